This is an optimization exercise on Yosys and OpenROAD, whose aim is small area, a short achievable clock period and few clock cycles per item, not a production implementation.
Only simulation tests tie the RTL to the original design; equivalence was not proved.
Order is by start time. A run may have started before the one above it ended, and the first run may already hold edits.
Some runs may be left out. An edit can pass the tests and still lose a function that they never use.

==> flow/design.v <==
module pv_sha256 (
    input  wire         clk,
    input  wire         rst,
    input  wire         in_valid,
    output wire         in_ready,
    input  wire         in_first,
    input  wire [511:0] in_block,
    output reg          out_valid,
    output wire [255:0] out_digest
);
    localparam [1:0] S_IDLE  = 2'd0;
    localparam [1:0] S_ROUND = 2'd1;
    localparam [1:0] S_FINAL = 2'd2;
    localparam [255:0] IV = {
        32'h6a09e667, 32'hbb67ae85, 32'h3c6ef372, 32'ha54ff53a,
        32'h510e527f, 32'h9b05688c, 32'h1f83d9ab, 32'h5be0cd19
    };
    reg [1:0]   state;
    reg [5:0]   round;
    reg [511:0] sched;
    reg [31:0]  a, b, c, d, e, f, g, h;
    reg [255:0] hv;
    function [31:0] rotr;
        input [31:0] x;
        input [4:0]  n;
        begin
            rotr = (x >> n) | (x << (6'd32 - {1'b0, n}));
        end
    endfunction
    reg [31:0] k_t;
    always @(*) begin
        case (round)
            6'd0:  k_t = 32'h428a2f98;  6'd1:  k_t = 32'h71374491;
            6'd2:  k_t = 32'hb5c0fbcf;  6'd3:  k_t = 32'he9b5dba5;
            6'd4:  k_t = 32'h3956c25b;  6'd5:  k_t = 32'h59f111f1;
            6'd6:  k_t = 32'h923f82a4;  6'd7:  k_t = 32'hab1c5ed5;
            6'd8:  k_t = 32'hd807aa98;  6'd9:  k_t = 32'h12835b01;
            6'd10: k_t = 32'h243185be;  6'd11: k_t = 32'h550c7dc3;
            6'd12: k_t = 32'h72be5d74;  6'd13: k_t = 32'h80deb1fe;
            6'd14: k_t = 32'h9bdc06a7;  6'd15: k_t = 32'hc19bf174;
            6'd16: k_t = 32'he49b69c1;  6'd17: k_t = 32'hefbe4786;
            6'd18: k_t = 32'h0fc19dc6;  6'd19: k_t = 32'h240ca1cc;
            6'd20: k_t = 32'h2de92c6f;  6'd21: k_t = 32'h4a7484aa;
            6'd22: k_t = 32'h5cb0a9dc;  6'd23: k_t = 32'h76f988da;
            6'd24: k_t = 32'h983e5152;  6'd25: k_t = 32'ha831c66d;
            6'd26: k_t = 32'hb00327c8;  6'd27: k_t = 32'hbf597fc7;
            6'd28: k_t = 32'hc6e00bf3;  6'd29: k_t = 32'hd5a79147;
            6'd30: k_t = 32'h06ca6351;  6'd31: k_t = 32'h14292967;
            6'd32: k_t = 32'h27b70a85;  6'd33: k_t = 32'h2e1b2138;
            6'd34: k_t = 32'h4d2c6dfc;  6'd35: k_t = 32'h53380d13;
            6'd36: k_t = 32'h650a7354;  6'd37: k_t = 32'h766a0abb;
            6'd38: k_t = 32'h81c2c92e;  6'd39: k_t = 32'h92722c85;
            6'd40: k_t = 32'ha2bfe8a1;  6'd41: k_t = 32'ha81a664b;
            6'd42: k_t = 32'hc24b8b70;  6'd43: k_t = 32'hc76c51a3;
            6'd44: k_t = 32'hd192e819;  6'd45: k_t = 32'hd6990624;
            6'd46: k_t = 32'hf40e3585;  6'd47: k_t = 32'h106aa070;
            6'd48: k_t = 32'h19a4c116;  6'd49: k_t = 32'h1e376c08;
            6'd50: k_t = 32'h2748774c;  6'd51: k_t = 32'h34b0bcb5;
            6'd52: k_t = 32'h391c0cb3;  6'd53: k_t = 32'h4ed8aa4a;
            6'd54: k_t = 32'h5b9cca4f;  6'd55: k_t = 32'h682e6ff3;
            6'd56: k_t = 32'h748f82ee;  6'd57: k_t = 32'h78a5636f;
            6'd58: k_t = 32'h84c87814;  6'd59: k_t = 32'h8cc70208;
            6'd60: k_t = 32'h90befffa;  6'd61: k_t = 32'ha4506ceb;
            6'd62: k_t = 32'hbef9a3f7;  default: k_t = 32'hc67178f2;
        endcase
    end
    wire [31:0] w_t    = sched[511:480];
    wire [31:0] bsig1  = rotr(e, 5'd6) ^ rotr(e, 5'd11) ^ rotr(e, 5'd25);
    wire [31:0] ch     = (e & f) ^ (~e & g);
    wire [31:0] t1     = h + bsig1 + ch + k_t + w_t;
    wire [31:0] bsig0  = rotr(a, 5'd2) ^ rotr(a, 5'd13) ^ rotr(a, 5'd22);
    wire [31:0] maj    = (a & b) ^ (a & c) ^ (b & c);
    wire [31:0] t2     = bsig0 + maj;
    wire [31:0] w_1    = sched[479:448];
    wire [31:0] w_9    = sched[223:192];
    wire [31:0] w_14   = sched[63:32];
    wire [31:0] ssig0  = rotr(w_1, 5'd7) ^ rotr(w_1, 5'd18) ^ (w_1 >> 3);
    wire [31:0] ssig1  = rotr(w_14, 5'd17) ^ rotr(w_14, 5'd19) ^ (w_14 >> 10);
    wire [31:0] w_new  = ssig1 + w_9 + ssig0 + w_t;
    wire [255:0] chain = in_first ? IV : hv;
    assign in_ready   = (state == S_IDLE);
    assign out_digest = hv;
    always @(posedge clk) begin
        if (rst) begin
            state     <= S_IDLE;
            round     <= 6'd0;
            out_valid <= 1'b0;
        end else begin
            out_valid <= 1'b0;
            case (state)
                S_IDLE: begin
                    if (in_valid) begin
                        sched <= in_block;
                        hv    <= chain;
                        {a, b, c, d, e, f, g, h} <= chain;
                        round <= 6'd0;
                        state <= S_ROUND;
                    end
                end
                S_ROUND: begin
                    h <= g;
                    g <= f;
                    f <= e;
                    e <= d + t1;
                    d <= c;
                    c <= b;
                    b <= a;
                    a <= t1 + t2;
                    sched <= {sched[479:0], w_new};
                    round <= round + 6'd1;
                    if (round == 6'd63)
                        state <= S_FINAL;
                end
                default: begin
                    hv <= {hv[255:224] + a, hv[223:192] + b,
                           hv[191:160] + c, hv[159:128] + d,
                           hv[127:96]  + e, hv[95:64]   + f,
                           hv[63:32]   + g, hv[31:0]    + h};
                    out_valid <= 1'b1;
                    state     <= S_IDLE;
                end
            endcase
        end
    end
endmodule
==> flow/run.sh <==
#!/bin/bash
# synth_recipe.tcl (not shown) runs the flow's synth.tcl, then flattens the netlist and writes it again
# the make line also repeats each setting of config.mk as NAME=value (left out here)
make -C /OpenROAD-flow-scripts/flow DESIGN_CONFIG=/design/flow/config.mk WORK_HOME=/design/flow/orfs CLKGATE_MAP_FILE= SYNTH_SCRIPT=/design/flow/synth_recipe.tcl finish
==> flow/config.mk <==
export PLATFORM = sky130hd
export DESIGN_NAME = pv_sha256
export DESIGN_NICKNAME = pv_sha256
export VERILOG_FILES = /design/flow/design.v
export SDC_FILE = /design/flow/constraint.sdc
export NUM_CORES = 4
export LEC_CHECK = 0
export CAP_MARGIN = 30
export CORE_MARGIN = 2
export CORE_UTILIZATION = 40
export SLEW_MARGIN = 40
==> flow/constraint.sdc <==
create_clock -name core_clock -period 8.5 [get_ports {clk}]
set_input_delay 1.7000 -clock core_clock [delete_from_list [all_inputs] [get_ports {clk}]]
set_output_delay 1.7000 -clock core_clock [all_outputs]
set_load 0.01 [all_outputs]
==> results by group, run 1 <==
Outcome
  – Status: no timing/DRC/antenna violations

Worst setup path
  – CP Data Arrival Time: slightly above 8000 ps
  – Most Frequent Cell on Critical Path: a21oi_1
  – Crit-path slowest cell: fa_1
  – Crit path required time: roughly 9000 ps
  – Startpoint types: flip-flop
  – Critical-path maximum fanout: 6
  – Slowest stage delay, CP: ~570 ps
  – Crit Path Category: reg -> reg
  – CP Capture Type: flip-flop

Synth
  – Mean post-synth cell area: roughly 9 um^2
  – Syn_nets: between 9000 and 10000
  – Async set-reset flop share out of synthesis: 0%
  – Ys flop type: edfxtp_1
  – Number of flops mapped to enable cells by yosys: 1024
  – Synth warnings: 1
  – Mapped Cells: between 7000 and 8000
  – Post-synthesis register bit count: around 1100
  – Synthesized area: ~0.073 mm^2
  – Seq/Total Area, Yosys: 43.3%
  – Yosys cell types: 85

Routing
  – Total number of vias: approximately 63000
  – DR WL/cell: ~27 um
  – Residual DRC: 0
  – Routed Antenna Nets: 0
  – DR vias/cell: approximately 5.7
  – Total Routed Length: 301000 um
  – Iter 0 DRT Violations: 7929
  – Detailed Routing Iterations Pass 1: 8

Place
  – PortBufs: between 700 and 800
  – Routability Congestion: about 0.97
  – Placement-stage cell area: roughly 0.083 mm^2
  – Post-DP HPWL: approximately 230000 um

STA
  – Clock Skew: slightly above 40 ps
  – Fin. Hold Viols: 0
  – Final setup viols: 0
  – Setup repair after global routing missed its margin: false
  – Peak Freq: around 130 MHz
  – Fin. max-slew vios: 0
  – Worst Tran Pin Value: just under 1000 ps
  – Rel. slew slack: 35.0%
  – Final Cycle Share: around nine tenths
  – Final Critical Period: between 7000 and 8000 ps

Hold path
  – Worst Hold Class: reg -> reg

Clocking
  – Clock buffer depth: 3
  – H-tree depth: 4
  – CTS tree: done
  – Clk slew on worst S/H paths: 70 ps
  – Clock sink count: 1065
  – Post-CTS Resized: 0
  – Worst-Skew Late Latency: roughly 800 ps
  – Clock root buffer: clkbuf_16
  – Setup Fix Bufs, Post-CTS: 0
  – Num CTS Buffers: approximately 130
  – Cts hold-fix bufs: 0

Final layout
  – Most common cell after layout, fill and taps aside: nand2_1
  – Area Overhead vs Synth: 19.5%
  – Nets: about 9600
  – Fillers: ~17000
  – Most frequent cells in the layout: nand2_1 (1864), edfxtp_1 (1024), clkdlybuf4s50_1 (772), a21oi_1 (588), inv_1 (509)
  – Final instance area: 0.0871 mm^2
  – Layout cell share with drive strength beyond 1: 3.58%

Floorplanning
  – IO Pins: 774
  – Core area: roughly 0.18 mm^2
  – Die W: 431 um
  – Die Y: 431 um
  – Initial core utilization: 40.3%
  – Die area: 0.186 mm^2
  – Num rows: about 160

Global route
  – Gr usage total: between 30% and 40%
  – Total gr overflow: 0
  – Initial antenna violation count: 32
  – Vias in the first global route: a little over 60000
  – Global-route wire length before repair: ~430000 um
  – Largest net degree at the start of global routing: ~190

Job
  – Max cap viols: 0
[Yosys cell counts (49+ instances only)]
library cell  number  share of area, %
a21oi_1          589               4.0
edfxtp_1        1024                42
nand2_1         1864               9.6
clkbuf_1         368               1.9
nor2_1           501               2.6
nand2b_1          66              0.57
inv_1            511               2.6
o21ai_1          121              0.83
a211oi_1          51              0.53
nor3_1           131              0.90
o21bai_1          49              0.51
a31oi_1           50              0.43
o21ai_0          420               2.9
fa_1             195               5.4
ha_1             389               6.7
nand3_1          105              0.72
mux2i_1           49              0.67
a21o_1           237               2.4
xnor2_1          341               4.1
xor2_1           202               2.4
o21a_1            54              0.56
[layout make-up]
type | count | area [um^2] | area share, %
antenna | 23 | 57.6 | 0.0661
clock buffer | 171 | 3540 | 4.07
clock inverter | 68 | 524 | 0.602
inverter | 516 | 1950 | 2.24
multi-input combinational | 5982 | 37900 | 43.5
sequential | 1065 | 31600 | 36.3
tap | 2370 | 2970 | 3.41
timing repair buffer | 848 | 8560 | 9.83
[worst max-delay path, delay by kind of cell (launching register included)]
kind / cells / cell delay [ps]
compound gates: 18 / 3690
flops: 1 / 530
fa+ha+maj: 5 / 2210
buf+inv: 3 / 150
xor+xnor: 4 / 750
[cells by family after synthesis]
group,synth area share [%]
buffers and inverters,4.74
AO/OA/AOI/OAI,15.8
flip-flops,43.3
AND/OR/NAND/NOR,16.5
adder cells (fa/ha/maj),12.1
XOR/XNOR,6.53
multiplexers,0.952
[per-stage QoR]
stage	worst slack (ps)	util, %	setup TNS, ps	cells	hold WS (ps)
2_1_floorplan	-5110	-	-3929450	7967	484
6_report	896	48.2	0	11043	501
5_1_grt	408	48.2	0	11039	516
3_3_place_gp	1030	45.8	0	10774	487
4_1_cts	975	48.1	0	11018	496
3_5_place_dp	1010	45.8	0	10779	490
[flip-flops by register name (all words and copies together), names as in the netlist]
register and count:
sched 512, hv 256, a 32, b 32
c 32, d 32, e 32, f 32
g 32, h 32, k_t 32, round 6
state 2, out_valid 1
[worst paths after layout]
path                       startpoint  cells past startpoint                  end  slack, ps
setup / recovery      e[27]$_DFFE_PP_                     30      a[31]$_DFFE_PP_        900
hold / removal    sched[21]$_DFFE_PP_                      2  sched[53]$_DFFE_PP_        500
setup reg to reg      e[27]$_DFFE_PP_                     30      a[31]$_DFFE_PP_        900
hold reg to reg   sched[21]$_DFFE_PP_                      2  sched[53]$_DFFE_PP_        500
[layer usage]
layer / share of wire [%] / wire [um] / track usage [%]
met5: 0.015 / 44 / 0
met2: 45 / 136000 / 49.2
met3: 7.9 / 23900 / 5.16
met4: 4.5 / 13500 / 13.5
met1: 42 / 128000 / 43.7
Testbench counts, summed over its fixed seeds: cycles 25,352, blocks 384.
Power of run 1 is not shown: default switching activity piles up to over one toggle a cycle in this logic, so the estimate is an artifact.
==> run 2, diff against run 1 <==
==> flow/design.v (replaced) <==
module pv_sha256 (
    input  wire         clk,
    input  wire         rst,
    input  wire         in_valid,
    output wire         in_ready,
    input  wire         in_first,
    input  wire [511:0] in_block,
    output reg          out_valid,
    output wire [255:0] out_digest
);
    localparam [255:0] IV = {
        32'h6a09e667, 32'hbb67ae85, 32'h3c6ef372, 32'ha54ff53a,
        32'h510e527f, 32'h9b05688c, 32'h1f83d9ab, 32'h5be0cd19
    };
    function [31:0] rotr;
        input [31:0] x;
        input [4:0]  n;
        begin
            rotr = (x >> n) | (x << (6'd32 - {1'b0, n}));
        end
    endfunction
    function [31:0] kconst;
        input [5:0] i;
        begin
            case (i)
                6'd0:  kconst = 32'h428a2f98;  6'd1:  kconst = 32'h71374491;
                6'd2:  kconst = 32'hb5c0fbcf;  6'd3:  kconst = 32'he9b5dba5;
                6'd4:  kconst = 32'h3956c25b;  6'd5:  kconst = 32'h59f111f1;
                6'd6:  kconst = 32'h923f82a4;  6'd7:  kconst = 32'hab1c5ed5;
                6'd8:  kconst = 32'hd807aa98;  6'd9:  kconst = 32'h12835b01;
                6'd10: kconst = 32'h243185be;  6'd11: kconst = 32'h550c7dc3;
                6'd12: kconst = 32'h72be5d74;  6'd13: kconst = 32'h80deb1fe;
                6'd14: kconst = 32'h9bdc06a7;  6'd15: kconst = 32'hc19bf174;
                6'd16: kconst = 32'he49b69c1;  6'd17: kconst = 32'hefbe4786;
                6'd18: kconst = 32'h0fc19dc6;  6'd19: kconst = 32'h240ca1cc;
                6'd20: kconst = 32'h2de92c6f;  6'd21: kconst = 32'h4a7484aa;
                6'd22: kconst = 32'h5cb0a9dc;  6'd23: kconst = 32'h76f988da;
                6'd24: kconst = 32'h983e5152;  6'd25: kconst = 32'ha831c66d;
                6'd26: kconst = 32'hb00327c8;  6'd27: kconst = 32'hbf597fc7;
                6'd28: kconst = 32'hc6e00bf3;  6'd29: kconst = 32'hd5a79147;
                6'd30: kconst = 32'h06ca6351;  6'd31: kconst = 32'h14292967;
                6'd32: kconst = 32'h27b70a85;  6'd33: kconst = 32'h2e1b2138;
                6'd34: kconst = 32'h4d2c6dfc;  6'd35: kconst = 32'h53380d13;
                6'd36: kconst = 32'h650a7354;  6'd37: kconst = 32'h766a0abb;
                6'd38: kconst = 32'h81c2c92e;  6'd39: kconst = 32'h92722c85;
                6'd40: kconst = 32'ha2bfe8a1;  6'd41: kconst = 32'ha81a664b;
                6'd42: kconst = 32'hc24b8b70;  6'd43: kconst = 32'hc76c51a3;
                6'd44: kconst = 32'hd192e819;  6'd45: kconst = 32'hd6990624;
                6'd46: kconst = 32'hf40e3585;  6'd47: kconst = 32'h106aa070;
                6'd48: kconst = 32'h19a4c116;  6'd49: kconst = 32'h1e376c08;
                6'd50: kconst = 32'h2748774c;  6'd51: kconst = 32'h34b0bcb5;
                6'd52: kconst = 32'h391c0cb3;  6'd53: kconst = 32'h4ed8aa4a;
                6'd54: kconst = 32'h5b9cca4f;  6'd55: kconst = 32'h682e6ff3;
                6'd56: kconst = 32'h748f82ee;  6'd57: kconst = 32'h78a5636f;
                6'd58: kconst = 32'h84c87814;  6'd59: kconst = 32'h8cc70208;
                6'd60: kconst = 32'h90befffa;  6'd61: kconst = 32'ha4506ceb;
                6'd62: kconst = 32'hbef9a3f7;  default: kconst = 32'hc67178f2;
            endcase
        end
    endfunction
    reg        run;         
    reg [6:0]  cnt;         
    reg        ready_q;     
    reg        prep;        
    reg        fin;         
    reg        first_q;     
    reg        first_f;     
    wire accept = in_valid & ready_q;
    assign in_ready = ready_q;
    always @(posedge clk) begin
        if (rst) begin
            run       <= 1'b0;
            cnt       <= 7'd0;
            ready_q   <= 1'b1;
            prep      <= 1'b0;
            fin       <= 1'b0;
            out_valid <= 1'b0;
        end else begin
            fin       <= run & (cnt == 7'd64);
            out_valid <= fin;
            prep      <= accept;
            if (accept) begin
                run     <= 1'b1;
                cnt     <= 7'd0;
                ready_q <= 1'b0;
            end else if (run) begin
                cnt <= cnt + 7'd1;
                if (cnt == 7'd63)
                    ready_q <= 1'b1;
                if (cnt == 7'd64)
                    run <= 1'b0;
            end
        end
    end
    always @(posedge clk) begin
        if (accept)
            first_q <= in_first;
        first_f <= first_q;
    end
    reg [31:0] a, b, c, d, e, f, g, h;
    reg [31:0] p;                   
    reg [511:0] w;                  
    reg [31:0] r0, r1, r2, r3;      
    reg [31:0] q0, q1, q2, q3;      
    wire ph_rot = run & (cnt == 7'd1);
    wire ph_add = run & (cnt >= 7'd62) & (cnt <= 7'd64);
    wire ga     = ph_add | fin;
    wire use_iv = (ph_add & first_q) | (fin & first_f);
    reg [31:0] iv_r, iv_q;
    always @(*) begin
        if (fin) begin
            iv_r = IV[255:224]; iv_q = IV[127:96];
        end else begin
            case (cnt[1:0])
                2'd2:    begin iv_r = IV[159:128]; iv_q = IV[31:0];  end   
                2'd3:    begin iv_r = IV[191:160]; iv_q = IV[63:32]; end   
                default: begin iv_r = IV[223:192]; iv_q = IV[95:64]; end   
            endcase
        end
    end
    wire [31:0] xr = use_iv ? iv_r : r3;
    wire [31:0] xq = use_iv ? iv_q : q3;
    wire [31:0] sr = xr + (ga ? a : 32'd0);
    wire [31:0] sq = xq + (ga ? e : 32'd0);
    always @(posedge clk) begin
        if (ph_rot | ph_add) begin
            r0 <= sr; r1 <= r0; r2 <= r1; r3 <= r2;
            q0 <= sq; q1 <= q0; q2 <= q1; q3 <= q2;
        end else if (fin) begin
            r3 <= sr;
            q3 <= sq;
        end
    end
    assign out_digest = {r3, r0, r1, r2, q3, q0, q1, q2};
    wire [255:0] chain = first_q ? IV : {sr, r0, r1, r2, sq, q0, q1, q2};
    wire [31:0] s1 = rotr(e, 5'd6) ^ rotr(e, 5'd11) ^ rotr(e, 5'd25);
    wire [31:0] ch = (e & f) ^ (~e & g);
    wire [31:0] s0 = rotr(a, 5'd2) ^ rotr(a, 5'd13) ^ rotr(a, 5'd22);
    wire [31:0] mj = (a & b) | (c & (a | b));
    wire [31:0] x1s = p ^ ch ^ mj;
    wire [31:0] x1c = (p & ch) | (mj & (p | ch));
    wire [31:0] x1cc = {x1c[30:0], 1'b0};
    wire [31:0] x2s = x1s ^ x1cc ^ s1;
    wire [31:0] x2c = (x1s & x1cc) | (s1 & (x1s | x1cc));
    wire [31:0] x2cc = {x2c[30:0], 1'b0};
    wire [31:0] x3s = x2s ^ x2cc ^ s0;
    wire [31:0] x3c = (x2s & x2cc) | (s0 & (x2s | x2cc));
    wire [31:0] a_n = x3s + {x3c[30:0], 1'b0};
    wire [31:0] y1s = p ^ ch ^ d;
    wire [31:0] y1c = (p & ch) | (d & (p | ch));
    wire [31:0] y1cc = {y1c[30:0], 1'b0};
    wire [31:0] y2s = y1s ^ y1cc ^ s1;
    wire [31:0] y2c = (y1s & y1cc) | (s1 & (y1s | y1cc));
    wire [31:0] e_n = y2s + {y2c[30:0], 1'b0};
    wire [31:0] w0  = w[511:480];
    wire [31:0] w1  = w[479:448];
    wire [31:0] w9  = w[223:192];
    wire [31:0] w14 = w[63:32];
    wire [31:0] ss0 = rotr(w1, 5'd7) ^ rotr(w1, 5'd18) ^ (w1 >> 3);
    wire [31:0] ss1 = rotr(w14, 5'd17) ^ rotr(w14, 5'd19) ^ (w14 >> 10);
    wire [31:0] z1s = w0 ^ w9 ^ ss0;
    wire [31:0] z1c = (w0 & w9) | (ss0 & (w0 | w9));
    wire [31:0] z1cc = {z1c[30:0], 1'b0};
    wire [31:0] z2s = z1s ^ z1cc ^ ss1;
    wire [31:0] z2c = (z1s & z1cc) | (ss1 & (z1s | z1cc));
    wire [31:0] w_n = z2s + {z2c[30:0], 1'b0};
    wire [31:0] hsrc = prep ? chain[31:0] : g;
    wire [31:0] kt   = kconst(cnt[5:0]);
    wire [31:0] u1s  = hsrc ^ kt ^ w0;
    wire [31:0] u1c  = (hsrc & kt) | (w0 & (hsrc | kt));
    wire [31:0] p_n  = u1s + {u1c[30:0], 1'b0};
    always @(posedge clk) begin
        if (ready_q)
            w <= in_block;
        else
            w <= {w[479:0], w_n};
        p <= p_n;
        if (prep) begin
            {a, b, c, d, e, f, g, h} <= chain;
        end else begin
            a <= a_n; b <= a; c <= b; d <= c;
            e <= e_n; f <= e; g <= f; h <= g;
        end
    end
endmodule
==> run 2 against run 1 <==
Effect of this change:
- global-route usage shrank 0.57 points
- sequential share of layout area is 1.8 points lower
- maximum frequency grew 17%
- count of clock-buffer cells in the layout fell by 25
- synthesized cell count decreased by 34%
- cell area is 20% lower
- critical path depth shrank 8
- critical endpoint is now r3[30]$_DFFE_PP_
- utilization grew 1.9 points
==> results by group, run 2 <==
Clocking
  – Worst-Skew Late Latency: 780 ps (-20 ps)
  – Setup Fix Bufs, Post-CTS: 0 (unchanged)
  – Num CTS Buffers: 115 (-14%)
  – Post-CTS Resized: 0 (unchanged)
  – H-tree depth: 3 (-1)
  – Clock buffer depth: 3 (unchanged)
  – Clock sink count: 1070 (+0.47%)
  – CTS tree: done
  – Clk slew on worst S/H paths: 60 ps (about the same)
  – Clock root buffer: clkbuf_16
  – Cts hold-fix bufs: 0 (unchanged)

Final layout
  – Fillers: 12580 (-27%)
  – Layout Cells excl Fill: 7904 (-28%)
  – Area Overhead vs Synth: 24.8%
  – Layout cell share with drive strength beyond 1: 13.4% (+9.8 points)
  – Most common cell after layout, fill and taps aside: dfxtp_1
  – Biggest register: w
  – Most frequent cells in the layout: dfxtp_1 (811), clkdlybuf4s50_1 (773), inv_1 (548), mux2_2 (490), nand2_1 (293)
  – Nets: 6889 (-29%)
  – Largest register FFs: 512 (unchanged)

Floorplanning
  – Num rows: 137 (-12%)
  – IO Pins: 774 (unchanged)
  – Die Y: 377 um (-12%)
  – Die W: 377 um (-12%)
  – Core area: 0.139 mm^2 (-23%)
  – Initial core utilization: 40.1% (-0.16 points)
  – Die area: 0.142 mm^2 (-23%)

STA
  – Fin. max-slew vios: 0 (unchanged)
  – Fin. Hold Viols: 0 (unchanged)
  – Final Critical Period: 6500 ps (-1100 ps)
  – Worst hold slack: 398 ps (-103 ps)
  – Clock Skew: 80.3 ps (+39.5 ps)
  – Setup tns final: 0 ps (unchanged)
  – Final setup viols: 0 (unchanged)
  – Final Cycle Share: 76.5% (-13 points)
  – Final setup margin: 2000 ps (+1100 ps)
  – Peak Freq: 154 MHz (+17%)
  – Worst Tran Pin Value: 912 ps (-62.9 ps)
  – Setup repair after global routing missed its margin: false
  – Rel. slew slack: 38.9% (+4.0 points)

Routing
  – Iter 0 DRT Violations: 4137 (-48%)
  – Routed Antenna Nets: 0 (unchanged)
  – DR WL/cell: 28.6 um (+4.6%)
  – DR vias/cell: 5.42 (-5.2%)
  – Total Routed Length: 226000 um (-25%)
  – Residual DRC: 0 (unchanged)
  – Detailed Routing Iterations Pass 1: 6 (-2)
  – Total number of vias: 42858 (-32%)

Synth
  – Number of flops mapped to enable cells by yosys: 257 (-75%)
  – Post-synthesis register bit count: 1070 (+0.47%)
  – Syn_nets: 6217 (-31%)
  – Async set-reset flop share out of synthesis: 0% (unchanged)
  – Seq/Total Area, Yosys: 43.0% (-0.34 points)
  – Most frequent cells after synthesis: dfxtp_1 (813), inv_1 (549), mux2_2 (490)
  – Synth top area share: 29.2% (-13 points)
  – Ys flop type: dfxtp_1
  – Mean post-synth cell area: 10.6 um^2 (+16%)
  – Synthesized area: 0.0558 mm^2 (-23%)
  – Mapped Cells: 5244 (-34%)
  – Yosys cell types: 97 (+14%)
  – Post-synth top area cell: dfxtp_1
  – Synth top area cells: dfxtp_1 (29%), edfxtp_1 (14%), mux2_2 (9.9%), fa_1 (9.0%), ha_1 (4.6%)
  – Synth warnings: 1 (unchanged)
  – Most frequent cell after synthesis: dfxtp_1

Worst setup path
  – Reg-to-reg startpoint: cnt[0]$_SDFFE_PP0P_
  – CP cell instances: inv_1 -> ha_1 -> nor2_1 -> nor3_1 -> o21ai_2 -> inv_1 -> nand2_1 -> nand2_1 -> buf_4 -> o21a_1 -> ha_1 -> fa_1 -> a21o_1 -> a21oi_1 -> o21a_1 -> or3_1 -> a21o_1 -> a211oi_1 -> a2111oi_1 -> o21ai_1 -> xnor2_1 -> o21ai_0
  – Critical-path maximum fanout: 13 (+7)
  – Crit-path slowest cell: a2111oi_1
  – Setup slack, reg-to-reg: 2000 ps (+1100 ps)
  – CP Capture Type: flip-flop
  – Crit Path Category: reg -> reg
  – Crit path required time: 9010 ps (about the same)
  – CP Data Arrival Time: 7010 ps (-1110 ps)
  – Slowest stage delay, CP: 630 ps (+60 ps)
  – Startpoint types: flip-flop
  – Worst setup path start: cnt[0]$_SDFFE_PP0P_

Outcome
  – Status: no timing/DRC/antenna violations

Place
  – Placed Instances: 7673 (-29%)
  – Post-DP HPWL: 181000 um (-22%)
  – Routability Congestion: 0.976 (+0.29%)
  – PortBufs: 773 (unchanged)
  – Pre-CTS setup slack: 2020 ps (+1010 ps)

Job
  – Max cap viols: 0 (unchanged)

Global route
  – Largest net degree at the start of global routing: 155 (-17%)
  – Global-route wire length before repair: 314000 um (-26%)
  – Initial antenna violation count: 29 (-9.4%)
  – Total gr overflow: 0 (unchanged)
  – Gr usage total: 31.1% (-0.57 points)
  – Vias in the first global route: 42384 (-30%)

Hold path
  – Worst Hold Launch: w[6]$_DFF_P_
  – Worst Hold Class: reg -> reg
==> run 2: cell count changes after synthesis, moves of 84 or more <==
| cell | previous run | this run |
|---|---|---|
| mux2_2 | 10 | 490 |
| nand2_1 | 1864 | 297 |
| ha_1 | 389 | 207 |
| a21o_1 | 237 | 91 |
| a21oi_1 | 589 | 215 |
| clkbuf_1 | 368 | 245 |
| o21ai_1 | 121 | 8 |
| o21ai_0 | 420 | 246 |
| o22a_1 | 2 | 102 |
| edfxtp_1 | 1024 | 257 |
| xnor2_1 | 341 | 257 |
| dfxtp_1 | 41 | 813 |
| nor2_1 | 501 | 211 |
==> run 2: logic make-up after synthesis <==
| family | after synthesis | share of synthesized area [%] |
|---|---|---|
| fa+ha+maj | 473 | 13.9 |
| flops | 1070 | 43.0 |
| xor+xnor | 417 | 6.55 |
| buf+inv | 837 | 5.69 |
| simple gates | 832 | 6.97 |
| mux | 517 | 10.5 |
| compound gates | 1098 | 13.4 |
==> run 2: cell type report <==
type,count,area (um^2),area share (%)
Multi-Input combinational cell,3337,28700,41.2
Antenna cell,10,25.0,0.0359
Inverter,551,2070,2.97
Clock inverter,73,876,1.26
Timing Repair Buffer,841,8400,12.1
Sequential cell,1070,24000,34.5
Clock buffer,146,3200,4.60
Tap cell,1876,2350,3.37
==> run 2: per-layer routing <==
layer / wire [um] / global-route usage, % / up-vias
met1: 99800 / 43.2 / 21274
li1: - / - / 19390
met4: 6850 / 8.70 / 22
met5: 164 / 0 / -
met2: 101000 / 48.8 / 1863
met3: 18100 / 6.60 / 309
==> run 2: final timing paths <==
kind	endpoint	cells after the start
max	r3[30]$_DFFE_PP_	22
min	w[38]$_DFF_P_	1
max reg2reg	r3[30]$_DFFE_PP_	22
min reg2reg	w[38]$_DFF_P_	1
==> run 2: per-stage QoR <==
step	cell area [um^2]	util [%]
after floorplan	55800	-
after global placement	65400	47.0
after detailed placement	65500	47.1
after CTS	69500	50.0
after global routing	69600	50.1
final	69600	50.1
==> run 2: critical path, delay by kind of cell, from the launching register on <==
kind	cells	cell delay [ps]
xor+xnor	1	280
compound gates	10	2520
buf+inv	3	750
fa+ha+maj	3	1080
flops	1	520
simple gates	5	1050
Testbench counts for the RTL of run 2, summed over its fixed seeds: cycles 24,984, blocks 384.
Power of run 2 is left out for the same reason.
==> run 3, diff against run 2 <==
--- a/flow/design.v
+++ b/flow/design.v
@@ -64,7 +64,6 @@
     reg        prep;        
     reg        fin;         
     reg        first_q;     
-    reg        first_f;     
     wire accept = in_valid & ready_q;
     assign in_ready = ready_q;
     always @(posedge clk) begin
@@ -95,35 +94,34 @@
     always @(posedge clk) begin
         if (accept)
             first_q <= in_first;
-        first_f <= first_q;
     end
     reg [31:0] a, b, c, d, e, f, g, h;
     reg [31:0] p;                   
     reg [511:0] w;                  
     reg [31:0] r0, r1, r2, r3;      
     reg [31:0] q0, q1, q2, q3;      
-    wire ph_rot = run & (cnt == 7'd1);
-    wire ph_add = run & (cnt >= 7'd62) & (cnt <= 7'd64);
-    wire ga     = ph_add | fin;
-    wire use_iv = (ph_add & first_q) | (fin & first_f);
-    reg [31:0] iv_r, iv_q;
-    always @(*) begin
-        if (fin) begin
-            iv_r = IV[255:224]; iv_q = IV[127:96];
-        end else begin
-            case (cnt[1:0])
-                2'd2:    begin iv_r = IV[159:128]; iv_q = IV[31:0];  end   
-                2'd3:    begin iv_r = IV[191:160]; iv_q = IV[63:32]; end   
-                default: begin iv_r = IV[223:192]; iv_q = IV[95:64]; end   
-            endcase
-        end
+    reg        ph_sh;       
+    reg        ga;          
+    reg        use_iv;      
+    reg  [2:0] ivs;         
+    wire c61_63 = run & (cnt >= 7'd61) & (cnt <= 7'd63);
+    wire c64    = run & (cnt == 7'd64);
+    always @(posedge clk) begin
+        ph_sh  <= prep | c61_63;
+        ga     <= c61_63 | c64;
+        use_iv <= first_q & (c61_63 | c64);
+        ivs    <= {cnt == 7'd63, cnt == 7'd62, cnt == 7'd61};
     end
+    wire [31:0] iv_r = ivs[0] ? IV[159:128] : ivs[1] ? IV[191:160] :
+                       ivs[2] ? IV[223:192] : IV[255:224];
+    wire [31:0] iv_q = ivs[0] ? IV[31:0]    : ivs[1] ? IV[63:32]   :
+                       ivs[2] ? IV[95:64]   : IV[127:96];
     wire [31:0] xr = use_iv ? iv_r : r3;
     wire [31:0] xq = use_iv ? iv_q : q3;
     wire [31:0] sr = xr + (ga ? a : 32'd0);
     wire [31:0] sq = xq + (ga ? e : 32'd0);
     always @(posedge clk) begin
-        if (ph_rot | ph_add) begin
+        if (ph_sh) begin
             r0 <= sr; r1 <= r0; r2 <= r1; r3 <= r2;
             q0 <= sq; q1 <= q0; q2 <= q1; q3 <= q2;
         end else if (fin) begin
==> run 3 against run 2 <==
Effect of this change:
- non-clock buffer count fell by 15
- final cell count rose by 3.7%
- largest cell class unchanged
- utilization fell by 0.089 points
- hold slack improved by 47 ps
==> results by group, run 3 <==
Outcome
  – Status: no timing/DRC/antenna violations

Routing
  – Routed met2 length: 99000 um (-1.8%)
  – Met3 wire length: 21000 um (+16%)
  – Met1 Wirelength: 102000 um (+1.8%)
  – Detailed Routing Iterations Pass 1: 8 (+2)
  – DR top layer: met5
  – DR vias/cell: 5.38 (-0.77%)
  – Total number of vias: 44093 (+2.9%)
  – Total Routed Length: 228000 um (+0.96%)
  – Residual DRC: 0 (unchanged)
  – DR WL/cell: 27.8 um (-2.6%)
  – Routed Antenna Nets: 0 (unchanged)
  – Iter 0 DRT Violations: 4942 (+19%)

STA
  – Rel. slew slack: 31.9% (-7.0 points)
  – Setup repair after global routing missed its margin: false
  – Final setup margin: 2930 ps (+927 ps)
  – Clock Skew: 51.2 ps (-29.1 ps)
  – Setup tns final: 0 ps (unchanged)
  – Final Critical Period: 5570 ps (-927 ps)
  – Worst Tran Pin Value: 1010 ps (+97.9 ps)
  – Fin. max-slew vios: 0 (unchanged)
  – Fin. Hold Viols: 0 (unchanged)
  – Peak Freq: 179 MHz (+17%)
  – Final Cycle Share: 65.6% (-11 points)
  – Final setup viols: 0 (unchanged)

Synth
  – Post-synth top area cell: dfxtp_1
  – Mean post-synth cell area: 10.3 um^2 (-3.4%)
  – Yosys cell types: 91 (-6.2%)
  – Most frequent cell after synthesis: dfxtp_1
  – Synth warnings: 1 (unchanged)
  – Post-synthesis register bit count: 1075 (+0.47%)
  – Synth top area share: 28.9% (-0.28 points)
  – Most frequent cells after synthesis: dfxtp_1 (818), inv_1 (649), mux2_2 (486)
  – Async set-reset flop share out of synthesis: 0% (unchanged)
  – Seq/Total Area, Yosys: 42.5% (-0.49 points)
  – Number of flops mapped to enable cells by yosys: 257 (unchanged)
  – Ys flop type: dfxtp_1
  – Synth top area cells: dfxtp_1 (29%), edfxtp_1 (14%), mux2_2 (9.7%), fa_1 (8.8%), ha_1 (4.6%)
  – Syn_nets: 6490 (+4.4%)
  – Mapped Cells: 5517 (+5.2%)
  – Synthesized area: 0.0567 mm^2 (+1.6%)

Worst setup path
  – Crit Path Category: reg -> reg
  – Slowest stage delay, CP: 640 ps (about the same)
  – Worst setup path start: e[28]$_DFF_P_
  – Startpoint types: flip-flop
  – Crit path required time: 9130 ps (+120 ps)
  – Crit-path slowest cell: a2111oi_1
  – Critical-path maximum fanout: 6 (-7)
  – CP Capture Type: flip-flop
  – CP Data Arrival Time: 6200 ps (-810 ps)
  – CP cell instances: xnor2_1 -> xnor2_1 -> inv_1 -> fa_1 -> inv_1 -> fa_1 -> inv_1 -> ha_1 -> nor2b_1 -> o31a_1 -> o221a_2 -> o21bai_1 -> o2111ai_1 -> a2111oi_1 -> o31ai_1 -> xnor2_1 -> o22ai_1
  – Reg-to-reg startpoint: e[28]$_DFF_P_

Clocking
  – H-tree depth: 3 (unchanged)
  – Cts hold-fix bufs: 0 (unchanged)
  – Clock sink count: 1075 (+0.47%)
  – Setup Fix Bufs, Post-CTS: 0 (unchanged)
  – Clock root buffer: clkbuf_16
  – Post-CTS Resized: 0 (unchanged)
  – Num CTS Buffers: 120 (+4.3%)
  – Clock buffer depth: 3 (unchanged)
  – CTS tree: done
  – Worst-Skew Late Latency: 780 ps (about the same)
  – Clk slew on worst S/H paths: 60 ps (about the same)

Place
  – Placed Instances: 7945 (+3.5%)
  – Pre-CTS setup slack: 2580 ps (+554 ps)
  – PortBufs: 773 (unchanged)
  – Post-DP HPWL: 182000 um (+0.56%)
  – Routability Congestion: 0.982 (+0.58%)
  – Placement-stage cell area: 0.0663 mm^2 (+1.3%)

Floorplanning
  – IO Pins: 774 (unchanged)
  – Core area: 0.141 mm^2 (+1.5%)
  – Initial core utilization: 40.2% (+0.043 points)
  – Die Y: 380 um (+0.78%)
  – Die W: 380 um (+0.78%)
  – Num rows: 138 (+0.73%)
  – Die area: 0.145 mm^2 (+1.6%)

Global route
  – Total gr overflow: 0 (unchanged)
  – Largest net degree at the start of global routing: 165 (+6.5%)
  – Gr usage total: 30.7% (-0.44 points)
  – Vias in the first global route: 42979 (+1.4%)
  – Initial antenna violation count: 36 (+24%)
  – Global-route wire length before repair: 318000 um (+1.4%)

Job
  – Max cap viols: 0 (unchanged)

Final layout
  – Most common cell after layout, fill and taps aside: dfxtp_1
  – Most frequent cells in the layout: dfxtp_1 (813), clkdlybuf4s50_1 (773), inv_1 (648), mux2_2 (486), nand2_1 (384)
  – Largest register FFs: 512 (unchanged)
  – Biggest register: w
  – Layout Cells excl Fill: 8195 (+3.7%)
  – Final instance area: 0.0705 mm^2 (+1.3%)
  – Area Overhead vs Synth: 24.4%
  – Nets: 7153 (+3.8%)
  – Layout cell share with drive strength beyond 1: 12.6% (-0.78 points)

Hold path
  – Worst Hold Launch: q1[31]$_DFFE_PP_
  – Worst Hold Class: reg -> reg
## run 3: changes by cell type after synthesis, sizes merged, moves of 22 or more
cell,change
o21ai,+122
inv,+99
nand2,+88
a22o,-84
and2,+49
nor2b,-49
xnor2,+22
## run 3: logic make-up after synthesis
kind of cell	share of synthesized area, %
AOI/OAI and AO/OA	13.6
xor gates and xnor gates	6.49
adders and majority gates	13.6
buffers and inverters	6.24
DFF	42.5
muxes	10.2
and+or+nand+nor	7.39
## run 3: area by class of cell
type                            instances  area (um^2)
Clock buffer                          170         3490
Antenna cell                           19         47.5
Timing Repair Buffer                  826         8260
Fill cell                           12939        70500
Multi-Input combinational cell       3504        29200
Tap cell                             1890         2360
Inverter                              653         2450
Sequential cell                      1075        24100
Clock inverter                         58          621
## run 3: critical path, delay by kind of cell, from the launching register on
family,cells,cell delay (ps)
buffers and inverters,3,220
AND/OR/NAND/NOR,1,170
adder cells (fa/ha/maj),3,1350
AO/OA/AOI/OAI,7,2270
XOR/XNOR,3,870
flip-flops,1,590
## run 3: per-layer routing
| metal | vias up | global-route usage [%] |
|---|---|---|
| li1 | 20157 | - |
| met1 | 21640 | 43.5 |
| met2 | 1994 | 46.5 |
| met3 | 282 | 7.32 |
| met4 | 20 | 8.26 |
| met5 | - | 0 |
## run 3: worst paths after layout
kind | end | slack (ps) | depth (start not counted)
setup reg to reg | a[31]$_DFF_P_ | 2930 | 17
hold / removal | q2[31]$_DFFE_PP_ | 440 | 0
setup / recovery | a[31]$_DFF_P_ | 2930 | 17
hold reg to reg | q2[31]$_DFFE_PP_ | 440 | 0
## run 3: metrics by stage
step           util [%]  hold slack [ps]
3_5_place_dp       47.0              440
6_report           50.0              445
2_1_floorplan         -              427
3_3_place_gp       46.9              436
4_1_cts            49.9              438
5_1_grt            50.0              454
Testbench counts for the RTL of run 3, summed over its fixed seeds: cycles 24,984, blocks 384.
Power of run 3 is left out for the same reason.
==> run 4, diff against run 3 <==
--- a/flow/config.mk
+++ b/flow/config.mk
@@ -7,5 +7,6 @@
 export LEC_CHECK = 0
 export CAP_MARGIN = 30
 export CORE_MARGIN = 2
-export CORE_UTILIZATION = 40
+export CORE_UTILIZATION = 55
+export SETUP_SLACK_MARGIN = 4.5
 export SLEW_MARGIN = 40
==> run 4 against run 3 <==
Effect of this change:
- non-clock buffer count is 148 higher
- hold slack barely moved
- synthesized cell count is the same
- still clean
- clock skew fell by 21 ps
- sequential cell count unchanged
- utilization up 22 points
- cell area rose by 3.9%
- via count grew 5.2%
- die area is 27% lower
- routed wire length down 3.6%
- critical path depth is the same
==> results by group, run 4 <==
Place
  – Routability Congestion: 1.03 (+5.0%)
  – Post-DP HPWL: 165000 um (-9.5%)
  – PortBufs: 773 (unchanged)

Worst setup path
  – CP Capture Type: flip-flop
  – CP cell instances: mux2i_4 -> fa_1 -> fa_1 -> fa_1 -> inv_2 -> ha_4 -> inv_2 -> fa_2 -> nor2b_2 -> o31a_1 -> o221a_4 -> o21bai_4 -> o2111ai_4 -> a2111oi_4 -> nor2_1 -> xor2_1 -> a2bb2oi_1
  – Worst setup path start: e[1]$_DFF_P_
  – CP delay by family, top: adder cells
  – Startpoint types: flip-flop
  – Critical-path maximum fanout: 3 (-3)
  – CP Depth: 17 (unchanged)
  – Crit path required time: 9100 ps (-30 ps)
  – R2R Path End: a[29]$_DFF_P_
  – Reg-to-reg startpoint: e[1]$_DFF_P_
  – Most Frequent Cell on Critical Path: fa_1
  – Crit Path Category: reg -> reg
  – Critical Path End: a[29]$_DFF_P_
  – Crit-path slowest cell: fa_1
  – Slowest stage delay, CP: 510 ps (-130 ps)
  – CP Data Arrival Time: 5160 ps (-1040 ps)
  – Worst Path Buf+Inv: 2 (-1)
  – Worst R2R Path Depth: 17 (unchanged)
  – Setup slack, reg-to-reg: 3950 ps (+1020 ps)

Clocking
  – CTS tree: done
  – Clock sink count: 1075 (unchanged)
  – Cts hold-fix bufs: 0 (unchanged)
  – Clock buffer depth: 3 (unchanged)
  – Num CTS Buffers: 110 (-8.3%)
  – Worst-Skew Late Latency: 720 ps (-60 ps)
  – Clock root buffer: clkbuf_16
  – Clk slew on worst S/H paths: 70 ps (about the same)
  – H-tree depth: 3 (unchanged)

Floorplanning
  – Num rows: 117 (-15%)
  – Core area: 0.102 mm^2 (-28%)
  – Initial core utilization: 55.5% (+15 points)
  – Die area: 0.106 mm^2 (-27%)
  – Die W: 325 um (-15%)
  – IO Pins: 774 (unchanged)
  – Die Y: 325 um (-15%)

STA
  – Final Critical Period: 4550 ps (-1020 ps)
  – Setup repair after global routing missed its margin: true
  – Peak Freq: 220 MHz (+22%)
  – Clock Skew: 29.9 ps (-21.3 ps)
  – Final setup viols: 0 (unchanged)
  – Rel. slew slack: 31.2% (-0.72 points)
  – Fin. max-slew vios: 0 (unchanged)
  – Final Cycle Share: 53.6% (-12 points)
  – Setup tns final: 0 ps (unchanged)
  – Worst Tran Pin Value: 1020 ps (+10.7 ps)
  – Fin. Hold Viols: 0 (unchanged)

Synth
  – Ys flop type: dfxtp_1
  – Synth top area cells: dfxtp_1 (29%), edfxtp_1 (14%), mux2_2 (9.7%), fa_1 (8.8%), ha_1 (4.6%)
  – Most frequent cells after synthesis: dfxtp_1 (818), inv_1 (649), mux2_2 (486)
  – Synth top area share: 28.9% (unchanged)
  – Post-synth top area cell: dfxtp_1
  – Mean post-synth cell area: 10.3 um^2 (unchanged)
  – Syn_nets: 6490 (unchanged)
  – Most frequent cell after synthesis: dfxtp_1
  – Yosys cell types: 91 (unchanged)
  – Async set-reset flop share out of synthesis: 0% (unchanged)
  – Number of flops mapped to enable cells by yosys: 257 (unchanged)
  – Mapped Cells: 5517 (unchanged)
  – Post-synthesis register bit count: 1075 (unchanged)
  – Synthesized area: 0.0567 mm^2 (unchanged)
  – Seq/Total Area, Yosys: 42.5% (unchanged)
  – Synth warnings: 1 (unchanged)

Routing
  – DR WL/cell: 28.1 um (+1.1%)
  – Residual DRC: 0 (unchanged)
  – Routed Antenna Nets: 0 (unchanged)
  – DR vias/cell: 5.94 (+10%)
  – Total number of vias: 46390 (+5.2%)
  – Total Routed Length: 220000 um (-3.6%)
  – Detailed Routing Iterations Pass 1: 8 (unchanged)
  – Iter 0 DRT Violations: 5524 (+12%)

Final layout
  – Biggest register: w
  – Storage element area: 0.0243 mm^2 (+1.0%)
  – Nets: 7293 (+2.0%)
  – Most common cell after layout, fill and taps aside: clkdlybuf4s50_1
  – Area Overhead vs Synth: 29.2%
  – Largest register FFs: 512 (unchanged)
  – Multi-input gate area: 0.0311 mm^2 (+6.8%)
  – Fillers: 7383 (-43%)
  – Most frequent cells in the layout: clkdlybuf4s50_1 (773), dfxtp_1 (727), inv_1 (632), mux2_2 (485), nand2_1 (377)
  – Layout cell share with drive strength beyond 1: 20.0% (+7.3 points)

Global route
  – Global-route wire length before repair: 309000 um (-2.9%)
  – Largest net degree at the start of global routing: 151 (-8.5%)
  – Gr usage total: 40.1% (+9.4 points)
  – Total gr overflow: 0 (unchanged)
  – Vias in the first global route: 44723 (+4.1%)
  – Initial antenna violation count: 43 (+19%)

Hold path
  – Worst Hold Class: reg -> reg

Outcome
  – Status: no timing/DRC/antenna violations

Job
  – Max cap viols: 0 (unchanged)
run 4: cell counts after synthesis:
No cell type changed its count.
run 4: routing by layer:
| layer | global-route usage [%] | up-vias | part of all wire, % |
|---|---|---|---|
| met5 | 0 | - | 0.032 |
| met4 | 16.3 | 10 | 4.7 |
| met3 | 9.31 | 477 | 11 |
| met2 | 60.6 | 2787 | 44 |
| met1 | 55.5 | 22666 | 41 |
| li1 | - | 20450 | - |
run 4: final cells by class:
type	count	share of cell area [%]
multi-input cells	3506	42.5
flip-flops and latches	1075	33.2
repair buffers	974	13.2
clock buffers	157	4.32
inverters	653	3.38
well taps	1368	2.34
clock inverters	46	0.854
diodes	33	0.113
run 4: worst min-delay path by stage:
stage                        start             end  slack (ps)  depth (start not counted)
finish               w[20]$_DFF_P_   w[52]$_DFF_P_         440                          1
detailed placement   w[29]$_DFF_P_   w[61]$_DFF_P_         440                          1
global route        w[248]$_DFF_P_  w[280]$_DFF_P_         460                          1
floorplan            f[21]$_DFF_P_   g[21]$_DFF_P_         430                          2
CTS                 w[256]$_DFF_P_  w[288]$_DFF_P_         450                          1
global placement    w[275]$_DFF_P_  w[307]$_DFF_P_         440                          1
run 4: cell families (layout without fill, tap and decap cells):
group	Yosys count	after routing	share of synthesized area, %
AOI/OAI and AO/OA	1189	1189	13.6
xor gates and xnor gates	419	419	6.49
adders and majority gates	470	470	13.6
buffers and inverters	938	1830	6.24
DFF	1075	1075	42.5
muxes	514	514	10.2
other	0	33	0
and+or+nand+nor	912	914	7.39
run 4: per-stage QoR:
step	instances	area, um^2	hold slack [ps]	utilization (%)	worst slack (ps)
2_1_floorplan	5517	56900	427	-	4260
3_5_place_dp	7421	65700	440	64.4	2880
6_report	7812	73200	444	71.8	3950
4_1_cts	7712	71600	445	70.2	4080
3_3_place_gp	7420	65700	437	64.4	2980
5_1_grt	7803	73200	456	71.8	3750
run 4: what timing repair did:
item                                    CTS  global route
resized for setup                       380           211
setup buffers                            84            62
endpoints found under the setup margin  191           116
cloned                                    4             3
pin swaps                                93           101
Power of run 4 is left out for the same reason.
==> run 5, diff against run 4 <==
--- a/flow/design.v
+++ b/flow/design.v
@@ -64,35 +64,48 @@
     reg        prep;        
     reg        fin;         
     reg        first_q;     
-    wire accept = in_valid & ready_q;
+    reg [3:0]  wi;          
+    reg        insel;       
+    wire free  = ~run | (cnt == 7'd64);
+    wire start = in_valid & free;
     assign in_ready = ready_q;
+    reg       run_n;
+    reg [6:0] cnt_n;
+    always @(*) begin
+        run_n = run;
+        cnt_n = cnt;
+        if (start) begin
+            run_n = 1'b1;
+            cnt_n = 7'd0;
+        end else if (run) begin
+            cnt_n = cnt + 7'd1;
+            if (cnt == 7'd64)
+                run_n = 1'b0;
+        end
+    end
     always @(posedge clk) begin
         if (rst) begin
             run       <= 1'b0;
             cnt       <= 7'd0;
-            ready_q   <= 1'b1;
+            ready_q   <= 1'b0;
             prep      <= 1'b0;
             fin       <= 1'b0;
             out_valid <= 1'b0;
+            wi        <= 4'd0;
+            insel     <= 1'b1;
         end else begin
             fin       <= run & (cnt == 7'd64);
             out_valid <= fin;
-            prep      <= accept;
-            if (accept) begin
-                run     <= 1'b1;
-                cnt     <= 7'd0;
-                ready_q <= 1'b0;
-            end else if (run) begin
-                cnt <= cnt + 7'd1;
-                if (cnt == 7'd63)
-                    ready_q <= 1'b1;
-                if (cnt == 7'd64)
-                    run <= 1'b0;
-            end
-        end
-    end
-    always @(posedge clk) begin
-        if (accept)
+            prep      <= start;
+            run       <= run_n;
+            cnt       <= cnt_n;
+            ready_q   <= run & (cnt == 7'd13);
+            wi        <= start ? 4'd1 : ((wi == 4'd0) | (wi == 4'd15)) ? 4'd0 : wi + 4'd1;
+            insel     <= ~run_n | (cnt_n <= 7'd14) | (cnt_n == 7'd64);
+        end
+    end
+    always @(posedge clk) begin
+        if (start)
             first_q <= in_first;
     end
     reg [31:0] a, b, c, d, e, f, g, h;
@@ -150,28 +163,47 @@
     wire [31:0] y2s = y1s ^ y1cc ^ s1;
     wire [31:0] y2c = (y1s & y1cc) | (s1 & (y1s | y1cc));
     wire [31:0] e_n = y2s + {y2c[30:0], 1'b0};
-    wire [31:0] w0  = w[511:480];
-    wire [31:0] w1  = w[479:448];
-    wire [31:0] w9  = w[223:192];
-    wire [31:0] w14 = w[63:32];
-    wire [31:0] ss0 = rotr(w1, 5'd7) ^ rotr(w1, 5'd18) ^ (w1 >> 3);
-    wire [31:0] ss1 = rotr(w14, 5'd17) ^ rotr(w14, 5'd19) ^ (w14 >> 10);
-    wire [31:0] z1s = w0 ^ w9 ^ ss0;
-    wire [31:0] z1c = (w0 & w9) | (ss0 & (w0 | w9));
+    wire [31:0] w0  = w[31:0];
+    wire [31:0] w1  = w[63:32];
+    wire [31:0] w6  = w[223:192];
+    wire [31:0] w14 = w[479:448];
+    wire [31:0] w15 = w[511:480];
+    wire [31:0] ss0 = rotr(w14, 5'd7) ^ rotr(w14, 5'd18) ^ (w14 >> 3);
+    wire [31:0] ss1 = rotr(w1, 5'd17) ^ rotr(w1, 5'd19) ^ (w1 >> 10);
+    wire [31:0] z1s = w15 ^ w6 ^ ss0;
+    wire [31:0] z1c = (w15 & w6) | (ss0 & (w15 | w6));
     wire [31:0] z1cc = {z1c[30:0], 1'b0};
     wire [31:0] z2s = z1s ^ z1cc ^ ss1;
     wire [31:0] z2c = (z1s & z1cc) | (ss1 & (z1s | z1cc));
     wire [31:0] w_n = z2s + {z2c[30:0], 1'b0};
+    reg [31:0] w_in;
+    always @(*) begin
+        case (wi)
+            4'd0: w_in = in_block[511:480];
+            4'd1: w_in = in_block[479:448];
+            4'd2: w_in = in_block[447:416];
+            4'd3: w_in = in_block[415:384];
+            4'd4: w_in = in_block[383:352];
+            4'd5: w_in = in_block[351:320];
+            4'd6: w_in = in_block[319:288];
+            4'd7: w_in = in_block[287:256];
+            4'd8: w_in = in_block[255:224];
+            4'd9: w_in = in_block[223:192];
+            4'd10: w_in = in_block[191:160];
+            4'd11: w_in = in_block[159:128];
+            4'd12: w_in = in_block[127:96];
+            4'd13: w_in = in_block[95:64];
+            4'd14: w_in = in_block[63:32];
+            default: w_in = in_block[31:0];
+        endcase
+    end
     wire [31:0] hsrc = prep ? chain[31:0] : g;
     wire [31:0] kt   = kconst(cnt[5:0]);
     wire [31:0] u1s  = hsrc ^ kt ^ w0;
     wire [31:0] u1c  = (hsrc & kt) | (w0 & (hsrc | kt));
     wire [31:0] p_n  = u1s + {u1c[30:0], 1'b0};
     always @(posedge clk) begin
-        if (ready_q)
-            w <= in_block;
-        else
-            w <= {w[479:0], w_n};
+        w <= {w[479:0], insel ? w_in : w_n};
         p <= p_n;
         if (prep) begin
             {a, b, c, d, e, f, g, h} <= chain;
==> run 5 against run 4 <==
Effect of this change:
- the run now fails in 5_1_grt
- synthesized area is 5.4% lower
- synthesized cell count fell by 6.2%
==> results by group, run 5 <==
Synth
  – Xor/xnor share of the synthesized area: 6.91% (+0.42 points)
  – Post-synth top area cell: dfxtp_1
  – Mean post-synth cell area: 10.4 um^2 (+0.89%)
  – Most frequent cells after synthesis: dfxtp_1 (823), inv_1 (582), xnor2_1 (258)
  – Most frequent cell after synthesis: dfxtp_1
  – Post-synthesis mux area share: 1.37% (-8.8 points)
  – Async set-reset flop share out of synthesis: 0% (unchanged)
  – Ys flop type: dfxtp_1
  – Area fraction in compound gates after synthesis: 18.1% (+4.5 points)
  – Post-synthesis adder-cell area fraction: 14.5% (+0.90 points)
  – Combinational family with the most area after synthesis: compound AO/OA/AOI/OAI gates
  – Synth top area share: 30.7% (+1.8 points)
  – Synth top area cells: dfxtp_1 (31%), edfxtp_1 (14%), fa_1 (9.3%), ha_1 (4.9%), xnor2_1 (4.2%)
  – Syn_nets: 6149 (-5.3%)
  – Synthesized area: 0.0536 mm^2 (-5.4%)
  – Post-synthesis register bit count: 1080 (+0.47%)
  – Mapped Cells: 5173 (-6.2%)
  – Yosys cell types: 87 (-4.4%)
  – Post-synthesis simple-gate area fraction: 7.76% (+0.38 points)
  – Seq/Total Area, Yosys: 45.1% (+2.6 points)
  – Synth warnings: 1 (unchanged)
  – Number of flops mapped to enable cells by yosys: 257 (unchanged)

Floorplanning
  – Die Y: 316 um (-2.7%)
  – IO Pins: 774 (unchanged)
  – Num rows: 114 (-2.6%)
  – Initial core utilization: 55.4% (-0.11 points)
  – Die W: 316 um (-2.7%)

STA
  – WEP type: register input
  – Worst endpoint, post-GRT repair: a[31]$_DFF_P_/D

Clocking
  – Clock root buffer: clkbuf_16
  – Cts hold-fix bufs: 0 (unchanged)
  – Num CTS Buffers: 101 (-8.2%)
  – Clock buffer depth: 3 (unchanged)
  – H-tree depth: 3 (unchanged)
  – Clock sink count: 1080 (+0.47%)

Place
  – PortBufs: 773 (unchanged)
  – Routability Congestion: 1.07 (+3.5%)
  – Post-DP HPWL: 201000 um (+22%)

Outcome
  – Error msg: [ERROR GRT-0232] Routing congestion too high. Check the congestion heatmap in the GUI.
  – Status: did not finish
  – Last stage: 5_1_grt

Global route
  – Total gr overflow: 29
  – Largest net degree at the start of global routing: 81
  – Initial antenna violation count: ~110
  – Gr usage total: 72.7%
==> run 5: cell families after synthesis <==
kind of cell / count (synthesis)
flip-flops: 1080
XOR/XNOR: 423
buffers and inverters: 881
AO/OA/AOI/OAI: 1382
adder cells (fa/ha/maj): 476
multiplexers: 68
AND/OR/NAND/NOR: 863
==> run 5: worst max-delay path by stage <==
stage / from / to / slack, ps / cells after the start
CTS: b[1]$_DFF_P_ / a[31]$_DFF_P_ / 3790 / 20
detailed placement: use_iv$_DFF_P_ / r3[28]$_DFFE_PP_ / 2740 / 18
global placement: in_valid / kt[16]$_DFF_P_ / 2660 / 7
floorplan: a[17]$_DFF_P_ / a[31]$_DFF_P_ / 4080 / 19
==> run 5: metal layers <==
metal  track usage [%]  GRT overflow
met1              77.4             0
met2              85.0            15
met3              62.6             0
met4              59.0            14
met5              36.8             0
==> run 5: timing repair <==
action	in CTS
resized for setup	563
hold endpoints to repair	0
pin swaps	193
setup buffers	155
gates cloned	7
endpoints found under the setup margin	243
==> run 5: stage by stage <==
stage	hold WS [ps]	utilization, %	cell area, um^2	instances	worst slack (ps)
detailed placement	312	64.6	62500	6985	2740
global placement	310	64.6	62400	6983	2660
CTS	299	72.1	69700	7339	3790
floorplan	310	-	53900	5173	4080
Testbench counts for the RTL of run 5, summed over its fixed seeds: cycles 24,984, blocks 384.
==> run 6, diff against run 5 <==
--- a/flow/config.mk
+++ b/flow/config.mk
@@ -8,5 +8,5 @@
 export CAP_MARGIN = 30
 export CORE_MARGIN = 2
 export CORE_UTILIZATION = 55
-export SETUP_SLACK_MARGIN = 4.5
+export SETUP_SLACK_MARGIN = 5
 export SLEW_MARGIN = 40
==> run 6 against run 5 <==
Effect of this change:
- synthesized cell count unchanged
- synthesized area unchanged
- the run again fails in 5_1_grt
==> results by group, run 6 <==
Outcome
  – Status: did not finish
  – Last stage: 5_1_grt
  – Error msg: [ERROR GRT-0232] Routing congestion too high. Check the congestion heatmap in the GUI.

Synth
  – Synthesized area: 0.0536 mm^2 (unchanged)
  – Mapped Cells: 5173 (unchanged)
  – Synth top area share: 30.7% (unchanged)
  – Most frequent cells after synthesis: dfxtp_1 (823), inv_1 (582), xnor2_1 (258)
  – Most frequent cell after synthesis: dfxtp_1
  – Yosys cell types: 87 (unchanged)
  – Mean post-synth cell area: 10.4 um^2 (unchanged)
  – Syn_nets: 6149 (unchanged)
  – Post-synthesis register bit count: 1080 (unchanged)
  – Synth warnings: 1 (unchanged)
  – Synth top area cells: dfxtp_1 (31%), edfxtp_1 (14%), fa_1 (9.3%), ha_1 (4.9%), xnor2_1 (4.2%)
  – Async set-reset flop share out of synthesis: 0% (unchanged)
  – Post-synth top area cell: dfxtp_1
  – Seq/Total Area, Yosys: 45.1% (unchanged)
  – Number of flops mapped to enable cells by yosys: 257 (unchanged)
  – Ys flop type: dfxtp_1

Place
  – Post-DP HPWL: 198000 um (-1.5%)
  – PortBufs: 773 (unchanged)
  – Routability Congestion: 1.05 (-1.2%)

Floorplanning
  – Num rows: 114 (unchanged)
  – Die W: 316 um (unchanged)
  – IO Pins: 774 (unchanged)
  – Initial core utilization: 55.4% (unchanged)
  – Die Y: 316 um (unchanged)

Clocking
  – Clock buffer depth: 3 (unchanged)
  – Clock root buffer: clkbuf_16
  – Clock sink count: 1080 (unchanged)
  – Num CTS Buffers: 99 (-2.0%)
  – H-tree depth: 3 (unchanged)

Global route
  – Total gr overflow: 10
  – Gr usage total: between 70% and 80%
  – Largest net degree at the start of global routing: approximately 160
-- run 6: what timing repair did --
action	CTS
resized for setup	776
setup endpoints to repair	304
cloned	8
setup buffers	328
pin swaps	272
hold buffers	0
-- run 6: logic make-up after synthesis --
group	count (synthesis)	share of synthesized area (%)
xor+xnor	423	6.91
compound gates	1382	18.1
fa+ha+maj	476	14.5
mux	68	1.37
simple gates	863	7.76
flops	1080	45.1
buf+inv	881	6.24
-- run 6: metrics by stage --
step | instances | hold slack (ps) | area, um^2 | utilization (%) | worst slack (ps)
after floorplan | 5173 | 310 | 54900 | - | 4080
after global placement | 6976 | 310 | 63100 | 65.3 | 2920
after detailed placement | 6978 | 312 | 63200 | 65.3 | 2830
after CTS | 7501 | 321 | 72600 | 75.1 | 3750
-- run 6: worst max-delay path by stage --
stage | startpoint | to | slack [ps] | cells past startpoint
after floorplan | a[2]$_DFF_P_ | a[24]$_DFF_P_ | 4080 | 20
after global placement | in_valid | kt[21]$_DFF_P_ | 2920 | 10
after detailed placement | in_valid | kt[21]$_DFF_P_ | 2830 | 10
after CTS | c[12]$_DFF_P_ | a[30]$_DFF_P_ | 3750 | 18
-- run 6: layer usage --
layer | global-route usage [%] | GRT overflow
met5 | 51.4 | 0
met4 | 69.7 | 7
met3 | 70.7 | 0
met2 | 90.7 | 3
met1 | 82.4 | 0
==> run 7, diff against run 6 <==
--- a/flow/design.v
+++ b/flow/design.v
@@ -148,21 +148,30 @@
     wire [31:0] ch = (e & f) ^ (~e & g);
     wire [31:0] s0 = rotr(a, 5'd2) ^ rotr(a, 5'd13) ^ rotr(a, 5'd22);
     wire [31:0] mj = (a & b) | (c & (a | b));
-    wire [31:0] x1s = p ^ ch ^ mj;
-    wire [31:0] x1c = (p & ch) | (mj & (p | ch));
-    wire [31:0] x1cc = {x1c[30:0], 1'b0};
-    wire [31:0] x2s = x1s ^ x1cc ^ s1;
-    wire [31:0] x2c = (x1s & x1cc) | (s1 & (x1s | x1cc));
-    wire [31:0] x2cc = {x2c[30:0], 1'b0};
-    wire [31:0] x3s = x2s ^ x2cc ^ s0;
-    wire [31:0] x3c = (x2s & x2cc) | (s0 & (x2s | x2cc));
-    wire [31:0] a_n = x3s + {x3c[30:0], 1'b0};
-    wire [31:0] y1s = p ^ ch ^ d;
-    wire [31:0] y1c = (p & ch) | (d & (p | ch));
-    wire [31:0] y1cc = {y1c[30:0], 1'b0};
-    wire [31:0] y2s = y1s ^ y1cc ^ s1;
-    wire [31:0] y2c = (y1s & y1cc) | (s1 & (y1s | y1cc));
-    wire [31:0] e_n = y2s + {y2c[30:0], 1'b0};
+    function [31:0] bsel;
+        input [31:0] m, x, y;
+        begin
+            bsel = (m & x) | (~m & y);
+        end
+    endfunction
+    wire [31:0] u12 = ch ^ mj;
+    wire [31:0] uco = bsel(u12, p, ch);                    
+    wire [31:0] ut  = u12 ^ (p ^ s1);
+    wire [31:0] uci = {uco[30:0], 1'b0};
+    wire [31:0] usm = ut ^ uci;
+    wire [31:0] ucy = bsel(ut, uci, s1);
+    wire [31:0] ucc = {ucy[30:0], 1'b0};
+    wire [31:0] uv  = usm ^ ucc;
+    wire [31:0] afs = uv ^ s0;
+    wire [31:0] afc = bsel(uv, s0, usm);
+    wire [31:0] a_n = afs + {afc[30:0], 1'b0};
+    wire [31:0] v12 = ch ^ d;
+    wire [31:0] vco = bsel(v12, p, ch);                    
+    wire [31:0] vt  = v12 ^ (p ^ s1);
+    wire [31:0] vci = {vco[30:0], 1'b0};
+    wire [31:0] vsm = vt ^ vci;
+    wire [31:0] vcy = bsel(vt, vci, s1);
+    wire [31:0] e_n = vsm + {vcy[30:0], 1'b0};
     wire [31:0] w0  = w[31:0];
     wire [31:0] w1  = w[63:32];
     wire [31:0] w6  = w[223:192];
--- a/flow/config.mk
+++ b/flow/config.mk
@@ -7,6 +7,6 @@
 export LEC_CHECK = 0
 export CAP_MARGIN = 30
 export CORE_MARGIN = 2
-export CORE_UTILIZATION = 55
-export SETUP_SLACK_MARGIN = 5
+export CORE_UTILIZATION = 40
+export SETUP_SLACK_MARGIN = 4.5
 export SLEW_MARGIN = 40
==> run 7 against run 6 <==
Effect of this change:
- now clean on timing, DRC and antenna
- synthesized cell count rose by 0.91%
- synthesized area down 0.58%
==> results by group, run 7 <==
Outcome
  – Status: no timing/DRC/antenna violations

Worst setup path
  – Crit Path Category: reg -> reg
  – Crit path required time: around 9200 ps
  – Crit-path slowest cell: a2111o_1
  – CP Data Arrival Time: ~5000 ps
  – CP Depth: 18
  – Worst R2R Path Depth: 18
  – Worst Path Buf+Inv: 2
  – CP cell instances: nand2_1 -> o21ai_4 -> xor2_2 -> xor2_2 -> buf_4 -> xnor2_2 -> buf_4 -> maj3_1 -> ha_2 -> a2111o_1 -> o21ai_4 -> a31oi_4 -> o31a_1 -> a31oi_4 -> a211oi_4 -> nor2_1 -> nor2_1 -> a221o_1
  – CP Capture Type: flip-flop
  – CP delay by family, top: compound AO/OA/AOI/OAI gates
  – Slowest stage delay, CP: roughly 470 ps
  – Critical-path maximum fanout: 7
  – Startpoint types: flip-flop

Final layout
  – Nets: approximately 7000
  – Fillers: 11456
  – Final instance area: about 0.073 mm^2
  – Most common cell after layout, fill and taps aside: clkdlybuf4s50_1
  – Largest register FFs: roughly 510
  – Multi-input gate area: about 0.03 mm^2
  – Area Overhead vs Synth: 36.0%
  – Storage element area: 0.0244 mm^2
  – Most frequent cells in the layout: clkdlybuf4s50_1 (771), dfxtp_1 (740), xnor2_1 (341), nand2_1 (279), buf_4 (270)
  – Layout cell share with drive strength beyond 1: a little under a fifth
  – Biggest register: w

Routing
  – Detailed Routing Iterations Pass 1: 6
  – DR WL/cell: approximately 33 um
  – Routed Antenna Nets: 0
  – Iter 0 DRT Violations: 5922
  – Residual DRC: 0
  – Total Routed Length: 261000 um
  – DR vias/cell: 5.84
  – Total number of vias: between 40000 and 50000

STA
  – Worst Tran Pin Value: between 900 and 1000 ps
  – Final setup viols: 0
  – Rel. slew slack: 33.9%
  – Final Critical Period: ~4400 ps
  – Peak Freq: approximately 230 MHz
  – Clock Skew: ~64 ps
  – Fin. Hold Viols: 0
  – Fin. max-slew vios: 0
  – Final Cycle Share: between 50% and 60%
  – Setup tns final: 0 ps
  – Setup repair after global routing missed its margin: true

Floorplanning
  – Die Y: 369 um (+17%)
  – Initial core utilization: 40.4% (-15 points)
  – Die area: 0.136 mm^2
  – Num rows: 133 (+17%)
  – Die W: 369 um (+17%)
  – Core area: roughly 0.13 mm^2
  – IO Pins: 774 (unchanged)

Clocking
  – Clock sink count: 1080 (unchanged)
  – Clock root buffer: clkbuf_16
  – Worst-Skew Late Latency: a little under 800 ps
  – CTS tree: done
  – H-tree depth: 3 (unchanged)
  – Clock buffer depth: 3 (unchanged)
  – Clk slew on worst S/H paths: roughly 60 ps
  – Num CTS Buffers: 107 (+8.1%)
  – Cts hold-fix bufs: 0 (unchanged)

Synth
  – Mapped Cells: 5220 (+0.91%)
  – Async set-reset flop share out of synthesis: 0% (unchanged)
  – Yosys cell types: 85 (-2.3%)
  – Synth warnings: 1 (unchanged)
  – Synthesized area: 0.0533 mm^2 (-0.58%)
  – Syn_nets: 6042 (-1.7%)
  – Most frequent cells after synthesis: dfxtp_1 (823), xnor2_1 (407), o21ai_0 (320)
  – Seq/Total Area, Yosys: 45.4% (+0.26 points)
  – Ys flop type: dfxtp_1
  – Post-synth top area cell: dfxtp_1
  – Number of flops mapped to enable cells by yosys: 257 (unchanged)
  – Synth top area cells: dfxtp_1 (31%), edfxtp_1 (14%), xnor2_1 (6.7%), ha_1 (4.9%), xor2_1 (4.7%)
  – Post-synthesis register bit count: 1080 (unchanged)
  – Mean post-synth cell area: 10.2 um^2 (-1.5%)
  – Most frequent cell after synthesis: dfxtp_1
  – Synth top area share: 30.9% (+0.18 points)

Hold path
  – Worst Hold Class: reg -> reg
  – Hold Path Depth: 0

Global route
  – Global-route wire length before repair: roughly 350000 um
  – Gr usage total: between 30% and 40%
  – Total gr overflow: 0
  – Vias in the first global route: 44330
  – Largest net degree at the start of global routing: around 110
  – Initial antenna violation count: 39

Place
  – Placement-stage cell area: 0.0631 mm^2 (-0.12%)
  – Routability Congestion: 0.989 (-6.2%)
  – Post-DP HPWL: 201000 um (+1.4%)
  – PortBufs: 773 (unchanged)

Job
  – Max cap viols: 0
[run 7: cell types whose count changed after synthesis, sizes merged, moves of 19 or more]
cell / change
inv: -309
fa: -152
xnor2: +149
xor2: +118
maj3: +113
o21ai: +70
nand2: +55
a22oi: +39
a22o: -30
nor2: +30
a21o: -29
mux2i: -19
[run 7: layout make-up]
cell class | instances | share of cell area, %
Clock inverter | 56 | 1.10
Clock buffer | 144 | 4.26
Multi-Input combinational cell | 3581 | 41.7
Timing Repair Buffer | 1104 | 14.7
Sequential cell | 1080 | 33.7
Antenna cell | 25 | 0.0863
Inverter | 275 | 1.46
Tap cell | 1755 | 3.03
[run 7: stage by stage]
| stage | setup WS, ps | util, % | hold slack [ps] | cells |
|---|---|---|---|---|
| after CTS | 4230 | 53.2 | 310 | 7904 |
| after floorplan | 4470 | - | 310 | 5220 |
| after global placement | 2700 | 47.8 | 310 | 7539 |
| after global routing | 4030 | 55.0 | 321 | 8001 |
| after detailed placement | 2720 | 47.9 | 312 | 7545 |
| final | 4140 | 55.0 | 314 | 8020 |
[run 7: path summary, 6_finish.rpt]
path | slack, ps | end | start
worst min-delay path | 310 | w[372]$_DFF_P_ | w[340]$_DFF_P_
worst max-delay path | 4140 | a[31]$_DFF_P_ | e[6]$_DFF_P_
worst max register to register | 4140 | a[31]$_DFF_P_ | e[6]$_DFF_P_
worst min register to register | 310 | w[372]$_DFF_P_ | w[340]$_DFF_P_
[run 7: metal layers]
layer  wire length, um  part of all wire, %  global-route usage [%]  up-vias
li1                  -                    -                       -    20496
met1            117000                   45                    54.7    23530
met2            108000                   41                    52.6     2468
met3             30900                   12                    11.8      292
met4              5480                  2.1                    7.31       14
met5               234                0.090                       0        -
[run 7: timing repair]
item,CTS,global route
gates cloned,6,1
setup endpoints to repair,225,127
resized for setup,442,324
endpoints found under the hold margin,0,0
setup buffers,153,87
pin swaps,197,219
[run 7: logic make-up (layout without fill, tap and decap cells)]
logic type / count (synthesis) / count (layout) / share of synthesized area, %
flops: 1080 / 1080 / 45.4
fa+ha+maj: 435 / 435 / 11.0
buf+inv: 561 / 1579 / 3.96
compound gates: 1451 / 1451 / 18.7
mux: 65 / 65 / 1.38
other cells: 0 / 25 / 0
simple gates: 938 / 940 / 8.30
xor+xnor: 690 / 690 / 11.3
[run 7: worst register-to-register path, stage by stage (launching register included)]
cell	delay, ps
dfxtp_4	440
nand2_1	120
o21ai_4	130
xor2_2	260
xor2_2	240
buf_4	160
xnor2_2	70
buf_4	140
maj3_1	330
ha_2	220
a2111o_1	470
o21ai_4	230
a31oi_4	130
o31a_1	390
a31oi_4	340
a211oi_4	130
nor2_1	120
nor2_1	50
a221o_1	290
Testbench counts for the RTL of run 7, summed over its fixed seeds: cycles 24,984, blocks 384.
Power of run 7 is left out for the same reason.
==> run 8, diff against run 7 <==
--- a/flow/config.mk
+++ b/flow/config.mk
@@ -8,5 +8,7 @@
 export CAP_MARGIN = 30
 export CORE_MARGIN = 2
 export CORE_UTILIZATION = 40
-export SETUP_SLACK_MARGIN = 4.5
+export CTS_BUF_LIST = sky130_fd_sc_hd__clkbuf_4 sky130_fd_sc_hd__clkbuf_8
+export CTS_CLUSTER_SIZE = 20
+export SETUP_SLACK_MARGIN = 5
 export SLEW_MARGIN = 40
==> run 8 against run 7 <==
Effect of this change:
- synthesized cell count did not move
- synthesized area is the same
- first-iteration DRC count rose by 0.44%
- utilization up 2.8 points
- global-route usage increased by 0.74 points
- setup slack got worse by 17 ps
- routed wire length is 3.1% higher
- sequential cell count unchanged
- hold slack got worse by 13 ps
- die area is the same
- critical path type unchanged
==> results by group, run 8 <==
Routing
  – Residual DRC: 0 (unchanged)
  – Total Routed Length: 269000 um (+3.1%)
  – Iter 0 DRT Violations: 5948 (+0.44%)
  – DR WL/cell: 32.1 um (-1.5%)
  – Total number of vias: 48776 (+4.2%)
  – DR vias/cell: 5.81 (-0.45%)
  – Detailed Routing Iterations Pass 1: 8 (+2)
  – Routed Antenna Nets: 0 (unchanged)

Place
  – Routability Congestion: 1.01 (+2.2%)
  – Post-DP HPWL: 198000 um (-1.4%)
  – PortBufs: 773 (unchanged)
  – Placed Instances: 7538 (-0.093%)

Clocking
  – Num CTS Buffers: 171 (+60%)
  – CTS tree: done
  – Clock sink count: 1080 (unchanged)
  – H-tree depth: 4 (+1)
  – Worst-Skew Late Latency: 940 ps (+170 ps)
  – Clk slew on worst S/H paths: 60 ps (about the same)
  – Clock root buffer: clkbuf_8
  – Cts hold-fix bufs: 0 (unchanged)
  – Clock buffer depth: 3 (unchanged)

Final layout
  – Layout cell share with drive strength beyond 1: 25.9% (+7.8 points)
  – Nets: 7304 (+4.8%)
  – Most frequent cells in the layout: dfxtp_1 (746), clkdlybuf4s50_1 (513), buf_4 (438), xnor2_1 (315), nand2_1 (272)
  – Layout Cells excl Fill: 8396 (+4.7%)
  – Layout Utilization: 57.8% (+2.8 points)
  – Fillers: 11293 (-1.4%)
  – Largest register FFs: 512 (unchanged)
  – Area Overhead vs Synth: 42.9%
  – Biggest register: w
  – Most common cell after layout, fill and taps aside: dfxtp_1

Synth
  – Syn_nets: 6042 (unchanged)
  – Number of flops mapped to enable cells by yosys: 257 (unchanged)
  – Ys flop type: dfxtp_1
  – Async set-reset flop share out of synthesis: 0% (unchanged)
  – Most frequent cells after synthesis: dfxtp_1 (823), xnor2_1 (407), o21ai_0 (320)
  – Mean post-synth cell area: 10.2 um^2 (unchanged)
  – Synth top area cells: dfxtp_1 (31%), edfxtp_1 (14%), xnor2_1 (6.7%), ha_1 (4.9%), xor2_1 (4.7%)
  – Synth top area share: 30.9% (unchanged)
  – Synth warnings: 1 (unchanged)
  – Post-synthesis register bit count: 1080 (unchanged)
  – Seq/Total Area, Yosys: 45.4% (unchanged)
  – Most frequent cell after synthesis: dfxtp_1
  – Post-synth top area cell: dfxtp_1
  – Synthesized area: 0.0533 mm^2 (unchanged)
  – Mapped Cells: 5220 (unchanged)
  – Yosys cell types: 85 (unchanged)

Global route
  – Largest net degree at the start of global routing: 115 (+9.5%)
  – Total gr overflow: 0 (unchanged)
  – Global-route wire length before repair: 361000 um (+2.1%)
  – Initial antenna violation count: 35 (-10%)
  – Routing usage on met1: 56.1% (+1.4 points)
  – Gr usage total: 37.8% (+0.74 points)
  – Vias in the first global route: 46340 (+4.5%)
  – Met2 usage: 51.3% (-1.3 points)
  – Grt peak-use layer: met1
  – Met3 usage: 14.4% (+2.6 points)

STA
  – Setup tns final: 0 ps (unchanged)
  – Peak Freq: 228 MHz (-0.40%)
  – Final Cycle Share: 51.5% (+0.21 points)
  – Clock Skew: 53.2 ps (-11.2 ps)
  – Worst Tran Pin Value: 1020 ps (+33.1 ps)
  – Final Critical Period: 4380 ps (+17.5 ps)
  – Fin. max-slew vios: 0 (unchanged)
  – Fin. Hold Viols: 0 (unchanged)
  – Final setup viols: 0 (unchanged)
  – Rel. slew slack: 31.7% (-2.2 points)
  – Setup repair after global routing missed its margin: true

Floorplanning
  – Die W: 369 um (unchanged)
  – IO Pins: 774 (unchanged)
  – Initial core utilization: 40.4% (unchanged)
  – Die Y: 369 um (unchanged)
  – Core area: 0.132 mm^2 (unchanged)
  – Num rows: 133 (unchanged)
  – Die area: 0.136 mm^2 (unchanged)

Job
  – Max cap viols: 0 (unchanged)

Outcome
  – Status: no timing/DRC/antenna violations

Worst setup path
  – Startpoint types: flip-flop
  – Reg-to-reg startpoint: a[10]$_DFF_P_
  – Critical-path maximum fanout: 6 (-1)
  – Crit-path slowest cell: or3b_4
  – CP cell instances: buf_4 -> maj3_2 -> maj3_2 -> xnor2_2 -> xnor2_2 -> buf_4 -> nor2_1 -> o21a_1 -> ha_4 -> nand2_1 -> or3b_4 -> a31oi_4 -> o31a_1 -> a31oi_4 -> a21oi_4 -> a2111oi_4 -> o32a_1
  – Slowest stage delay, CP: 420 ps (-50 ps)
  – CP Capture Type: flip-flop
  – Setup slack, reg-to-reg: 4120 ps (-20 ps)
  – Worst R2R Path Depth: 17 (-1)
  – CP Data Arrival Time: 5170 ps (+160 ps)
  – Crit path required time: 9290 ps (+140 ps)
  – Crit Path Category: reg -> reg
  – R2R Path End: a[29]$_DFF_P_

Hold path
  – Hold Path Depth: 0 (unchanged)
  – Worst Hold Class: reg -> reg
  – Hold Path End: w[133]$_DFF_P_
  – Worst Hold Launch: w[101]$_DFF_P_
-- run 8: cell types whose count changed in the layout (fill, tap and decap cells not counted), moves of 61 or more --
cell,delta
clkbuf_8,+175
buf_6,+92
buf_4,+168
o21ai_0,-61
clkdlybuf4s50_1,-258
clkbuf_16,-109
dlygate4sd2_1,+224
-- run 8: worst max-delay path, delay by kind of cell (launching register included) --
kind	cells	cell delay [ps]
AO/OA/AOI/OAI	7	1560
XOR/XNOR	2	400
adder cells (fa/ha/maj)	3	1070
buffers and inverters	2	340
flip-flops	1	290
AND/OR/NAND/NOR	3	580
-- run 8: per-stage QoR --
step           hold slack [ps]  instance area (um^2)  worst slack, ps
2_1_floorplan              309                 54500             4500
3_3_place_gp               310                 63600             2900
3_5_place_dp               312                 63700             2900
4_1_cts                    278                 73200             4260
5_1_grt                    291                 76200             4020
6_report                   301                 76200             4120
-- run 8: logic make-up after synthesis --
group	after synthesis	share of synthesized area, %
xor gates and xnor gates	690	11.3
AOI/OAI and AO/OA	1451	18.7
DFF	1080	45.4
and+or+nand+nor	938	8.30
buffers and inverters	561	3.96
muxes	65	1.38
adders and majority gates	435	11.0
-- run 8: worst max path at each step --
stage	start	endpoint	slack [ps]	depth (start not counted)
after detailed placement	rst	kt[12]$_DFF_P_	2900	10
final	a[10]$_DFF_P_	a[29]$_DFF_P_	4120	17
after floorplan	w[474]$_DFF_P_	w[29]$_DFF_P_	4500	16
after global placement	rst	kt[12]$_DFF_P_	2900	10
after CTS	a[6]$_DFF_P_	a[31]$_DFF_P_	4260	18
after global routing	e[5]$_DFF_P_	a[29]$_DFF_P_	4020	18
-- run 8: metal layers --
| layer | part of all wire [%] | wire length, um |
|---|---|---|
| met3 | 13 | 35600 |
| met4 | 2.1 | 5550 |
| met5 | 0.016 | 42 |
| met2 | 40 | 107000 |
| met1 | 45 | 121000 |
-- run 8: what timing repair did --
item / 4_1_cts / 5_1_grt
pin swaps: 275 / 258
endpoints found under the setup margin: 479 / 207
setup buffers: 372 / 142
resized for setup: 933 / 370
gates cloned: 6 / 6
-- run 8: final cells by class --
cell class | instances | area [um^2] | share of cell area [%]
inverter | 275 | 1090 | 1.43
antenna | 17 | 42.5 | 0.0558
sequential | 1080 | 24400 | 32.0
multi-input combinational | 3584 | 31800 | 41.7
tap | 1755 | 2200 | 2.88
clock buffer | 246 | 3070 | 4.03
clock inverter | 69 | 807 | 1.06
timing repair inverter | 2 | 22.5 | 0.0296
timing repair buffer | 1368 | 12800 | 16.8
Power of run 8 is left out for the same reason.
==> run 9, diff against run 8 <==
--- a/flow/design.v
+++ b/flow/design.v
@@ -154,16 +154,16 @@
             bsel = (m & x) | (~m & y);
         end
     endfunction
-    wire [31:0] u12 = ch ^ mj;
-    wire [31:0] uco = bsel(u12, p, ch);                    
-    wire [31:0] ut  = u12 ^ (p ^ s1);
+    wire [31:0] u1  = p ^ ch;
+    wire [31:0] l1s = u1 ^ mj;
+    wire [31:0] l1c = bsel(u1, mj, p);                     
+    wire [31:0] l1cc = {l1c[30:0], 1'b0};
+    wire [31:0] u2  = s1 ^ s0;
+    wire [31:0] uco = bsel(u2, l1cc, s1);                  
+    wire [31:0] ut  = u2 ^ (l1cc ^ l1s);
     wire [31:0] uci = {uco[30:0], 1'b0};
-    wire [31:0] usm = ut ^ uci;
-    wire [31:0] ucy = bsel(ut, uci, s1);
-    wire [31:0] ucc = {ucy[30:0], 1'b0};
-    wire [31:0] uv  = usm ^ ucc;
-    wire [31:0] afs = uv ^ s0;
-    wire [31:0] afc = bsel(uv, s0, usm);
+    wire [31:0] afs = ut ^ uci;
+    wire [31:0] afc = bsel(ut, uci, l1s);
     wire [31:0] a_n = afs + {afc[30:0], 1'b0};
     wire [31:0] v12 = ch ^ d;
     wire [31:0] vco = bsel(v12, p, ch);                    
--- a/flow/config.mk
+++ b/flow/config.mk
@@ -8,7 +8,5 @@
 export CAP_MARGIN = 30
 export CORE_MARGIN = 2
 export CORE_UTILIZATION = 40
-export CTS_BUF_LIST = sky130_fd_sc_hd__clkbuf_4 sky130_fd_sc_hd__clkbuf_8
-export CTS_CLUSTER_SIZE = 20
-export SETUP_SLACK_MARGIN = 5
+export SETUP_SLACK_MARGIN = 4.5
 export SLEW_MARGIN = 40
==> run 9 against run 8 <==
Effect of this change:
- routed wire length grew 0.51%
- still clean
- maximum frequency shrank 3.0%
- sequential cell count is the same
- setup slack lost 140 ps
- critical endpoint is now w[31]$_DFF_P_
- cell area shrank 4.1%
- global-route usage grew 0.093 points
- count of clock-buffer cells in the layout shrank 102
==> results by group, run 9 <==
Outcome
  – Status: no timing/DRC/antenna violations

Synth
  – Seq/Total Area, Yosys: 44.8% (-0.56 points)
  – Most frequent cells after synthesis: dfxtp_1 (823), xnor2_1 (438), inv_1 (308)
  – Synth warnings: 1 (unchanged)
  – Mapped Cells: 5279 (+1.1%)
  – Most frequent cell after synthesis: dfxtp_1
  – Mean post-synth cell area: 10.2 um^2 (+0.11%)
  – Post-synth top area cell: dfxtp_1
  – Synthesized area: 0.0540 mm^2 (+1.2%)
  – Post-synthesis register bit count: 1080 (unchanged)
  – Syn_nets: 6102 (+0.99%)
  – Yosys cell types: 94 (+11%)
  – Ys flop type: dfxtp_1
  – Async set-reset flop share out of synthesis: 0% (unchanged)
  – Synth top area share: 30.5% (-0.38 points)
  – Synth top area cells: dfxtp_1 (31%), edfxtp_1 (14%), xnor2_1 (7.1%), ha_1 (4.8%), xor2_1 (3.9%)
  – Number of flops mapped to enable cells by yosys: 257 (unchanged)

Floorplanning
  – Num rows: 134 (+0.75%)
  – Core area: 0.134 mm^2 (+1.4%)
  – Initial core utilization: 40.4% (-0.057 points)
  – Die Y: 371 um (+0.61%)
  – IO Pins: 774 (unchanged)
  – Die area: 0.138 mm^2 (+1.2%)
  – Die W: 371 um (+0.61%)

Global route
  – Total gr overflow: 0 (unchanged)
  – Gr usage total: 37.9% (+0.093 points)
  – Vias in the first global route: 45335 (-2.2%)
  – Initial antenna violation count: 45 (+29%)
  – Global-route wire length before repair: 364000 um (+1.0%)
  – Largest net degree at the start of global routing: 79 (-31%)

Clocking
  – Cts hold-fix bufs: 0 (unchanged)
  – H-tree depth: 3 (-1)
  – Worst-Skew Late Latency: 790 ps (-150 ps)
  – Num CTS Buffers: 108 (-37%)
  – Clock sink count: 1080 (unchanged)
  – Clk slew on worst S/H paths: 60 ps (about the same)
  – CTS tree: done
  – Clock root buffer: clkbuf_16
  – Clock buffer depth: 3 (unchanged)

STA
  – Peak Freq: 221 MHz (-3.0%)
  – Final Cycle Share: 53.1% (+1.6 points)
  – Clock Skew: 75.3 ps (+22.1 ps)
  – Fin. Hold Viols: 0 (unchanged)
  – Worst hold slack: 281 ps (-19.8 ps)
  – Worst Tran Pin Value: 876 ps (-149 ps)
  – Final Critical Period: 4520 ps (+136 ps)
  – Fin. max-slew vios: 0 (unchanged)
  – Setup tns final: 0 ps (unchanged)
  – Setup repair after global routing missed its margin: true
  – Rel. slew slack: 41.0% (+9.3 points)
  – Final setup viols: 0 (unchanged)

Worst setup path
  – CP Data Arrival Time: 5180 ps (about the same)
  – Crit path required time: 9170 ps (-120 ps)
  – Crit Path Category: reg -> reg
  – R2R Path End: w[31]$_DFF_P_
  – Critical-path maximum fanout: 3 (-3)
  – CP delay by family, top: compound AO/OA/AOI/OAI gates
  – Reg-to-reg startpoint: w[456]$_DFF_P_
  – Worst Path Buf+Inv: 2 (unchanged)
  – Setup slack, reg-to-reg: 3980 ps (-140 ps)
  – CP cell instances: xor2_2 -> xnor2_2 -> fa_1 -> fa_1 -> inv_2 -> ha_4 -> inv_2 -> fa_2 -> nor2b_4 -> o31ai_4 -> a211oi_4 -> o41ai_4 -> a311oi_4 -> or3_1 -> a221oi_2 -> xnor2_1 -> o22a_1
  – CP Capture Type: flip-flop
  – Worst R2R Path Depth: 17 (unchanged)
  – Crit-path slowest cell: fa_1
  – Startpoint types: flip-flop
  – Slowest stage delay, CP: 510 ps (+90 ps)

Final layout
  – Nets: 7034 (-3.7%)
  – Storage element area: 0.0244 mm^2 (-0.10%)
  – Final instance area: 0.0731 mm^2 (-4.1%)
  – Largest register FFs: 512 (unchanged)
  – Fillers: 11565 (+2.4%)
  – Biggest register: w
  – Most frequent cells in the layout: clkdlybuf4s50_1 (772), dfxtp_1 (744), xnor2_1 (346), inv_1 (293), nand2_1 (267)
  – Most common cell after layout, fill and taps aside: clkdlybuf4s50_1
  – Layout cell share with drive strength beyond 1: 18.0% (-7.9 points)
  – Multi-input gate area: 0.0307 mm^2 (-3.5%)
  – Area Overhead vs Synth: 35.4%

Hold path
  – Worst Hold Launch: w[177]$_DFF_P_
  – Worst Hold Class: reg -> reg
  – Hold Path Depth: 0 (unchanged)
  – Hold Path End: w[209]$_DFF_P_

Routing
  – Total Routed Length: 271000 um (+0.51%)
  – Total number of vias: 47954 (-1.7%)
  – DR vias/cell: 5.93 (+2.0%)
  – DR WL/cell: 33.5 um (+4.3%)
  – Iter 0 DRT Violations: 6325 (+6.3%)
  – Detailed Routing Iterations Pass 1: 6 (-2)
  – Residual DRC: 0 (unchanged)
  – Routed Antenna Nets: 0 (unchanged)

Place
  – Post-DP HPWL: 206000 um (+4.0%)
  – PortBufs: 773 (unchanged)
  – Placement-stage cell area: 0.0638 mm^2 (+0.15%)
  – Routability Congestion: 1.02 (+0.59%)

Job
  – Max cap viols: 0 (unchanged)
-- run 9: through the flow --
step	setup WS, ps	std cells	utilization [%]
after global placement	2950	7617	47.7
final	3980	8090	54.7
after detailed placement	2950	7621	47.7
after floorplan	4320	5279	-
after CTS	3850	7972	53.0
after global routing	3900	8078	54.7
-- run 9: how the worst max path moves through the flow --
stage                                 start              to  slack, ps  cells past startpoint
after floorplan              w[468]$_DFF_P_   w[30]$_DFF_P_       4320                     15
after global placement                  rst  kt[28]$_DFF_P_       2950                     10
after detailed placement                rst  kt[24]$_DFF_P_       2950                     11
after CTS                 first_q$_DFFE_PP_   p[31]$_DFF_P_       3850                     17
after global routing         w[456]$_DFF_P_   w[31]$_DFF_P_       3900                     17
final                        w[456]$_DFF_P_   w[31]$_DFF_P_       3980                     17
-- run 9: worst register-to-register path, stage by stage, from the launching register on --
cell and delay (ps):
dfxtp_4 370, xor2_2 190, xnor2_2 260, fa_1 480, fa_1 510, inv_2 50
ha_4 160, inv_2 50, fa_2 230, nor2b_4 60, o31ai_4 270, a211oi_4 130
o41ai_4 400, a311oi_4 200, or3_1 370, a221oi_2 300, xnor2_1 140, o22a_1 230
-- run 9: metal layers --
metal  vias to the layer above  wire length [um]  track usage (%)
met1                     24009            124000             58.3
met3                       359             32500             11.0
li1                      20804                 -                -
met2                      2766            108000             52.0
met4                        16              5480             7.15
met5                         -               114                0
-- run 9: logic make-up (layout without fill, tap and decap cells) --
group,Yosys count,count (layout),synth area share [%]
compound gates,1441,1441,18.8
xor+xnor,680,680,11.1
fa+ha+maj,455,455,11.2
buf+inv,596,1616,4.17
flops,1080,1080,44.8
mux,72,72,1.48
other cells,0,21,0
simple gates,955,957,8.44
-- run 9: cell type report --
cell class | instances | share of cell area (%)
diodes | 21 | 0.0719
multi-input cells | 3605 | 41.9
repair buffers | 1104 | 14.9
clock inverters | 56 | 0.954
inverters | 312 | 1.64
flip-flops and latches | 1080 | 33.4
clock buffers | 144 | 4.13
well taps | 1768 | 3.03
-- run 9: timing repair --
action / 4_1_cts / 5_1_grt
pin swaps: 186 / 184
gates cloned: 8 / 1
endpoints found under the setup margin: 207 / 122
setup buffers: 143 / 96
resized for setup: 466 / 293
Testbench counts for the RTL of run 9, summed over its fixed seeds: cycles 24,984, blocks 384.
Power of run 9 is left out for the same reason.
==> run 10, diff against run 9 <==
--- a/flow/config.mk
+++ b/flow/config.mk
@@ -8,5 +8,5 @@
 export CAP_MARGIN = 30
 export CORE_MARGIN = 2
 export CORE_UTILIZATION = 40
-export SETUP_SLACK_MARGIN = 4.5
+export SETUP_SLACK_MARGIN = 4.0
 export SLEW_MARGIN = 40
==> run 10 against run 9 <==
Effect of this change:
- still clean
- routed wire length shrank 3.4%
- count of clock-buffer cells in the layout shrank 13
- final cell count shrank 2.5%
- critical path depth shrank 1
- hold slack lost 3.4 ps
- first-iteration DRC count shrank 3.0%
- global-route usage shrank 0.99 points
- clock skew shrank 22 ps
- maximum frequency shrank 0.44%
- critical path type unchanged
- largest cell class unchanged
==> results by group, run 10 <==
Routing
  – DR vias/cell: 5.88 (-0.76%)
  – Routed Antenna Nets: 0 (unchanged)
  – Routed met2 length: 106000 um (-1.9%)
  – Met3 wire length: 27900 um (-14%)
  – Met1 Wirelength: 123000 um (-0.75%)
  – Iter 0 DRT Violations: 6133 (-3.0%)
  – Detailed Routing Iterations Pass 1: 6 (unchanged)
  – Total number of vias: 46377 (-3.3%)
  – Residual DRC: 0 (unchanged)
  – Total Routed Length: 262000 um (-3.4%)
  – DR WL/cell: 33.2 um (-0.87%)
  – DR top layer: met5

STA
  – Peak Freq: 221 MHz (-0.44%)
  – Fin. Hold Viols: 0 (unchanged)
  – Final Critical Period: 4530 ps (+19.8 ps)
  – Fin. max-slew vios: 0 (unchanged)
  – Worst Tran Pin Value: 972 ps (+95.4 ps)
  – Setup tns final: 0 ps (unchanged)
  – Final Cycle Share: 53.4% (+0.23 points)
  – Setup repair after global routing missed its margin: true
  – Final setup viols: 0 (unchanged)
  – Rel. slew slack: 34.5% (-6.4 points)
  – Clock Skew: 53.6 ps (-21.7 ps)

Global route
  – Gr usage total: 36.9% (-0.99 points)
  – Vias in the first global route: 43555 (-3.9%)
  – Total gr overflow: 0 (unchanged)
  – Initial antenna violation count: 35 (-22%)
  – Largest net degree at the start of global routing: 79 (unchanged)
  – Global-route wire length before repair: 354000 um (-2.9%)

Clocking
  – Num CTS Buffers: 108 (unchanged)
  – Clk slew on worst S/H paths: 60 ps (about the same)
  – Clock buffer depth: 3 (unchanged)
  – Worst-Skew Late Latency: 770 ps (-20 ps)
  – Clock root buffer: clkbuf_16
  – H-tree depth: 3 (unchanged)
  – Cts hold-fix bufs: 0 (unchanged)
  – Clock sink count: 1080 (unchanged)
  – CTS tree: done

Final layout
  – Biggest register: w
  – Storage element area: 0.0243 mm^2 (-0.24%)
  – Most frequent cells in the layout: clkdlybuf4s50_1 (772), dfxtp_1 (763), xnor2_1 (406), inv_1 (301), nand2_1 (272)
  – Largest register FFs: 512 (unchanged)
  – Multi-input gate area: 0.0287 mm^2 (-6.5%)
  – Area Overhead vs Synth: 28.4%
  – Most common cell after layout, fill and taps aside: clkdlybuf4s50_1
  – Layout cell share with drive strength beyond 1: 10.8% (-7.2 points)
  – Nets: 6837 (-2.8%)
  – Fillers: 12026 (+4.0%)

Worst setup path
  – Critical Path End: p[31]$_DFF_P_
  – Startpoint types: flip-flop
  – Worst R2R Path Depth: 16 (-1)
  – R2R Path End: p[31]$_DFF_P_
  – CP Data Arrival Time: 5170 ps (about the same)
  – Setup slack, reg-to-reg: 3970 ps (-20 ps)
  – CP Capture Type: flip-flop
  – CP cell instances: buf_6 -> nor2_4 -> buf_12 -> buf_4 -> a22o_1 -> fa_1 -> fa_2 -> a211oi_2 -> nor2_2 -> o31ai_4 -> o311ai_4 -> o311a_1 -> o41a_1 -> a221o_1 -> o221a_4 -> xnor2_2
  – Reg-to-reg startpoint: first_q$_DFFE_PP_
  – CP delay by family, top: compound AO/OA/AOI/OAI gates
  – Crit-path slowest cell: fa_1
  – Worst setup path start: first_q$_DFFE_PP_
  – Crit Path Category: reg -> reg
  – CP Depth: 16 (-1)
  – Worst Path Buf+Inv: 3 (+1)
  – Crit path required time: 9140 ps (-30 ps)
  – Critical-path maximum fanout: 3 (unchanged)
  – Slowest stage delay, CP: 470 ps (-40 ps)

Floorplanning
  – Die Y: 371 um (unchanged)
  – Core area: 0.134 mm^2 (unchanged)
  – IO Pins: 774 (unchanged)
  – Initial core utilization: 40.4% (unchanged)
  – Die area: 0.138 mm^2 (unchanged)
  – Num rows: 134 (unchanged)
  – Die W: 371 um (unchanged)

Synth
  – Post-synthesis register bit count: 1080 (unchanged)
  – Post-synth top area cell: dfxtp_1
  – Mapped Cells: 5279 (unchanged)
  – Async set-reset flop share out of synthesis: 0% (unchanged)
  – Most frequent cells after synthesis: dfxtp_1 (823), xnor2_1 (438), inv_1 (308)
  – Number of flops mapped to enable cells by yosys: 257 (unchanged)
  – Mean post-synth cell area: 10.2 um^2 (unchanged)
  – Seq/Total Area, Yosys: 44.8% (unchanged)
  – Synth top area share: 30.5% (unchanged)
  – Most frequent cell after synthesis: dfxtp_1
  – Syn_nets: 6102 (unchanged)
  – Ys flop type: dfxtp_1
  – Synth top area cells: dfxtp_1 (31%), edfxtp_1 (14%), xnor2_1 (7.1%), ha_1 (4.8%), xor2_1 (3.9%)
  – Yosys cell types: 94 (unchanged)
  – Synthesized area: 0.0540 mm^2 (unchanged)
  – Synth warnings: 1 (unchanged)

Place
  – Routability Congestion: 1.02 (about the same)
  – PortBufs: 773 (unchanged)
  – Post-DP HPWL: 205000 um (-0.62%)

Hold path
  – Worst Hold Class: reg -> reg
  – Hold Path Depth: 0 (unchanged)

Outcome
  – Status: no timing/DRC/antenna violations

Job
  – Max cap viols: 0 (unchanged)
[run 10: cell counts after synthesis]
No cell type changed its count.
[run 10: layout make-up]
type / count / area share (%)
sequential: 1080 / 35.1
inverter: 312 / 1.73
timing repair inverter: 2 / 0.0253
timing repair buffer: 906 / 12.9
antenna: 9 / 0.0325
clock inverter: 72 / 1.36
tap: 1768 / 3.19
multi-input combinational: 3604 / 41.4
clock buffer: 131 / 4.27
[run 10: per-stage QoR]
stage	cell area [um^2]	hold WS, ps	utilization (%)	instances	worst slack, ps
3_3_place_gp	63400	309	47.4	7604	2710
4_1_cts	68600	281	51.3	7857	3900
5_1_grt	69300	290	51.9	7879	3900
2_1_floorplan	54000	310	-	5279	4000
6_report	69300	278	51.9	7884	3970
3_5_place_dp	63500	312	47.5	7606	2710
[run 10: worst register-to-register path, cell delays in order, from the launching register on]
cell and delay, ps:
edfxtp_1 460, buf_6 170, nor2_4 210, buf_12 140, buf_4 120, a22o_1 170
fa_1 470, fa_2 400, a211oi_2 220, nor2_2 90, o31ai_4 340, o311ai_4 180
o311a_1 350, o41a_1 360, a221o_1 360, o221a_4 240, xnor2_2 140
[run 10: logic make-up (layout without fill, tap and decap cells)]
kind of cell	after synthesis	in the layout	share of synthesized area (%)
other cells	0	9	0
fa+ha+maj	455	455	11.2
xor+xnor	680	680	11.1
mux	72	72	1.48
buf+inv	596	1423	4.17
flops	1080	1080	44.8
simple gates	955	956	8.44
compound gates	1441	1441	18.8
[run 10: worst min-delay path by stage]
stage	start	end	slack (ps)
3_5_place_dp	w[439]$_DFF_P_	w[471]$_DFF_P_	310
6_report	w[302]$_DFF_P_	w[334]$_DFF_P_	280
3_3_place_gp	w[352]$_DFF_P_	w[384]$_DFF_P_	310
5_1_grt	w[77]$_DFF_P_	w[109]$_DFF_P_	290
2_1_floorplan	w[68]$_DFF_P_	w[100]$_DFF_P_	310
4_1_cts	w[302]$_DFF_P_	w[334]$_DFF_P_	280
[run 10: what timing repair did]
| item | in CTS | in global routing |
|---|---|---|
| gates resized for setup | 175 | 127 |
| gates cloned | 6 | 1 |
| setup buffers | 42 | 15 |
| endpoints found under the setup margin | 168 | 84 |
| pin swaps | 50 | 52 |
[run 10: routing by layer]
metal	vias to the layer above	global-route usage, %
li1	20414	-
met1	23320	56.6
met2	2387	51.5
met3	242	10.5
met4	14	5.84
met5	-	0
Power of run 10 is left out for the same reason.
==> run 11, diff against run 10 <==
--- a/flow/design.v
+++ b/flow/design.v
@@ -179,12 +179,13 @@
     wire [31:0] w15 = w[511:480];
     wire [31:0] ss0 = rotr(w14, 5'd7) ^ rotr(w14, 5'd18) ^ (w14 >> 3);
     wire [31:0] ss1 = rotr(w1, 5'd17) ^ rotr(w1, 5'd19) ^ (w1 >> 10);
-    wire [31:0] z1s = w15 ^ w6 ^ ss0;
-    wire [31:0] z1c = (w15 & w6) | (ss0 & (w15 | w6));
-    wire [31:0] z1cc = {z1c[30:0], 1'b0};
-    wire [31:0] z2s = z1s ^ z1cc ^ ss1;
-    wire [31:0] z2c = (z1s & z1cc) | (ss1 & (z1s | z1cc));
-    wire [31:0] w_n = z2s + {z2c[30:0], 1'b0};
+    wire [31:0] z12 = w15 ^ w6;
+    wire [31:0] zco = bsel(z12, ss0, w15);                 
+    wire [31:0] zt  = z12 ^ (ss0 ^ ss1);
+    wire [31:0] zci = {zco[30:0], 1'b0};
+    wire [31:0] zsm = zt ^ zci;
+    wire [31:0] zcy = bsel(zt, zci, ss1);
+    wire [31:0] w_n = zsm + {zcy[30:0], 1'b0};
     reg [31:0] w_in;
     always @(*) begin
         case (wi)
@@ -208,9 +209,10 @@
     end
     wire [31:0] hsrc = prep ? chain[31:0] : g;
     wire [31:0] kt   = kconst(cnt[5:0]);
-    wire [31:0] u1s  = hsrc ^ kt ^ w0;
-    wire [31:0] u1c  = (hsrc & kt) | (w0 & (hsrc | kt));
-    wire [31:0] p_n  = u1s + {u1c[30:0], 1'b0};
+    wire [31:0] q12  = kt ^ w0;
+    wire [31:0] q1s  = q12 ^ hsrc;
+    wire [31:0] q1c  = bsel(q12, hsrc, kt);                
+    wire [31:0] p_n  = q1s + {q1c[30:0], 1'b0};
     always @(posedge clk) begin
         w <= {w[479:0], insel ? w_in : w_n};
         p <= p_n;
==> run 11 against run 10 <==
Effect of this change:
- hold slack better by 31 ps
- count of clock-buffer cells in the layout grew 18
- via count up 2.6%
- synthesized cell count is 2.7% higher
- cell area increased by 0.38%
- sequential share of layout area down 0.13 points
- die area increased by 0.83%
- utilization down 0.45 points
- critical path type unchanged
- critical endpoint is now a[30]$_DFF_P_
- largest cell class unchanged
==> results by group, run 11 <==
Outcome
  – Status: no timing/DRC/antenna violations

Clocking
  – Clk slew on worst S/H paths: 70 ps (about the same)
  – Num CTS Buffers: 108 (unchanged)
  – Clock buffer depth: 3 (unchanged)
  – Clock sink count: 1080 (unchanged)
  – CTS tree: done
  – Worst-Skew Late Latency: 770 ps (about the same)
  – Clock root buffer: clkbuf_16
  – H-tree depth: 3 (unchanged)

Job
  – Max cap viols: 0 (unchanged)

Floorplanning
  – Core area: 0.135 mm^2 (+1.3%)
  – Num rows: 135 (+0.75%)
  – Die W: 373 um (+0.41%)
  – Die Y: 373 um (+0.41%)
  – Die area: 0.139 mm^2 (+0.83%)
  – IO Pins: 774 (unchanged)
  – Initial core utilization: 40.2% (-0.16 points)

Place
  – Routability Congestion: 1.01 (-0.27%)
  – Placement-stage cell area: 0.0638 mm^2 (+0.52%)
  – PortBufs: 773 (unchanged)
  – Post-DP HPWL: 198000 um (-3.6%)

Synth
  – Mapped Cells: 5422 (+2.7%)
  – Synth top area cells: dfxtp_1 (30%), edfxtp_1 (14%), xnor2_1 (9.4%), ha_1 (4.8%), xor2_1 (4.0%)
  – Async set-reset flop share out of synthesis: 0% (unchanged)
  – Post-synth top area cell: dfxtp_1
  – Seq/Total Area, Yosys: 44.5% (-0.37 points)
  – Number of flops mapped to enable cells by yosys: 257 (unchanged)
  – Post-synthesis register bit count: 1080 (unchanged)
  – Synth warnings: 1 (unchanged)
  – Most frequent cells after synthesis: dfxtp_1 (823), xnor2_1 (585), nand2_1 (338)
  – Syn_nets: 6152 (+0.82%)
  – Ys flop type: dfxtp_1
  – Most frequent cell after synthesis: dfxtp_1
  – Mean post-synth cell area: 10.0 um^2 (-1.8%)
  – Yosys cell types: 91 (-3.2%)
  – Synth top area share: 30.3% (-0.25 points)
  – Synthesized area: 0.0544 mm^2 (+0.84%)

Routing
  – Total Routed Length: 252000 um (-3.8%)
  – Total number of vias: 47564 (+2.6%)
  – Iter 0 DRT Violations: 6088 (-0.73%)
  – Detailed Routing Iterations Pass 1: 6 (unchanged)
  – DR WL/cell: 31.4 um (-5.3%)
  – DR vias/cell: 5.94 (+1.0%)
  – Routed Antenna Nets: 0 (unchanged)
  – Residual DRC: 0 (unchanged)

STA
  – Fin. max-slew vios: 0 (unchanged)
  – Setup tns final: 0 ps (unchanged)
  – Worst Tran Pin Value: 1010 ps (+42.9 ps)
  – Fin. Hold Viols: 0 (unchanged)
  – Final Critical Period: 4460 ps (-78.9 ps)
  – Setup repair after global routing missed its margin: true
  – Final Cycle Share: 52.4% (-0.93 points)
  – Rel. slew slack: 32.4% (-2.2 points)
  – Clock Skew: 47.4 ps (-6.15 ps)
  – Peak Freq: 224 MHz (+1.8%)
  – Final setup viols: 0 (unchanged)

Worst setup path
  – CP Capture Type: flip-flop
  – CP Data Arrival Time: 5140 ps (-30 ps)
  – Critical-path maximum fanout: 6 (+3)
  – Crit Path Category: reg -> reg
  – Startpoint types: flip-flop
  – Crit path required time: 9190 ps (+50 ps)

Final layout
  – Largest register FFs: 512 (unchanged)
  – Final instance area: 0.0696 mm^2 (+0.38%)
  – Most common cell after layout, fill and taps aside: clkdlybuf4s50_1
  – Nets: 6851 (+0.20%)
  – Area Overhead vs Synth: 27.9%
  – Biggest register: w
  – Layout cell share with drive strength beyond 1: 10.2% (-0.59 points)
  – Most frequent cells in the layout: clkdlybuf4s50_1 (773), dfxtp_1 (757), xnor2_1 (544), nand2_1 (334), o21ai_0 (298)

Global route
  – Gr usage total: 34.7% (-2.2 points)
  – Met2 usage: 49.5% (-2.0 points)
  – Routing usage on met1: 52.5% (-4.1 points)
  – Met3 usage: 9.08% (-1.4 points)
  – Largest net degree at the start of global routing: 80 (+1.3%)
  – Total gr overflow: 0 (unchanged)
  – Vias in the first global route: 43890 (+0.77%)
  – Initial antenna violation count: 24 (-31%)
  – Grt peak-use layer: met1
  – Global-route wire length before repair: 344000 um (-2.8%)

Hold path
  – Worst Hold Class: reg -> reg
[run 11: cell count changes after synthesis, moves of 9 or more]
cell,before,now
maj3_1,148,206
o31ai_1,14,23
xnor2_1,438,585
xor2_1,241,251
buf_2,12,21
xor3_1,0,14
a22oi_1,119,105
nor2_1,248,283
inv_1,308,150
mux2_2,62,46
fa_1,98,6
o22ai_1,42,32
nand2_1,277,338
o21ai_0,276,327
[run 11: critical path, stage by stage, from the launching register on]
cell and delay (ps):
dfxtp_4 370, buf_12 130, xnor2_1 460, xnor2_1 300, maj3_1 450, xnor2_1 200
xnor2_1 140, ha_2 330, a21o_1 210, a21o_1 220, a21oi_4 230, o41a_1 280
a21oi_4 120, nor3_2 140, mux2_1 350, a311o_1 330, nor3_2 140
[run 11: layout make-up]
class	instances	area, um^2
Clock inverter	54	802
Inverter	152	586
Sequential cell	1080	24300
Multi-Input combinational cell	3893	29700
Tap cell	1781	2230
Timing Repair Buffer	886	8730
Antenna cell	11	27.5
Fill cell	12326	65700
Clock buffer	149	3150
[run 11: final timing paths]
kind	start	to	slack, ps	depth (start not counted)
max	e[15]$_DFF_P_	a[30]$_DFF_P_	4040	16
min	w[415]$_DFF_P_	w[447]$_DFF_P_	310	0
max reg2reg	e[15]$_DFF_P_	a[30]$_DFF_P_	4040	16
min reg2reg	w[415]$_DFF_P_	w[447]$_DFF_P_	310	0
[run 11: per-layer routing]
metal / part of all wire [%] / vias up
met3: 11 / 271
met2: 41 / 2563
li1: - / 21021
met4: 2.0 / 8
met5: 0.018 / -
met1: 46 / 23701
[run 11: timing repair]
item / CTS / global route
setup buffers: 16 / 37
pin swaps: 16 / 51
setup endpoints to repair: 148 / 100
gates resized for setup: 166 / 161
cloned: 1 / 0
hold buffers: 0 / 0
[run 11: through the flow]
stage | cells | hold slack [ps] | util, % | setup slack, ps
2_1_floorplan | 5422 | 310 | - | 4040
3_3_place_gp | 7736 | 310 | 47.1 | 2600
3_5_place_dp | 7737 | 312 | 47.2 | 2750
4_1_cts | 7957 | 304 | 50.7 | 4000
5_1_grt | 7999 | 318 | 51.4 | 3890
6_report | 8006 | 309 | 51.4 | 4040
[run 11: logic make-up after synthesis]
| kind of cell | Yosys count | share of synthesized area (%) |
|---|---|---|
| muxes | 60 | 1.23 |
| xor gates and xnor gates | 852 | 14.1 |
| DFF | 1080 | 44.5 |
| AOI/OAI and AO/OA | 1500 | 19.1 |
| and+or+nand+nor | 1060 | 9.16 |
| adders and majority gates | 420 | 8.79 |
| buffers and inverters | 450 | 3.16 |
Testbench counts for the RTL of run 11, summed over its fixed seeds: cycles 24,984, blocks 384.
Power of run 11 is left out for the same reason.
==> run 12, diff against run 11 <==
--- a/flow/config.mk
+++ b/flow/config.mk
@@ -8,5 +8,5 @@
 export CAP_MARGIN = 30
 export CORE_MARGIN = 2
 export CORE_UTILIZATION = 40
-export SETUP_SLACK_MARGIN = 4.0
+export SETUP_SLACK_MARGIN = 3.5
 export SLEW_MARGIN = 40
==> run 12 against run 11 <==
Effect of this change:
- global-route usage is 0.087 points higher
- cell area is 2.1% lower
- first-iteration DRC count is 0.11% higher
- non-clock buffer count is 49 lower
- largest cell class unchanged
- highest routed layer unchanged
==> results by group, run 12 <==
Final layout
  – Largest register FFs: 512 (unchanged)
  – Biggest register: w
  – Storage element area: 0.0242 mm^2 (-0.46%)
  – Most frequent cells in the layout: dfxtp_1 (809), clkdlybuf4s50_1 (773), xnor2_1 (576), nand2_1 (335), o21ai_0 (320)
  – Area Overhead vs Synth: 25.2%
  – Multi-input gate area: 0.0289 mm^2 (-2.8%)
  – Fillers: 12414 (+0.71%)
  – Nets: 6800 (-0.74%)
  – Most common cell after layout, fill and taps aside: dfxtp_1
  – Layout cell share with drive strength beyond 1: 6.52% (-3.7 points)

Clocking
  – Clk slew on worst S/H paths: 70 ps (about the same)
  – Worst-Skew Late Latency: 770 ps (about the same)
  – Clock sink count: 1080 (unchanged)
  – H-tree depth: 3 (unchanged)
  – Num CTS Buffers: 107 (-0.93%)
  – CTS tree: done
  – Clock buffer depth: 3 (unchanged)
  – Clock root buffer: clkbuf_16

Synth
  – Syn_nets: 6152 (unchanged)
  – Mean post-synth cell area: 10.0 um^2 (unchanged)
  – Number of flops mapped to enable cells by yosys: 257 (unchanged)
  – Synth warnings: 1 (unchanged)
  – Synth top area cells: dfxtp_1 (30%), edfxtp_1 (14%), xnor2_1 (9.4%), ha_1 (4.8%), xor2_1 (4.0%)
  – Synth top area share: 30.3% (unchanged)
  – Post-synth top area cell: dfxtp_1
  – Most frequent cell after synthesis: dfxtp_1
  – Async set-reset flop share out of synthesis: 0% (unchanged)
  – Seq/Total Area, Yosys: 44.5% (unchanged)
  – Yosys cell types: 91 (unchanged)
  – Mapped Cells: 5422 (unchanged)
  – Ys flop type: dfxtp_1
  – Most frequent cells after synthesis: dfxtp_1 (823), xnor2_1 (585), nand2_1 (338)
  – Synthesized area: 0.0544 mm^2 (unchanged)
  – Post-synthesis register bit count: 1080 (unchanged)

STA
  – Final Critical Period: 4910 ps (+458 ps)
  – Rel. slew slack: 36.5% (+4.2 points)
  – Clock Skew: 60.5 ps (+13.1 ps)
  – Setup tns final: 0 ps (unchanged)
  – Final Cycle Share: 57.8% (+5.4 points)
  – Worst Tran Pin Value: 952 ps (-62.3 ps)
  – Fin. max-slew vios: 0 (unchanged)
  – Peak Freq: 204 MHz (-9.3%)
  – Final setup viols: 0 (unchanged)
  – Setup repair after global routing missed its margin: true
  – Fin. Hold Viols: 0 (unchanged)

Routing
  – Total Routed Length: 252000 um (+0.30%)
  – DR WL/cell: 31.7 um (+0.90%)
  – DR vias/cell: 5.91 (-0.45%)
  – Total number of vias: 47064 (-1.1%)
  – Routed Antenna Nets: 0 (unchanged)
  – Detailed Routing Iterations Pass 1: 9 (+3)
  – Residual DRC: 0 (unchanged)
  – Iter 0 DRT Violations: 6095 (+0.11%)

Worst setup path
  – Crit-path slowest cell: dfxtp_1
  – Crit path required time: 9200 ps (about the same)
  – Reg-to-reg startpoint: e[20]$_DFF_P_
  – Crit Path Category: reg -> reg
  – R2R Path End: a[30]$_DFF_P_
  – Worst R2R Path Depth: 14 (-2)
  – Slowest stage delay, CP: 630 ps (+170 ps)
  – Setup slack, reg-to-reg: 3590 ps (-460 ps)
  – CP cell instances: o21ai_0 -> maj3_1 -> maj3_1 -> maj3_1 -> ha_1 -> a21o_1 -> a21o_1 -> a21oi_1 -> o41a_1 -> a21oi_4 -> nor3_1 -> mux2_1 -> a311o_1 -> nor3_2
  – Worst Path Buf+Inv: 0 (-1)
  – Critical-path maximum fanout: 7 (+1)
  – CP Capture Type: flip-flop
  – CP Data Arrival Time: 5620 ps (+480 ps)
  – Most Frequent Cell on Critical Path: maj3_1
  – Startpoint types: flip-flop
  – CP delay by family, top: compound AO/OA/AOI/OAI gates

Floorplanning
  – Core area: 0.135 mm^2 (unchanged)
  – Die area: 0.139 mm^2 (unchanged)
  – IO Pins: 774 (unchanged)
  – Die Y: 373 um (unchanged)
  – Initial core utilization: 40.2% (unchanged)
  – Num rows: 135 (unchanged)
  – Die W: 373 um (unchanged)

Hold path
  – Hold Path Depth: 0 (unchanged)
  – Worst Hold Launch: w[246]$_DFF_P_
  – Hold Path End: w[278]$_DFF_P_
  – Worst Hold Class: reg -> reg

Global route
  – Met2 usage: 48.4% (-1.1 points)
  – Global-route wire length before repair: 343000 um (-0.21%)
  – Routing usage on met1: 50.9% (-1.5 points)
  – Total gr overflow: 0 (unchanged)
  – Vias in the first global route: 43841 (-0.11%)
  – Grt peak-use layer: met1
  – Largest net degree at the start of global routing: 126 (+57%)
  – Initial antenna violation count: 43 (+79%)
  – Gr usage total: 34.8% (+0.087 points)
  – Met3 usage: 12.7% (+3.6 points)

Outcome
  – Status: no timing/DRC/antenna violations

Place
  – Routability Congestion: 1.00 (-1.4%)
  – PortBufs: 773 (unchanged)
  – Post-DP HPWL: 200000 um (+1.1%)

Job
  – Max cap viols: 0 (unchanged)
==> run 12: how the worst max path moves through the flow <==
stage	end	cells after the start	slack, ps	startpoint
6_report	a[30]$_DFF_P_	14	3590	e[20]$_DFF_P_
4_1_cts	r3[31]$_DFFE_PP_	15	3500	use_iv$_DFF_P_
3_3_place_gp	a[27]$_DFF_P_	16	2800	use_iv$_DFF_P_
3_5_place_dp	kt[17]$_DFF_P_	12	3070	in_valid
2_1_floorplan	a[30]$_DFF_P_	15	3970	e[8]$_DFF_P_
5_1_grt	r3[31]$_DFFE_PP_	16	3430	use_iv$_DFF_P_
==> run 12: cells by family after synthesis <==
| logic type | after synthesis | share of synthesized area, % |
|---|---|---|
| buffers and inverters | 450 | 3.16 |
| adders and majority gates | 420 | 8.79 |
| and+or+nand+nor | 1060 | 9.16 |
| AOI/OAI and AO/OA | 1500 | 19.1 |
| muxes | 60 | 1.23 |
| DFF | 1080 | 44.5 |
| xor gates and xnor gates | 852 | 14.1 |
==> run 12: what timing repair did <==
item | in CTS | in global routing
setup buffers | 2 | 2
pin swaps | 2 | 2
hold buffers | 0 | 0
resized for setup | 13 | 45
endpoints found under the setup margin | 41 | 60
==> run 12: per-layer routing <==
| metal | routed length [um] | part of all wire [%] | vias up |
|---|---|---|---|
| li1 | - | - | 20912 |
| met1 | 114000 | 45 | 23365 |
| met2 | 102000 | 40 | 2480 |
| met3 | 30800 | 12 | 277 |
| met4 | 5230 | 2.1 | 30 |
| met5 | 190 | 0.075 | - |
==> run 12: stage by stage <==
step	util (%)	hold WS, ps	area (um^2)	instances	setup WS (ps)
2_1_floorplan	-	310	54400	5422	3970
3_3_place_gp	47.1	310	63700	7736	2800
3_5_place_dp	47.2	312	63900	7738	3070
4_1_cts	50.1	316	67800	7942	3500
5_1_grt	50.3	320	68100	7947	3430
6_report	50.4	320	68100	7958	3590
==> run 12: layout make-up <==
class | count | area share [%]
clock inverters | 59 | 1.23
repair buffers | 837 | 12.1
well taps | 1781 | 3.27
multi-input cells | 3892 | 42.4
inverters | 152 | 0.854
clock buffers | 143 | 4.52
flip-flops and latches | 1080 | 35.5
diodes | 14 | 0.0514
Power of run 12 is left out for the same reason.
==> run 13, diff against run 12 <==
--- a/flow/design.v
+++ b/flow/design.v
@@ -19,42 +19,74 @@
             rotr = (x >> n) | (x << (6'd32 - {1'b0, n}));
         end
     endfunction
-    function [31:0] kconst;
-        input [5:0] i;
+    function [31:0] knext;
+        input [6:0] i;
         begin
             case (i)
-                6'd0:  kconst = 32'h428a2f98;  6'd1:  kconst = 32'h71374491;
-                6'd2:  kconst = 32'hb5c0fbcf;  6'd3:  kconst = 32'he9b5dba5;
-                6'd4:  kconst = 32'h3956c25b;  6'd5:  kconst = 32'h59f111f1;
-                6'd6:  kconst = 32'h923f82a4;  6'd7:  kconst = 32'hab1c5ed5;
-                6'd8:  kconst = 32'hd807aa98;  6'd9:  kconst = 32'h12835b01;
-                6'd10: kconst = 32'h243185be;  6'd11: kconst = 32'h550c7dc3;
-                6'd12: kconst = 32'h72be5d74;  6'd13: kconst = 32'h80deb1fe;
-                6'd14: kconst = 32'h9bdc06a7;  6'd15: kconst = 32'hc19bf174;
-                6'd16: kconst = 32'he49b69c1;  6'd17: kconst = 32'hefbe4786;
-                6'd18: kconst = 32'h0fc19dc6;  6'd19: kconst = 32'h240ca1cc;
-                6'd20: kconst = 32'h2de92c6f;  6'd21: kconst = 32'h4a7484aa;
-                6'd22: kconst = 32'h5cb0a9dc;  6'd23: kconst = 32'h76f988da;
-                6'd24: kconst = 32'h983e5152;  6'd25: kconst = 32'ha831c66d;
-                6'd26: kconst = 32'hb00327c8;  6'd27: kconst = 32'hbf597fc7;
-                6'd28: kconst = 32'hc6e00bf3;  6'd29: kconst = 32'hd5a79147;
-                6'd30: kconst = 32'h06ca6351;  6'd31: kconst = 32'h14292967;
-                6'd32: kconst = 32'h27b70a85;  6'd33: kconst = 32'h2e1b2138;
-                6'd34: kconst = 32'h4d2c6dfc;  6'd35: kconst = 32'h53380d13;
-                6'd36: kconst = 32'h650a7354;  6'd37: kconst = 32'h766a0abb;
-                6'd38: kconst = 32'h81c2c92e;  6'd39: kconst = 32'h92722c85;
-                6'd40: kconst = 32'ha2bfe8a1;  6'd41: kconst = 32'ha81a664b;
-                6'd42: kconst = 32'hc24b8b70;  6'd43: kconst = 32'hc76c51a3;
-                6'd44: kconst = 32'hd192e819;  6'd45: kconst = 32'hd6990624;
-                6'd46: kconst = 32'hf40e3585;  6'd47: kconst = 32'h106aa070;
-                6'd48: kconst = 32'h19a4c116;  6'd49: kconst = 32'h1e376c08;
-                6'd50: kconst = 32'h2748774c;  6'd51: kconst = 32'h34b0bcb5;
-                6'd52: kconst = 32'h391c0cb3;  6'd53: kconst = 32'h4ed8aa4a;
-                6'd54: kconst = 32'h5b9cca4f;  6'd55: kconst = 32'h682e6ff3;
-                6'd56: kconst = 32'h748f82ee;  6'd57: kconst = 32'h78a5636f;
-                6'd58: kconst = 32'h84c87814;  6'd59: kconst = 32'h8cc70208;
-                6'd60: kconst = 32'h90befffa;  6'd61: kconst = 32'ha4506ceb;
-                6'd62: kconst = 32'hbef9a3f7;  default: kconst = 32'hc67178f2;
+                7'd0: knext = 32'h71374491;
+                7'd1: knext = 32'hb5c0fbcf;
+                7'd2: knext = 32'he9b5dba5;
+                7'd3: knext = 32'h3956c25b;
+                7'd4: knext = 32'h59f111f1;
+                7'd5: knext = 32'h923f82a4;
+                7'd6: knext = 32'hab1c5ed5;
+                7'd7: knext = 32'hd807aa98;
+                7'd8: knext = 32'h12835b01;
+                7'd9: knext = 32'h243185be;
+                7'd10: knext = 32'h550c7dc3;
+                7'd11: knext = 32'h72be5d74;
+                7'd12: knext = 32'h80deb1fe;
+                7'd13: knext = 32'h9bdc06a7;
+                7'd14: knext = 32'hc19bf174;
+                7'd15: knext = 32'he49b69c1;
+                7'd16: knext = 32'hefbe4786;
+                7'd17: knext = 32'h0fc19dc6;
+                7'd18: knext = 32'h240ca1cc;
+                7'd19: knext = 32'h2de92c6f;
+                7'd20: knext = 32'h4a7484aa;
+                7'd21: knext = 32'h5cb0a9dc;
+                7'd22: knext = 32'h76f988da;
+                7'd23: knext = 32'h983e5152;
+                7'd24: knext = 32'ha831c66d;
+                7'd25: knext = 32'hb00327c8;
+                7'd26: knext = 32'hbf597fc7;
+                7'd27: knext = 32'hc6e00bf3;
+                7'd28: knext = 32'hd5a79147;
+                7'd29: knext = 32'h06ca6351;
+                7'd30: knext = 32'h14292967;
+                7'd31: knext = 32'h27b70a85;
+                7'd32: knext = 32'h2e1b2138;
+                7'd33: knext = 32'h4d2c6dfc;
+                7'd34: knext = 32'h53380d13;
+                7'd35: knext = 32'h650a7354;
+                7'd36: knext = 32'h766a0abb;
+                7'd37: knext = 32'h81c2c92e;
+                7'd38: knext = 32'h92722c85;
+                7'd39: knext = 32'ha2bfe8a1;
+                7'd40: knext = 32'ha81a664b;
+                7'd41: knext = 32'hc24b8b70;
+                7'd42: knext = 32'hc76c51a3;
+                7'd43: knext = 32'hd192e819;
+                7'd44: knext = 32'hd6990624;
+                7'd45: knext = 32'hf40e3585;
+                7'd46: knext = 32'h106aa070;
+                7'd47: knext = 32'h19a4c116;
+                7'd48: knext = 32'h1e376c08;
+                7'd49: knext = 32'h2748774c;
+                7'd50: knext = 32'h34b0bcb5;
+                7'd51: knext = 32'h391c0cb3;
+                7'd52: knext = 32'h4ed8aa4a;
+                7'd53: knext = 32'h5b9cca4f;
+                7'd54: knext = 32'h682e6ff3;
+                7'd55: knext = 32'h748f82ee;
+                7'd56: knext = 32'h78a5636f;
+                7'd57: knext = 32'h84c87814;
+                7'd58: knext = 32'h8cc70208;
+                7'd59: knext = 32'h90befffa;
+                7'd60: knext = 32'ha4506ceb;
+                7'd61: knext = 32'hbef9a3f7;
+                7'd62: knext = 32'hc67178f2;
+                default: knext = 32'h428a2f98;
             endcase
         end
     endfunction
@@ -86,7 +118,7 @@
     always @(posedge clk) begin
         if (rst) begin
             run       <= 1'b0;
-            cnt       <= 7'd0;
+            cnt       <= 7'd65;
             ready_q   <= 1'b0;
             prep      <= 1'b0;
             fin       <= 1'b0;
@@ -110,6 +142,7 @@
     end
     reg [31:0] a, b, c, d, e, f, g, h;
     reg [31:0] p;                   
+    reg [31:0] kt;                  
     reg [511:0] w;                  
     reg [31:0] r0, r1, r2, r3;      
     reg [31:0] q0, q1, q2, q3;      
@@ -208,7 +241,6 @@
         endcase
     end
     wire [31:0] hsrc = prep ? chain[31:0] : g;
-    wire [31:0] kt   = kconst(cnt[5:0]);
     wire [31:0] q12  = kt ^ w0;
     wire [31:0] q1s  = q12 ^ hsrc;
     wire [31:0] q1c  = bsel(q12, hsrc, kt);                
@@ -216,6 +248,7 @@
     always @(posedge clk) begin
         w <= {w[479:0], insel ? w_in : w_n};
         p <= p_n;
+        kt <= knext(cnt);
         if (prep) begin
             {a, b, c, d, e, f, g, h} <= chain;
         end else begin
--- a/flow/config.mk
+++ b/flow/config.mk
@@ -8,5 +8,5 @@
 export CAP_MARGIN = 30
 export CORE_MARGIN = 2
 export CORE_UTILIZATION = 40
-export SETUP_SLACK_MARGIN = 3.5
+export SETUP_SLACK_MARGIN = 4.5
 export SLEW_MARGIN = 40
==> run 13 against run 12 <==
Effect of this change:
- still clean
- maximum frequency is 18% higher
- die area down 0.37%
- synthesized cell count is 0.63% lower
- cell area up 4.0%
- routed wire length grew 1.1%
- final cell count rose by 1.4%
- setup slack better by 760 ps
- utilization up 2.2 points
- global-route usage is 0.10 points higher
- hold slack got worse by 40 ps
- sequential share of layout area decreased by 1.1 points
- critical path type unchanged
- largest cell class unchanged
==> results by group, run 13 <==
STA
  – Final Critical Period: 4160 ps (-755 ps)
  – Fin. Hold Viols: 0 (unchanged)
  – Fin. max-slew vios: 0 (unchanged)
  – Setup tns final: 0 ps (unchanged)
  – Clock Skew: 66.0 ps (+5.45 ps)
  – Worst Tran Pin Value: 968 ps (+15.2 ps)
  – Peak Freq: 240 MHz (+18%)
  – Final setup viols: 0 (unchanged)
  – Rel. slew slack: 35.5% (-1.0 points)
  – Setup repair after global routing missed its margin: true
  – Final setup margin: 4340 ps (+755 ps)
  – Final Cycle Share: 48.9% (-8.9 points)

Clocking
  – CTS tree: done
  – Clock sink count: 1080 (unchanged)
  – Worst-Skew Late Latency: 770 ps (about the same)
  – Clk slew on worst S/H paths: 70 ps (about the same)
  – H-tree depth: 3 (unchanged)
  – Num CTS Buffers: 108 (+0.93%)
  – Clock buffer depth: 3 (unchanged)
  – Clock root buffer: clkbuf_16

Synth
  – Post-synth top area cell: dfxtp_1
  – Syn_nets: 6118 (-0.55%)
  – Seq/Total Area, Yosys: 44.6% (+0.17 points)
  – Async set-reset flop share out of synthesis: 0% (unchanged)
  – Most frequent cells after synthesis: dfxtp_1 (823), xnor2_1 (573), nand2_1 (312)
  – Post-synthesis register bit count: 1080 (unchanged)
  – Number of flops mapped to enable cells by yosys: 257 (unchanged)
  – Synth top area share: 30.4% (+0.12 points)
  – Synth warnings: 1 (unchanged)
  – Mean post-synth cell area: 10.1 um^2 (+0.25%)
  – Mapped Cells: 5388 (-0.63%)
  – Ys flop type: dfxtp_1
  – Synthesized area: 0.0542 mm^2 (-0.38%)
  – Most frequent cell after synthesis: dfxtp_1
  – Synth top area cells: dfxtp_1 (30%), edfxtp_1 (14%), xnor2_1 (9.3%), ha_1 (4.8%), maj3_1 (3.8%)
  – Yosys cell types: 103 (+13%)

Floorplanning
  – Core area: 0.135 mm^2 (-0.25%)
  – Initial core utilization: 40.2% (-0.052 points)
  – Die Y: 372 um (-0.19%)
  – Die area: 0.138 mm^2 (-0.37%)
  – Num rows: 135 (unchanged)
  – Die W: 372 um (-0.19%)
  – IO Pins: 774 (unchanged)

Routing
  – Total Routed Length: 255000 um (+1.1%)
  – Routed Antenna Nets: 0 (unchanged)
  – Iter 0 DRT Violations: 7044 (+16%)
  – Residual DRC: 0 (unchanged)
  – DR vias/cell: 5.97 (+1.0%)
  – DR WL/cell: 31.6 um (-0.27%)
  – Detailed Routing Iterations Pass 1: 8 (-1)
  – Total number of vias: 48202 (+2.4%)

Worst setup path
  – CP Capture Type: flip-flop
  – CP delay by family, top: compound AO/OA/AOI/OAI gates
  – Crit Path Category: reg -> reg
  – Slowest stage delay, CP: 760 ps (+130 ps)
  – Critical-path maximum fanout: 6 (-1)
  – CP Data Arrival Time: 4780 ps (-840 ps)
  – Startpoint types: flip-flop
  – Most Frequent Cell on Critical Path: xnor2_2
  – Crit-path slowest cell: dfxtp_1
  – Crit path required time: 9120 ps (-80 ps)
  – Worst Path Buf+Inv: 0 (unchanged)
  – CP cell instances: xnor2_2 -> xor2_1 -> xnor2_1 -> xnor2_2 -> ha_1 -> a211oi_2 -> o211ai_1 -> a21o_2 -> o221ai_4 -> a21oi_2 -> o21bai_1 -> a21boi_1 -> or3_1 -> a32o_1

Place
  – PortBufs: 773 (unchanged)
  – Pre-CTS setup slack: 3150 ps (+87.4 ps)
  – Placement-stage cell area: 0.0636 mm^2 (-0.32%)
  – Routability Congestion: 1.03 (+3.1%)
  – Placed Instances: 7712 (-0.34%)
  – Post-DP HPWL: 196000 um (-1.7%)

Final layout
  – Largest register FFs: 512 (unchanged)
  – Biggest register: w
  – Layout cell share with drive strength beyond 1: 14.1% (+7.5 points)
  – Area Overhead vs Synth: 30.8%
  – Most common cell after layout, fill and taps aside: clkdlybuf4s50_1
  – Most frequent cells in the layout: clkdlybuf4s50_1 (773), dfxtp_1 (729), xnor2_1 (502), nand2_1 (306), nor2_1 (279)
  – Final instance area: 0.0709 mm^2 (+4.0%)
  – Layout Cells excl Fill: 8069 (+1.4%)
  – Nets: 6898 (+1.4%)

Global route
  – Initial antenna violation count: 37 (-14%)
  – Gr usage total: 34.9% (+0.10 points)
  – Total gr overflow: 0 (unchanged)
  – Global-route wire length before repair: 341000 um (-0.71%)
  – Largest net degree at the start of global routing: 67 (-47%)
  – Vias in the first global route: 44283 (+1.0%)

Outcome
  – Status: no timing/DRC/antenna violations

Job
  – Max cap viols: 0 (unchanged)

Hold path
  – Worst Hold Class: reg -> reg
==> run 13: changes by cell type in the layout (fill, tap and decap cells not counted), sizes merged, moves of 11 or more <==
cell | before | now
buf | 64 | 181
a21o | 100 | 73
nand2 | 338 | 313
nand3 | 70 | 92
xor2 | 251 | 229
a21oi | 252 | 273
xnor2 | 586 | 573
a31oi | 38 | 50
diode | 14 | 26
inv | 159 | 171
or3 | 8 | 19
==> run 13: path summary, 6_finish.rpt <==
kind            startpoint              to  slack, ps  cells after the start
max          e[27]$_DFF_P_   a[20]$_DFF_P_       4340                     14
min          w[88]$_DFF_P_  w[120]$_DFF_P_        280                      0
max reg2reg  e[27]$_DFF_P_   a[20]$_DFF_P_       4340                     14
min reg2reg  w[88]$_DFF_P_  w[120]$_DFF_P_        280                      0
==> run 13: logic make-up (layout without fill, tap and decap cells) <==
kind of cell	count (synthesis)	count (layout)	synth area share, %
AOI/OAI and AO/OA	1483	1483	19.1
DFF	1080	1080	44.6
and+or+nand+nor	1076	1077	9.38
xor gates and xnor gates	820	820	13.7
buffers and inverters	454	1327	3.16
adders and majority gates	422	422	8.87
muxes	53	53	1.12
other	0	26	0
==> run 13: repair_timing <==
item | CTS | global route
cloned | 4 | 2
pin swaps | 85 | 131
resized for setup | 323 | 238
hold buffers | 0 | 0
setup buffers | 75 | 46
endpoints found under the setup margin | 153 | 86
==> run 13: cell type report <==
class                   instances  area (um^2)
repair inverters                1         8.76
clock buffers                 148         3040
multi-input cells            3855        30400
fillers                     12130        64100
inverters                     164          636
repair buffers                958         9420
flip-flops and latches       1080        24400
diodes                         26         65.1
clock inverters                56          708
well taps                    1781         2230
==> run 13: metrics by stage <==
stage | hold slack (ps) | utilization [%]
2_1_floorplan | 310 | -
3_3_place_gp | 310 | 47.1
3_5_place_dp | 312 | 47.2
4_1_cts | 270 | 51.4
5_1_grt | 284 | 52.5
6_report | 280 | 52.5
==> run 13: per-layer routing <==
layer | global-route usage, % | part of all wire, %
met5 | 7.17 | 0.28
met4 | 7.59 | 2.5
met1 | 50.2 | 44
met3 | 15.7 | 14
met2 | 46.6 | 39
Testbench counts for the RTL of run 13, summed over its fixed seeds: cycles 24,984, blocks 384.
Power of run 13 is left out for the same reason.
==> run 14, diff against run 13 <==
--- a/flow/config.mk
+++ b/flow/config.mk
@@ -8,5 +8,7 @@
 export CAP_MARGIN = 30
 export CORE_MARGIN = 2
 export CORE_UTILIZATION = 40
+export CTS_CLUSTER_DIAMETER = 120
+export CTS_CLUSTER_SIZE = 30
 export SETUP_SLACK_MARGIN = 4.5
 export SLEW_MARGIN = 40
==> run 14 against run 13 <==
Effect of this change:
- still clean
- utilization fell by 1.7 points
- synthesized area did not move
- setup slack improved by 26 ps
- critical path type unchanged
==> results by group, run 14 <==
Clocking
  – Worst-Skew Late Latency: 720 ps (-50 ps)
  – Clk slew on worst S/H paths: 120 ps (+50 ps)
  – Clock buffer depth: 3 (unchanged)
  – Num CTS Buffers: 44 (-59%)
  – CTS tree: done
  – H-tree depth: 2 (-1)
  – Clock sink count: 1080 (unchanged)
  – Clock root buffer: clkbuf_16

Worst setup path
  – Setup slack, reg-to-reg: 4370 ps (+30 ps)
  – Worst R2R Path Depth: 17 (+3)
  – Startpoint types: flip-flop
  – Crit Path Category: reg -> reg
  – R2R Path End: a[20]$_DFF_P_
  – Reg-to-reg startpoint: e[27]$_DFF_P_
  – CP Capture Type: flip-flop
  – CP Data Arrival Time: 4750 ps (-30 ps)
  – Crit path required time: 9120 ps (about the same)
  – Critical-path maximum fanout: 6 (unchanged)

Final layout
  – Nets: 6850 (-0.70%)
  – Biggest register: w
  – Most common cell after layout, fill and taps aside: clkdlybuf4s50_1
  – Multi-input gate area: 0.0304 mm^2 (-0.13%)
  – Largest register FFs: 512 (unchanged)
  – Storage element area: 0.0244 mm^2 (+0.12%)
  – Area Overhead vs Synth: 26.5%
  – Fillers: 12357 (+1.9%)
  – Most frequent cells in the layout: clkdlybuf4s50_1 (773), dfxtp_1 (722), xnor2_1 (507), nand2_1 (304), nor2_1 (282)
  – Final instance area: 0.0686 mm^2 (-3.2%)
  – Layout Utilization: 50.8% (-1.7 points)
  – Layout cell share with drive strength beyond 1: 12.7% (-1.4 points)

Synth
  – Combinational family with the most area after synthesis: compound AO/OA/AOI/OAI gates
  – Async set-reset flop share out of synthesis: 0% (unchanged)
  – Post-synthesis register bit count: 1080 (unchanged)
  – Post-synthesis adder-cell area fraction: 8.87% (unchanged)
  – Most frequent cells after synthesis: dfxtp_1 (823), xnor2_1 (573), nand2_1 (312)
  – Xor/xnor share of the synthesized area: 13.7% (unchanged)
  – Number of flops mapped to enable cells by yosys: 257 (unchanged)
  – Synth top area cells: dfxtp_1 (30%), edfxtp_1 (14%), xnor2_1 (9.3%), ha_1 (4.8%), maj3_1 (3.8%)
  – Seq/Total Area, Yosys: 44.6% (unchanged)
  – Post-synthesis mux area share: 1.12% (unchanged)
  – Post-synth top area cell: dfxtp_1
  – Syn_nets: 6118 (unchanged)
  – Yosys cell types: 103 (unchanged)
  – Most frequent cell after synthesis: dfxtp_1
  – Mean post-synth cell area: 10.1 um^2 (unchanged)
  – Mapped Cells: 5388 (unchanged)
  – Synth warnings: 1 (unchanged)
  – Ys flop type: dfxtp_1
  – Post-synthesis simple-gate area fraction: 9.38% (unchanged)
  – Area fraction in compound gates after synthesis: 19.1% (unchanged)
  – Synth top area share: 30.4% (unchanged)
  – Synthesized area: 0.0542 mm^2 (unchanged)

Routing
  – Residual DRC: 0 (unchanged)
  – Total number of vias: 48110 (-0.19%)
  – Detailed Routing Iterations Pass 1: 7 (-1)
  – Iter 0 DRT Violations: 6888 (-2.2%)
  – DR WL/cell: 31.9 um (+0.93%)
  – Routed Antenna Nets: 0 (unchanged)
  – Total Routed Length: 254000 um (-0.43%)
  – DR vias/cell: 6.04 (+1.2%)

STA
  – Clock Skew: 49.8 ps (-16.2 ps)
  – Setup repair after global routing missed its margin: true
  – Final setup viols: 0 (unchanged)
  – Worst hold slack: 314 ps (+33.3 ps)
  – Fin. max-slew vios: 0 (unchanged)
  – Final Cycle Share: 48.6% (-0.31 points)
  – Setup tns final: 0 ps (unchanged)
  – Peak Freq: 242 MHz (+0.64%)
  – Rel. slew slack: 33.0% (-2.5 points)
  – Final Critical Period: 4130 ps (-26.5 ps)
  – Fin. Hold Viols: 0 (unchanged)
  – Worst Tran Pin Value: 1000 ps (+37.1 ps)

Hold path
  – Hold Path Depth: 0 (unchanged)
  – Worst Hold Class: reg -> reg
  – Worst Hold Launch: w[423]$_DFF_P_
  – Hold Path End: w[455]$_DFF_P_

Global route
  – Total gr overflow: 0 (unchanged)
  – Gr usage total: 34.8% (-0.16 points)
  – Initial antenna violation count: 28 (-24%)
  – Global-route wire length before repair: 339000 um (-0.37%)
  – Vias in the first global route: 43835 (-1.0%)
  – Largest net degree at the start of global routing: 67 (unchanged)

Place
  – Post-DP HPWL: 196000 um (unchanged)
  – PortBufs: 773 (unchanged)
  – Placement-stage cell area: 0.0636 mm^2 (unchanged)
  – Routability Congestion: 1.03 (unchanged)

Floorplanning
  – Initial core utilization: 40.2% (unchanged)
  – Die area: 0.138 mm^2 (unchanged)
  – Die W: 372 um (unchanged)
  – IO Pins: 774 (unchanged)
  – Die Y: 372 um (unchanged)
  – Core area: 0.135 mm^2 (unchanged)
  – Num rows: 135 (unchanged)

Outcome
  – Status: no timing/DRC/antenna violations

Job
  – Max cap viols: 0 (unchanged)
run 14: changes by cell type in the layout (fill, tap and decap cells not counted), moves of 7 or more:
cell / before / now
buf_4: 154 / 177
bufinv_16: 10 / 0
buf_6: 15 / 7
clkinv_2: 16 / 1
dfxtp_4: 29 / 37
dfxtp_1: 729 / 722
clkbuf_8: 17 / 0
clkbuf_16: 111 / 45
run 14: area by class of cell:
cell class,count,area share (%)
Antenna cell,32,0.117
Clock buffer,62,1.70
Clock inverter,11,0.290
Inverter,164,0.927
Multi-Input combinational cell,3855,44.3
Sequential cell,1080,35.6
Tap cell,1781,3.25
Timing Repair Buffer,974,13.9
Timing Repair inverter,1,0.0128
run 14: per-layer routing:
layer	track usage, %	wire, um	up-vias
met1	50.4	112000	23929
met5	5.17	1150	-
met2	47.0	101000	2923
met4	6.48	5290	24
met3	15.0	35100	340
li1	-	-	20894
run 14: worst max path at each step:
stage                      start            end  cells after the start
2_1_floorplan       a[3]$_DFF_P_  a[29]$_DFF_P_                     15
3_3_place_gp   first_q$_DFFE_PP_  p[29]$_DFF_P_                     16
3_5_place_dp   first_q$_DFFE_PP_  p[29]$_DFF_P_                     16
4_1_cts            e[18]$_DFF_P_  a[30]$_DFF_P_                     13
5_1_grt            a[17]$_DFF_P_  a[30]$_DFF_P_                     14
6_report           e[27]$_DFF_P_  a[20]$_DFF_P_                     17
run 14: cell families after synthesis:
| group | count (synthesis) |
|---|---|
| AOI/OAI and AO/OA | 1483 |
| xor gates and xnor gates | 820 |
| adders and majority gates | 422 |
| buffers and inverters | 454 |
| DFF | 1080 |
| muxes | 53 |
| and+or+nand+nor | 1076 |
run 14: metrics by stage:
step / instances / setup slack [ps]
after detailed placement: 7712 / 3150
after global placement: 7711 / 3170
after floorplan: 5388 / 4520
after global routing: 7947 / 4260
final: 7960 / 4370
after CTS: 7878 / 4460
run 14: critical path: stages (launching register included):
cell	delay [ps]
dfxtp_1	760
xnor2_2	180
buf_4	180
nand2_1	60
a21oi_1	340
a21oi_1	80
o31ai_1	220
ha_1	280
buf_4	160
o21ai_2	70
o211ai_1	180
a21o_2	310
o221ai_4	220
a21oi_2	100
o21bai_1	190
a21boi_1	110
or3_1	320
a32o_1	250
run 14: repair_timing:
| item | 4_1_cts | 5_1_grt |
|---|---|---|
| pin swaps | 97 | 123 |
| setup buffers | 88 | 48 |
| hold buffers | 0 | 0 |
| gates cloned | 5 | 1 |
| setup endpoints to repair | 157 | 92 |
| resized for setup | 355 | 206 |
Power of run 14 is left out for the same reason.
==> run 15, diff against run 14 <==
--- a/flow/design.v
+++ b/flow/design.v
@@ -181,6 +181,33 @@
     wire [31:0] ch = (e & f) ^ (~e & g);
     wire [31:0] s0 = rotr(a, 5'd2) ^ rotr(a, 5'd13) ^ rotr(a, 5'd22);
     wire [31:0] mj = (a & b) | (c & (a | b));
+    function [31:0] addsel;
+        input [31:0] x, y, alt;
+        input        sel;
+        reg   [31:0] p0, g0, pp, gg, np, ng, c, h0, h1;
+        begin
+            p0 = x ^ y; g0 = x & y; pp = p0; gg = g0;
+            np = pp; ng = gg;
+            ng[1] = gg[1] | (pp[1] & gg[0]); np[1] = pp[1] & pp[0]; ng[2] = gg[2] | (pp[2] & gg[1]); np[2] = pp[2] & pp[1]; ng[3] = gg[3] | (pp[3] & gg[2]); np[3] = pp[3] & pp[2]; ng[4] = gg[4] | (pp[4] & gg[3]); np[4] = pp[4] & pp[3]; ng[5] = gg[5] | (pp[5] & gg[4]); np[5] = pp[5] & pp[4]; ng[6] = gg[6] | (pp[6] & gg[5]); np[6] = pp[6] & pp[5]; ng[7] = gg[7] | (pp[7] & gg[6]); np[7] = pp[7] & pp[6]; ng[8] = gg[8] | (pp[8] & gg[7]); np[8] = pp[8] & pp[7]; ng[9] = gg[9] | (pp[9] & gg[8]); np[9] = pp[9] & pp[8]; ng[10] = gg[10] | (pp[10] & gg[9]); np[10] = pp[10] & pp[9]; ng[11] = gg[11] | (pp[11] & gg[10]); np[11] = pp[11] & pp[10]; ng[12] = gg[12] | (pp[12] & gg[11]); np[12] = pp[12] & pp[11]; ng[13] = gg[13] | (pp[13] & gg[12]); np[13] = pp[13] & pp[12]; ng[14] = gg[14] | (pp[14] & gg[13]); np[14] = pp[14] & pp[13]; ng[15] = gg[15] | (pp[15] & gg[14]); np[15] = pp[15] & pp[14]; ng[16] = gg[16] | (pp[16] & gg[15]); np[16] = pp[16] & pp[15]; ng[17] = gg[17] | (pp[17] & gg[16]); np[17] = pp[17] & pp[16]; ng[18] = gg[18] | (pp[18] & gg[17]); np[18] = pp[18] & pp[17]; ng[19] = gg[19] | (pp[19] & gg[18]); np[19] = pp[19] & pp[18]; ng[20] = gg[20] | (pp[20] & gg[19]); np[20] = pp[20] & pp[19]; ng[21] = gg[21] | (pp[21] & gg[20]); np[21] = pp[21] & pp[20]; ng[22] = gg[22] | (pp[22] & gg[21]); np[22] = pp[22] & pp[21]; ng[23] = gg[23] | (pp[23] & gg[22]); np[23] = pp[23] & pp[22]; ng[24] = gg[24] | (pp[24] & gg[23]); np[24] = pp[24] & pp[23]; ng[25] = gg[25] | (pp[25] & gg[24]); np[25] = pp[25] & pp[24]; ng[26] = gg[26] | (pp[26] & gg[25]); np[26] = pp[26] & pp[25]; ng[27] = gg[27] | (pp[27] & gg[26]); np[27] = pp[27] & pp[26]; ng[28] = gg[28] | (pp[28] & gg[27]); np[28] = pp[28] & pp[27]; ng[29] = gg[29] | (pp[29] & gg[28]); np[29] = pp[29] & pp[28]; ng[30] = gg[30] | (pp[30] & gg[29]); np[30] = pp[30] & pp[29]; ng[31] = gg[31] | (pp[31] & gg[30]); np[31] = pp[31] & pp[30];
+            pp = np; gg = ng;
+            np = pp; ng = gg;
+            ng[2] = gg[2] | (pp[2] & gg[0]); np[2] = pp[2] & pp[0]; ng[3] = gg[3] | (pp[3] & gg[1]); np[3] = pp[3] & pp[1]; ng[4] = gg[4] | (pp[4] & gg[2]); np[4] = pp[4] & pp[2]; ng[5] = gg[5] | (pp[5] & gg[3]); np[5] = pp[5] & pp[3]; ng[6] = gg[6] | (pp[6] & gg[4]); np[6] = pp[6] & pp[4]; ng[7] = gg[7] | (pp[7] & gg[5]); np[7] = pp[7] & pp[5]; ng[8] = gg[8] | (pp[8] & gg[6]); np[8] = pp[8] & pp[6]; ng[9] = gg[9] | (pp[9] & gg[7]); np[9] = pp[9] & pp[7]; ng[10] = gg[10] | (pp[10] & gg[8]); np[10] = pp[10] & pp[8]; ng[11] = gg[11] | (pp[11] & gg[9]); np[11] = pp[11] & pp[9]; ng[12] = gg[12] | (pp[12] & gg[10]); np[12] = pp[12] & pp[10]; ng[13] = gg[13] | (pp[13] & gg[11]); np[13] = pp[13] & pp[11]; ng[14] = gg[14] | (pp[14] & gg[12]); np[14] = pp[14] & pp[12]; ng[15] = gg[15] | (pp[15] & gg[13]); np[15] = pp[15] & pp[13]; ng[16] = gg[16] | (pp[16] & gg[14]); np[16] = pp[16] & pp[14]; ng[17] = gg[17] | (pp[17] & gg[15]); np[17] = pp[17] & pp[15]; ng[18] = gg[18] | (pp[18] & gg[16]); np[18] = pp[18] & pp[16]; ng[19] = gg[19] | (pp[19] & gg[17]); np[19] = pp[19] & pp[17]; ng[20] = gg[20] | (pp[20] & gg[18]); np[20] = pp[20] & pp[18]; ng[21] = gg[21] | (pp[21] & gg[19]); np[21] = pp[21] & pp[19]; ng[22] = gg[22] | (pp[22] & gg[20]); np[22] = pp[22] & pp[20]; ng[23] = gg[23] | (pp[23] & gg[21]); np[23] = pp[23] & pp[21]; ng[24] = gg[24] | (pp[24] & gg[22]); np[24] = pp[24] & pp[22]; ng[25] = gg[25] | (pp[25] & gg[23]); np[25] = pp[25] & pp[23]; ng[26] = gg[26] | (pp[26] & gg[24]); np[26] = pp[26] & pp[24]; ng[27] = gg[27] | (pp[27] & gg[25]); np[27] = pp[27] & pp[25]; ng[28] = gg[28] | (pp[28] & gg[26]); np[28] = pp[28] & pp[26]; ng[29] = gg[29] | (pp[29] & gg[27]); np[29] = pp[29] & pp[27]; ng[30] = gg[30] | (pp[30] & gg[28]); np[30] = pp[30] & pp[28]; ng[31] = gg[31] | (pp[31] & gg[29]); np[31] = pp[31] & pp[29];
+            pp = np; gg = ng;
+            np = pp; ng = gg;
+            ng[4] = gg[4] | (pp[4] & gg[0]); np[4] = pp[4] & pp[0]; ng[5] = gg[5] | (pp[5] & gg[1]); np[5] = pp[5] & pp[1]; ng[6] = gg[6] | (pp[6] & gg[2]); np[6] = pp[6] & pp[2]; ng[7] = gg[7] | (pp[7] & gg[3]); np[7] = pp[7] & pp[3]; ng[8] = gg[8] | (pp[8] & gg[4]); np[8] = pp[8] & pp[4]; ng[9] = gg[9] | (pp[9] & gg[5]); np[9] = pp[9] & pp[5]; ng[10] = gg[10] | (pp[10] & gg[6]); np[10] = pp[10] & pp[6]; ng[11] = gg[11] | (pp[11] & gg[7]); np[11] = pp[11] & pp[7]; ng[12] = gg[12] | (pp[12] & gg[8]); np[12] = pp[12] & pp[8]; ng[13] = gg[13] | (pp[13] & gg[9]); np[13] = pp[13] & pp[9]; ng[14] = gg[14] | (pp[14] & gg[10]); np[14] = pp[14] & pp[10]; ng[15] = gg[15] | (pp[15] & gg[11]); np[15] = pp[15] & pp[11]; ng[16] = gg[16] | (pp[16] & gg[12]); np[16] = pp[16] & pp[12]; ng[17] = gg[17] | (pp[17] & gg[13]); np[17] = pp[17] & pp[13]; ng[18] = gg[18] | (pp[18] & gg[14]); np[18] = pp[18] & pp[14]; ng[19] = gg[19] | (pp[19] & gg[15]); np[19] = pp[19] & pp[15]; ng[20] = gg[20] | (pp[20] & gg[16]); np[20] = pp[20] & pp[16]; ng[21] = gg[21] | (pp[21] & gg[17]); np[21] = pp[21] & pp[17]; ng[22] = gg[22] | (pp[22] & gg[18]); np[22] = pp[22] & pp[18]; ng[23] = gg[23] | (pp[23] & gg[19]); np[23] = pp[23] & pp[19]; ng[24] = gg[24] | (pp[24] & gg[20]); np[24] = pp[24] & pp[20]; ng[25] = gg[25] | (pp[25] & gg[21]); np[25] = pp[25] & pp[21]; ng[26] = gg[26] | (pp[26] & gg[22]); np[26] = pp[26] & pp[22]; ng[27] = gg[27] | (pp[27] & gg[23]); np[27] = pp[27] & pp[23]; ng[28] = gg[28] | (pp[28] & gg[24]); np[28] = pp[28] & pp[24]; ng[29] = gg[29] | (pp[29] & gg[25]); np[29] = pp[29] & pp[25]; ng[30] = gg[30] | (pp[30] & gg[26]); np[30] = pp[30] & pp[26]; ng[31] = gg[31] | (pp[31] & gg[27]); np[31] = pp[31] & pp[27];
+            pp = np; gg = ng;
+            np = pp; ng = gg;
+            ng[8] = gg[8] | (pp[8] & gg[0]); np[8] = pp[8] & pp[0]; ng[9] = gg[9] | (pp[9] & gg[1]); np[9] = pp[9] & pp[1]; ng[10] = gg[10] | (pp[10] & gg[2]); np[10] = pp[10] & pp[2]; ng[11] = gg[11] | (pp[11] & gg[3]); np[11] = pp[11] & pp[3]; ng[12] = gg[12] | (pp[12] & gg[4]); np[12] = pp[12] & pp[4]; ng[13] = gg[13] | (pp[13] & gg[5]); np[13] = pp[13] & pp[5]; ng[14] = gg[14] | (pp[14] & gg[6]); np[14] = pp[14] & pp[6]; ng[15] = gg[15] | (pp[15] & gg[7]); np[15] = pp[15] & pp[7]; ng[16] = gg[16] | (pp[16] & gg[8]); np[16] = pp[16] & pp[8]; ng[17] = gg[17] | (pp[17] & gg[9]); np[17] = pp[17] & pp[9]; ng[18] = gg[18] | (pp[18] & gg[10]); np[18] = pp[18] & pp[10]; ng[19] = gg[19] | (pp[19] & gg[11]); np[19] = pp[19] & pp[11]; ng[20] = gg[20] | (pp[20] & gg[12]); np[20] = pp[20] & pp[12]; ng[21] = gg[21] | (pp[21] & gg[13]); np[21] = pp[21] & pp[13]; ng[22] = gg[22] | (pp[22] & gg[14]); np[22] = pp[22] & pp[14]; ng[23] = gg[23] | (pp[23] & gg[15]); np[23] = pp[23] & pp[15]; ng[24] = gg[24] | (pp[24] & gg[16]); np[24] = pp[24] & pp[16]; ng[25] = gg[25] | (pp[25] & gg[17]); np[25] = pp[25] & pp[17]; ng[26] = gg[26] | (pp[26] & gg[18]); np[26] = pp[26] & pp[18]; ng[27] = gg[27] | (pp[27] & gg[19]); np[27] = pp[27] & pp[19]; ng[28] = gg[28] | (pp[28] & gg[20]); np[28] = pp[28] & pp[20]; ng[29] = gg[29] | (pp[29] & gg[21]); np[29] = pp[29] & pp[21]; ng[30] = gg[30] | (pp[30] & gg[22]); np[30] = pp[30] & pp[22]; ng[31] = gg[31] | (pp[31] & gg[23]); np[31] = pp[31] & pp[23];
+            pp = np; gg = ng;
+            np = pp; ng = gg;
+            ng[16] = gg[16] | (pp[16] & gg[0]); np[16] = pp[16] & pp[0]; ng[17] = gg[17] | (pp[17] & gg[1]); np[17] = pp[17] & pp[1]; ng[18] = gg[18] | (pp[18] & gg[2]); np[18] = pp[18] & pp[2]; ng[19] = gg[19] | (pp[19] & gg[3]); np[19] = pp[19] & pp[3]; ng[20] = gg[20] | (pp[20] & gg[4]); np[20] = pp[20] & pp[4]; ng[21] = gg[21] | (pp[21] & gg[5]); np[21] = pp[21] & pp[5]; ng[22] = gg[22] | (pp[22] & gg[6]); np[22] = pp[22] & pp[6]; ng[23] = gg[23] | (pp[23] & gg[7]); np[23] = pp[23] & pp[7]; ng[24] = gg[24] | (pp[24] & gg[8]); np[24] = pp[24] & pp[8]; ng[25] = gg[25] | (pp[25] & gg[9]); np[25] = pp[25] & pp[9]; ng[26] = gg[26] | (pp[26] & gg[10]); np[26] = pp[26] & pp[10]; ng[27] = gg[27] | (pp[27] & gg[11]); np[27] = pp[27] & pp[11]; ng[28] = gg[28] | (pp[28] & gg[12]); np[28] = pp[28] & pp[12]; ng[29] = gg[29] | (pp[29] & gg[13]); np[29] = pp[29] & pp[13]; ng[30] = gg[30] | (pp[30] & gg[14]); np[30] = pp[30] & pp[14]; ng[31] = gg[31] | (pp[31] & gg[15]); np[31] = pp[31] & pp[15];
+            pp = np; gg = ng;
+            c  = {gg[30:0], 1'b0};
+            h0 = sel ? alt : p0;
+            h1 = sel ? alt : ~p0;
+            addsel = (c & h1) | (~c & h0);
+        end
+    endfunction
     function [31:0] bsel;
         input [31:0] m, x, y;
         begin
@@ -197,28 +224,14 @@
     wire [31:0] uci = {uco[30:0], 1'b0};
     wire [31:0] afs = ut ^ uci;
     wire [31:0] afc = bsel(ut, uci, l1s);
-    wire [31:0] a_n = afs + {afc[30:0], 1'b0};
+    wire [31:0] a_d = addsel(afs, {afc[30:0], 1'b0}, chain[255:224], prep);
     wire [31:0] v12 = ch ^ d;
     wire [31:0] vco = bsel(v12, p, ch);                    
     wire [31:0] vt  = v12 ^ (p ^ s1);
     wire [31:0] vci = {vco[30:0], 1'b0};
     wire [31:0] vsm = vt ^ vci;
     wire [31:0] vcy = bsel(vt, vci, s1);
-    wire [31:0] e_n = vsm + {vcy[30:0], 1'b0};
-    wire [31:0] w0  = w[31:0];
-    wire [31:0] w1  = w[63:32];
-    wire [31:0] w6  = w[223:192];
-    wire [31:0] w14 = w[479:448];
-    wire [31:0] w15 = w[511:480];
-    wire [31:0] ss0 = rotr(w14, 5'd7) ^ rotr(w14, 5'd18) ^ (w14 >> 3);
-    wire [31:0] ss1 = rotr(w1, 5'd17) ^ rotr(w1, 5'd19) ^ (w1 >> 10);
-    wire [31:0] z12 = w15 ^ w6;
-    wire [31:0] zco = bsel(z12, ss0, w15);                 
-    wire [31:0] zt  = z12 ^ (ss0 ^ ss1);
-    wire [31:0] zci = {zco[30:0], 1'b0};
-    wire [31:0] zsm = zt ^ zci;
-    wire [31:0] zcy = bsel(zt, zci, ss1);
-    wire [31:0] w_n = zsm + {zcy[30:0], 1'b0};
+    wire [31:0] e_d = addsel(vsm, {vcy[30:0], 1'b0}, chain[127:96], prep);
     reg [31:0] w_in;
     always @(*) begin
         case (wi)
@@ -240,20 +253,37 @@
             default: w_in = in_block[31:0];
         endcase
     end
+    wire [31:0] w0  = w[31:0];
+    wire [31:0] w1  = w[63:32];
+    wire [31:0] w6  = w[223:192];
+    wire [31:0] w14 = w[479:448];
+    wire [31:0] w15 = w[511:480];
+    wire [31:0] ss0 = rotr(w14, 5'd7) ^ rotr(w14, 5'd18) ^ (w14 >> 3);
+    wire [31:0] ss1 = rotr(w1, 5'd17) ^ rotr(w1, 5'd19) ^ (w1 >> 10);
+    wire [31:0] z12 = w15 ^ w6;
+    wire [31:0] zco = bsel(z12, ss0, w15);                 
+    wire [31:0] zt  = z12 ^ (ss0 ^ ss1);
+    wire [31:0] zci = {zco[30:0], 1'b0};
+    wire [31:0] zsm = zt ^ zci;
+    wire [31:0] zcy = bsel(zt, zci, ss1);
+    wire [31:0] w_d = addsel(zsm, {zcy[30:0], 1'b0}, w_in, insel);
     wire [31:0] hsrc = prep ? chain[31:0] : g;
     wire [31:0] q12  = kt ^ w0;
     wire [31:0] q1s  = q12 ^ hsrc;
     wire [31:0] q1c  = bsel(q12, hsrc, kt);                
     wire [31:0] p_n  = q1s + {q1c[30:0], 1'b0};
     always @(posedge clk) begin
-        w <= {w[479:0], insel ? w_in : w_n};
+        w <= {w[479:0], w_d};
         p <= p_n;
         kt <= knext(cnt);
+        a <= a_d;
+        e <= e_d;
         if (prep) begin
-            {a, b, c, d, e, f, g, h} <= chain;
+            {b, c, d} <= chain[223:128];
+            {f, g, h} <= chain[95:0];
         end else begin
-            a <= a_n; b <= a; c <= b; d <= c;
-            e <= e_n; f <= e; g <= f; h <= g;
+            b <= a; c <= b; d <= c;
+            f <= e; g <= f; h <= g;
         end
     end
 endmodule
--- a/flow/config.mk
+++ b/flow/config.mk
@@ -8,7 +8,7 @@
 export CAP_MARGIN = 30
 export CORE_MARGIN = 2
 export CORE_UTILIZATION = 40
-export CTS_CLUSTER_DIAMETER = 120
-export CTS_CLUSTER_SIZE = 30
-export SETUP_SLACK_MARGIN = 4.5
+export CTS_CLUSTER_DIAMETER = 100
+export CTS_CLUSTER_SIZE = 24
+export SETUP_SLACK_MARGIN = 5.0
 export SLEW_MARGIN = 40
==> run 15 against run 14 <==
Effect of this change:
- via count shrank 2.6%
- highest routed layer unchanged
- final cell count grew 0.84%
- sequential share of layout area shrank 1.6 points
- first-iteration DRC count shrank 13%
- critical endpoint is now a[30]$_DFF_P_
- synthesized area shrank 2.1%
- maximum frequency is essentially flat
- clock skew grew 11 ps
- critical path depth is the same
- utilization grew 3.9 points
==> results by group, run 15 <==
Routing
  – DR vias/cell: 5.84 (-3.4%)
  – Residual DRC: 0 (unchanged)
  – DR WL/cell: 31.4 um (-1.6%)
  – Total number of vias: 46874 (-2.6%)
  – Iter 0 DRT Violations: 5987 (-13%)
  – Total Routed Length: 252000 um (-0.78%)
  – Detailed Routing Iterations Pass 1: 6 (-1)
  – Routed Antenna Nets: 0 (unchanged)

Synth
  – Synth top area share: 31.1% (+0.66 points)
  – Mapped Cells: 5250 (-2.6%)
  – Seq/Total Area, Yosys: 45.6% (+0.97 points)
  – Post-synthesis register bit count: 1080 (unchanged)
  – Synth top area cells: dfxtp_1 (31%), edfxtp_1 (15%), xnor2_1 (9.7%), ha_1 (4.9%), xor2_1 (3.8%)
  – Number of flops mapped to enable cells by yosys: 257 (unchanged)
  – Syn_nets: 5977 (-2.3%)
  – Synthesized area: 0.0531 mm^2 (-2.1%)
  – Mean post-synth cell area: 10.1 um^2 (+0.45%)
  – Yosys cell types: 89 (-14%)
  – Most frequent cells after synthesis: dfxtp_1 (823), xnor2_1 (589), o21ai_0 (329)
  – Most frequent cell after synthesis: dfxtp_1
  – Async set-reset flop share out of synthesis: 0% (unchanged)
  – Post-synth top area cell: dfxtp_1
  – Synth warnings: 1 (unchanged)
  – Ys flop type: dfxtp_1

STA
  – Final setup viols: 0 (unchanged)
  – Setup tns final: 0 ps (unchanged)
  – Peak Freq: 242 MHz (about the same)
  – Final Cycle Share: 48.6% (about the same)
  – Worst hold slack: 283 ps (-30.7 ps)
  – Worst Tran Pin Value: 899 ps (-105 ps)
  – Fin. max-slew vios: 0 (unchanged)
  – Rel. slew slack: 39.4% (+6.4 points)
  – Clock Skew: 60.7 ps (+10.9 ps)
  – Final Critical Period: 4130 ps (-0.360 ps)
  – Fin. Hold Viols: 0 (unchanged)
  – Setup repair after global routing missed its margin: true

Worst setup path
  – Crit path required time: 9120 ps (about the same)
  – Critical-path maximum fanout: 3 (-3)
  – R2R Path End: a[30]$_DFF_P_
  – Setup slack, reg-to-reg: 4370 ps (about the same)
  – Worst R2R Path Depth: 17 (unchanged)
  – Reg-to-reg startpoint: a[4]$_DFF_P_
  – CP Capture Type: flip-flop
  – Startpoint types: flip-flop
  – Crit Path Category: reg -> reg
  – CP Data Arrival Time: 4750 ps (about the same)

Global route
  – Total gr overflow: 0 (unchanged)
  – Largest net degree at the start of global routing: 74 (+10%)
  – Initial antenna violation count: 44 (+57%)
  – Vias in the first global route: 43943 (+0.25%)
  – Gr usage total: 35.4% (+0.63 points)
  – Global-route wire length before repair: 342000 um (+0.85%)

Place
  – Routability Congestion: 0.976 (-5.3%)
  – Placed Instances: 7553 (-2.1%)
  – PortBufs: 773 (unchanged)
  – Post-DP HPWL: 190000 um (-3.4%)

Hold path
  – Worst Hold Class: reg -> reg
  – Worst Hold Launch: w[418]$_DFF_P_
  – Hold Path End: w[450]$_DFF_P_
  – Hold Path Depth: 0 (unchanged)

Clocking
  – Clock root buffer: clkbuf_16
  – Num CTS Buffers: 54 (+23%)
  – Cts hold-fix bufs: 0 (unchanged)
  – CTS tree: done
  – Clock buffer depth: 3 (unchanged)
  – Worst-Skew Late Latency: 730 ps (about the same)
  – H-tree depth: 2 (unchanged)
  – Clock sink count: 1080 (unchanged)
  – Clk slew on worst S/H paths: 110 ps (about the same)

Final layout
  – Layout cell share with drive strength beyond 1: 20.7% (+8.0 points)
  – Layout Cells excl Fill: 8027 (+0.84%)
  – Most frequent cells in the layout: clkdlybuf4s50_1 (724), dfxtp_1 (710), xnor2_1 (448), buf_4 (335), nand2_1 (306)
  – Most common cell after layout, fill and taps aside: clkdlybuf4s50_1
  – Largest register FFs: 512 (unchanged)
  – Nets: 6959 (+1.6%)
  – Area Overhead vs Synth: 35.7%
  – Biggest register: w

Job
  – Max cap viols: 0 (unchanged)

Floorplanning
  – Die Y: 368 um (-1.1%)
  – Num rows: 133 (-1.5%)
  – Core area: 0.132 mm^2 (-2.5%)
  – Initial core utilization: 40.3% (+0.14 points)
  – Die W: 368 um (-1.1%)
  – Die area: 0.136 mm^2 (-2.1%)
  – IO Pins: 774 (unchanged)

Outcome
  – Status: no timing/DRC/antenna violations
[run 15: cell count changes in the layout (fill, tap and decap cells not counted), moves of 28 or more]
cell             delta
clkdlybuf4s50_1    -49
a21oi_1            -64
buf_4             +158
xnor2_2            +57
maj3_1             -39
dlygate4sd2_1      +35
buf_6              +62
nand3_1            -31
xor2_1             -28
xnor2_1            -59
[run 15: timing repair]
item | 4_1_cts | 5_1_grt
gates resized for setup | 645 | 355
endpoints found under the setup margin | 279 | 177
hold endpoints to repair | 0 | 0
cloned | 7 | 0
pin swaps | 263 | 235
setup buffers | 272 | 98
[run 15: layout make-up]
cell class	instances	area [um^2]
Antenna cell	8	20.0
Clock inverter	13	206
Inverter	175	659
Sequential cell	1080	24500
Fill cell	11431	59600
Tap cell	1755	2200
Multi-Input combinational cell	3720	31400
Clock buffer	75	1430
Timing Repair Buffer	1201	11600
[run 15: worst max-delay path by stage]
stage,startpoint,end,slack (ps),cells after the start
after floorplan,e[2]$_DFF_P_,a[22]$_DFF_P_,4620,16
after global placement,ivs[2]$_DFF_P_,e[31]$_DFF_P_,2960,14
after detailed placement,use_iv$_DFF_P_,q3[28]$_DFFE_PP_,3260,16
after CTS,a[4]$_DFF_P_,a[30]$_DFF_P_,4420,17
after global routing,a[4]$_DFF_P_,a[28]$_DFF_P_,4250,17
final,a[4]$_DFF_P_,a[30]$_DFF_P_,4370,17
[run 15: worst max-delay path, stage by stage (launching register included)]
cell	delay, ps
dfxtp_4	380
maj3_2	350
maj3_2	370
maj3_2	360
xnor2_2	150
xnor2_1	140
ha_1	320
o21a_1	120
o2111a_2	270
a22oi_2	170
buf_6	150
o2111a_1	230
o21bai_2	80
o31a_1	350
a31oi_2	200
o21bai_1	100
xor2_1	150
o22a_1	150
[run 15: cell families after synthesis]
| logic type | synth area share [%] |
|---|---|
| flops | 45.6 |
| fa+ha+maj | 8.64 |
| xor+xnor | 14.4 |
| mux | 1.38 |
| simple gates | 9.37 |
| buf+inv | 3.20 |
| compound gates | 17.4 |
[run 15: layer usage]
metal  share of wire [%]  routed length, um  GRT usage (%)
met5               0.098                247              0
met4                 2.0               4990           5.74
met3                  11              28900           10.9
met2                  40             102000           49.3
met1                  46             116000           53.8
[run 15: per-stage QoR]
stage / cell area (um^2) / utilization [%] / worst slack, ps
detailed placement: 62900 / 47.8 / 3260
floorplan: 53600 / - / 4620
global route: 72000 / 54.7 / 4250
global placement: 62800 / 47.7 / 2960
finish: 72000 / 54.7 / 4370
CTS: 69400 / 52.7 / 4420
Testbench counts for the RTL of run 15, summed over its fixed seeds: cycles 24,984, blocks 384.
Power of run 15 is left out for the same reason.
==> run 16, diff against run 15 <==
--- a/flow/design.v
+++ b/flow/design.v
@@ -148,22 +148,38 @@
     reg [31:0] q0, q1, q2, q3;      
     reg        ph_sh;       
     reg        ga;          
-    reg        use_iv;      
-    reg  [2:0] ivs;         
     wire c61_63 = run & (cnt >= 7'd61) & (cnt <= 7'd63);
     wire c64    = run & (cnt == 7'd64);
     always @(posedge clk) begin
         ph_sh  <= prep | c61_63;
         ga     <= c61_63 | c64;
-        use_iv <= first_q & (c61_63 | c64);
-        ivs    <= {cnt == 7'd63, cnt == 7'd62, cnt == 7'd61};
-    end
-    wire [31:0] iv_r = ivs[0] ? IV[159:128] : ivs[1] ? IV[191:160] :
-                       ivs[2] ? IV[223:192] : IV[255:224];
-    wire [31:0] iv_q = ivs[0] ? IV[31:0]    : ivs[1] ? IV[63:32]   :
-                       ivs[2] ? IV[95:64]   : IV[127:96];
-    wire [31:0] xr = use_iv ? iv_r : r3;
-    wire [31:0] xq = use_iv ? iv_q : q3;
+    end
+    reg [15:0] ivz;
+    reg        ivn;
+    wire       use_iv_n = first_q & (c61_63 | c64);
+    wire [3:0] ph_n = {c64, run & (cnt == 7'd63), run & (cnt == 7'd62),
+                       run & (cnt == 7'd61)};
+    integer k;
+    always @(posedge clk) begin
+        ivn <= ~use_iv_n;
+        for (k = 0; k < 16; k = k + 1)
+            ivz[k] <= use_iv_n & |(ph_n & k[3:0]);
+    end
+    function [3:0] ivpat;           
+        input [31:0] w62, w63, w64, wf;
+        input [4:0]  i;
+        begin
+            ivpat = {wf[i], w64[i], w63[i], w62[i]};
+        end
+    endfunction
+    reg [31:0] xr, xq;
+    integer j;
+    always @(*) begin
+        for (j = 0; j < 32; j = j + 1) begin
+            xr[j] = ivz[ivpat(IV[159:128], IV[191:160], IV[223:192], IV[255:224], j)] | (ivn & r3[j]);
+            xq[j] = ivz[ivpat(IV[31:0], IV[63:32], IV[95:64], IV[127:96], j)] | (ivn & q3[j]);
+        end
+    end
     wire [31:0] sr = xr + (ga ? a : 32'd0);
     wire [31:0] sq = xq + (ga ? e : 32'd0);
     always @(posedge clk) begin
--- a/flow/config.mk
+++ b/flow/config.mk
@@ -10,5 +10,5 @@
 export CORE_UTILIZATION = 40
 export CTS_CLUSTER_DIAMETER = 100
 export CTS_CLUSTER_SIZE = 24
-export SETUP_SLACK_MARGIN = 5.0
+export SETUP_SLACK_MARGIN = 4.5
 export SLEW_MARGIN = 40
==> run 16 against run 15 <==
Effect of this change:
- die area is 0.13% higher
- synthesized cell count decreased by 1.1%
- non-clock buffer count decreased by 210
- via count fell by 2.8%
- count of clock-buffer cells in the layout shrank 1
- critical path type unchanged
- critical endpoint is now a[22]$_DFF_P_
- highest routed layer unchanged
==> results by group, run 16 <==
STA
  – Final Critical Period: 4150 ps (+21.1 ps)
  – Fin. max-slew vios: 0 (unchanged)
  – Final setup viols: 0 (unchanged)
  – Peak Freq: 241 MHz (-0.51%)
  – Rel. slew slack: 22.2% (-17 points)
  – Final Cycle Share: 48.9% (+0.25 points)
  – Setup repair after global routing missed its margin: true
  – Clock Skew: 37.4 ps (-23.3 ps)
  – Worst Tran Pin Value: 1170 ps (+268 ps)
  – Setup tns final: 0 ps (unchanged)
  – Fin. Hold Viols: 0 (unchanged)

Final layout
  – Largest register FFs: 512 (unchanged)
  – Final instance area: 0.0677 mm^2 (-5.9%)
  – Most frequent cells in the layout: clkdlybuf4s50_1 (773), dfxtp_1 (747), xnor2_1 (510), nand2_1 (310), nor2_1 (292)
  – Layout cell share with drive strength beyond 1: 12.5% (-8.2 points)
  – Area Overhead vs Synth: 27.5%
  – Fillers: 11833 (+3.5%)
  – Most common cell after layout, fill and taps aside: clkdlybuf4s50_1
  – Biggest register: w
  – Nets: 6687 (-3.9%)
  – Layout Cells excl Fill: 7761 (-3.3%)

Worst setup path
  – CP Data Arrival Time: 4690 ps (-60 ps)
  – CP Capture Type: flip-flop
  – Worst setup path start: a[4]$_DFF_P_
  – Crit Path Category: reg -> reg
  – Critical-path maximum fanout: 4 (+1)
  – Startpoint types: flip-flop
  – Reg-to-reg startpoint: a[4]$_DFF_P_
  – Crit path required time: 9040 ps (-80 ps)

Global route
  – Total gr overflow: 0 (unchanged)
  – Vias in the first global route: 42469 (-3.4%)
  – Routing usage on met1: 53.1% (-0.69 points)
  – Largest net degree at the start of global routing: 151 (+100%)
  – Met3 usage: 8.93% (-1.9 points)
  – Met2 usage: 54.4% (+5.2 points)
  – Initial antenna violation count: 53 (+20%)
  – Global-route wire length before repair: 345000 um (+0.79%)
  – Gr usage total: 36.4% (+0.99 points)
  – Grt peak-use layer: met2

Floorplanning
  – Num rows: 133 (unchanged)
  – IO Pins: 774 (unchanged)
  – Initial core utilization: 40.4% (+0.054 points)
  – Die W: 368 um (about the same)
  – Die Y: 368 um (about the same)
  – Die area: 0.136 mm^2 (+0.13%)
  – Core area: 0.132 mm^2 (unchanged)

Synth
  – Synthesized area: 0.0531 mm^2 (+0.13%)
  – Synth top area share: 31.5% (+0.41 points)
  – Mean post-synth cell area: 10.2 um^2 (+1.3%)
  – Number of flops mapped to enable cells by yosys: 257 (unchanged)
  – Syn_nets: 5917 (-1.0%)
  – Synth warnings: 1 (unchanged)
  – Async set-reset flop share out of synthesis: 0% (unchanged)
  – Mapped Cells: 5190 (-1.1%)
  – Ys flop type: dfxtp_1
  – Most frequent cell after synthesis: dfxtp_1
  – Post-synth top area cell: dfxtp_1
  – Post-synthesis register bit count: 1092 (+1.1%)
  – Yosys cell types: 86 (-3.4%)
  – Most frequent cells after synthesis: dfxtp_1 (835), xnor2_1 (575), nand2_1 (313)
  – Synth top area cells: dfxtp_1 (31%), edfxtp_1 (15%), xnor2_1 (9.5%), ha_1 (4.9%), xor2_1 (3.9%)
  – Seq/Total Area, Yosys: 46.0% (+0.39 points)

Outcome
  – Status: no timing/DRC/antenna violations

Job
  – Max cap viols: 0 (unchanged)

Hold path
  – Worst Hold Launch: w[122]$_DFF_P_
  – Worst Hold Class: reg -> reg

Routing
  – Routed Antenna Nets: 0 (unchanged)
  – DR vias/cell: 5.87 (+0.54%)
  – Total Routed Length: 259000 um (+2.6%)
  – DR WL/cell: 33.3 um (+6.2%)
  – Residual DRC: 0 (unchanged)
  – Iter 0 DRT Violations: 6268 (+4.7%)
  – Detailed Routing Iterations Pass 1: 6 (unchanged)
  – Total number of vias: 45566 (-2.8%)

Clocking
  – Worst-Skew Late Latency: 700 ps (-30 ps)
  – Clock buffer depth: 3 (unchanged)
  – Clock root buffer: clkbuf_16
  – Clock sink count: 1092 (+1.1%)
  – Num CTS Buffers: 53 (-1.9%)
  – H-tree depth: 2 (unchanged)
  – CTS tree: done
  – Clk slew on worst S/H paths: 100 ps (about the same)

Place
  – Placed Instances: 7505 (-0.64%)
  – PortBufs: 773 (unchanged)
  – Post-DP HPWL: 205000 um (+8.0%)
  – Routability Congestion: 1.03 (+5.3%)
  – Placement-stage cell area: 0.0627 mm^2 (-0.30%)
==> run 16: cell types whose count changed after synthesis, sizes merged, moves of 12 or more <==
| cell | previous run | this run |
|---|---|---|
| o21ai | 334 | 240 |
| a21o | 60 | 123 |
| inv | 174 | 135 |
| o22a | 122 | 98 |
| a22oi | 102 | 124 |
| nor2 | 323 | 304 |
| a21oi | 239 | 256 |
| a22o | 100 | 115 |
| o22ai | 35 | 48 |
| xnor2 | 589 | 576 |
| dfxtp | 823 | 835 |
| maj3 | 192 | 180 |
==> run 16: metrics by stage <==
stage	util [%]	hold slack (ps)	setup WS (ps)
2_1_floorplan	-	310	4480
4_1_cts	50.3	323	4430
3_5_place_dp	47.6	312	3250
6_report	51.5	322	4350
3_3_place_gp	47.6	310	3410
5_1_grt	51.4	326	4230
==> run 16: cell families after synthesis <==
| kind of cell | count (synthesis) | synth area share (%) |
|---|---|---|
| AOI/OAI and AO/OA | 1366 | 18.0 |
| xor gates and xnor gates | 829 | 14.2 |
| adders and majority gates | 391 | 8.40 |
| buffers and inverters | 414 | 2.94 |
| DFF | 1092 | 46.0 |
| muxes | 70 | 1.50 |
| and+or+nand+nor | 1028 | 8.98 |
==> run 16: timing repair <==
item	4_1_cts	5_1_grt
cloned	0	6
setup buffers	94	55
pin swaps	98	83
endpoints found under the setup margin	123	78
resized for setup	318	182
endpoints found under the hold margin	0	0
hold buffers	0	0
==> run 16: final cells by class <==
cell class / count / area, um^2 / area share (%)
timing repair buffer: 991 / 9680 / 14.3
clock inverter: 10 / 163 / 0.240
sequential: 1092 / 24700 / 36.4
timing repair inverter: 2 / 22.5 / 0.0333
multi-input combinational: 3685 / 29000 / 42.9
clock buffer: 74 / 1410 / 2.07
inverter: 135 / 536 / 0.791
tap: 1755 / 2200 / 3.24
antenna: 17 / 42.5 / 0.0628
==> run 16: layer usage <==
layer  share of wire, %  vias to the layer above
li1                   -                    20166
met1                 44                    22735
met2                 43                     2350
met3                 10                      301
met4                2.3                       14
met5              0.036                        -
==> run 16: worst paths after layout <==
path | slack [ps] | endpoint | depth (start not counted)
setup reg to reg | 4350 | a[22]$_DFF_P_ | 21
hold reg to reg | 320 | w[154]$_DFF_P_ | 0
hold / removal | 320 | w[154]$_DFF_P_ | 0
setup / recovery | 4350 | a[22]$_DFF_P_ | 21
==> run 16: worst max-delay path, stage by stage (launching register included) <==
cell      delay (ps)
dfxtp_4          370
buf_12           140
xnor2_4          140
xnor2_4          350
xnor2_4          130
xnor2_2          250
xnor2_2          160
xnor2_1          110
ha_1             320
a211o_1          310
o211ai_1         120
buf_4            200
a211oi_4          60
buf_6            150
o21a_1           190
o21ai_2          160
nand2b_1         130
buf_4            170
a21oi_4          160
o21ai_2           90
xnor2_1          190
o22ai_1          100
Testbench counts for the RTL of run 16, summed over its fixed seeds: cycles 24,984, blocks 384.
Power of run 16 is left out for the same reason.
==> run 17, diff against run 16 <==
--- a/flow/config.mk
+++ b/flow/config.mk
@@ -10,5 +10,6 @@
 export CORE_UTILIZATION = 40
 export CTS_CLUSTER_DIAMETER = 100
 export CTS_CLUSTER_SIZE = 24
+export PLACE_DENSITY = 0.7
 export SETUP_SLACK_MARGIN = 4.5
 export SLEW_MARGIN = 40
==> run 17 against run 16 <==
Effect of this change:
- still clean on timing, DRC and antenna
- cell area is 0.27% higher
- highest routed layer unchanged
- synthesized cell count unchanged
- non-clock buffer count grew 21
- critical endpoint is now e[30]$_DFF_P_
==> results by group, run 17 <==
Global route
  – Gr usage total: 37.1% (+0.70 points)
  – Vias in the first global route: 43440 (+2.3%)
  – Largest net degree at the start of global routing: 89 (-41%)
  – Global-route wire length before repair: 353000 um (+2.2%)
  – Total gr overflow: 0 (unchanged)
  – Initial antenna violation count: 45 (-15%)

STA
  – Fin. max-slew vios: 0 (unchanged)
  – Final Cycle Share: 49.0% (+0.17 points)
  – Worst hold slack: 326 ps (+4.15 ps)
  – Setup repair after global routing missed its margin: true
  – Clock Skew: 39.7 ps (+2.27 ps)
  – Final setup viols: 0 (unchanged)
  – Worst Tran Pin Value: 910 ps (-257 ps)
  – Rel. slew slack: 38.9% (+17 points)
  – Peak Freq: 240 MHz (-0.34%)
  – Setup tns final: 0 ps (unchanged)
  – Fin. Hold Viols: 0 (unchanged)
  – Final Critical Period: 4170 ps (+14.1 ps)

Clocking
  – Cts hold-fix bufs: 0 (unchanged)
  – CTS tree: done
  – Clock buffer depth: 3 (unchanged)
  – Worst-Skew Late Latency: 700 ps (about the same)
  – Clock root buffer: clkbuf_16
  – Num CTS Buffers: 52 (-1.9%)
  – Clock sink count: 1092 (unchanged)
  – H-tree depth: 2 (unchanged)
  – Clk slew on worst S/H paths: 120 ps (+20 ps)

Floorplanning
  – Die area: 0.136 mm^2 (unchanged)
  – Die W: 368 um (unchanged)
  – IO Pins: 774 (unchanged)
  – Die Y: 368 um (unchanged)
  – Num rows: 133 (unchanged)
  – Initial core utilization: 40.4% (unchanged)
  – Core area: 0.132 mm^2 (unchanged)

Synth
  – Mapped Cells: 5190 (unchanged)
  – Synthesized area: 0.0531 mm^2 (unchanged)
  – Synth warnings: 1 (unchanged)
  – Ys flop type: dfxtp_1
  – Mean post-synth cell area: 10.2 um^2 (unchanged)
  – Seq/Total Area, Yosys: 46.0% (unchanged)
  – Post-synthesis adder-cell area fraction: 8.40% (unchanged)
  – Syn_nets: 5917 (unchanged)
  – Post-synthesis register bit count: 1092 (unchanged)
  – Post-synthesis mux area share: 1.50% (unchanged)
  – Async set-reset flop share out of synthesis: 0% (unchanged)
  – Post-synth top area cell: dfxtp_1
  – Post-synthesis simple-gate area fraction: 8.98% (unchanged)
  – Most frequent cell after synthesis: dfxtp_1
  – Xor/xnor share of the synthesized area: 14.2% (unchanged)
  – Number of flops mapped to enable cells by yosys: 257 (unchanged)
  – Combinational family with the most area after synthesis: compound AO/OA/AOI/OAI gates
  – Area fraction in compound gates after synthesis: 18.0% (unchanged)
  – Yosys cell types: 86 (unchanged)
  – Most frequent cells after synthesis: dfxtp_1 (835), xnor2_1 (575), nand2_1 (313)
  – Synth top area cells: dfxtp_1 (31%), edfxtp_1 (15%), xnor2_1 (9.5%), ha_1 (4.9%), xor2_1 (3.9%)
  – Synth top area share: 31.5% (unchanged)

Outcome
  – Status: no timing/DRC/antenna violations

Place
  – Post-DP HPWL: 208000 um (+1.8%)
  – PortBufs: 773 (unchanged)
  – Placement-stage cell area: 0.0627 mm^2 (about the same)
  – Routability Congestion: 1.02 (-0.88%)

Routing
  – DR WL/cell: 34.0 um (+2.0%)
  – Total Routed Length: 265000 um (+2.4%)
  – DR vias/cell: 5.96 (+1.5%)
  – Routed Antenna Nets: 0 (unchanged)
  – Residual DRC: 0 (unchanged)
  – Total number of vias: 46377 (+1.8%)
  – Iter 0 DRT Violations: 5539 (-12%)
  – Detailed Routing Iterations Pass 1: 5 (-1)

Worst setup path
  – CP Capture Type: flip-flop
  – CP Data Arrival Time: 4780 ps (+90 ps)
  – Crit path required time: 9110 ps (+70 ps)
  – Worst R2R Path Depth: 16 (-24%)
  – Startpoint types: flip-flop
  – Critical-path maximum fanout: 3 (-1)
  – Setup slack, reg-to-reg: 4330 ps (about the same)
  – Crit Path Category: reg -> reg

Job
  – Max cap viols: 0 (unchanged)

Final layout
  – Most common cell after layout, fill and taps aside: clkdlybuf4s50_1
  – Largest register FFs: 512 (unchanged)
  – Layout cell share with drive strength beyond 1: 13.1% (+0.66 points)
  – Most frequent cells in the layout: clkdlybuf4s50_1 (773), dfxtp_1 (741), xnor2_1 (490), nand2_1 (311), nor2_1 (298)
  – Nets: 6707 (+0.30%)
  – Biggest register: w
  – Fillers: 11664 (-1.4%)
  – Final instance area: 0.0679 mm^2 (+0.27%)
  – Area Overhead vs Synth: 27.8%

Hold path
  – Worst Hold Class: reg -> reg
  – Hold Path Depth: 0 (unchanged)
-- run 17: cell count changes in the layout (fill, tap and decap cells not counted), moves of 7 or more --
cell	previous run	this run
buf_4	186	212
xnor2_2	53	77
xnor2_1	510	490
xor2_2	18	11
-- run 17: logic make-up (layout without fill, tap and decap cells) --
| logic type | after synthesis | count (layout) |
|---|---|---|
| adder cells (fa/ha/maj) | 391 | 391 |
| buffers and inverters | 414 | 1231 |
| multiplexers | 70 | 70 |
| AND/OR/NAND/NOR | 1028 | 1030 |
| flip-flops | 1092 | 1092 |
| other | 0 | 22 |
| XOR/XNOR | 829 | 829 |
| AO/OA/AOI/OAI | 1366 | 1366 |
-- run 17: final cells by class --
type / count / area [um^2] / area share [%]
inverters: 135 / 523 / 0.770
repair inverters: 1 / 8.76 / 0.0129
multi-input cells: 3686 / 29100 / 42.8
diodes: 22 / 55.1 / 0.0811
well taps: 1755 / 2200 / 3.23
flip-flops and latches: 1092 / 24700 / 36.3
repair buffers: 1012 / 9820 / 14.5
clock inverters: 7 / 149 / 0.219
clock buffers: 76 / 1390 / 2.05
-- run 17: path summary, 6_finish.rpt --
kind                   from              to
min          w[179]$_DFF_P_  w[211]$_DFF_P_
min reg2reg  w[179]$_DFF_P_  w[211]$_DFF_P_
max reg2reg    e[6]$_DFF_P_   e[30]$_DFF_P_
max            e[6]$_DFF_P_   e[30]$_DFF_P_
-- run 17: per-stage QoR --
stage / utilization [%] / std cells / setup WS (ps)
finish: 51.6 / 7786 / 4330
global route: 51.6 / 7771 / 4230
CTS: 50.2 / 7672 / 4420
detailed placement: 47.6 / 7508 / 3300
global placement: 47.6 / 7502 / 3430
floorplan: - / 5190 / 4480
-- run 17: worst max-delay path: stages, from the launching register on --
cell	delay, ps
dfxtp_4	390
mux2_4	360
maj3_2	350
nand2_2	90
nor2b_4	160
xnor2_2	130
ha_1	270
and3_4	180
a221o_1	390
a21oi_2	150
nor2_1	60
and4b_2	400
o221ai_4	130
a221o_1	370
a21o_1	180
mux2_4	320
a31oi_1	130
-- run 17: timing repair --
action                                  4_1_cts  5_1_grt
gates resized for setup                     308      219
setup buffers                                79       86
hold endpoints to repair                      0        0
endpoints found under the setup margin      119       64
pin swaps                                    74      119
cloned                                        2        5
-- run 17: per-layer routing --
metal	part of all wire, %	track usage (%)
met1	45	54.2
met3	9.8	8.38
met2	43	55.6
met5	0.076	0
met4	2.7	7.83
Power of run 17 is left out for the same reason.
==> run 18, diff against run 17 <==
--- a/flow/config.mk
+++ b/flow/config.mk
@@ -7,9 +7,8 @@
 export LEC_CHECK = 0
 export CAP_MARGIN = 30
 export CORE_MARGIN = 2
-export CORE_UTILIZATION = 40
+export CORE_UTILIZATION = 45
 export CTS_CLUSTER_DIAMETER = 100
 export CTS_CLUSTER_SIZE = 24
-export PLACE_DENSITY = 0.7
 export SETUP_SLACK_MARGIN = 4.5
 export SLEW_MARGIN = 40
==> run 18 against run 17 <==
Effect of this change:
- still clean
- sequential cell count unchanged
- register-to-register slack got worse by 30 ps
- routed wire length down 4.4%
- first-iteration DRC count increased by 17%
- setup slack lost 30 ps
==> results by group, run 18 <==
STA
  – Fin. max-slew vios: 0 (unchanged)
  – Rel. slew slack: 34.3% (-4.6 points)
  – Peak Freq: 238 MHz (-0.73%)
  – Final setup margin: 4300 ps (-30.5 ps)
  – Setup repair after global routing missed its margin: true
  – Final Cycle Share: 49.4% (+0.36 points)
  – Worst Tran Pin Value: 984 ps (+74.1 ps)
  – Final setup viols: 0 (unchanged)
  – Clock Skew: 39.5 ps (-0.160 ps)
  – Final Critical Period: 4200 ps (+30.5 ps)
  – Fin. Hold Viols: 0 (unchanged)
  – Setup tns final: 0 ps (unchanged)

Clocking
  – Worst-Skew Late Latency: 710 ps (about the same)
  – Clock root buffer: clkbuf_16
  – H-tree depth: 2 (unchanged)
  – Num CTS Buffers: 52 (unchanged)
  – Clock sink count: 1092 (unchanged)
  – CTS tree: done
  – Clk slew on worst S/H paths: 120 ps (about the same)
  – Cts hold-fix bufs: 0 (unchanged)
  – Clock buffer depth: 3 (unchanged)

Routing
  – Iter 0 DRT Violations: 6460 (+17%)
  – Total Routed Length: 253000 um (-4.4%)
  – DR WL/cell: 33.6 um (-1.1%)
  – Total number of vias: 46588 (+0.45%)
  – Residual DRC: 0 (unchanged)
  – Detailed Routing Iterations Pass 1: 9 (+4)
  – Routed met2 length: 108000 um (-4.7%)
  – Met1 Wirelength: 107000 um (-9.7%)
  – Met3 wire length: 29000 um (+12%)
  – DR top layer: met5
  – Routed Antenna Nets: 0 (unchanged)
  – DR vias/cell: 6.19 (+4.0%)

Synth
  – Most frequent cell after synthesis: dfxtp_1
  – Synth warnings: 1 (unchanged)
  – Synth top area share: 31.5% (unchanged)
  – Most frequent cells after synthesis: dfxtp_1 (835), xnor2_1 (575), nand2_1 (313)
  – Yosys cell types: 86 (unchanged)
  – Ys flop type: dfxtp_1
  – Seq/Total Area, Yosys: 46.0% (unchanged)
  – Synth top area cells: dfxtp_1 (31%), edfxtp_1 (15%), xnor2_1 (9.5%), ha_1 (4.9%), xor2_1 (3.9%)
  – Syn_nets: 5917 (unchanged)
  – Post-synth top area cell: dfxtp_1
  – Mean post-synth cell area: 10.2 um^2 (unchanged)
  – Mapped Cells: 5190 (unchanged)
  – Async set-reset flop share out of synthesis: 0% (unchanged)
  – Synthesized area: 0.0531 mm^2 (unchanged)
  – Number of flops mapped to enable cells by yosys: 257 (unchanged)
  – Post-synthesis register bit count: 1092 (unchanged)

Worst setup path
  – Startpoint types: flip-flop
  – CP Data Arrival Time: 4820 ps (+40 ps)
  – Crit Path Category: reg -> reg
  – CP cell instances: and2_4 -> o21a_1 -> nor2_2 -> xor2_1 -> xnor2_2 -> ha_4 -> and3_4 -> a221o_1 -> a21oi_2 -> nor2_1 -> and4b_2 -> o221ai_4 -> a221o_1 -> a21o_1 -> mux2_4 -> a31oi_1
  – Critical-path maximum fanout: 5 (+2)
  – Crit-path slowest cell: a221o_1
  – Worst Path Buf+Inv: 0 (unchanged)
  – Crit path required time: 9120 ps (about the same)
  – Most Frequent Cell on Critical Path: a221o_1
  – CP delay by family, top: compound AO/OA/AOI/OAI gates
  – Slowest stage delay, CP: 430 ps (+30 ps)
  – CP Capture Type: flip-flop

Global route
  – Global-route wire length before repair: 341000 um (-3.3%)
  – Initial antenna violation count: 57 (+27%)
  – Largest net degree at the start of global routing: 85 (-4.5%)
  – Gr usage total: 39.9% (+2.8 points)
  – Total gr overflow: 0 (unchanged)
  – Vias in the first global route: 43725 (+0.66%)

Hold path
  – Worst Hold Class: reg -> reg

Final layout
  – Layout cell share with drive strength beyond 1: 12.7% (-0.43 points)
  – Most common cell after layout, fill and taps aside: clkdlybuf4s50_1
  – Area Overhead vs Synth: 26.8%
  – Most frequent cells in the layout: clkdlybuf4s50_1 (773), dfxtp_1 (743), xnor2_1 (492), nand2_1 (311), nor2_1 (294)
  – Largest register FFs: 512 (unchanged)
  – Final instance area: 0.0674 mm^2 (-0.80%)
  – Biggest register: w
  – Nets: 6665 (-0.63%)

Floorplanning
  – Core area: 0.118 mm^2 (-11%)
  – Die area: 0.121 mm^2 (-11%)
  – Num rows: 126 (-5.3%)
  – Initial core utilization: 45.2% (+4.8 points)
  – Die W: 348 um (-5.7%)
  – IO Pins: 774 (unchanged)
  – Die Y: 348 um (-5.7%)

Place
  – Post-DP HPWL: 197000 um (-5.7%)
  – PortBufs: 773 (unchanged)
  – Placement-stage cell area: 0.0624 mm^2 (-0.54%)
  – Pre-CTS setup slack: 3250 ps (-47.3 ps)
  – Routability Congestion: 1.03 (+1.4%)

Outcome
  – Status: no timing/DRC/antenna violations

Job
  – Max cap viols: 0 (unchanged)
-- run 18: cell counts after synthesis --
Identical to the previous run, type by type.
-- run 18: logic make-up after synthesis --
group | Yosys count | share of synthesized area (%)
xor gates and xnor gates | 829 | 14.2
buffers and inverters | 414 | 2.94
adders and majority gates | 391 | 8.40
DFF | 1092 | 46.0
muxes | 70 | 1.50
AOI/OAI and AO/OA | 1366 | 18.0
and+or+nand+nor | 1028 | 8.98
-- run 18: metal layers --
metal	up-vias	track usage [%]
li1	20166	-
met2	2899	59.4
met3	484	9.72
met1	23033	57.0
met4	6	12.2
met5	-	0
-- run 18: what timing repair did --
item	CTS	global route
gates resized for setup	303	217
setup endpoints to repair	101	79
cloned	2	1
pin swaps	90	104
setup buffers	83	52
endpoints found under the hold margin	0	0
-- run 18: final timing paths --
kind / slack, ps / to / depth (start not counted) / from
setup / recovery: 4300 / e[30]$_DFF_P_ / 16 / e[9]$_DFF_P_
hold / removal: 320 / w[346]$_DFF_P_ / 0 / w[314]$_DFF_P_
hold reg to reg: 320 / w[346]$_DFF_P_ / 0 / w[314]$_DFF_P_
setup reg to reg: 4300 / e[30]$_DFF_P_ / 16 / e[9]$_DFF_P_
-- run 18: stage by stage --
step,hold WS (ps),util (%),cells
3_5_place_dp,312,53.0,7280
2_1_floorplan,310,-,5190
5_1_grt,328,57.3,7517
6_report,325,57.3,7524
3_3_place_gp,310,53.0,7275
4_1_cts,323,55.9,7448
-- run 18: worst register-to-register path: cells and delay by family (launching register included) --
| family | cells | cell delay (ps) |
|---|---|---|
| and+or+nand+nor | 5 | 980 |
| AOI/OAI and AO/OA | 7 | 1700 |
| muxes | 1 | 310 |
| xor gates and xnor gates | 2 | 510 |
| DFF | 1 | 390 |
| adders and majority gates | 1 | 230 |
-- run 18: final cells by class --
class                      count  area (um^2)
fill                        9758        50200
multi-input combinational   3686        29200
sequential                  1092        24700
timing repair buffer         970         9420
tap                         1536         1920
clock buffer                  77         1420
inverter                     135          536
clock inverter                 6          118
antenna                       21         52.6
timing repair inverter         1         11.3
Power of run 18 is left out for the same reason.
==> run 19, diff against run 18 <==
--- a/flow/design.v
+++ b/flow/design.v
@@ -235,7 +235,7 @@
     wire [31:0] l1c = bsel(u1, mj, p);                     
     wire [31:0] l1cc = {l1c[30:0], 1'b0};
     wire [31:0] u2  = s1 ^ s0;
-    wire [31:0] uco = bsel(u2, l1cc, s1);                  
+    wire [31:0] uco = bsel(l1cc, s1 | s0, s1 & s0);        
     wire [31:0] ut  = u2 ^ (l1cc ^ l1s);
     wire [31:0] uci = {uco[30:0], 1'b0};
     wire [31:0] afs = ut ^ uci;
--- a/flow/config.mk
+++ b/flow/config.mk
@@ -7,7 +7,7 @@
 export LEC_CHECK = 0
 export CAP_MARGIN = 30
 export CORE_MARGIN = 2
-export CORE_UTILIZATION = 45
+export CORE_UTILIZATION = 40
 export CTS_CLUSTER_DIAMETER = 100
 export CTS_CLUSTER_SIZE = 24
 export SETUP_SLACK_MARGIN = 4.5
==> run 19 against run 18 <==
Effect of this change:
- final cell count up 5.3%
- critical path depth is 1 higher
- setup slack worse by 3.0 ps
- maximum frequency about the same
- hold slack worse by 15 ps
- count of clock-buffer cells in the layout down 2
==> results by group, run 19 <==
Final layout
  – Biggest register: w
  – Fillers: 12070 (+24%)
  – Nets: 6895 (+3.5%)
  – Layout cell share with drive strength beyond 1: 11.8% (-0.84 points)
  – Multi-input gate area: 0.0299 mm^2 (+2.2%)
  – Most common cell after layout, fill and taps aside: clkdlybuf4s50_1
  – Most frequent cells in the layout: clkdlybuf4s50_1 (773), dfxtp_1 (735), xnor2_1 (435), nand2_1 (348), nor2_1 (326)
  – Area Overhead vs Synth: 26.5%
  – Largest register FFs: 512 (unchanged)
  – Storage element area: 0.0247 mm^2 (about the same)

Worst setup path
  – CP Capture Type: flip-flop
  – Critical-path maximum fanout: 4 (-1)
  – Crit path required time: 9100 ps (-20 ps)
  – CP cell instances: mux2_4 -> maj3_2 -> nor2_4 -> nor2b_4 -> xnor2_1 -> ha_1 -> a211o_1 -> a2111o_1 -> a21oi_4 -> a211oi_4 -> buf_4 -> nor4_4 -> o31ai_4 -> buf_6 -> a2111oi_4 -> o21ai_2 -> o221ai_2
  – R2R Path End: e[31]$_DFF_P_
  – Startpoint types: flip-flop
  – CP Data Arrival Time: 4800 ps (-20 ps)
  – Crit Path Category: reg -> reg
  – CP delay by family, top: compound AO/OA/AOI/OAI gates
  – Crit-path slowest cell: a2111o_1
  – Setup slack, reg-to-reg: 4300 ps (about the same)
  – Slowest stage delay, CP: 480 ps (+50 ps)
  – Worst R2R Path Depth: 17 (+1)
  – Reg-to-reg startpoint: e[1]$_DFF_P_
  – Worst Path Buf+Inv: 2 (+2)

Clocking
  – CTS tree: done
  – Clock sink count: 1092 (unchanged)
  – Num CTS Buffers: 53 (+1.9%)
  – Clock root buffer: clkbuf_16
  – Clock buffer depth: 3 (unchanged)
  – Worst-Skew Late Latency: 710 ps (about the same)
  – H-tree depth: 2 (unchanged)
  – Cts hold-fix bufs: 0 (unchanged)
  – Clk slew on worst S/H paths: 110 ps (about the same)

Synth
  – Synth top area cells: dfxtp_1 (31%), edfxtp_1 (14%), xnor2_1 (8.5%), ha_1 (6.2%), xor2_1 (4.3%)
  – Post-synthesis register bit count: 1092 (unchanged)
  – Most frequent cells after synthesis: dfxtp_1 (835), xnor2_1 (526), nand2_1 (353)
  – Syn_nets: 6156 (+4.0%)
  – Mapped Cells: 5369 (+3.4%)
  – Async set-reset flop share out of synthesis: 0% (unchanged)
  – Number of flops mapped to enable cells by yosys: 257 (unchanged)
  – Yosys cell types: 86 (unchanged)
  – Synthesized area: 0.0541 mm^2 (+1.9%)
  – Ys flop type: dfxtp_1
  – Synth top area share: 30.9% (-0.58 points)
  – Seq/Total Area, Yosys: 45.1% (-0.85 points)
  – Mean post-synth cell area: 10.1 um^2 (-1.5%)
  – Most frequent cell after synthesis: dfxtp_1
  – Synth warnings: 1 (unchanged)
  – Post-synth top area cell: dfxtp_1

Routing
  – Detailed Routing Iterations Pass 1: 7 (-2)
  – Iter 0 DRT Violations: 6374 (-1.3%)
  – Routed Antenna Nets: 0 (unchanged)
  – DR vias/cell: 5.94 (-4.1%)
  – Total number of vias: 47020 (+0.93%)
  – DR WL/cell: 33.6 um (-0.12%)
  – Residual DRC: 0 (unchanged)
  – Total Routed Length: 266000 um (+5.2%)

STA
  – Rel. slew slack: 32.2% (-2.1 points)
  – Worst Tran Pin Value: 1020 ps (+33.0 ps)
  – Final setup viols: 0 (unchanged)
  – Final Critical Period: 4200 ps (+3.00 ps)
  – Fin. Hold Viols: 0 (unchanged)
  – Peak Freq: 238 MHz (about the same)
  – Clock Skew: 48.0 ps (+8.56 ps)
  – Setup tns final: 0 ps (unchanged)
  – Fin. max-slew vios: 0 (unchanged)
  – Final Cycle Share: 49.4% (about the same)
  – Setup repair after global routing missed its margin: true

Global route
  – Total gr overflow: 0 (unchanged)
  – Global-route wire length before repair: 353000 um (+3.4%)
  – Largest net degree at the start of global routing: 85 (unchanged)
  – Vias in the first global route: 43052 (-1.5%)
  – Initial antenna violation count: 58 (+1.8%)
  – Gr usage total: 36.8% (-3.1 points)

Floorplanning
  – Die W: 372 um (+7.0%)
  – Die Y: 372 um (+7.0%)
  – Die area: 0.138 mm^2 (+14%)
  – IO Pins: 774 (unchanged)
  – Num rows: 134 (+6.3%)
  – Core area: 0.134 mm^2 (+14%)
  – Initial core utilization: 40.4% (-4.8 points)

Hold path
  – Hold Path End: w[427]$_DFF_P_
  – Worst Hold Class: reg -> reg
  – Worst Hold Launch: w[395]$_DFF_P_
  – Hold Path Depth: 0 (unchanged)

Place
  – Post-DP HPWL: 213000 um (+8.2%)
  – Routability Congestion: 1.10 (+7.0%)
  – PortBufs: 773 (unchanged)

Job
  – Max cap viols: 0 (unchanged)

Outcome
  – Status: no timing/DRC/antenna violations
-- run 19: changes by cell type in the layout (fill, tap and decap cells not counted), moves of 19 or more --
cell,before,now
maj3_1,127,98
ha_1,180,251
xnor2_1,492,435
maj3_2,53,33
inv_1,131,173
a22oi_1,123,89
nor2_1,294,326
o21ai_0,206,252
nor3_1,35,60
nand2_1,311,348
nand3_1,79,60
-- run 19: worst max-delay path by stage --
stage                          endpoint  slack (ps)  depth (start not counted)              start
after floorplan           e[27]$_DFF_P_        4510                         16       e[1]$_DFF_P_
after global placement    p[31]$_DFF_P_        3350                         15    prep$_SDFF_PP0_
after detailed placement  p[31]$_DFF_P_        3240                         15    prep$_SDFF_PP0_
after CTS                 p[31]$_DFF_P_        4380                         17  first_q$_DFFE_PP_
after global routing      e[31]$_DFF_P_        4230                         17       e[1]$_DFF_P_
final                     e[31]$_DFF_P_        4300                         17       e[1]$_DFF_P_
-- run 19: kinds of logic (layout without fill, tap and decap cells) --
family          Yosys count  count (layout)  synth area share [%]
compound gates         1433            1433                  18.5
xor+xnor                809             809                  13.6
fa+ha+maj               402             402                  8.73
buf+inv                 467            1233                  3.24
flops                  1092            1092                  45.1
mux                      74              74                  1.56
other cells               0              18                     0
simple gates           1092            1093                  9.26
-- run 19: final cells by class --
cell class,instances,share of cell area (%)
antenna,18,0.0658
clock buffer,75,2.07
clock inverter,8,0.243
inverter,178,1.01
multi-input combinational,3811,43.6
sequential,1092,36.0
tap,1768,3.23
timing repair buffer,972,13.7
-- run 19: what timing repair did --
item	CTS	global route
setup endpoints to repair	146	94
resized for setup	222	286
gates cloned	1	1
setup buffers	52	77
pin swaps	47	108
-- run 19: routing by layer --
| layer | vias up | GRT usage [%] | routed length, um |
|---|---|---|---|
| met4 | 10 | 6.92 | 6260 |
| li1 | 20669 | - | - |
| met5 | - | 0 | 51 |
| met3 | 311 | 9.43 | 28800 |
| met1 | 23467 | 54.5 | 120000 |
| met2 | 2563 | 54.0 | 111000 |
-- run 19: stage by stage --
| step | instances | utilization [%] | setup slack (ps) | hold slack [ps] | instance area (um^2) |
|---|---|---|---|---|---|
| finish | 7922 | 51.1 | 4300 | 309 | 68500 |
| global route | 7911 | 51.1 | 4230 | 322 | 68500 |
| CTS | 7826 | 49.6 | 4380 | 317 | 66500 |
| detailed placement | 7690 | 47.5 | 3240 | 312 | 63600 |
| global placement | 7682 | 47.4 | 3350 | 310 | 63500 |
| floorplan | 5369 | - | 4510 | 310 | 54100 |
Testbench counts for the RTL of run 19, summed over its fixed seeds: cycles 24,984, blocks 384.
Power of run 19 is left out for the same reason.

==> what the ideal ports hide <==
In the flow no input, the clock included, has a driving cell. The finished layouts below were timed again as built, in two steps. Step 1 assumes that a clkbuf_16 drives the clock port and a buf_2 every other input. Step 2 times the ports against the registers' clock, not the clock port: input delays grow and output delays shrink by t, the midpoint of the rising clock arrivals with the driver on. Three values: ideal ports, drivers, drivers and shift; two values: the first two.
| run | t (ns) | setup slack, ns | slew at the worst register clock pin (ns) | cell pins on the clock port's net |
|---|---|---|---|---|
| run 1 | 0.875 | 0.896 / 0.896 / 0.896 | 0.07 / 0.07 | 1 |
| run 2 | 0.842 | 2.000 / 2.000 / 2.000 | 0.08 / 0.08 | 1 |
| run 3 | 0.845 | 2.927 / 2.927 / 2.694 | 0.07 / 0.07 | 1 |
| run 4 | 0.783 | 3.948 / 3.948 / 3.829 | 0.07 / 0.07 | 1 |
| run 7 | 0.814 | 4.138 / 4.138 / 3.947 | 0.07 / 0.07 | 1 |
| run 8 | 0.995 | 4.121 / 4.121 / 4.121 | 0.07 / 0.07 | 1 |
| run 9 | 0.832 | 3.985 / 3.985 / 3.720 | 0.07 / 0.07 | 1 |
| run 10 | 0.836 | 3.965 / 3.965 / 3.430 | 0.07 / 0.07 | 1 |
| run 11 | 0.838 | 4.044 / 4.044 / 3.388 | 0.08 / 0.08 | 1 |
| run 12 | 0.830 | 3.586 / 3.586 / 2.927 | 0.08 / 0.08 | 1 |
| run 13 | 0.829 | 4.341 / 4.341 / 3.913 | 0.08 / 0.08 | 1 |
| run 14 | 0.781 | 4.368 / 4.368 / 3.952 | 0.13 / 0.13 | 1 |
| run 15 | 0.768 | 4.368 / 4.368 / 3.978 | 0.11 / 0.11 | 1 |
| run 16 | 0.753 | 4.347 / 4.347 / 4.171 | 0.11 / 0.11 | 1 |
| run 17 | 0.748 | 4.333 / 4.333 / 4.218 | 0.12 / 0.12 | 1 |
| run 18 | 0.768 | 4.303 / 4.302 / 3.998 | 0.12 / 0.12 | 1 |
| run 19 | 0.764 | 4.300 / 4.300 / 4.300 | 0.12 / 0.12 | 1 |
After both steps every run listed still meets setup and hold. For run 12, which loses most, drivers alone change the setup slack by 0.000 ns; drivers and shift together by -0.659 ns.
